This is an optimization exercise on Yosys and OpenROAD, whose aim is small area, not a production implementation. RTL that was checked went through simulation tests only; none was proved equivalent to the original. Runs are listed by start time; runs that overlapped did not see each other's results, and the first one shown may already differ from the original design. Not every run is shown, and edits may drop behaviour that the tests do not exercise. No functional check of the RTL was part of runs 7, 8 and 19. The flow treats the clock pin as an ideal source, which a real chip does not have.

==> design.v <==
module vg63_loop_law (
    input  wire        clk,
    input  wire        rst,
    input  wire        cfg_we,
    input  wire [6:0]  cfg_addr,
    input  wire [31:0] cfg_wdata,
    input  wire        in_valid,
    output wire        in_ready,
    input  wire [31:0] in_e,
    input  wire [31:0] in_vn,
    input  wire [31:0] in_an,
    output reg         out_valid,
    output wire [31:0] out_y,
    output wire [31:0] out_ye,
    output reg         out_hi,
    output reg         out_lo,
    output reg         out_frozen
);
    localparam signed [30:0] Q30_MAX = 31'sh3FFFFFFF;
    localparam signed [30:0] Q30_MIN = -31'sh40000000;
    localparam [2:0] S_IDLE = 3'd0,
                     S_FWD  = 3'd1,
                     S_OUT1 = 3'd2,
                     S_OUT2 = 3'd3,
                     S_UPD  = 3'd4,
                     S_DONE = 3'd5;
    function [63:0] sat64;
        input signed [65:0] v;
        begin
            if (v > 66'sh0_7FFF_FFFF_FFFF_FFFF)
                sat64 = 64'h7FFF_FFFF_FFFF_FFFF;
            else if (v < -66'sh0_8000_0000_0000_0000)
                sat64 = 64'h8000_0000_0000_0000;
            else
                sat64 = v[63:0];
        end
    endfunction
    function [30:0] rnd_sat30;
        input signed [63:0] v;
        reg signed [64:0] t;
        reg signed [36:0] q;
        begin
            if (v[63])
                t = {v[63], v} + 65'sd134217727;    
            else
                t = {v[63], v} + 65'sd134217728;    
            q = t[64:28];
            if (q > 37'sd1073741823)
                rnd_sat30 = Q30_MAX;
            else if (q < -37'sd1073741824)
                rnd_sat30 = Q30_MIN;
            else
                rnd_sat30 = q[30:0];
        end
    endfunction
    reg signed [30:0] kv, ka, out_min, out_max, slew;
    reg [3:0]  n_sec;
    reg [7:0]  imask;
    wire cfg_sec  = cfg_we && !cfg_addr[6];
    wire cfg_ctrl = cfg_we && cfg_addr == 7'h45;
    always @(posedge clk) begin
        if (rst) begin
            kv      <= 31'sd0;
            ka      <= 31'sd0;
            out_min <= 31'sd0;
            out_max <= 31'sd0;
            slew    <= 31'sd0;
            n_sec   <= 4'd0;
            imask   <= 8'd0;
        end else if (cfg_we) begin
            case (cfg_addr)
                7'h40: kv      <= cfg_wdata[30:0];
                7'h41: ka      <= cfg_wdata[30:0];
                7'h42: out_min <= cfg_wdata[30:0];
                7'h43: out_max <= cfg_wdata[30:0];
                7'h44: slew    <= cfg_wdata[30:0];
                7'h45: begin
                    n_sec <= cfg_wdata[3:0];
                    imask <= cfg_wdata[15:8];
                end
                default: ;
            endcase
        end
    end
    reg [2:0] state;
    reg [2:0] k;           
    reg signed [30:0] x_in, vn, an;
    reg signed [30:0] y_law;    
    reg signed [30:0] y_e;      
    wire signed [30:0] b0_w [0:7];
    wire signed [30:0] b1_w [0:7];
    wire signed [30:0] b2_w [0:7];
    wire signed [30:0] a1_w [0:7];
    wire signed [30:0] a2_w [0:7];
    wire signed [63:0] s1_w [0:7];
    wire signed [63:0] s2_w [0:7];
    wire signed [30:0] x_w  [0:7];
    wire signed [30:0] y_w  [0:7];
    wire signed [30:0] fwd_x    = (k == 3'd0) ? x_in : y_w[k - 3'd1];
    wire signed [61:0] fwd_prod = b0_w[k] * fwd_x;
    wire signed [65:0] fwd_sum  = fwd_prod + s1_w[k];
    wire signed [30:0] fwd_y    = rnd_sat30(sat64(fwd_sum));
    wire signed [30:0] m1_a = (state == S_OUT1) ? kv : b1_w[k];
    wire signed [30:0] m1_b = (state == S_OUT1) ? vn : x_w[k];
    wire signed [30:0] m2_a = (state == S_OUT1) ? ka : a1_w[k];
    wire signed [30:0] m2_b = (state == S_OUT1) ? an : y_w[k];
    wire signed [61:0] upd_p1 = m1_a * m1_b;
    wire signed [61:0] upd_p2 = m2_a * m2_b;
    wire signed [61:0] upd_p3 = b2_w[k] * x_w[k];
    wire signed [61:0] upd_p4 = a2_w[k] * y_w[k];
    wire signed [63:0] upd_s1 = sat64(upd_p1 - upd_p2 + s2_w[k]);
    wire signed [63:0] upd_s2 = sat64(upd_p3 - upd_p4);
    reg  g_zero, g_neg;
    wire gx_pos = !g_zero && (x_w[k] != 31'sd0) && (g_neg == x_w[k][30]);
    wire gx_neg = !g_zero && (x_w[k] != 31'sd0) && (g_neg != x_w[k][30]);
    wire freeze = imask[k] && ((out_hi && gx_pos) || (out_lo && gx_neg));
    genvar g;
    generate
        for (g = 0; g < 8; g = g + 1) begin : sec
            reg signed [30:0] b0, b1, b2, a1, a2;
            reg signed [63:0] s1, s2;
            reg signed [30:0] x, y;
            always @(posedge clk) begin
                if (rst) begin
                    b0 <= 31'sd0;
                    b1 <= 31'sd0;
                    b2 <= 31'sd0;
                    a1 <= 31'sd0;
                    a2 <= 31'sd0;
                end else if (cfg_sec && cfg_addr[5:3] == g) begin
                    case (cfg_addr[2:0])
                        3'd0: b0 <= cfg_wdata[30:0];
                        3'd1: b1 <= cfg_wdata[30:0];
                        3'd2: b2 <= cfg_wdata[30:0];
                        3'd3: a1 <= cfg_wdata[30:0];
                        3'd4: a2 <= cfg_wdata[30:0];
                        default: ;
                    endcase
                end
            end
            always @(posedge clk) begin
                if (rst || cfg_ctrl) begin
                    s1 <= 64'sd0;
                    s2 <= 64'sd0;
                end else if (state == S_UPD && k == g && !freeze) begin
                    s1 <= upd_s1;
                    s2 <= upd_s2;
                end
            end
            always @(posedge clk) begin
                if (state == S_FWD && k == g) begin
                    x <= fwd_x;
                    y <= fwd_y;
                end
            end
            assign b0_w[g] = b0;
            assign b1_w[g] = b1;
            assign b2_w[g] = b2;
            assign a1_w[g] = a1;
            assign a2_w[g] = a2;
            assign s1_w[g] = s1;
            assign s2_w[g] = s2;
            assign x_w[g]  = x;
            assign y_w[g]  = y;
        end
    endgenerate
    wire [2:0]         last   = n_sec[2:0] - 3'd1;
    wire signed [63:0] law_c   = $signed({{5{y_w[last][30]}}, y_w[last], 28'd0});
    wire signed [63:0] law_sum = law_c + upd_p1 + upd_p2;
    wire signed [30:0] law_y   = rnd_sat30(law_sum);
    wire signed [30:0] y_lim = (y_law < out_min) ? out_min :
                               (y_law > out_max) ? out_max : y_law;
    wire signed [31:0] d_slew = y_lim - y_e;
    wire signed [31:0] d_clip = (d_slew < -slew) ? -slew :
                                (d_slew >  slew) ?  slew : d_slew;
    wire signed [30:0] y_emit = (slew == 31'sd0) ? y_lim : y_e + $signed(d_clip[30:0]);
    assign in_ready = (state == S_IDLE);
    assign out_y    = {y_law[30], y_law};
    assign out_ye   = {y_e[30], y_e};
    always @(posedge clk) begin
        if (rst) begin
            state      <= S_IDLE;
            k          <= 3'd0;
            out_valid  <= 1'b0;
            out_hi     <= 1'b0;
            out_lo     <= 1'b0;
            out_frozen <= 1'b0;
            g_zero     <= 1'b0;
            g_neg      <= 1'b0;
            x_in       <= 31'sd0;
            vn         <= 31'sd0;
            an         <= 31'sd0;
            y_law      <= 31'sd0;
            y_e        <= 31'sd0;
        end else begin
            out_valid <= 1'b0;
            if (cfg_ctrl)
                y_e <= 31'sd0;
            case (state)
                S_IDLE: begin
                    if (in_valid) begin
                        x_in  <= in_e[30:0];
                        vn    <= in_vn[30:0];
                        an    <= in_an[30:0];
                        k     <= 3'd0;
                        state <= S_FWD;
                    end
                end
                S_FWD: begin
                    if (k == last)
                        state <= S_OUT1;
                    else
                        k <= k + 3'd1;
                end
                S_OUT1: begin
                    y_law <= law_y;
                    state <= S_OUT2;
                end
                S_OUT2: begin
                    y_e        <= y_emit;
                    out_hi     <= (y_emit < y_lim) || (y_law >= out_max);
                    out_lo     <= (y_emit > y_lim) || (y_law <= out_min);
                    out_frozen <= 1'b0;
                    g_zero     <= 1'b0;
                    g_neg      <= 1'b0;
                    k          <= last;
                    state      <= S_UPD;
                end
                S_UPD: begin
                    if (freeze)
                        out_frozen <= 1'b1;
                    g_zero <= g_zero || (b0_w[k] == 31'sd0);
                    g_neg  <= g_neg ^ b0_w[k][30];
                    if (k == 3'd0) begin
                        out_valid <= 1'b1;
                        state     <= S_DONE;
                    end else begin
                        k <= k - 3'd1;
                    end
                end
                default: begin    
                    state <= S_IDLE;
                end
            endcase
        end
    end
endmodule
==> run.sh <==
#!/bin/bash
# synth_recipe.tcl (not shown) runs the flow's synth.tcl, then flattens the netlist and writes it again
# the make line also repeats each setting of config.mk as NAME=value (left out here)
make -C /OpenROAD-flow-scripts/flow DESIGN_CONFIG=/design/flow/config.mk WORK_HOME=/design/flow/orfs CLKGATE_MAP_FILE= SYNTH_SCRIPT=/design/flow/synth_recipe.tcl finish
==> config.mk <==
export PLATFORM = sky130hd
export DESIGN_NAME = vg63_loop_law
export DESIGN_NICKNAME = vg63_loop_law
export VERILOG_FILES = /design/flow/design.v
export SDC_FILE = /design/flow/constraint.sdc
export NUM_CORES = 8
export LEC_CHECK = 0
export CAP_MARGIN = 20
export CORE_MARGIN = 2
export CORE_UTILIZATION = 25
export PLACE_DENSITY = 0.5
export SLEW_MARGIN = 20
==> constraint.sdc <==
create_clock -name core_clock -period 18.0 [get_ports {clk}]
set_input_delay 3.6000 -clock core_clock [delete_from_list [all_inputs] [get_ports {clk}]]
set_output_delay 3.6000 -clock core_clock [all_outputs]
set_load 0.01 [all_outputs]
==> results of run 1 <==
per-layer routing:
metal | up-vias | GRT usage [%] | wire (um)
met1 | 134900 | 26.48 | 547300
li1 | 115100 | - | -
met2 | 10380 | 33.29 | 619300
met5 | - | 0.2278 | 782
met3 | 2330 | 4.463 | 118300
met4 | 58 | 12.50 | 100500
kinds of logic (layout without fill, tap and decap cells):
logic type,count (synthesis),in the layout,share of synthesized area (%)
buffers and inverters,8090,7792,9.492
other,0,55,0
DFF,3093,3093,20.83
muxes,701,701,2.424
AOI/OAI and AO/OA,5720,5720,11.01
xor gates and xnor gates,490,490,1.343
and+or+nand+nor,12200,12200,15.35
adders and majority gates,6858,6858,39.55
worst paths after layout:
check | endpoint | slack [ns] | cells after the start
setup / recovery | sec[3].s1[25]$_SDFFE_PP0P_ | 0.43 | 52
hold / removal | sec[6].s1[4]$_SDFFE_PP0P_ | 0.45 | 2
setup reg to reg | sec[3].s1[25]$_SDFFE_PP0P_ | 0.43 | 52
hold reg to reg | sec[6].s1[4]$_SDFFE_PP0P_ | 0.45 | 2
registers in the layout (all words and copies together), names as in the netlist, 8 cells and up:
name / flops
x_in: 31
sec.a1: 248
out_min: 31
sec.s2: 512
sec.b2: 248
sec.y: 248
slew: 31
y_e: 31
out_max: 31
an: 31
sec.b1: 248
sec.x: 248
sec.b0: 248
kv: 31
imask: 8
sec.s1: 512
ka: 31
sec.a2: 248
vn: 31
y_law: 31
layout make-up:
| class | instances | area (um2) | share of cell area (%) |
|---|---|---|---|
| clock inverter | 118 | 1329 | 0.3688 |
| tap | 17140 | 21440 | 5.952 |
| antenna | 55 | 137.6 | 0.03820 |
| inverter | 5787 | 21720 | 6.029 |
| clock buffer | 493 | 10010 | 2.778 |
| sequential | 3093 | 66890 | 18.57 |
| timing repair buffer | 1394 | 11650 | 3.235 |
| multi-input combinational | 25970 | 227100 | 63.03 |
repair_timing:
action / in CTS / in global routing
endpoints found under the setup margin: 0 / 32
hold buffers: 0 / 0
endpoints found under the hold margin: 0 / 0
setup buffers: 0 / 4
gates resized for setup: 0 / 7
placed cells by master, fill, tap and decap left out, types with 224 or more instances in the layout:
cell type | synthesis | routed
a222oi_1 | 383 | 383
nand4_1 | 320 | 320
nor2_1 | 3014 | 2954
o21ai_0 | 999 | 894
inv_1 | 5784 | 5781
edfxtp_1 | 496 | 496
dfxtp_1 | 2597 | 2596
a21oi_1 | 2531 | 2497
xnor2_1 | 337 | 292
a22oi_1 | 299 | 299
clkbuf_16 | 0 | 361
a21o_1 | 312 | 312
nand2_1 | 7740 | 7707
buf_4 | 7 | 1165
mux2_2 | 594 | 594
fa_1 | 5497 | 5497
o21a_1 | 232 | 224
ha_1 | 1346 | 1337
metrics by stage:
stage               std cells  setup TNS, ns  hold slack (ns)
floorplan               37150              0           0.4196
CTS                     53980              0           0.4510
global route            54010       -0.01781           0.4629
finish                  54040              0           0.4497
detailed placement      53360              0           0.4383
global placement        53360              0           0.4278
worst min-delay path: stages (launching register included):
cell     delay [ns]
dfxtp_1        0.32
nand2_1        0.04
o21ai_0        0.05
==> impl_metrics.csv, run 1 <==
group,metric,value,unit
run_status,status,"complete, no violations",
cts,clockBufferDepth,5,
yosys,synth_fp_nets,44130,
worst_setup_path,cp_slowest_stage_delay,0.77,ns
yosys,async_reset_ff_share,0,%
worst_setup_path,cp_common_cell,"fa_1",
die,design.die.area,1294000,um2
yosys,ys_types,127,
timing,fmax,56.92,MHz
yosys,ys_seq_area_share,20.83,%
yosys,yosysTopAreaCellShare,34.26,%
yosys,syn_area,321200,um2
timing,setup_viol,0,
die,io_pins,208,
placed_design,portBuffers,203,
yosys,synth-seq-cells,3093,
timing,tightest_slew,1.306,ns
global_route,grt_pass1_vias,263700,
yosys,ys.flop_type,"dfxtp_1",
layout,final_util,28.10,%
layout,nets,43580,
cts,cts.htree.levels,5,
cts,clk_latency,1.11,ns
layout,synthToLayoutAreaGrowth,12.17,%
timing,finalClockSkew,0.1442,ns
route,routed_wl,1386000,um
worst_setup_path,crit_buf_inv,10,
route,firstDrtPassIters,11,
die,die_w,1137,um
timing,period_minus_slack,17.57,ns
timing,max_slew_margin,11.98,%
placed_design,gp_congestion,0.9700,
worst_setup_path,r2r-start,"k[1]$_SDFFE_PP0P_",
die,fp.dieH,1137,um
die,row_count,416,
global_route,track_usage,21.06,%
yosys,synth_top_area_cell,"fa_1",
worst_setup_path,cp-start-kind,"flip-flop",
timing,timing.final.crit_share,97.60,%
yosys,avgSynthCellArea,8.646,um2
yosys,yosys-top-cells-area,"fa_1 (34%), dfxtp_1 (16%), nand2_1 (9.0%), inv_1 (6.8%), ha_1 (5.2%)",
worst_setup_path,critPathCaptureType,"flip-flop",
worst_setup_path,cp_max_fo,51,
die,initial_core_util,25.05,%
cts,cts_sinks,3093,
placed_design,dp_hpwl,1064000,um
global_route,grt_pass1_wl,1973000,um
die,coreArea,1282000,um2
yosys,synth.most_common_cell,"nand2_1",
yosys,ys.warnings.count,1,
cts,path_clk_slew,0.07,ns
worst_setup_path,cp-startpoint,"k[1]$_SDFFE_PP0P_",
placed_design,post_dp_cell_area,348400,um2
cts,cts_tree,"done",
min_path,hold_path.class,"flip-flop to flip-flop",
route,drc,0,
yosys,synth_edf_count,496,
route,wl_per_cell,25.65,um
worst_setup_path,required,18.92,ns
worst_setup_path,crit_family,"adder cells",
flow_run,cap_violations,0,
global_route,globalRouteOverflowTotal,0,
yosys,synthCells,37150,
route,avgViaCountPerCell,4.863,
placed_design,dp_slack,0.5330,ns
layout,stdcell_area,360300,um2
worst_setup_path,worstPathArrival,18.48,ns
yosys,synth_commonest_cells,"nand2_1 (7740), inv_1 (5784), fa_1 (5497), nor2_1 (3014), dfxtp_1 (2597)",
route,vias,262800,
cts,cts_made_buffers,356,
route,postRouteAntennaNets,0,
cts,clockRootBuffer,"clkbuf_16",
timing,hold_viol,0,
global_route,antenna_found_initial,119,
global_route,grt_max_degree,155,
worst_setup_path,critPathSlowestCell,"a41oi_4",
layout,drive_gt1_share,7.932,%
route,drt_iter0_drc,26680,
worst_setup_path,crit_type,"flip-flop to flip-flop",
timing,worst_slack,0.4325,ns
min_path,hp-start,"sec[6].s1[4]$_SDFFE_PP0P_",
layout,nFillCells,137800,
timing,drv_slew,0,
Power of run 1 is left out: the tool's default activity adds up to more than one toggle a clock period on the data nets, which glitch-free logic cannot reach.
==> inputs of run 2 (changes only) <==
==> design.v (replaced) <==
module vg63_loop_law (
    input  wire        clk,
    input  wire        rst,
    input  wire        cfg_we,
    input  wire [6:0]  cfg_addr,
    input  wire [31:0] cfg_wdata,
    input  wire        in_valid,
    output wire        in_ready,
    input  wire [31:0] in_e,
    input  wire [31:0] in_vn,
    input  wire [31:0] in_an,
    output reg         out_valid,
    output wire [31:0] out_y,
    output wire [31:0] out_ye,
    output reg         out_hi,
    output reg         out_lo,
    output reg         out_frozen
);
    localparam [3:0] ST_IDLE = 4'd0,
                     ST_FF   = 4'd1,
                     ST_FWD  = 4'd2,
                     ST_L1   = 4'd3,
                     ST_L2   = 4'd4,
                     ST_OW   = 4'd5,
                     ST_OP   = 4'd6,
                     ST_UW   = 4'd7,
                     ST_UPD  = 4'd8;
    reg  [3:0] ph;
    wire [2:0] p8 = ph[2:0];
    reg  [3:0] st;
    reg  [2:0] k;           
    reg  [5:0] c;           
    reg  [1:0] pass;        
    reg        pend;        
    reg  [6:0] adr;         
    reg  [2:0] nm1;         
    reg  [7:0] imask;
    assign in_ready = (st == ST_IDLE) && (ph == 4'd15);
    wire acc_cfg = in_ready && cfg_we;
    wire acc_smp = in_ready && in_valid;
    reg signed [30:0] E, W;
    reg signed [35:0] V;
    reg signed [35:0] A;
    reg  [1:0] psel;        
    reg  [3:0] dd;          
    reg        dtop;        
    reg        dneg;        
    reg        clrA;
    reg        shift;
    reg        rin;
    reg signed [37:0] erow;
    wire signed [30:0] P = (psel == 2'd0) ? E : (psel == 2'd1) ? V[30:0] : W;
    wire signed [4:0]  dv0 = dtop ? {{2{dd[2]}}, dd[2:0]} : {1'b0, dd};
    wire signed [4:0]  dv  = dneg ? -dv0 : dv0;
    wire signed [35:0] pp  = P * dv;
    wire signed [37:0] ain = clrA ? 38'sd0 : {{2{A[35]}}, A};
    wire signed [37:0] S   = ain + {{2{pp[35]}}, pp} + erow + {37'd0, rin};
    wire [3:0] dout = S[3:0];
    function [30:0] sat31;
        input signed [37:0] v;
        begin
            if (v[37:30] != {8{v[37]}})
                sat31 = v[37] ? 31'h40000000 : 31'h3FFFFFFF;
            else
                sat31 = v[30:0];
        end
    endfunction
    wire [30:0] Ssat = sat31(S);
    always @(posedge clk)
        A <= shift ? {{2{S[37]}}, S[37:4]} : S[35:0];
    wire [30:0] qb0, qb1, qb2, qa1, qa2;
    wire [62:0] qs1;
    wire [61:0] qs2;
    reg  [4:0] wcf;         
    wire       clr = pend && (adr == 7'h45);
    reg  [7:0] w1lo, w2lo;  
    reg        w1hi, w2hi;
    reg        frz;         
    reg        s2w;         
    genvar g;
    generate
        for (g = 0; g < 31; g = g + 1) begin : RB0
            localparam integer TR = g / 4;
            reg [7:0] r;
            always @(posedge clk) r <= {r[6:0], wcf[0] ? E[g] : r[7]};
            assign qb0[g] = r[(7 + TR) % 8];
        end
        for (g = 0; g < 31; g = g + 1) begin : RB1
            localparam integer TR = (1 + 2 * (g / 4)) % 8;
            reg [7:0] r;
            always @(posedge clk) r <= {r[6:0], wcf[1] ? E[g] : r[7]};
            assign qb1[g] = r[(7 + TR) % 8];
        end
        for (g = 0; g < 31; g = g + 1) begin : RB2
            localparam integer TR = (1 + 2 * (g / 4)) % 8;
            reg [7:0] r;
            always @(posedge clk) r <= {r[6:0], wcf[2] ? E[g] : r[7]};
            assign qb2[g] = r[(7 + TR) % 8];
        end
        for (g = 0; g < 31; g = g + 1) begin : RA1
            localparam integer TR = (2 + 2 * (g / 4)) % 8;
            reg [7:0] r;
            always @(posedge clk) r <= {r[6:0], wcf[3] ? E[g] : r[7]};
            assign qa1[g] = r[(7 + TR) % 8];
        end
        for (g = 0; g < 31; g = g + 1) begin : RA2
            localparam integer TR = (2 + 2 * (g / 4)) % 8;
            reg [7:0] r;
            always @(posedge clk) r <= {r[6:0], wcf[4] ? E[g] : r[7]};
            assign qa2[g] = r[(7 + TR) % 8];
        end
        for (g = 0; g < 63; g = g + 1) begin : RS1
            localparam integer DG = (g < 32) ? g / 4 : (g - 32) / 4;
            localparam integer TR = DG;
            localparam integer TW = (g < 32) ? (2 + 2 * DG) % 8 : 1;
            reg [7:0] r;
            wire we, d;
            if (g < 32) begin : LO
                assign we = clr || w1lo[DG];
                assign d  = !clr && dout[g % 4];
            end else begin : HI
                assign we = clr || w1hi;
                assign d  = !clr && A[g - 32];
            end
            always @(posedge clk) r <= {r[6:0], we ? d : r[7]};
            assign qs1[g] = r[(15 - TW + TR) % 8];
        end
        for (g = 0; g < 62; g = g + 1) begin : RS2
            localparam integer DG = (g < 32) ? g / 4 : (g - 32) / 4;
            localparam integer TR = (2 + 2 * DG) % 8;
            localparam integer TW = (g < 32) ? TR : 1;
            reg [7:0] r;
            wire we, d;
            if (g < 32) begin : LO
                assign we = clr || w2lo[DG];
                assign d  = !clr && dout[g % 4];
            end else begin : HI
                assign we = clr || w2hi;
                assign d  = !clr && A[g - 32];
            end
            always @(posedge clk) r <= {r[6:0], we ? d : r[7]};
            assign qs2[g] = r[(15 - TW + TR) % 8];
        end
    endgenerate
    wire [3:0] b0d [0:7];
    wire [3:0] b1d [0:7];
    wire [3:0] b2d [0:7];
    wire [3:0] a1d [0:7];
    wire [3:0] a2d [0:7];
    wire [3:0] s1ld [0:7];
    wire [3:0] s1hd [0:7];
    wire [3:0] s2ld [0:7];
    wire [3:0] s2hd [0:7];
    generate
        for (g = 0; g < 7; g = g + 1) begin : DG
            assign b0d[g]  = qb0[4*g+3:4*g];
            assign b1d[g]  = qb1[4*g+3:4*g];
            assign b2d[g]  = qb2[4*g+3:4*g];
            assign a1d[g]  = qa1[4*g+3:4*g];
            assign a2d[g]  = qa2[4*g+3:4*g];
            assign s1hd[g] = qs1[32+4*g+3:32+4*g];
            assign s2hd[g] = qs2[32+4*g+3:32+4*g];
        end
        for (g = 0; g < 8; g = g + 1) begin : DL
            assign s1ld[g] = qs1[4*g+3:4*g];
            assign s2ld[g] = qs2[4*g+3:4*g];
        end
    endgenerate
    assign b0d[7]  = {1'b0, qb0[30:28]};
    assign b1d[7]  = {1'b0, qb1[30:28]};
    assign b2d[7]  = {1'b0, qb2[30:28]};
    assign a1d[7]  = {1'b0, qa1[30:28]};
    assign a2d[7]  = {1'b0, qa2[30:28]};
    assign s1hd[7] = {qs1[62], qs1[62:60]};
    assign s2hd[7] = {qs2[61], qs2[61], qs2[61:60]};
    wire [2:0] jo = p8 - 3'd3;            
    wire [2:0] esel = (adr[6:1] == 6'b100000) ? ph[3:1] : jo;
    reg  [3:0] edig;
    always @* begin
        case (esel)
            3'd0: edig = E[3:0];
            3'd1: edig = E[7:4];
            3'd2: edig = E[11:8];
            3'd3: edig = E[15:12];
            3'd4: edig = E[19:16];
            3'd5: edig = E[23:20];
            3'd6: edig = E[27:24];
            default: edig = {E[30], E[30:28]};
        endcase
    end
    reg  [63:0] rk;
    wire wk = pend && (adr == {6'b100000, ph[0]});
    always @(posedge clk) rk <= {rk[59:0], wk ? edig : rk[63:60]};
    wire [3:0] kkd = rk[63:60];
    reg  [31:0] rmin, rmax, rslw, rye;
    wire [3:0]  omn = rmin[31:28];
    wire [3:0]  omx = rmax[31:28];
    wire [3:0]  slw = rslw[31:28];
    wire [3:0]  yep = rye[31:28];
    wire        wye;
    wire [3:0]  yen;
    always @(posedge clk) begin
        rmin <= {rmin[27:0], (pend && adr == 7'h42) ? edig : omn};
        rmax <= {rmax[27:0], (pend && adr == 7'h43) ? edig : omx};
        rslw <= {rslw[27:0], (pend && adr == 7'h44) ? edig : slw};
        rye  <= {rye[27:0],  clr ? 4'd0 : wye ? yen : yep};
    end
    wire       in_step = (st == ST_FWD) || (st == ST_UPD);
    wire       dig_c   = in_step && (c[5:3] == 3'd0);         
    wire       rnd_c   = in_step && (c == 6'd8);
    wire [5:0] cm9     = c - 6'd9;
    wire [2:0] pi      = cm9[3:1];                              
    wire       pfirst  = !cm9[0];
    wire       in_pair = (st == ST_UPD) && (c >= 6'd9) && (c <= 6'd40);
    wire       s1ph    = (c <= 6'd24);
    wire       kodd    = k[0];
    wire [1:0] rx = (st == ST_FWD) ? ((k == 3'd0) ? 2'd0 : 2'd2) : (kodd ? 2'd2 : 2'd0);
    wire [1:0] ry = kodd ? 2'd0 : 2'd2;
    always @* begin
        psel  = 2'd2;
        dd    = 4'd0;
        dtop  = 1'b0;
        dneg  = 1'b0;
        clrA  = 1'b0;
        shift = 1'b0;
        erow  = 38'sd0;
        if (st == ST_FF) begin
            psel  = ph[0] ? 2'd2 : 2'd1;
            dd    = kkd;
            dtop  = (ph[3:1] == 3'd7);
            clrA  = (ph == 4'd0);
            shift = ph[0] && (ph != 4'd15);
        end else if (dig_c) begin
            psel  = rx;
            dd    = b0d[c[2:0]];
            dtop  = (c[2:0] == 3'd7);
            clrA  = (c == 6'd0);
            shift = (c[2:0] != 3'd7);
            erow  = {(c[2:0] == 3'd7) ? {2{s1hd[c[2:0]][3]}} : 2'b00,
                     s1hd[c[2:0]], 28'd0, s1ld[c[2:0]]};
        end else if (in_pair) begin
            psel  = pfirst ? rx : ry;
            dd    = pfirst ? (s1ph ? b1d[pi] : b2d[pi]) : (s1ph ? a1d[pi] : a2d[pi]);
            dtop  = (pi == 3'd7);
            dneg  = !pfirst;
            clrA  = pfirst && (pi == 3'd0);
            shift = !pfirst;
            if (!pfirst && s1ph)
                erow = {(pi == 3'd7) ? {2{s2hd[pi][3]}} : 2'b00,
                        s2hd[pi], 28'd0, s2ld[pi]};
        end else if (st == ST_L1) begin
            psel  = 2'd2;
            dd    = 4'd1;
            clrA  = 1'b1;
            erow  = {{2{V[35]}}, V};
        end
    end
    reg  b27, stk, fb27, fstk;
    always @* begin
        if (st == ST_L2)
            rin = fb27 && (!A[35] || fstk);
        else if (rnd_c)
            rin = b27 && (!A[35] || stk);
        else
            rin = 1'b0;
    end
    integer ii;
    always @* begin
        wcf = 5'd0;
        if (pend && !adr[6] && adr[5:3] == p8) begin
            case (adr[2:0])
                3'd0: wcf[0] = 1'b1;
                3'd1: wcf[1] = 1'b1;
                3'd2: wcf[2] = 1'b1;
                3'd3: wcf[3] = 1'b1;
                3'd4: wcf[4] = 1'b1;
                default: ;
            endcase
        end
        for (ii = 0; ii < 8; ii = ii + 1) begin
            w1lo[ii] = in_pair && !pfirst && s1ph && (pi == ii) && !frz;
            w2lo[ii] = in_pair && !pfirst && !s1ph && (pi == ii) && !frz;
        end
        w1hi = (st == ST_UPD) && (c == 6'd25) && !frz;
        w2hi = s2w;
    end
    reg bnz, bsg, pfx, T, lzv, q0, q1;
    reg [2:0] lz;
    wire [30:0] PX = (rx == 2'd0) ? E : W;
    wire xnz = |PX;
    wire xs  = PX[30];
    wire pin = pfx ^ bsg;
    wire sgG = T ^ pin;
    wire gnz = !(lzv && (lz > k));
    reg [3:0] ydig;
    always @* begin
        case (jo)
            3'd0: ydig = W[3:0];
            3'd1: ydig = W[7:4];
            3'd2: ydig = W[11:8];
            3'd3: ydig = W[15:12];
            3'd4: ydig = W[19:16];
            3'd5: ydig = W[23:20];
            3'd6: ydig = W[27:24];
            default: ydig = {W[30], W[30:28]};
        endcase
    end
    reg cA, cB, cC, zA, zB, zD, zC, sgA, sgB, szr, spos, sneg;
    wire op    = (st == ST_OP);
    wire j0    = (jo == 3'd0);
    wire j7    = (jo == 3'd7);
    wire ltmin = sgA;
    wire lemin = sgA || !zA;
    wire gtmax = !sgB && zB;
    wire gemax = !sgB;
    wire [3:0] yl = ltmin ? omn : gtmax ? omx : ydig;
    wire [4:0] t1 = {1'b0, ydig} + {1'b0, ~omn} + {4'd0, j0 ? 1'b1 : cA};
    wire [4:0] t2 = {1'b0, ydig} + {1'b0, ~omx} + {4'd0, j0 ? 1'b1 : cB};
    wire [4:0] t3 = {1'b0, yl} + {1'b0, ~yep} + {4'd0, j0 ? 1'b1 : cA};
    wire [4:0] t4 = {1'b0, t3[3:0]} + {1'b0, ~slw} + {4'd0, j0 ? 1'b1 : cB};
    wire [4:0] t5 = {1'b0, t3[3:0]} + {1'b0, slw} + {4'd0, j0 ? 1'b0 : cC};
    wire [4:0] t6 = {1'b0, yep} + {1'b0, sneg ? ~slw : slw} + {4'd0, j0 ? sneg : cA};
    wire [3:0] yen0 = (spos || sneg) ? t6[3:0] : yl;
    assign     yen  = j7 ? {yen0[2], yen0[2:0]} : yen0;
    wire [4:0] t7 = {1'b0, yen} + {1'b0, ~yl} + {4'd0, j0 ? 1'b1 : cB};
    assign     wye  = op && (pass == 2'd2);
    wire gt_s = !(t3[3] ^ ~slw[3] ^ t4[4]) && (zD || (t4[3:0] != 4'd0));
    wire lt_s = t3[3] ^ slw[3] ^ t5[4];
    wire e_lt = t7[3];
    wire e_gt = !t7[3] && (zC || (t7[3:0] != 4'd0));
    wire hi_n = e_lt || gemax;
    wire lo_n = e_gt || lemin;
    always @(posedge clk) begin
        if (rst) begin
            ph        <= 4'd0;
            st        <= ST_IDLE;
            pend      <= 1'b0;
            out_valid <= 1'b0;
            s2w       <= 1'b0;
        end else begin
            ph        <= ph + 4'd1;
            out_valid <= 1'b0;
            s2w       <= (st == ST_UPD) && (c == 6'd40) && !frz;
            if (acc_cfg)
                pend <= 1'b1;
            else if (ph == 4'd15)
                pend <= 1'b0;
            case (st)
                ST_IDLE: begin
                    if (acc_smp)
                        st <= ST_FF;
                end
                ST_FF: begin
                    if (ph == 4'd15) begin
                        st <= ST_FWD;
                        k  <= 3'd0;
                        c  <= 6'd0;
                    end
                end
                ST_FWD: begin
                    if (c == 6'd8) begin
                        c <= 6'd0;
                        if (k == nm1)
                            st <= ST_L1;
                        else
                            k <= k + 3'd1;
                    end else
                        c <= c + 6'd1;
                end
                ST_L1: st <= ST_L2;
                ST_L2: st <= (p8 == 3'd2) ? ST_OP : ST_OW;
                ST_OW: if (p8 == 3'd2) st <= ST_OP;
                ST_OP: begin
                    if (j7) begin
                        if (pass == 2'd2) begin
                            out_valid <= 1'b1;
                            st        <= ST_UW;
                        end
                    end
                end
                ST_UW: begin
                    if (p8 == 3'd7) begin
                        st <= ST_UPD;
                        k  <= 3'd0;
                        c  <= 6'd0;
                    end
                end
                ST_UPD: begin
                    if (c == 6'd40) begin
                        c <= 6'd0;
                        if (k == nm1)
                            st <= ST_IDLE;
                        else
                            k <= k + 3'd1;
                    end else
                        c <= c + 6'd1;
                end
                default: st <= ST_IDLE;
            endcase
        end
    end
    always @(posedge clk) begin
        if (acc_cfg) begin
            adr <= cfg_addr;
            if (cfg_addr == 7'h45) begin
                nm1   <= cfg_wdata[2:0] - 3'd1;
                imask <= cfg_wdata[15:8];
            end
        end
    end
    always @(posedge clk) begin
        if (acc_cfg)
            E <= cfg_wdata[30:0];
        else if (acc_smp)
            E <= in_e[30:0];
        else if (st == ST_UPD && rnd_c && ry == 2'd0)
            E <= Ssat;
        if (acc_smp)
            V <= {{5{in_vn[30]}}, in_vn[30:0]};
        else if (st == ST_FF && ph == 4'd15)
            V <= S[35:0];
        if (acc_smp)
            W <= in_an[30:0];
        else if ((st == ST_FWD && rnd_c) || st == ST_L2 ||
                 (st == ST_UPD && rnd_c && ry == 2'd2))
            W <= Ssat;
    end
    always @(posedge clk) begin
        if (dig_c && c[2:0] != 3'd7) begin
            if (c[2:0] == 3'd6) begin
                b27 <= dout[3];
                stk <= stk || (dout[2:0] != 3'd0);
            end else
                stk <= ((c[2:0] != 3'd0) && stk) || (dout != 4'd0);
        end
        if (st == ST_FF && ph[0] && ph[3:1] != 3'd7) begin
            if (ph[3:1] == 3'd6) begin
                fb27 <= dout[3];
                fstk <= fstk || (dout[2:0] != 3'd0);
            end else
                fstk <= ((ph[3:1] != 3'd0) && fstk) || (dout != 4'd0);
        end
    end
    always @(posedge clk) begin
        if (dig_c) begin
            bnz <= ((c[2:0] != 3'd0) && bnz) || (dd != 4'd0);
            if (c[2:0] == 3'd7)
                bsg <= dd[2];
        end
        if (st == ST_FF) begin
            pfx <= 1'b0;
            lzv <= 1'b0;
            q0  <= 1'b0;
            q1  <= 1'b0;
        end else if (st == ST_FWD && rnd_c) begin
            pfx <= pin;
            if (k == nm1)
                T <= pin;
            if (!bnz) begin
                lz  <= k;
                lzv <= 1'b1;
            end
            if (imask[k] && xnz) begin
                if (xs ^ pin) begin
                    q1 <= 1'b1;
                    q0 <= bnz && q0;
                end else begin
                    q0 <= 1'b1;
                    q1 <= bnz && q1;
                end
            end else if (!bnz) begin
                q0 <= 1'b0;
                q1 <= 1'b0;
            end
        end else if (st == ST_UW) begin
            pfx <= 1'b0;
        end else if (st == ST_UPD && rnd_c) begin
            pfx <= pin;
            frz <= imask[k] && gnz && xnz &&
                   ((out_hi && !(sgG ^ xs)) || (out_lo && (sgG ^ xs)));
        end
    end
    always @(posedge clk) begin
        if (st == ST_L2)
            pass <= 2'd0;
        else if (op && j7)
            pass <= pass + 2'd1;
        if (op) begin
            case (pass)
                2'd0: begin
                    cA  <= t1[4];
                    cB  <= t2[4];
                    zA  <= (!j0 && zA) || (t1[3:0] != 4'd0);
                    zB  <= (!j0 && zB) || (t2[3:0] != 4'd0);
                    szr <= (!j0 && szr) || (slw != 4'd0);
                    if (j7) begin
                        sgA <= t1[3];
                        sgB <= t2[3];
                    end
                end
                2'd1: begin
                    cA <= t3[4];
                    cB <= t4[4];
                    cC <= t5[4];
                    zD <= (!j0 && zD) || (t4[3:0] != 4'd0);
                    if (j7) begin
                        sneg <= szr && lt_s;
                        spos <= szr && !lt_s && gt_s;
                    end
                end
                default: begin
                    cA <= t6[4];
                    cB <= t7[4];
                    zC <= (!j0 && zC) || (t7[3:0] != 4'd0);
                    if (j7) begin
                        out_hi     <= hi_n;
                        out_lo     <= lo_n;
                        out_frozen <= (hi_n && (T ? q1 : q0)) || (lo_n && (T ? q0 : q1));
                    end
                end
            endcase
        end
    end
    assign out_y  = {W[30], W};
    assign out_ye = {rye[3:0], rye[7:4], rye[11:8], rye[15:12],
                     rye[19:16], rye[23:20], rye[27:24], rye[31:28]};
endmodule
==> impl_metrics.csv, run 2 <==
group,metric,value,unit
run_status,status,"complete, no violations",
global_route,grt_pass1_vias,43460,
layout,layout_commonest_cell,"dfxtp_1",
worst_setup_path,cp_common_cell,"fa_1",
worst_setup_path,critPathCaptureType,"flip-flop",
worst_setup_path,crit_buf_inv,3,
worst_setup_path,worstReg2RegEnd,"E[1]$_DFFE_PP_",
yosys,syn_area,76180,um2
layout,nets,6704,
worst_setup_path,required,18.66,ns
die,io_pins,208,
worst_setup_path,cp_max_fo,60,
worst_setup_path,cp-start-kind,"flip-flop",
yosys,synth_fp_nets,6371,
timing,finalClockSkew,0.03876,ns
yosys,ys_types,87,
timing,drv_slew,0,
layout,nFillCells,30310,
yosys,synth_commonest_cells,"dfxtp_1 (2485), nand2_1 (473), nor2_1 (422), inv_1 (313), a21oi_1 (232)",
timing,hold_viol,0,
yosys,yosysTopAreaCellShare,65.30,%
cts,cts_made_buffers,236,
cts,cts_setup_buffers,0,
min_path,holdPathStages,0,
route,avgViaCountPerCell,4.139,
cts,cts_tree,"done",
cts,path_clk_slew,0.07,ns
layout,top_register,"RS1.r",
worst_setup_path,critPathSlowestCell,"edfxtp_1",
route,drc,0,
layout,synthToLayoutAreaGrowth,20.29,%
worst_setup_path,cp-startpoint,"c[3]$_DFFE_PP_",
global_route,grt_pass1_wl,301100,um
global_route,grt_max_degree,70,
yosys,async_reset_ff_share,0,%
layout,largest_reg_flops,504,
placed_design,dp_hpwl,144500,um
cts,cts_sinks,2636,
global_route,antenna_found_initial,28,
flow_run,cap_violations,0,
worst_setup_path,crit_family,"compound AO/OA/AOI/OAI gates",
timing,fmax,64.74,MHz
yosys,ys.warnings.count,1,
cts,clockBufferDepth,3,
yosys,yosys-top-cells-area,"dfxtp_1 (65%), edfxtp_1 (6.0%), fa_1 (3.8%), mux2_2 (2.6%), ha_1 (2.5%)",
worst_setup_path,r2r-start,"c[3]$_DFFE_PP_",
worst_setup_path,path_depth,40,
timing,timing.final.crit_share,85.81,%
route,postRouteAntennaNets,0,
die,die_w,556.0,um
worst_setup_path,endpoint,"E[1]$_DFFE_PP_",
route,routed_wl,206800,um
die,row_count,202,
worst_setup_path,cp_slowest_stage_delay,0.95,ns
placed_design,portBuffers,203,
yosys,synth-seq-cells,2636,
worst_setup_path,reg2reg_depth,40,
die,fp.dieH,556.0,um
route,firstDrtPassIters,9,
yosys,ys.flop_type,"dfxtp_1",
global_route,track_usage,13.24,%
layout,final_util,30.24,%
yosys,ys_seq_area_share,71.26,%
yosys,synthCells,5936,
worst_setup_path,worstPathArrival,16.10,ns
placed_design,post_dp_cell_area,83320,um2
worst_setup_path,crit_type,"flip-flop to flip-flop",
layout,largest_registers,"RS1.r x504, RS2.r x496",
die,initial_core_util,25.14,%
die,design.die.area,309100,um2
cts,clk_latency,0.86,ns
timing,setup_viol,0,
layout,stdcell_area,91640,um2
placed_design,gp_congestion,0.9086,
timing,final.setup.tns,0,ns
layout,drive_gt1_share,11.91,%
cts,clockRootBuffer,"clkbuf_16",
timing,max_slew_margin,15.57,%
die,coreArea,303000,um2
route,drt_iter0_drc,3232,
route,vias,43330,
timing,period_minus_slack,15.45,ns
yosys,synth_top_area_cell,"dfxtp_1",
worst_setup_path,r2r_slack,2.55,ns
route,wl_per_cell,19.75,um
layout,layout_common_cells,"dfxtp_1 (2484), nand2_1 (471), nor2_1 (418)",
min_path,hold_path.class,"flip-flop to flip-flop",
yosys,synth_edf_count,151,
cts,ctsResizeCount,0,
global_route,globalRouteOverflowTotal,0,
timing,rsz0062_at_grt,"false",
yosys,synth.most_common_cell,"dfxtp_1",
cts,cts_hold_buf,0,
yosys,avgSynthCellArea,12.83,um2
timing,tightest_slew,1.266,ns
cts,cts.htree.levels,4,
[run 2: cell types whose count changed after synthesis, sizes merged, moves of 418 or more]
cell,change
mux2,-418
nor2,-2594
fa,-5351
ha,-1196
o21ai,-1020
clkbuf,-1931
nand2,-7257
inv,-5471
a21oi,-2280
[run 2: routing by layer]
layer  vias up  routed length, um  track usage [%]  share of wire [%]
met3       352              10740            2.288                5.2
met4         0               7404            5.025                3.6
met2      1194              90400            20.30                 44
met5         -                  0                0                  0
li1      20420                  -                -                  -
met1     21370              98210            18.47                 48
[run 2: worst min path at each step]
stage                                     from              endpoint  slack [ns]
final                     RA2[18].r[6]$_DFF_P_  RA2[18].r[7]$_DFF_P_        0.29
after global routing             rk[6]$_DFF_P_        rk[10]$_DFF_P_        0.29
after CTS                 RA2[18].r[6]$_DFF_P_  RA2[18].r[7]$_DFF_P_        0.28
after detailed placement  RA1[18].r[0]$_DFF_P_  RA1[18].r[1]$_DFF_P_        0.31
after global placement    RS1[28].r[0]$_DFF_P_  RS1[28].r[1]$_DFF_P_        0.31
after floorplan            RA1[0].r[0]$_DFF_P_   RA1[0].r[1]$_DFF_P_        0.31
[run 2: final cells by class]
class                           instances  area (um2)  share of cell area, %
Multi-Input combinational cell       2770       20040                  21.87
Inverter                              316        1186                  1.294
Clock buffer                          341        6975                  7.612
Timing Repair Buffer                  309        2865                  3.127
Antenna cell                           17       42.54                0.04642
Sequential cell                      2636       54280                  59.24
Clock inverter                        102        1266                  1.382
Tap cell                             3978        4977                  5.432
[run 2: per-stage QoR]
stage	worst slack, ns	hold WS [ns]	cells
after floorplan	5.697	0.3096	5936
after global placement	2.844	0.3098	10010
after detailed placement	2.728	0.3121	10010
after CTS	2.658	0.2821	10450
after global routing	1.964	0.2907	10460
final	2.554	0.2921	10470
[run 2: worst register-to-register path: cells and delay by family (launching register included)]
kind / cells / cell delay [ns]
muxes: 2 / 0.50
and+or+nand+nor: 11 / 4.24
AOI/OAI and AO/OA: 17 / 5.59
xor gates and xnor gates: 1 / 0.78
adders and majority gates: 6 / 2.85
DFF: 1 / 0.95
buffers and inverters: 3 / 0.38
[run 2: kinds of logic after synthesis]
logic type	synth area share [%]
and+or+nand+nor	7.402
AOI/OAI and AO/OA	6.544
xor gates and xnor gates	1.207
muxes	4.563
adders and majority gates	6.300
DFF	71.26
buffers and inverters	2.728
Power of run 2 is not shown: the default activity estimate is doubtful for this run.
==> inputs of run 3 (changes only) <==
==> design.v (replaced) <==
module vg63_loop_law (
    input  wire        clk,
    input  wire        rst,
    input  wire        cfg_we,
    input  wire [6:0]  cfg_addr,
    input  wire [31:0] cfg_wdata,
    input  wire        in_valid,
    output wire        in_ready,
    input  wire [31:0] in_e,
    input  wire [31:0] in_vn,
    input  wire [31:0] in_an,
    output reg         out_valid,
    output wire [31:0] out_y,
    output wire [31:0] out_ye,
    output reg         out_hi,
    output reg         out_lo,
    output reg         out_frozen
);
    localparam [3:0] ST_IDLE = 4'd0,
                     ST_FF   = 4'd1,
                     ST_FWD  = 4'd2,
                     ST_L1   = 4'd3,
                     ST_L2   = 4'd4,
                     ST_OW   = 4'd5,
                     ST_OP   = 4'd6,
                     ST_UW   = 4'd7,
                     ST_UPD  = 4'd8;
    reg  [3:0] ph;
    wire [2:0] p8 = ph[2:0];
    reg  [3:0] st;
    reg  [2:0] k;           
    reg  [5:0] c;           
    reg  [1:0] pass;        
    reg        pend;        
    reg  [6:0] adr;         
    reg  [2:0] nm1;         
    reg  [7:0] imask;
    assign in_ready = (st == ST_IDLE) && (ph == 4'd15);
    wire acc_cfg = in_ready && cfg_we;
    wire acc_smp = in_ready && in_valid;
    reg signed [30:0] E, W;
    reg signed [35:0] V;
    reg signed [35:0] A;
    reg  [1:0] psel,   n_psel;      
    reg  [3:0] dd,     n_dd;        
    reg        dfirst, n_dfirst;    
    reg        dstrm,  n_dstrm;     
    reg        dneg,   n_dneg;      
    reg        clrA,   n_clrA;
    reg        shift,  n_shift;
    reg        ldV,    n_ldV;       
    reg  [1:0] rndt,   n_rndt;      
    reg  [3:0] elo,    n_elo;       
    reg  [5:0] ehi,    n_ehi;       
    reg        rin;
    wire [37:0] erow = {ehi, 28'd0, elo};
    reg        pb0, pb1;
    always @(posedge clk) begin
        psel   <= n_psel;
        dd     <= n_dd;
        dfirst <= n_dfirst;
        dstrm  <= n_dstrm;
        dneg   <= n_dneg;
        clrA   <= n_clrA;
        shift  <= n_shift;
        ldV    <= n_ldV;
        rndt   <= n_rndt;
        elo    <= n_elo;
        ehi    <= n_ehi;
    end
    wire [30:0] P = (psel == 2'd0) ? E : (psel == 2'd1) ? V[30:0] : W;
    wire        pb = !dfirst && (dstrm ? pb1 : pb0);
    wire one0 = dd[0] ^ pb;
    wire two0 = (dd[1] & ~dd[0] & ~pb) | (~dd[1] & dd[0] & pb);
    wire s0   = (dd[1] ^ dneg) & (one0 | two0);
    wire one1 = dd[2] ^ dd[1];
    wire two1 = (dd[3] & ~dd[2] & ~dd[1]) | (~dd[3] & dd[2] & dd[1]);
    wire s1   = (dd[3] ^ dneg) & (one1 | two1);
    wire [31:0] Pe = {P[30], P};
    wire [31:0] P2 = {P, 1'b0};
    wire [31:0] r0 = (({32{one0}} & Pe) | ({32{two0}} & P2)) ^ {32{s0}};
    wire [31:0] r1 = (({32{one1}} & Pe) | ({32{two1}} & P2)) ^ {32{s1}};
    wire [35:0] ain = clrA ? 36'd0 : A;
    wire m_s1 = ain[0] ^ r0[0];
    wire m_c2 = ain[0] & r0[0];
    wire m_s3 = ain[2] ^ r0[2];
    wire m_c4 = ain[2] & r0[2];
    wire m_s5 = ain[3] ^ r0[3];
    wire m_c6 = ain[3] & r0[3];
    wire m_s7 = m_s1 ^ s0;
    wire m_c8 = m_s1 & s0;
    wire m_s9 = m_c2 ^ ain[1] ^ r0[1];
    wire m_c10 = (m_c2 & ain[1]) | (m_c2 & r0[1]) | (ain[1] & r0[1]);
    wire m_s11 = m_s3 ^ r1[0] ^ s1;
    wire m_c12 = (m_s3 & r1[0]) | (m_s3 & s1) | (r1[0] & s1);
    wire m_s13 = m_c4 ^ m_s5 ^ r1[1];
    wire m_c14 = (m_c4 & m_s5) | (m_c4 & r1[1]) | (m_s5 & r1[1]);
    wire m_s15 = m_c6 ^ ain[4] ^ r0[4];
    wire m_c16 = (m_c6 & ain[4]) | (m_c6 & r0[4]) | (ain[4] & r0[4]);
    wire m_s17 = ain[5] ^ r0[5];
    wire m_c18 = ain[5] & r0[5];
    wire m_s19 = ain[6] ^ r0[6];
    wire m_c20 = ain[6] & r0[6];
    wire m_s21 = ain[7] ^ r0[7];
    wire m_c22 = ain[7] & r0[7];
    wire m_s23 = ain[8] ^ r0[8];
    wire m_c24 = ain[8] & r0[8];
    wire m_s25 = ain[9] ^ r0[9];
    wire m_c26 = ain[9] & r0[9];
    wire m_s27 = ain[10] ^ r0[10];
    wire m_c28 = ain[10] & r0[10];
    wire m_s29 = ain[11] ^ r0[11];
    wire m_c30 = ain[11] & r0[11];
    wire m_s31 = ain[12] ^ r0[12];
    wire m_c32 = ain[12] & r0[12];
    wire m_s33 = ain[13] ^ r0[13];
    wire m_c34 = ain[13] & r0[13];
    wire m_s35 = ain[14] ^ r0[14];
    wire m_c36 = ain[14] & r0[14];
    wire m_s37 = ain[15] ^ r0[15];
    wire m_c38 = ain[15] & r0[15];
    wire m_s39 = ain[16] ^ r0[16];
    wire m_c40 = ain[16] & r0[16];
    wire m_s41 = ain[17] ^ r0[17];
    wire m_c42 = ain[17] & r0[17];
    wire m_s43 = ain[18] ^ r0[18];
    wire m_c44 = ain[18] & r0[18];
    wire m_s45 = ain[19] ^ r0[19];
    wire m_c46 = ain[19] & r0[19];
    wire m_s47 = ain[20] ^ r0[20];
    wire m_c48 = ain[20] & r0[20];
    wire m_s49 = ain[21] ^ r0[21];
    wire m_c50 = ain[21] & r0[21];
    wire m_s51 = ain[22] ^ r0[22];
    wire m_c52 = ain[22] & r0[22];
    wire m_s53 = ain[23] ^ r0[23];
    wire m_c54 = ain[23] & r0[23];
    wire m_s55 = ain[24] ^ r0[24];
    wire m_c56 = ain[24] & r0[24];
    wire m_s57 = ain[25] ^ r0[25];
    wire m_c58 = ain[25] & r0[25];
    wire m_s59 = ain[26] ^ r0[26];
    wire m_c60 = ain[26] & r0[26];
    wire m_s61 = ain[27] ^ r0[27];
    wire m_c62 = ain[27] & r0[27];
    wire m_s63 = ain[28] ^ r0[28];
    wire m_c64 = ain[28] & r0[28];
    wire m_s65 = ain[29] ^ r0[29];
    wire m_c66 = ain[29] & r0[29];
    wire m_s67 = ain[30] ^ r0[30];
    wire m_c68 = ain[30] & r0[30];
    wire m_s69 = ain[31] ^ ~r0[31] ^ r1[29];
    wire m_c70 = (ain[31] & ~r0[31]) | (ain[31] & r1[29]) | (~r0[31] & r1[29]);
    wire m_s71 = ain[32] ^ r1[30] ^ erow[32];
    wire m_c72 = (ain[32] & r1[30]) | (ain[32] & erow[32]) | (r1[30] & erow[32]);
    wire m_s73 = ain[33] ^ ~r1[31];
    wire m_c74 = ain[33] & ~r1[31];
    wire m_s75 = ain[34] ^ erow[34];
    wire m_c76 = ain[34] & erow[34];
    wire m_s77 = m_s7 ^ erow[0];
    wire m_c78 = m_s7 & erow[0];
    wire m_s79 = m_c8 ^ m_s9 ^ erow[1];
    wire m_c80 = (m_c8 & m_s9) | (m_c8 & erow[1]) | (m_s9 & erow[1]);
    wire m_s81 = m_c10 ^ m_s11 ^ erow[2];
    wire m_c82 = (m_c10 & m_s11) | (m_c10 & erow[2]) | (m_s11 & erow[2]);
    wire m_s83 = m_c12 ^ m_s13 ^ erow[3];
    wire m_c84 = (m_c12 & m_s13) | (m_c12 & erow[3]) | (m_s13 & erow[3]);
    wire m_s85 = m_c14 ^ m_s15 ^ r1[2];
    wire m_c86 = (m_c14 & m_s15) | (m_c14 & r1[2]) | (m_s15 & r1[2]);
    wire m_s87 = m_c16 ^ m_s17 ^ r1[3];
    wire m_c88 = (m_c16 & m_s17) | (m_c16 & r1[3]) | (m_s17 & r1[3]);
    wire m_s89 = m_c18 ^ m_s19 ^ r1[4];
    wire m_c90 = (m_c18 & m_s19) | (m_c18 & r1[4]) | (m_s19 & r1[4]);
    wire m_s91 = m_c20 ^ m_s21 ^ r1[5];
    wire m_c92 = (m_c20 & m_s21) | (m_c20 & r1[5]) | (m_s21 & r1[5]);
    wire m_s93 = m_c22 ^ m_s23 ^ r1[6];
    wire m_c94 = (m_c22 & m_s23) | (m_c22 & r1[6]) | (m_s23 & r1[6]);
    wire m_s95 = m_c24 ^ m_s25 ^ r1[7];
    wire m_c96 = (m_c24 & m_s25) | (m_c24 & r1[7]) | (m_s25 & r1[7]);
    wire m_s97 = m_c26 ^ m_s27 ^ r1[8];
    wire m_c98 = (m_c26 & m_s27) | (m_c26 & r1[8]) | (m_s27 & r1[8]);
    wire m_s99 = m_c28 ^ m_s29 ^ r1[9];
    wire m_c100 = (m_c28 & m_s29) | (m_c28 & r1[9]) | (m_s29 & r1[9]);
    wire m_s101 = m_c30 ^ m_s31 ^ r1[10];
    wire m_c102 = (m_c30 & m_s31) | (m_c30 & r1[10]) | (m_s31 & r1[10]);
    wire m_s103 = m_c32 ^ m_s33 ^ r1[11];
    wire m_c104 = (m_c32 & m_s33) | (m_c32 & r1[11]) | (m_s33 & r1[11]);
    wire m_s105 = m_c34 ^ m_s35 ^ r1[12];
    wire m_c106 = (m_c34 & m_s35) | (m_c34 & r1[12]) | (m_s35 & r1[12]);
    wire m_s107 = m_c36 ^ m_s37 ^ r1[13];
    wire m_c108 = (m_c36 & m_s37) | (m_c36 & r1[13]) | (m_s37 & r1[13]);
    wire m_s109 = m_c38 ^ m_s39 ^ r1[14];
    wire m_c110 = (m_c38 & m_s39) | (m_c38 & r1[14]) | (m_s39 & r1[14]);
    wire m_s111 = m_c40 ^ m_s41 ^ r1[15];
    wire m_c112 = (m_c40 & m_s41) | (m_c40 & r1[15]) | (m_s41 & r1[15]);
    wire m_s113 = m_c42 ^ m_s43 ^ r1[16];
    wire m_c114 = (m_c42 & m_s43) | (m_c42 & r1[16]) | (m_s43 & r1[16]);
    wire m_s115 = m_c44 ^ m_s45 ^ r1[17];
    wire m_c116 = (m_c44 & m_s45) | (m_c44 & r1[17]) | (m_s45 & r1[17]);
    wire m_s117 = m_c46 ^ m_s47 ^ r1[18];
    wire m_c118 = (m_c46 & m_s47) | (m_c46 & r1[18]) | (m_s47 & r1[18]);
    wire m_s119 = m_c48 ^ m_s49 ^ r1[19];
    wire m_c120 = (m_c48 & m_s49) | (m_c48 & r1[19]) | (m_s49 & r1[19]);
    wire m_s121 = m_c50 ^ m_s51 ^ r1[20];
    wire m_c122 = (m_c50 & m_s51) | (m_c50 & r1[20]) | (m_s51 & r1[20]);
    wire m_s123 = m_c52 ^ m_s53 ^ r1[21];
    wire m_c124 = (m_c52 & m_s53) | (m_c52 & r1[21]) | (m_s53 & r1[21]);
    wire m_s125 = m_c54 ^ m_s55 ^ r1[22];
    wire m_c126 = (m_c54 & m_s55) | (m_c54 & r1[22]) | (m_s55 & r1[22]);
    wire m_s127 = m_c56 ^ m_s57 ^ r1[23];
    wire m_c128 = (m_c56 & m_s57) | (m_c56 & r1[23]) | (m_s57 & r1[23]);
    wire m_s129 = m_c58 ^ m_s59 ^ r1[24];
    wire m_c130 = (m_c58 & m_s59) | (m_c58 & r1[24]) | (m_s59 & r1[24]);
    wire m_s131 = m_c60 ^ m_s61 ^ r1[25];
    wire m_c132 = (m_c60 & m_s61) | (m_c60 & r1[25]) | (m_s61 & r1[25]);
    wire m_s133 = m_c62 ^ m_s63 ^ r1[26];
    wire m_c134 = (m_c62 & m_s63) | (m_c62 & r1[26]) | (m_s63 & r1[26]);
    wire m_s135 = m_c64 ^ m_s65 ^ r1[27];
    wire m_c136 = (m_c64 & m_s65) | (m_c64 & r1[27]) | (m_s65 & r1[27]);
    wire m_s137 = m_c66 ^ m_s67 ^ r1[28];
    wire m_c138 = (m_c66 & m_s67) | (m_c66 & r1[28]) | (m_s67 & r1[28]);
    wire m_s139 = m_c68 ^ m_s69 ^ 1'b1;
    wire m_c140 = (m_c68 & m_s69) | (m_c68 & 1'b1) | (m_s69 & 1'b1);
    wire m_s141 = m_c70 ^ m_s71 ^ 1'b1;
    wire m_c142 = (m_c70 & m_s71) | (m_c70 & 1'b1) | (m_s71 & 1'b1);
    wire m_s143 = m_c72 ^ m_s73 ^ erow[33];
    wire m_c144 = (m_c72 & m_s73) | (m_c72 & erow[33]) | (m_s73 & erow[33]);
    wire m_s145 = m_c74 ^ m_s75 ^ 1'b1;
    wire m_c146 = (m_c74 & m_s75) | (m_c74 & 1'b1) | (m_s75 & 1'b1);
    wire m_s147 = m_c76 ^ ~ain[35] ^ erow[35];
    wire m_c148 = (m_c76 & ~ain[35]) | (m_c76 & erow[35]) | (~ain[35] & erow[35]);
    wire m_s149 = erow[36] ^ 1'b1;
    wire m_c150 = erow[36] & 1'b1;
    wire m_s151 = erow[37] ^ 1'b1;
    wire m_c152 = erow[37] & 1'b1;
    wire m_s153 = m_s77 ^ rin;
    wire m_c154 = m_s77 & rin;
    wire m_s155 = m_c78 ^ m_s79 ^ m_c154;
    wire m_c156 = (m_c78 & m_s79) | (m_c78 & m_c154) | (m_s79 & m_c154);
    wire m_s157 = m_c80 ^ m_s81 ^ m_c156;
    wire m_c158 = (m_c80 & m_s81) | (m_c80 & m_c156) | (m_s81 & m_c156);
    wire m_s159 = m_c82 ^ m_s83 ^ m_c158;
    wire m_c160 = (m_c82 & m_s83) | (m_c82 & m_c158) | (m_s83 & m_c158);
    wire m_s161 = m_c84 ^ m_s85 ^ m_c160;
    wire m_c162 = (m_c84 & m_s85) | (m_c84 & m_c160) | (m_s85 & m_c160);
    wire m_s163 = m_c86 ^ m_s87 ^ m_c162;
    wire m_c164 = (m_c86 & m_s87) | (m_c86 & m_c162) | (m_s87 & m_c162);
    wire m_s165 = m_c88 ^ m_s89 ^ m_c164;
    wire m_c166 = (m_c88 & m_s89) | (m_c88 & m_c164) | (m_s89 & m_c164);
    wire m_s167 = m_c90 ^ m_s91 ^ m_c166;
    wire m_c168 = (m_c90 & m_s91) | (m_c90 & m_c166) | (m_s91 & m_c166);
    wire m_s169 = m_c92 ^ m_s93 ^ m_c168;
    wire m_c170 = (m_c92 & m_s93) | (m_c92 & m_c168) | (m_s93 & m_c168);
    wire m_s171 = m_c94 ^ m_s95 ^ m_c170;
    wire m_c172 = (m_c94 & m_s95) | (m_c94 & m_c170) | (m_s95 & m_c170);
    wire m_s173 = m_c96 ^ m_s97 ^ m_c172;
    wire m_c174 = (m_c96 & m_s97) | (m_c96 & m_c172) | (m_s97 & m_c172);
    wire m_s175 = m_c98 ^ m_s99 ^ m_c174;
    wire m_c176 = (m_c98 & m_s99) | (m_c98 & m_c174) | (m_s99 & m_c174);
    wire m_s177 = m_c100 ^ m_s101 ^ m_c176;
    wire m_c178 = (m_c100 & m_s101) | (m_c100 & m_c176) | (m_s101 & m_c176);
    wire m_s179 = m_c102 ^ m_s103 ^ m_c178;
    wire m_c180 = (m_c102 & m_s103) | (m_c102 & m_c178) | (m_s103 & m_c178);
    wire m_s181 = m_c104 ^ m_s105 ^ m_c180;
    wire m_c182 = (m_c104 & m_s105) | (m_c104 & m_c180) | (m_s105 & m_c180);
    wire m_s183 = m_c106 ^ m_s107 ^ m_c182;
    wire m_c184 = (m_c106 & m_s107) | (m_c106 & m_c182) | (m_s107 & m_c182);
    wire m_s185 = m_c108 ^ m_s109 ^ m_c184;
    wire m_c186 = (m_c108 & m_s109) | (m_c108 & m_c184) | (m_s109 & m_c184);
    wire m_s187 = m_c110 ^ m_s111 ^ m_c186;
    wire m_c188 = (m_c110 & m_s111) | (m_c110 & m_c186) | (m_s111 & m_c186);
    wire m_s189 = m_c112 ^ m_s113 ^ m_c188;
    wire m_c190 = (m_c112 & m_s113) | (m_c112 & m_c188) | (m_s113 & m_c188);
    wire m_s191 = m_c114 ^ m_s115;
    wire m_c192 = m_c114 & m_s115;
    wire m_s193 = m_c116 ^ m_s117 ^ m_c192;
    wire m_c194 = (m_c116 & m_s117) | (m_c116 & m_c192) | (m_s117 & m_c192);
    wire m_s195 = m_c118 ^ m_s119 ^ m_c194;
    wire m_c196 = (m_c118 & m_s119) | (m_c118 & m_c194) | (m_s119 & m_c194);
    wire m_s197 = m_c120 ^ m_s121 ^ m_c196;
    wire m_c198 = (m_c120 & m_s121) | (m_c120 & m_c196) | (m_s121 & m_c196);
    wire m_s199 = m_c122 ^ m_s123 ^ m_c198;
    wire m_c200 = (m_c122 & m_s123) | (m_c122 & m_c198) | (m_s123 & m_c198);
    wire m_s201 = m_c124 ^ m_s125 ^ m_c200;
    wire m_c202 = (m_c124 & m_s125) | (m_c124 & m_c200) | (m_s125 & m_c200);
    wire m_s203 = m_c126 ^ m_s127 ^ m_c202;
    wire m_c204 = (m_c126 & m_s127) | (m_c126 & m_c202) | (m_s127 & m_c202);
    wire m_s205 = m_c128 ^ m_s129 ^ m_c204;
    wire m_c206 = (m_c128 & m_s129) | (m_c128 & m_c204) | (m_s129 & m_c204);
    wire m_s207 = m_c130 ^ m_s131 ^ m_c206;
    wire m_c208 = (m_c130 & m_s131) | (m_c130 & m_c206) | (m_s131 & m_c206);
    wire m_s209 = m_c132 ^ m_s133 ^ m_c208;
    wire m_c210 = (m_c132 & m_s133) | (m_c132 & m_c208) | (m_s133 & m_c208);
    wire m_s211 = m_c134 ^ m_s135 ^ m_c210;
    wire m_c212 = (m_c134 & m_s135) | (m_c134 & m_c210) | (m_s135 & m_c210);
    wire m_s213 = m_c136 ^ m_s137 ^ m_c212;
    wire m_c214 = (m_c136 & m_s137) | (m_c136 & m_c212) | (m_s137 & m_c212);
    wire m_s215 = m_c138 ^ m_s139 ^ m_c214;
    wire m_c216 = (m_c138 & m_s139) | (m_c138 & m_c214) | (m_s139 & m_c214);
    wire m_s217 = m_c140 ^ m_s141 ^ m_c216;
    wire m_c218 = (m_c140 & m_s141) | (m_c140 & m_c216) | (m_s141 & m_c216);
    wire m_s219 = m_c142 ^ m_s143 ^ m_c218;
    wire m_c220 = (m_c142 & m_s143) | (m_c142 & m_c218) | (m_s143 & m_c218);
    wire m_s221 = m_c144 ^ m_s145 ^ m_c220;
    wire m_c222 = (m_c144 & m_s145) | (m_c144 & m_c220) | (m_s145 & m_c220);
    wire m_s223 = m_c146 ^ m_s147 ^ m_c222;
    wire m_c224 = (m_c146 & m_s147) | (m_c146 & m_c222) | (m_s147 & m_c222);
    wire m_s225 = m_c148 ^ m_s149 ^ m_c224;
    wire m_c226 = (m_c148 & m_s149) | (m_c148 & m_c224) | (m_s149 & m_c224);
    wire m_s227 = m_c150 ^ m_s151 ^ m_c226;
    wire m_c228 = (m_c150 & m_s151) | (m_c150 & m_c226) | (m_s151 & m_c226);
    wire m_s229 = m_c114 ^ m_s115 ^ 1'b1;
    wire m_c230 = (m_c114 & m_s115) | (m_c114 & 1'b1) | (m_s115 & 1'b1);
    wire m_s231 = m_c116 ^ m_s117 ^ m_c230;
    wire m_c232 = (m_c116 & m_s117) | (m_c116 & m_c230) | (m_s117 & m_c230);
    wire m_s233 = m_c118 ^ m_s119 ^ m_c232;
    wire m_c234 = (m_c118 & m_s119) | (m_c118 & m_c232) | (m_s119 & m_c232);
    wire m_s235 = m_c120 ^ m_s121 ^ m_c234;
    wire m_c236 = (m_c120 & m_s121) | (m_c120 & m_c234) | (m_s121 & m_c234);
    wire m_s237 = m_c122 ^ m_s123 ^ m_c236;
    wire m_c238 = (m_c122 & m_s123) | (m_c122 & m_c236) | (m_s123 & m_c236);
    wire m_s239 = m_c124 ^ m_s125 ^ m_c238;
    wire m_c240 = (m_c124 & m_s125) | (m_c124 & m_c238) | (m_s125 & m_c238);
    wire m_s241 = m_c126 ^ m_s127 ^ m_c240;
    wire m_c242 = (m_c126 & m_s127) | (m_c126 & m_c240) | (m_s127 & m_c240);
    wire m_s243 = m_c128 ^ m_s129 ^ m_c242;
    wire m_c244 = (m_c128 & m_s129) | (m_c128 & m_c242) | (m_s129 & m_c242);
    wire m_s245 = m_c130 ^ m_s131 ^ m_c244;
    wire m_c246 = (m_c130 & m_s131) | (m_c130 & m_c244) | (m_s131 & m_c244);
    wire m_s247 = m_c132 ^ m_s133 ^ m_c246;
    wire m_c248 = (m_c132 & m_s133) | (m_c132 & m_c246) | (m_s133 & m_c246);
    wire m_s249 = m_c134 ^ m_s135 ^ m_c248;
    wire m_c250 = (m_c134 & m_s135) | (m_c134 & m_c248) | (m_s135 & m_c248);
    wire m_s251 = m_c136 ^ m_s137 ^ m_c250;
    wire m_c252 = (m_c136 & m_s137) | (m_c136 & m_c250) | (m_s137 & m_c250);
    wire m_s253 = m_c138 ^ m_s139 ^ m_c252;
    wire m_c254 = (m_c138 & m_s139) | (m_c138 & m_c252) | (m_s139 & m_c252);
    wire m_s255 = m_c140 ^ m_s141 ^ m_c254;
    wire m_c256 = (m_c140 & m_s141) | (m_c140 & m_c254) | (m_s141 & m_c254);
    wire m_s257 = m_c142 ^ m_s143 ^ m_c256;
    wire m_c258 = (m_c142 & m_s143) | (m_c142 & m_c256) | (m_s143 & m_c256);
    wire m_s259 = m_c144 ^ m_s145 ^ m_c258;
    wire m_c260 = (m_c144 & m_s145) | (m_c144 & m_c258) | (m_s145 & m_c258);
    wire m_s261 = m_c146 ^ m_s147 ^ m_c260;
    wire m_c262 = (m_c146 & m_s147) | (m_c146 & m_c260) | (m_s147 & m_c260);
    wire m_s263 = m_c148 ^ m_s149 ^ m_c262;
    wire m_c264 = (m_c148 & m_s149) | (m_c148 & m_c262) | (m_s149 & m_c262);
    wire m_s265 = m_c150 ^ m_s151 ^ m_c264;
    wire m_c266 = (m_c150 & m_s151) | (m_c150 & m_c264) | (m_s151 & m_c264);
    wire m_x267 = m_c190 ? m_s229 : m_s191;
    wire m_x268 = m_c190 ? m_s231 : m_s193;
    wire m_x269 = m_c190 ? m_s233 : m_s195;
    wire m_x270 = m_c190 ? m_s235 : m_s197;
    wire m_x271 = m_c190 ? m_s237 : m_s199;
    wire m_x272 = m_c190 ? m_s239 : m_s201;
    wire m_x273 = m_c190 ? m_s241 : m_s203;
    wire m_x274 = m_c190 ? m_s243 : m_s205;
    wire m_x275 = m_c190 ? m_s245 : m_s207;
    wire m_x276 = m_c190 ? m_s247 : m_s209;
    wire m_x277 = m_c190 ? m_s249 : m_s211;
    wire m_x278 = m_c190 ? m_s251 : m_s213;
    wire m_x279 = m_c190 ? m_s253 : m_s215;
    wire m_x280 = m_c190 ? m_s255 : m_s217;
    wire m_x281 = m_c190 ? m_s257 : m_s219;
    wire m_x282 = m_c190 ? m_s259 : m_s221;
    wire m_x283 = m_c190 ? m_s261 : m_s223;
    wire m_x284 = m_c190 ? m_s263 : m_s225;
    wire m_x285 = m_c190 ? m_s265 : m_s227;
    wire [37:0] m_sum = {m_x285, m_x284, m_x283, m_x282, m_x281, m_x280, m_x279, m_x278, m_x277, m_x276, m_x275, m_x274, m_x273, m_x272, m_x271, m_x270, m_x269, m_x268, m_x267, m_s189, m_s187, m_s185, m_s183, m_s181, m_s179, m_s177, m_s175, m_s173, m_s171, m_s169, m_s167, m_s165, m_s163, m_s161, m_s159, m_s157, m_s155, m_s153};
    wire [37:0] S = m_sum;
    wire [3:0] dout = S[3:0];
    always @(posedge clk) begin
        if (dstrm)
            pb1 <= dd[3];
        else
            pb0 <= dd[3];
    end
    function [30:0] sat31;
        input [37:0] v;
        begin
            if (v[37:30] != {8{v[37]}})
                sat31 = v[37] ? 31'h40000000 : 31'h3FFFFFFF;
            else
                sat31 = v[30:0];
        end
    endfunction
    wire [30:0] Ssat = sat31(S);
    always @(posedge clk)
        A <= shift ? {{2{S[37]}}, S[37:4]} : ldV ? V : S[35:0];
    wire [30:0] qb0, qb12, qa12;
    wire [62:0] qs1;
    wire [61:0] qs2;
    reg  [2:0] wcf;         
    wire       clr = pend && (adr == 7'h45);
    reg  [7:0] w1lo, w2lo;  
    reg        w1hi, w2hi;
    reg        frz;         
    genvar g;
    generate
        for (g = 0; g < 31; g = g + 1) begin : RB0
            localparam integer TR = g / 4;
            reg [7:0] r;
            always @(posedge clk) r <= {r[6:0], wcf[0] ? W[g] : r[7]};
            assign qb0[g] = r[(6 + TR) % 8];
        end
        for (g = 0; g < 31; g = g + 1) begin : RB12
            localparam integer I = g / 4;
            reg [15:0] r;
            always @(posedge clk) r <= {r[14:0], wcf[1] ? W[g] : r[15]};
            assign qb12[g] = r[(7 + 2 * I) % 16];
        end
        for (g = 0; g < 31; g = g + 1) begin : RA12
            localparam integer I = g / 4;
            reg [15:0] r;
            always @(posedge clk) r <= {r[14:0], wcf[2] ? W[g] : r[15]};
            assign qa12[g] = r[(8 + 2 * I) % 16];
        end
        for (g = 0; g < 32; g = g + 1) begin : RS12L
            localparam integer I = g / 4;
            reg [15:0] r;
            wire we = clr || w1lo[I] || w2lo[I];
            always @(posedge clk) r <= {r[14:0], we ? dout[g % 4] : r[15]};
            assign qs1[g] = r[(20 - I) % 16];
            assign qs2[g] = r[6];
        end
        for (g = 32; g < 62; g = g + 1) begin : RS12H
            localparam integer I = (g - 32) / 4;
            reg [15:0] r;
            wire we = clr || w1hi || w2hi;
            always @(posedge clk) r <= {r[14:0], we ? A[g - 32] : r[15]};
            assign qs1[g] = r[(5 + I) % 16];
            assign qs2[g] = r[(7 + 2 * I) % 16];
        end
        if (1) begin : RS1T
            reg [7:0] r;
            wire we = clr || w1hi;
            always @(posedge clk) r <= {r[6:0], we ? A[30] : r[7]};
            assign qs1[62] = r[4];
        end
    endgenerate
    wire [3:0] b0d  [0:7];
    wire [3:0] b12d [0:7];
    wire [3:0] a12d [0:7];
    wire [3:0] s1ld [0:7];
    wire [3:0] s1hd [0:7];
    wire [3:0] s2ld [0:7];
    wire [3:0] s2hd [0:7];
    generate
        for (g = 0; g < 7; g = g + 1) begin : DG
            assign b0d[g]  = qb0[4*g+3:4*g];
            assign b12d[g] = qb12[4*g+3:4*g];
            assign a12d[g] = qa12[4*g+3:4*g];
            assign s1hd[g] = qs1[32+4*g+3:32+4*g];
            assign s2hd[g] = qs2[32+4*g+3:32+4*g];
        end
        for (g = 0; g < 8; g = g + 1) begin : DL
            assign s1ld[g] = qs1[4*g+3:4*g];
            assign s2ld[g] = qs2[4*g+3:4*g];
        end
    endgenerate
    assign b0d[7]  = {qb0[30], qb0[30:28]};
    assign b12d[7] = {qb12[30], qb12[30:28]};
    assign a12d[7] = {qa12[30], qa12[30:28]};
    assign s1hd[7] = {qs1[62], qs1[62:60]};
    assign s2hd[7] = {qs2[61], qs2[61], qs2[61:60]};
    wire [2:0] jo = p8 - 3'd3;            
    wire [2:0] esel = (pend && adr[6:1] == 6'b100000) ? ph[3:1] : jo;
    reg  [3:0] edig;
    always @* begin
        case (esel)
            3'd0: edig = W[3:0];
            3'd1: edig = W[7:4];
            3'd2: edig = W[11:8];
            3'd3: edig = W[15:12];
            3'd4: edig = W[19:16];
            3'd5: edig = W[23:20];
            3'd6: edig = W[27:24];
            default: edig = {W[30], W[30:28]};
        endcase
    end
    reg  [63:0] rk;
    wire wk = pend && (adr == {6'b100000, ph[0]});
    always @(posedge clk) rk <= {rk[59:0], wk ? edig : rk[63:60]};
    wire [3:0] kkd = rk[59:56];       
    reg  [31:0] rmin, rmax, rslw, rye;
    wire [3:0]  omn = rmin[31:28];
    wire [3:0]  omx = rmax[31:28];
    wire [3:0]  slw = rslw[31:28];
    wire [3:0]  yep = rye[31:28];
    wire        wye;
    wire [3:0]  yen;
    always @(posedge clk) begin
        rmin <= {rmin[27:0], (pend && adr == 7'h42) ? edig : omn};
        rmax <= {rmax[27:0], (pend && adr == 7'h43) ? edig : omx};
        rslw <= {rslw[27:0], (pend && adr == 7'h44) ? edig : slw};
        rye  <= {rye[27:0],  clr ? 4'd0 : wye ? yen : yep};
    end
    wire       in_step = (st == ST_FWD) || (st == ST_UPD);
    wire       dig_c   = in_step && (c[5:3] == 3'd0);         
    wire       rnd_c   = in_step && (c == 6'd8);
    wire       s1ph    = (c <= 6'd24);
    wire [5:0] cq      = s1ph ? c - 6'd9 : c - 6'd33;
    wire [2:0] pi      = cq[3:1];                               
    wire       pfirst  = !cq[0];
    wire       in_pair = (st == ST_UPD) &&
                         (((c >= 6'd9) && (c <= 6'd24)) || ((c >= 6'd33) && (c <= 6'd48)));
    wire       kodd    = k[0];
    wire [1:0] rx = (st == ST_FWD) ? ((k == 3'd0) ? 2'd0 : 2'd2) : (kodd ? 2'd2 : 2'd0);
    wire [1:0] ry = kodd ? 2'd0 : 2'd2;
    wire [3:0] ph_n     = ph + 4'd1;
    wire       n_step   = (st_n == ST_FWD) || (st_n == ST_UPD);
    wire       n_dig    = n_step && (c_n[5:3] == 3'd0);            
    wire       n_s1ph   = (c_n <= 6'd24);
    wire [5:0] n_cq     = n_s1ph ? c_n - 6'd9 : c_n - 6'd33;
    wire [2:0] n_pi     = n_cq[3:1];
    wire       n_pfirst = !n_cq[0];
    wire       n_pair   = (st_n == ST_UPD) &&
                          (((c_n >= 6'd9) && (c_n <= 6'd24)) || ((c_n >= 6'd33) && (c_n <= 6'd48)));
    wire [1:0] n_rx     = (st_n == ST_FWD) ? ((k_n == 3'd0) ? 2'd0 : 2'd2) :
                          (k_n[0] ? 2'd2 : 2'd0);
    wire [1:0] n_ry     = k_n[0] ? 2'd0 : 2'd2;
    always @* begin
        n_psel   = 2'd2;
        n_dd     = 4'd0;
        n_dfirst = 1'b1;
        n_dstrm  = 1'b0;
        n_dneg   = 1'b0;
        n_clrA   = 1'b0;
        n_shift  = 1'b0;
        n_ldV    = 1'b0;
        n_rndt   = 2'd0;
        n_elo    = 4'd0;
        n_ehi    = 6'd0;
        if (st_n == ST_IDLE) begin
            n_clrA   = 1'b1;
        end else if (st_n == ST_FF) begin
            n_psel   = ph_n[0] ? 2'd2 : 2'd1;
            n_dd     = kkd;
            n_dfirst = (ph_n[3:1] == 3'd0);
            n_dstrm  = ph_n[0];
            n_clrA   = (ph_n == 4'd0);
            n_shift  = ph_n[0] && (ph_n != 4'd15);
        end else if (n_dig) begin
            n_psel   = n_rx;
            n_dd     = b0d[c_n[2:0]];
            n_dfirst = (c_n == 6'd0);
            n_clrA   = (c_n == 6'd0);
            n_shift  = (c_n[2:0] != 3'd7);
            n_elo    = s1ld[c_n[2:0]];
            n_ehi    = {(c_n[2:0] == 3'd7) ? {2{s1hd[c_n[2:0]][3]}} : 2'b00, s1hd[c_n[2:0]]};
        end else if (n_pair) begin
            n_psel   = n_pfirst ? n_rx : n_ry;
            n_dd     = n_pfirst ? b12d[n_pi] : a12d[n_pi];
            n_dfirst = (n_pi == 3'd0);
            n_dstrm  = !n_pfirst;
            n_dneg   = !n_pfirst;
            n_clrA   = n_pfirst && (n_pi == 3'd0);
            n_shift  = !n_pfirst;
            if (!n_pfirst && n_s1ph) begin
                n_elo = s2ld[n_pi];
                n_ehi = {(n_pi == 3'd7) ? {2{s2hd[n_pi][3]}} : 2'b00, s2hd[n_pi]};
            end
        end else if (st_n == ST_L1) begin
            n_psel   = 2'd2;
            n_dd     = 4'd1;
        end else if (st_n == ST_L2) begin
            n_rndt   = 2'd2;
        end
        if (n_step && c_n == 6'd8)
            n_rndt = 2'd1;
        if (st_n == ST_FWD && c_n == 6'd8 && k_n == nm1)
            n_ldV = 1'b1;
    end
    reg  b27, stk, fb27, fstk;
    always @* begin
        if (rndt[1])
            rin = fb27 && (!A[35] || fstk);
        else if (rndt[0])
            rin = b27 && (!A[35] || stk);
        else
            rin = 1'b0;
    end
    integer ii;
    always @* begin
        wcf = 3'd0;
        if (pend && !adr[6]) begin
            wcf[0] = (adr[2:0] == 3'd0) && (adr[5:3] == p8);
            if (adr[5:3] == p8 && ph[3] == (adr[3] ^ (adr[2:0] == 3'd2 || adr[2:0] == 3'd4))) begin
                wcf[1] = (adr[2:0] == 3'd1) || (adr[2:0] == 3'd2);
                wcf[2] = (adr[2:0] == 3'd3) || (adr[2:0] == 3'd4);
            end
        end
        for (ii = 0; ii < 8; ii = ii + 1) begin
            w1lo[ii] = in_pair && !pfirst && s1ph && (pi == ii) && !frz;
            w2lo[ii] = in_pair && !pfirst && !s1ph && (pi == ii) && !frz;
        end
        w1hi = (st == ST_UPD) && (c == 6'd25) && !frz;
        w2hi = (st == ST_UPD) && (c == 6'd49) && !frz;
    end
    reg bnz, bsg, pfx, T, lzv, q0, q1;
    reg [2:0] lz;
    wire [30:0] PX = (rx == 2'd0) ? E : W;
    wire xnz = |PX;
    wire xs  = PX[30];
    wire pin = pfx ^ bsg;
    wire sgG = T ^ pin;
    wire gnz = !(lzv && (lz > k));
    wire [3:0] ydig = edig;
    reg cA, cB, cC, zA, zB, zD, zC, sgA, sgB, szr, spos, sneg;
    wire op    = (st == ST_OP);
    wire j0    = (jo == 3'd0);
    wire j7    = (jo == 3'd7);
    wire ltmin = sgA;
    wire lemin = sgA || !zA;
    wire gtmax = !sgB && zB;
    wire gemax = !sgB;
    wire [3:0] yl = ltmin ? omn : gtmax ? omx : ydig;
    wire [4:0] t1 = {1'b0, ydig} + {1'b0, ~omn} + {4'd0, j0 ? 1'b1 : cA};
    wire [4:0] t2 = {1'b0, ydig} + {1'b0, ~omx} + {4'd0, j0 ? 1'b1 : cB};
    wire [4:0] t3 = {1'b0, yl} + {1'b0, ~yep} + {4'd0, j0 ? 1'b1 : cA};
    wire [4:0] t4 = {1'b0, t3[3:0]} + {1'b0, ~slw} + {4'd0, j0 ? 1'b1 : cB};
    wire [4:0] t5 = {1'b0, t3[3:0]} + {1'b0, slw} + {4'd0, j0 ? 1'b0 : cC};
    wire [4:0] t6 = {1'b0, yep} + {1'b0, sneg ? ~slw : slw} + {4'd0, j0 ? sneg : cA};
    wire [3:0] yen0 = (spos || sneg) ? t6[3:0] : yl;
    assign     yen  = j7 ? {yen0[2], yen0[2:0]} : yen0;
    wire [4:0] t7 = {1'b0, yen} + {1'b0, ~yl} + {4'd0, j0 ? 1'b1 : cB};
    assign     wye  = op && (pass == 2'd2);
    wire gt_s = !(t3[3] ^ ~slw[3] ^ t4[4]) && (zD || (t4[3:0] != 4'd0));
    wire lt_s = t3[3] ^ slw[3] ^ t5[4];
    wire e_lt = t7[3];
    wire e_gt = !t7[3] && (zC || (t7[3:0] != 4'd0));
    wire hi_n = e_lt || gemax;
    wire lo_n = e_gt || lemin;
    reg [3:0] st_n;
    reg [2:0] k_n;
    reg [5:0] c_n;
    always @* begin
        st_n = st;
        k_n  = k;
        c_n  = c;
        case (st)
            ST_IDLE: begin
                if (acc_smp)
                    st_n = ST_FF;
            end
            ST_FF: begin
                if (ph == 4'd15) begin
                    st_n = ST_FWD;
                    k_n  = 3'd0;
                    c_n  = 6'd0;
                end
            end
            ST_FWD: begin
                if (c == 6'd8) begin
                    c_n = 6'd0;
                    if (k == nm1)
                        st_n = ST_L1;
                    else
                        k_n = k + 3'd1;
                end else
                    c_n = c + 6'd1;
            end
            ST_L1: st_n = ST_L2;
            ST_L2: st_n = (p8 == 3'd2) ? ST_OP : ST_OW;
            ST_OW: if (p8 == 3'd2) st_n = ST_OP;
            ST_OP: begin
                if (j7 && pass == 2'd2)
                    st_n = ST_UW;
            end
            ST_UW: begin
                if (ph == 4'd15) begin
                    st_n = ST_UPD;
                    k_n  = 3'd0;
                    c_n  = 6'd0;
                end
            end
            ST_UPD: begin
                if (c == 6'd56) begin
                    c_n = 6'd0;
                    if (k == nm1)
                        st_n = ST_IDLE;
                    else
                        k_n = k + 3'd1;
                end else
                    c_n = c + 6'd1;
            end
            default: st_n = ST_IDLE;
        endcase
        if (rst)
            st_n = ST_IDLE;
    end
    always @(posedge clk) begin
        st <= st_n;
        k  <= k_n;
        c  <= c_n;
        if (rst) begin
            ph        <= 4'd0;
            pend      <= 1'b0;
            out_valid <= 1'b0;
        end else begin
            ph        <= ph + 4'd1;
            out_valid <= (st == ST_OP) && j7 && (pass == 2'd2);
            if (acc_cfg)
                pend <= 1'b1;
            else if (ph == 4'd15)
                pend <= 1'b0;
        end
    end
    always @(posedge clk) begin
        if (acc_cfg) begin
            adr <= cfg_addr;
            if (cfg_addr == 7'h45) begin
                nm1   <= cfg_wdata[2:0] - 3'd1;
                imask <= cfg_wdata[15:8];
            end
        end
    end
    always @(posedge clk) begin
        if (acc_smp)
            E <= in_e[30:0];
        else if (st == ST_UPD && rnd_c && ry == 2'd0)
            E <= Ssat;
        if (acc_smp)
            V <= {{5{in_vn[30]}}, in_vn[30:0]};
        else if (st == ST_FF && ph == 4'd15)
            V <= S[35:0];
        if (acc_cfg)
            W <= cfg_wdata[30:0];
        else if (acc_smp)
            W <= in_an[30:0];
        else if ((st == ST_FWD && rnd_c) || st == ST_L2 ||
                 (st == ST_UPD && rnd_c && ry == 2'd2))
            W <= Ssat;
    end
    always @(posedge clk) begin
        if (dig_c && c[2:0] != 3'd7) begin
            if (c[2:0] == 3'd6) begin
                b27 <= dout[3];
                stk <= stk || (dout[2:0] != 3'd0);
            end else
                stk <= ((c[2:0] != 3'd0) && stk) || (dout != 4'd0);
        end
        if (st == ST_FF && ph[0] && ph[3:1] != 3'd7) begin
            if (ph[3:1] == 3'd6) begin
                fb27 <= dout[3];
                fstk <= fstk || (dout[2:0] != 3'd0);
            end else
                fstk <= ((ph[3:1] != 3'd0) && fstk) || (dout != 4'd0);
        end
    end
    always @(posedge clk) begin
        if (dig_c) begin
            bnz <= ((c[2:0] != 3'd0) && bnz) || (dd != 4'd0);
            if (c[2:0] == 3'd7)
                bsg <= dd[3];
        end
        if (st == ST_FF) begin
            pfx <= 1'b0;
            lzv <= 1'b0;
            q0  <= 1'b0;
            q1  <= 1'b0;
        end else if (st == ST_FWD && rnd_c) begin
            pfx <= pin;
            if (k == nm1)
                T <= pin;
            if (!bnz) begin
                lz  <= k;
                lzv <= 1'b1;
            end
            if (imask[k] && xnz) begin
                if (xs ^ pin) begin
                    q1 <= 1'b1;
                    q0 <= bnz && q0;
                end else begin
                    q0 <= 1'b1;
                    q1 <= bnz && q1;
                end
            end else if (!bnz) begin
                q0 <= 1'b0;
                q1 <= 1'b0;
            end
        end else if (st == ST_UW) begin
            pfx <= 1'b0;
        end else if (st == ST_UPD && rnd_c) begin
            pfx <= pin;
            frz <= imask[k] && gnz && xnz &&
                   ((out_hi && !(sgG ^ xs)) || (out_lo && (sgG ^ xs)));
        end
    end
    always @(posedge clk) begin
        if (st == ST_L2)
            pass <= 2'd0;
        else if (op && j7)
            pass <= pass + 2'd1;
        if (op) begin
            case (pass)
                2'd0: begin
                    cA  <= t1[4];
                    cB  <= t2[4];
                    zA  <= (!j0 && zA) || (t1[3:0] != 4'd0);
                    zB  <= (!j0 && zB) || (t2[3:0] != 4'd0);
                    szr <= (!j0 && szr) || (slw != 4'd0);
                    if (j7) begin
                        sgA <= t1[3];
                        sgB <= t2[3];
                    end
                end
                2'd1: begin
                    cA <= t3[4];
                    cB <= t4[4];
                    cC <= t5[4];
                    zD <= (!j0 && zD) || (t4[3:0] != 4'd0);
                    if (j7) begin
                        sneg <= szr && lt_s;
                        spos <= szr && !lt_s && gt_s;
                    end
                end
                default: begin
                    cA <= t6[4];
                    cB <= t7[4];
                    zC <= (!j0 && zC) || (t7[3:0] != 4'd0);
                    if (j7) begin
                        out_hi     <= hi_n;
                        out_lo     <= lo_n;
                        out_frozen <= (hi_n && (T ? q1 : q0)) || (lo_n && (T ? q0 : q1));
                    end
                end
            endcase
        end
    end
    assign out_y  = {W[30], W};
    assign out_ye = {rye[3:0], rye[7:4], rye[11:8], rye[15:12],
                     rye[19:16], rye[23:20], rye[27:24], rye[31:28]};
endmodule
==> flow/run.sh (new file) <==
#!/bin/bash
# The standard layout (standard.sh), with three of its settings changed:
# ports buffered with buf_1, clock tree without dummy loads, and power
# recovery (downsizing of cells that have slack) after global routing.
set -euo pipefail
export BUFFER_PORTS_ARGS="-buffer_cell sky130_fd_sc_hd__buf_1"
export CTS_ARGS="-sink_clustering_enable -repair_clock_nets -sink_clustering_size 16 -sink_clustering_max_diameter 50 -buf_list sky130_fd_sc_hd__clkbuf_8 -dont_use_dummy_load"
export RECOVER_POWER=100
bash standard.sh finish > standard_flow.log 2>&1
==> standard.sh (new file) <==
#!/bin/bash
# synth_recipe.tcl (not shown) runs the flow's synth.tcl, then flattens the netlist and writes it again
# the make line also repeats each setting of config.mk as NAME=value (left out here)
make -C /OpenROAD-flow-scripts/flow DESIGN_CONFIG=/design/flow/config.mk WORK_HOME=/design/flow/orfs CLKGATE_MAP_FILE= SYNTH_SCRIPT=/design/flow/synth_recipe.tcl "${@:-finish}"
--- a/config.mk
+++ b/config.mk
@@ -8,5 +8,8 @@
 export CAP_MARGIN = 20
 export CORE_MARGIN = 2
-export CORE_UTILIZATION = 25
-export PLACE_DENSITY = 0.5
+export CORE_UTILIZATION = 65
+export CTS_BUF_LIST = sky130_fd_sc_hd__clkbuf_8
+export CTS_CLUSTER_DIAMETER = 50
+export CTS_CLUSTER_SIZE = 16
+export PLACE_DENSITY = 0.72
 export SLEW_MARGIN = 20
removed: run.sh
==> impl_metrics.csv, run 3 <==
group,metric,value,unit
worst_setup_path,cp_slowest_stage_delay,1.62,ns
cts,cts.htree.levels,4,
cts,clockBufferDepth,3,
yosys,ys.flop_type,"dfxtp_1",
timing,rsz0062_at_grt,"false",
timing,period_minus_slack,16.16,ns
cts,clockRootBuffer,"clkbuf_8",
yosys,ys_seq_area_share,77.87,%
timing,whs,0.2565,ns
worst_setup_path,required,18.61,ns
yosys,synthCells,4868,
route,vias,36300,
die,design.die.area,110700,um2
worst_setup_path,cp-start-kind,"flip-flop",
yosys,synth-seq-cells,2660,
flow_run,cap_violations,16,
cts,cts_made_buffers,200,
cts,ctsResizeCount,0,
cts,cts_sinks,2660,
global_route,track_usage,27.53,%
cts,cts_hold_buf,0,
layout,synthToLayoutAreaGrowth,7.229,%
route,postRouteAntennaNets,0,
global_route,globalRouteOverflowTotal,0,
timing,finalClockSkew,0.1127,ns
layout,nets,5485,
layout,top_register,"RS12L.r",
global_route,grt_pass1_vias,34810,
route,avgViaCountPerCell,5.510,
yosys,synth_top_area_cell,"dfxtp_1",
global_route,grt_pass1_wl,222400,um
yosys,async_reset_ff_share,0,%
die,row_count,120,
route,drt_iter0_drc,3391,
worst_setup_path,critPathCaptureType,"flip-flop",
yosys,yosysTopAreaCellShare,71.71,%
yosys,synth_commonest_cells,"dfxtp_1 (2516), nand2_1 (217), nor2_1 (192), a21oi_1 (186), mux2_2 (177)",
yosys,avgSynthCellArea,14.43,um2
layout,layout_common_cells,"dfxtp_1 (2513), nand2_1 (217), clkbuf_8 (200)",
layout,largest_reg_flops,512,
timing,max_slew_margin,-218.7,%
run_status,status,"finished with violations",
die,coreArea,107100,um2
die,fp.dieH,332.7,um
route,wl_per_cell,23.09,um
timing,timing.final.crit_share,89.76,%
timing,fmax,61.90,MHz
layout,stdcell_area,75320,um2
die,initial_core_util,65.61,%
layout,layout_commonest_cell,"dfxtp_1",
placed_design,portBuffers,203,
cts,cts_tree,"done",
layout,largest_registers,"RS12L.r x512, RA12.r x496, RB12.r x496",
layout,nFillCells,7319,
worst_setup_path,crit_type,"flip-flop to flip-flop",
die,die_w,332.7,um
yosys,yosys-top-cells-area,"dfxtp_1 (72%), edfxtp_1 (6.2%), mux2_2 (2.8%), fa_1 (1.9%), ha_1 (1.8%)",
route,firstDrtPassIters,6,
cts,path_clk_slew,0.10,ns
worst_setup_path,cp_max_fo,60,
worst_setup_path,critPathSlowestCell,"dfxtp_1",
timing,hold_viol,0,
placed_design,dp_hpwl,104400,um
layout,drive_gt1_share,8.581,%
placed_design,gp_congestion,0.9333,
yosys,synth_fp_nets,5177,
run_status,check-failures,"max-capacitance violations, max-slew violations",
global_route,antenna_found_initial,16,
timing,tightest_slew,4.781,ns
yosys,ys.warnings.count,1,
yosys,synth_edf_count,144,
global_route,grt_max_degree,98,
route,drc,0,
timing,final.setup.tns,0,ns
min_path,hold_path.class,"flip-flop to flip-flop",
yosys,syn_area,70240,um2
worst_setup_path,worstPathArrival,16.76,ns
worst_setup_path,cp_common_cell,"fa_1",
cts,cts_setup_buffers,0,
timing,drv_slew,558,
yosys,synth.most_common_cell,"dfxtp_1",
timing,setup_viol,0,
die,io_pins,208,
cts,clk_latency,0.92,ns
yosys,ys_types,97,
route,routed_wl,152100,um
placed_design,post_dp_cell_area,72760,um2
## run 3: changes by cell type in the layout (fill, tap and decap cells not counted), moves of 196 or more
cell and change:
nand2_1 -254, clkbuf_16 -240, nor2_1 -227, clkdlybuf4s50_1 -203, inv_1 -199, buf_1 +196
## run 3: worst max-delay path: cells and delay by family (launching register included)
family	cells	cell delay [ns]
adder cells (fa/ha/maj)	21	9.10
buffers and inverters	5	0.61
AND/OR/NAND/NOR	4	1.08
AO/OA/AOI/OAI	8	2.69
flip-flops	1	1.62
XOR/XNOR	2	0.49
multiplexers	1	0.31
## run 3: worst paths after layout
check / start / to / slack, ns / depth (start not counted)
worst max-delay path: psel[0]$_SDFF_PP0_ / W[26]$_DFFE_PP_ / 1.84 / 41
worst min-delay path: RS12H[34].r[13]$_DFF_P_ / RS12H[34].r[14]$_DFF_P_ / 0.26 / 0
worst max register to register: psel[0]$_SDFF_PP0_ / W[26]$_DFFE_PP_ / 1.84 / 41
worst min register to register: RS12H[34].r[13]$_DFF_P_ / RS12H[34].r[14]$_DFF_P_ / 0.26 / 0
## run 3: cell type report
type | instances | area (um2) | area share, %
flip-flops and latches | 2660 | 54700 | 72.62
multi-input cells | 1921 | 14480 | 19.23
clock buffers | 200 | 2753 | 3.655
well taps | 1403 | 1755 | 2.331
repair buffers | 276 | 1164 | 1.545
inverters | 117 | 439.2 | 0.5831
diodes | 10 | 25.02 | 0.03323
## run 3: stage by stage
stage / worst slack, ns / cells / util (%)
2_1_floorplan: 4.365 / 4868 / -
3_3_place_gp: 2.910 / 6377 / 67.97
3_5_place_dp: 2.784 / 6377 / 67.97
4_1_cts: 2.847 / 6577 / 70.54
5_1_grt: 1.100 / 6581 / 70.34
6_report: 1.844 / 6587 / 70.35
## run 3: cells by family after synthesis
family	count (synthesis)	synth area share (%)
AO/OA/AOI/OAI	709	6.671
adder cells (fa/ha/maj)	171	3.759
XOR/XNOR	96	1.197
AND/OR/NAND/NOR	667	4.471
flip-flops	2660	77.87
multiplexers	278	4.450
buffers and inverters	287	1.585
## run 3: routing by layer
metal / vias to the layer above / GRT usage [%] / part of all wire, %
li1: 16960 / - / -
met1: 17450 / 39.22 / 44
met2: 1516 / 41.21 / 43
met3: 367 / 5.667 / 8.5
met4: 4 / 11.71 / 4.3
met5: - / 0 / 0.016
Power of run 3 is not shown: the default activity estimate is doubtful for this run.
==> inputs of run 4 (changes only) <==
==> run.sh (new file) <==
#!/bin/bash
# synth_recipe.tcl (not shown) runs the flow's synth.tcl, then flattens the netlist and writes it again
# the make line also repeats each setting of config.mk as NAME=value (left out here)
make -C /OpenROAD-flow-scripts/flow DESIGN_CONFIG=/design/flow/config.mk WORK_HOME=/design/flow/orfs CLKGATE_MAP_FILE= SYNTH_SCRIPT=/design/flow/synth_recipe.tcl finish
removed: flow/run.sh
removed: standard.sh
==> impl_metrics.csv, run 4 <==
group,metric,value,unit
global_route,grt_pass1_wl,225200,um
layout,synthToLayoutAreaGrowth,10.44,%
yosys,yosysTopAreaCellShare,71.71,%
timing,timing.final.crit_share,84.71,%
worst_setup_path,crit_type,"flip-flop to flip-flop",
cts,cts_hold_buf,0,
yosys,synth_commonest_cells,"dfxtp_1 (2516), nand2_1 (217), nor2_1 (192), a21oi_1 (186), mux2_2 (177)",
die,io_pins,208,
timing,max_slew_margin,23.89,%
timing,tightest_slew,1.134,ns
route,vias,36450,
cts,cts.htree.levels,4,
layout,largest_reg_flops,512,
yosys,avgSynthCellArea,14.43,um2
cts,cts_setup_buffers,0,
route,routed_wl,153800,um
cts,path_clk_slew,0.09,ns
yosys,synth-seq-cells,2660,
route,avgViaCountPerCell,5.471,
die,coreArea,107100,um2
layout,largest_registers,"RS12L.r x512, RA12.r x496, RB12.r x496",
layout,layout_common_cells,"dfxtp_1 (2512), nand2_1 (215), clkbuf_8 (207)",
timing,finalClockSkew,0.04220,ns
die,row_count,120,
run_status,status,"complete, no violations",
timing,drv_slew,0,
yosys,async_reset_ff_share,0,%
placed_design,dp_hpwl,105500,um
placed_design,portBuffers,203,
worst_setup_path,critPathCaptureType,"flip-flop",
cts,cts_made_buffers,202,
yosys,ys_seq_area_share,77.87,%
yosys,ys_types,97,
cts,clockRootBuffer,"clkbuf_8",
cts,ctsResizeCount,0,
yosys,ys.warnings.count,1,
layout,top_register,"RS12L.r",
yosys,synth_fp_nets,5177,
die,fp.dieH,332.7,um
cts,cts_sinks,2660,
timing,fmax,65.59,MHz
global_route,grt_pass1_vias,34980,
worst_setup_path,cp_slowest_stage_delay,1.04,ns
flow_run,cap_violations,0,
timing,rsz0062_at_grt,"false",
yosys,synthCells,4868,
worst_setup_path,cp_max_fo,60,
yosys,synth.most_common_cell,"dfxtp_1",
global_route,globalRouteOverflowTotal,0,
yosys,syn_area,70240,um2
placed_design,gp_congestion,0.9469,
min_path,hold_path.class,"flip-flop to flip-flop",
worst_setup_path,required,18.64,ns
worst_setup_path,critPathSlowestCell,"dfxtp_2",
route,postRouteAntennaNets,0,
die,initial_core_util,65.61,%
timing,final.setup.tns,0,ns
die,die_w,332.7,um
worst_setup_path,crit_buf_inv,4,
cts,clk_latency,0.92,ns
yosys,synth_compound_area_share,6.671,%
route,drt_iter0_drc,3026,
timing,period_minus_slack,15.25,ns
worst_setup_path,cp_common_cell,"fa_1",
route,firstDrtPassIters,6,
cts,cts_tree,"done",
yosys,yosys-top-cells-area,"dfxtp_1 (72%), edfxtp_1 (6.2%), mux2_2 (2.8%), fa_1 (1.9%), ha_1 (1.8%)",
global_route,antenna_found_initial,13,
timing,setup_viol,0,
worst_setup_path,worstPathArrival,15.89,ns
yosys,synth_comb_area_leader,"compound AO/OA/AOI/OAI gates",
yosys,ys.flop_type,"dfxtp_1",
yosys,synth_mux_area_share,4.450,%
layout,layout_commonest_cell,"dfxtp_1",
yosys,synth_top_area_cell,"dfxtp_1",
route,wl_per_cell,23.08,um
die,design.die.area,110700,um2
route,drc,0,
worst_setup_path,cp-start-kind,"flip-flop",
layout,nets,5492,
global_route,track_usage,27.81,%
yosys,synthSimpleGateAreaFrac,4.471,%
worst_setup_path,crit_family,"adder cells",
yosys,synthAdderAreaFrac,3.759,%
yosys,synthXorXnorAreaFrac,1.197,%
yosys,synth_edf_count,144,
global_route,grt_max_degree,71,
layout,drive_gt1_share,11.02,%
timing,hold_viol,0,
cts,clockBufferDepth,3,
==> run 4: area by class of cell <==
type,count,area (um2)
flip-flops and latches,2660,54700
well taps,1403,1755
fillers,7030,29480
multi-input cells,1921,14560
clock inverters,67,634.4
repair buffers,281,2618
inverters,117,439.2
diodes,7,17.52
clock buffers,207,2849
==> run 4: kinds of logic (layout without fill, tap and decap cells) <==
logic type,count (synthesis),in the layout
multiplexers,278,278
XOR/XNOR,96,96
other,0,7
AND/OR/NAND/NOR,667,667
buffers and inverters,287,672
adder cells (fa/ha/maj),171,171
flip-flops,2660,2660
AO/OA/AOI/OAI,709,709
==> run 4: metrics by stage <==
stage / setup WS [ns] / hold WS (ns) / std cells / area [um2] / utilization [%]
floorplan: 4.365 / 0.3096 / 4868 / 70240 / -
finish: 2.753 / 0.3075 / 6663 / 77570 / 72.46
CTS: 2.777 / 0.3014 / 6656 / 77550 / 72.44
detailed placement: 2.766 / 0.3121 / 6382 / 74060 / 69.19
global placement: 2.938 / 0.3095 / 6382 / 74060 / 69.19
global route: 1.798 / 0.3060 / 6657 / 77560 / 72.45
==> run 4: metal layers <==
layer,part of all wire (%),global-route usage (%),wire length [um],vias to the layer above
li1,-,-,-,17060
met2,43,40.85,65600,1492
met1,45,40.16,68680,17570
met5,0.027,0,41,-
met3,8.4,6.104,12900,327
met4,4.3,11.62,6550,6
==> run 4: path summary, 6_finish.rpt <==
| kind | cells after the start | slack, ns | endpoint | start |
|---|---|---|---|---|
| max | 40 | 2.75 | W[9]$_DFFE_PP_ | psel[0]$_SDFF_PP0_ |
| max reg2reg | 40 | 2.75 | W[9]$_DFFE_PP_ | psel[0]$_SDFF_PP0_ |
| min reg2reg | 0 | 0.31 | RS12L[25].r[4]$_DFF_P_ | RS12L[25].r[3]$_DFF_P_ |
| min | 0 | 0.31 | RS12L[25].r[4]$_DFF_P_ | RS12L[25].r[3]$_DFF_P_ |
Power of run 4 is not shown: the default activity estimate is doubtful for this run.
==> inputs of run 5 (changes only) <==
==> flow/run.sh (new file) <==
#!/bin/bash
# The standard layout (standard.sh), with two of its settings changed:
# ports buffered with buf_1, and a clock tree without dummy loads.
set -euo pipefail
export BUFFER_PORTS_ARGS="-buffer_cell sky130_fd_sc_hd__buf_1"
export CTS_ARGS="-sink_clustering_enable -repair_clock_nets -sink_clustering_size 16 -sink_clustering_max_diameter 50 -buf_list sky130_fd_sc_hd__clkbuf_8 -dont_use_dummy_load"
bash standard.sh finish > standard_flow.log 2>&1
==> standard.sh (new file) <==
#!/bin/bash
# synth_recipe.tcl (not shown) runs the flow's synth.tcl, then flattens the netlist and writes it again
# the make line also repeats each setting of config.mk as NAME=value (left out here)
make -C /OpenROAD-flow-scripts/flow DESIGN_CONFIG=/design/flow/config.mk WORK_HOME=/design/flow/orfs CLKGATE_MAP_FILE= SYNTH_SCRIPT=/design/flow/synth_recipe.tcl "${@:-finish}"
removed: run.sh
==> impl_metrics.csv, run 5 <==
group,metric,value,unit
global_route,grt_pass1_wl,222400,um
worst_setup_path,cp_slowest_stage_delay,1.02,ns
yosys,syn_area,70240,um2
cts,clk_latency,0.92,ns
placed_design,portBuffers,203,
die,fp.dieH,332.7,um
yosys,synth_top_area_cell,"dfxtp_1",
cts,cts_hold_buf,0,
layout,top_register,"RS12L.r",
layout,layout_common_cells,"dfxtp_1 (2512), nand2_1 (215), buf_1 (203)",
worst_setup_path,reg2reg_depth,41,
worst_setup_path,worstReg2RegEnd,"W[26]$_DFFE_PP_",
layout,nets,5485,
yosys,synth_edf_count,144,
worst_setup_path,r2r-start,"psel[0]$_SDFF_PP0_",
route,postRouteAntennaNets,0,
cts,clockRootBuffer,"clkbuf_8",
global_route,globalRouteOverflowTotal,0,
timing,hold_viol,0,
cts,path_clk_slew,0.10,ns
worst_setup_path,worstPathArrival,15.84,ns
yosys,synth.most_common_cell,"dfxtp_1",
timing,tightest_slew,1.147,ns
cts,cts_made_buffers,200,
placed_design,placedCellCount,6377,
layout,largest_reg_flops,512,
die,row_count,120,
timing,period_minus_slack,15.23,ns
die,coreArea,107100,um2
layout,synthToLayoutAreaGrowth,7.535,%
layout,layout_commonest_cell,"dfxtp_1",
route,routed_wl,152100,um
yosys,yosys-top-cells-area,"dfxtp_1 (72%), edfxtp_1 (6.2%), mux2_2 (2.8%), fa_1 (1.9%), ha_1 (1.8%)",
placed_design,dp_hpwl,104400,um
worst_setup_path,r2r_slack,2.77,ns
route,avgViaCountPerCell,5.516,
min_path,holdPathStages,0,
route,drt_iter0_drc,3280,
worst_setup_path,crit_type,"flip-flop to flip-flop",
timing,fmax,65.65,MHz
cts,ctsResizeCount,0,
min_path,hp-start,"RS12H[34].r[13]$_DFF_P_",
yosys,yosysTopAreaCellShare,71.71,%
layout,layoutNonFillerInstCount,6583,
die,die_w,332.7,um
placed_design,post_dp_cell_area,72760,um2
worst_setup_path,required,18.61,ns
die,design.die.area,110700,um2
timing,drv_slew,0,
yosys,ys.warnings.count,1,
layout,drive_gt1_share,10.03,%
placed_design,gp_congestion,0.9333,
route,vias,36310,
timing,max_slew_margin,23.56,%
die,io_pins,208,
route,firstDrtPassIters,8,
yosys,synth-seq-cells,2660,
timing,worst_slack,2.767,ns
global_route,grt_max_degree,98,
yosys,synth_commonest_cells,"dfxtp_1 (2516), nand2_1 (217), nor2_1 (192), a21oi_1 (186), mux2_2 (177)",
cts,cts.htree.levels,4,
cts,clockBufferDepth,3,
yosys,async_reset_ff_share,0,%
route,drc,0,
yosys,ys.flop_type,"dfxtp_1",
layout,stdcell_area,75530,um2
timing,final.setup.tns,0,ns
layout,largest_registers,"RS12L.r x512, RA12.r x496, RB12.r x496",
yosys,synthCells,4868,
yosys,ys_seq_area_share,77.87,%
min_path,min_to,"RS12H[34].r[14]$_DFF_P_",
cts,cts_sinks,2660,
worst_setup_path,cp_max_fo,60,
placed_design,dp_slack,2.784,ns
worst_setup_path,cp-startpoint,"psel[0]$_SDFF_PP0_",
yosys,avgSynthCellArea,14.43,um2
yosys,synth_fp_nets,5177,
worst_setup_path,critPathSlowestCell,"dfxtp_2",
global_route,track_usage,27.53,%
worst_setup_path,critPathCaptureType,"flip-flop",
route,wl_per_cell,23.10,um
timing,rsz0062_at_grt,"false",
min_path,hold_path.class,"flip-flop to flip-flop",
global_route,grt_pass1_vias,34810,
timing,finalClockSkew,0.1101,ns
global_route,antenna_found_initial,16,
die,initial_core_util,65.61,%
cts,cts_setup_buffers,0,
timing,setup_viol,0,
yosys,ys_types,97,
flow_run,cap_violations,0,
timing,timing.final.crit_share,84.63,%
run_status,status,"complete, no violations",
worst_setup_path,cp_common_cell,"fa_1",
worst_setup_path,cp-start-kind,"flip-flop",
cts,cts_tree,"done",
-- run 5: stage by stage --
| step | hold WS, ns | utilization [%] |
|---|---|---|
| 4_1_cts | 0.2483 | 70.54 |
| 3_3_place_gp | 0.3095 | 67.97 |
| 5_1_grt | 0.2569 | 70.55 |
| 3_5_place_dp | 0.3121 | 67.97 |
| 2_1_floorplan | 0.3096 | - |
| 6_report | 0.2608 | 70.56 |
-- run 5: critical path: cells and delay by family, from the launching register on --
kind / cells / cell delay (ns)
flops: 1 / 1.02
compound gates: 8 / 2.42
mux: 1 / 0.27
simple gates: 4 / 1.09
buf+inv: 5 / 0.60
xor+xnor: 2 / 0.46
fa+ha+maj: 21 / 9.10
-- run 5: layout make-up --
cell class                      count  area [um2]
Sequential cell                  2660       54700
Fill cell                        7280       31520
Multi-Input combinational cell   1921       14560
Clock buffer                      200        2753
Tap cell                         1403        1755
Timing Repair Buffer              276        1310
Inverter                          117       439.2
Antenna cell                        6       15.01
-- run 5: how the worst max path moves through the flow --
stage,cells past startpoint,end
6_report,41,W[26]$_DFFE_PP_
5_1_grt,41,W[0]$_DFFE_PP_
4_1_cts,41,W[26]$_DFFE_PP_
3_5_place_dp,41,W[26]$_DFFE_PP_
3_3_place_gp,41,W[27]$_DFFE_PP_
2_1_floorplan,44,E[10]$_DFFE_PP_
-- run 5: logic make-up (layout without fill, tap and decap cells) --
kind of cell             Yosys count  in the layout  synth area share (%)
XOR/XNOR                          96             96                 1.197
multiplexers                     278            278                 4.450
buffers and inverters            287            593                 1.585
AND/OR/NAND/NOR                  667            667                 4.471
adder cells (fa/ha/maj)          171            171                 3.759
flip-flops                      2660           2660                 77.87
other                              0              6                     0
AO/OA/AOI/OAI                    709            709                 6.671
-- run 5: per-layer routing --
layer  part of all wire, %  GRT usage (%)
met1                    45          39.22
met2                    43          41.21
met3                   7.8          5.667
met4                   4.2          11.71
met5                 0.025              0
Power of run 5 is not shown: the default activity estimate is doubtful for this run.
==> inputs of run 6 (changes only) <==
==> flow/run.sh (replaced) <==
#!/bin/bash
# The standard layout (standard.sh), with two of its settings changed:
# ports buffered with buf_1, and a clock tree without dummy loads.
set -euo pipefail
export BUFFER_PORTS_ARGS="-buffer_cell sky130_fd_sc_hd__buf_1"
export CTS_ARGS="-sink_clustering_enable -repair_clock_nets -sink_clustering_size 30 -sink_clustering_max_diameter 70 -buf_list sky130_fd_sc_hd__clkbuf_16 -dont_use_dummy_load"
bash standard.sh finish > standard_flow.log 2>&1
==> impl_metrics.csv, run 6 <==
group,metric,value,unit
timing,timing.final.crit_share,85.05,%
cts,clockBufferDepth,3,
cts,cts.htree.levels,3,
timing,fmax,65.32,MHz
run_status,status,"complete, no violations",
die,design.die.area,110700,um2
placed_design,dp_hpwl,104400,um
worst_setup_path,cp_slowest_stage_delay,1.03,ns
global_route,grt_pass1_wl,220800,um
placed_design,post_dp_cell_area,72760,um2
yosys,ys_seq_area_share,77.87,%
min_path,hold_path.class,"flip-flop to flip-flop",
worst_setup_path,critPathCaptureType,"flip-flop",
route,firstDrtPassIters,8,
layout,largest_reg_flops,512,
yosys,ys.flop_type,"dfxtp_1",
cts,cts_made_buffers,108,
layout,stdcell_area,75490,um2
yosys,synth_fp_nets,5177,
timing,finalClockSkew,0.09769,ns
route,drt_iter0_drc,3447,
layout,layout_common_cells,"dfxtp_1 (2512), nand2_1 (215), buf_1 (203)",
layout,synthToLayoutAreaGrowth,7.475,%
yosys,synth-seq-cells,2660,
worst_setup_path,critPathSlowestCell,"dfxtp_2",
worst_setup_path,cp_max_fo,60,
cts,cts_setup_buffers,0,
route,avgViaCountPerCell,5.543,
layout,layout_commonest_cell,"dfxtp_1",
die,fp.dieH,332.7,um
global_route,antenna_found_initial,16,
global_route,grt_max_degree,98,
timing,drv_slew,0,
die,row_count,120,
yosys,yosys-top-cells-area,"dfxtp_1 (72%), edfxtp_1 (6.2%), mux2_2 (2.8%), fa_1 (1.9%), ha_1 (1.8%)",
global_route,globalRouteOverflowTotal,0,
yosys,synth_edf_count,144,
worst_setup_path,crit_type,"flip-flop to flip-flop",
yosys,ys.warnings.count,1,
layout,top_register,"RS12L.r",
worst_setup_path,worstPathArrival,15.76,ns
die,io_pins,208,
cts,ctsResizeCount,0,
yosys,avgSynthCellArea,14.43,um2
worst_setup_path,required,18.45,ns
timing,tightest_slew,1.173,ns
yosys,syn_area,70240,um2
layout,largest_registers,"RS12L.r x512, RA12.r x496, RB12.r x496",
timing,hold_viol,0,
yosys,synth_top_area_cell,"dfxtp_1",
route,routed_wl,151800,um
route,drc,0,
layout,drive_gt1_share,8.402,%
global_route,track_usage,27.29,%
die,coreArea,107100,um2
cts,clockRootBuffer,"clkbuf_16",
flow_run,cap_violations,0,
route,vias,35990,
yosys,async_reset_ff_share,0,%
timing,max_slew_margin,21.54,%
yosys,ys_types,97,
die,die_w,332.7,um
worst_setup_path,r2r_slack,2.69,ns
yosys,synthCells,4868,
cts,cts_hold_buf,0,
route,wl_per_cell,23.38,um
timing,period_minus_slack,15.31,ns
yosys,synth.most_common_cell,"dfxtp_1",
worst_setup_path,cp_common_cell,"fa_1",
timing,setup_viol,0,
die,initial_core_util,65.61,%
timing,final.setup.tns,0,ns
placed_design,gp_congestion,0.9333,
timing,rsz0062_at_grt,"false",
cts,path_clk_slew,0.10,ns
route,postRouteAntennaNets,0,
cts,cts_sinks,2660,
yosys,synth_commonest_cells,"dfxtp_1 (2516), nand2_1 (217), nor2_1 (192), a21oi_1 (186), mux2_2 (177)",
layout,nets,5393,
placed_design,portBuffers,203,
global_route,grt_pass1_vias,33960,
worst_setup_path,cp-start-kind,"flip-flop",
yosys,yosysTopAreaCellShare,71.71,%
cts,clk_latency,0.74,ns
cts,cts_tree,"done",
==> run 6: cell counts after synthesis <==
Identical to the previous run, type by type.
==> run 6: worst paths after layout <==
| kind | from | end | cells past startpoint |
|---|---|---|---|
| worst max-delay path | psel[0]$_SDFF_PP0_ | W[26]$_DFFE_PP_ | 41 |
| worst max register to register | psel[0]$_SDFF_PP0_ | W[26]$_DFFE_PP_ | 41 |
| worst min register to register | rmin[11]$_DFF_P_ | rmin[15]$_DFF_P_ | 0 |
| worst min-delay path | rmin[11]$_DFF_P_ | rmin[15]$_DFF_P_ | 0 |
==> run 6: layer usage <==
metal	wire (um)	global-route usage, %	vias to the layer above
met3	11800	5.066	318
met4	6263	10.07	12
met5	113	0	-
met1	67410	39.36	17430
li1	-	-	16810
met2	66240	41.46	1427
==> run 6: worst max-delay path: cells and delay by family (launching register included) <==
family	cells	cell delay, ns
fa+ha+maj	21	9.10
xor+xnor	2	0.48
buf+inv	5	0.61
mux	1	0.27
compound gates	8	2.41
flops	1	1.03
simple gates	4	1.11
==> run 6: layout make-up <==
type	instances	area (um2)
fill	7212	31560
clock buffer	108	2703
tap	1403	1755
antenna	9	22.52
timing repair buffer	276	1310
sequential	2660	54700
multi-input combinational	1921	14560
inverter	117	439.2
==> run 6: metrics by stage <==
stage	setup slack (ns)	std cells	util (%)	hold WS (ns)
2_1_floorplan	4.365	4868	-	0.3096
3_3_place_gp	2.910	6377	67.97	0.3095
3_5_place_dp	2.784	6377	67.97	0.3121
4_1_cts	2.818	6485	70.49	0.2642
5_1_grt	1.933	6486	70.50	0.2693
6_report	2.692	6494	70.52	0.2710
==> run 6: cell families after synthesis <==
logic type	share of synthesized area, %
multiplexers	4.450
AO/OA/AOI/OAI	6.671
flip-flops	77.87
buffers and inverters	1.585
XOR/XNOR	1.197
adder cells (fa/ha/maj)	3.759
AND/OR/NAND/NOR	4.471
Power of run 6 is not shown: the default activity estimate is doubtful for this run.
==> inputs of run 7 (changes only) <==
--- a/design.v
+++ b/design.v
@@ -26,9 +26,9 @@
                      ST_UW   = 4'd7,
                      ST_UPD  = 4'd8;
-    reg  [3:0] ph;
+    reg  [4:0] ph;
     wire [2:0] p8 = ph[2:0];
     reg  [3:0] st;
     reg  [2:0] k;           
-    reg  [5:0] c;           
+    reg  [6:0] c;           
     reg  [1:0] pass;        
     reg        pend;        
@@ -36,9 +36,9 @@
     reg  [2:0] nm1;         
     reg  [7:0] imask;
-    assign in_ready = (st == ST_IDLE) && (ph == 4'd15);
+    assign in_ready = (st == ST_IDLE) && (ph == 5'd15);
     wire acc_cfg = in_ready && cfg_we;
     wire acc_smp = in_ready && in_valid;
     reg signed [30:0] E, W;
-    reg signed [35:0] V;
+    reg signed [34:0] V;
     reg signed [35:0] A;
     reg  [1:0] psel,   n_psel;      
@@ -387,9 +387,9 @@
     wire [30:0] Ssat = sat31(S);
     always @(posedge clk)
-        A <= shift ? {{2{S[37]}}, S[37:4]} : ldV ? V : S[35:0];
+        A <= shift ? {{2{S[37]}}, S[37:4]} : ldV ? {V[34], V} : S[35:0];
     wire [30:0] qb0, qb12, qa12;
     wire [62:0] qs1;
     wire [61:0] qs2;
-    reg  [2:0] wcf;         
+    reg  [1:0] wcf;         
     wire       clr = pend && (adr == 7'h45);
     reg  [7:0] w1lo, w2lo;  
@@ -404,15 +404,10 @@
             assign qb0[g] = r[(6 + TR) % 8];
         end
-        for (g = 0; g < 31; g = g + 1) begin : RB12
+        for (g = 0; g < 31; g = g + 1) begin : RC
             localparam integer I = g / 4;
-            reg [15:0] r;
-            always @(posedge clk) r <= {r[14:0], wcf[1] ? W[g] : r[15]};
-            assign qb12[g] = r[(7 + 2 * I) % 16];
-        end
-        for (g = 0; g < 31; g = g + 1) begin : RA12
-            localparam integer I = g / 4;
-            reg [15:0] r;
-            always @(posedge clk) r <= {r[14:0], wcf[2] ? W[g] : r[15]};
-            assign qa12[g] = r[(8 + 2 * I) % 16];
+            reg [31:0] r;
+            always @(posedge clk) r <= {r[30:0], wcf[1] ? W[g] : r[31]};
+            assign qb12[g] = r[(7 + 2 * I) % 32];
+            assign qa12[g] = r[(24 + 2 * I) % 32];
         end
         for (g = 0; g < 32; g = g + 1) begin : RS12L
@@ -497,24 +492,24 @@
     end
     wire       in_step = (st == ST_FWD) || (st == ST_UPD);
-    wire       dig_c   = in_step && (c[5:3] == 3'd0);         
-    wire       rnd_c   = in_step && (c == 6'd8);
-    wire       s1ph    = (c <= 6'd24);
-    wire [5:0] cq      = s1ph ? c - 6'd9 : c - 6'd33;
+    wire       dig_c   = in_step && (c[6:3] == 4'd0);         
+    wire       rnd_c   = in_step && (c == 7'd8);
+    wire       s1ph    = (c <= 7'd24);
+    wire [6:0] cq      = s1ph ? c - 7'd9 : c - 7'd33;
     wire [2:0] pi      = cq[3:1];                               
     wire       pfirst  = !cq[0];
     wire       in_pair = (st == ST_UPD) &&
-                         (((c >= 6'd9) && (c <= 6'd24)) || ((c >= 6'd33) && (c <= 6'd48)));
+                         (((c >= 7'd9) && (c <= 7'd24)) || ((c >= 7'd33) && (c <= 7'd48)));
     wire       kodd    = k[0];
     wire [1:0] rx = (st == ST_FWD) ? ((k == 3'd0) ? 2'd0 : 2'd2) : (kodd ? 2'd2 : 2'd0);
     wire [1:0] ry = kodd ? 2'd0 : 2'd2;
-    wire [3:0] ph_n     = ph + 4'd1;
+    wire [3:0] ph_n     = ph[3:0] + 4'd1;
     wire       n_step   = (st_n == ST_FWD) || (st_n == ST_UPD);
-    wire       n_dig    = n_step && (c_n[5:3] == 3'd0);            
-    wire       n_s1ph   = (c_n <= 6'd24);
-    wire [5:0] n_cq     = n_s1ph ? c_n - 6'd9 : c_n - 6'd33;
+    wire       n_dig    = n_step && (c_n[6:3] == 4'd0);            
+    wire       n_s1ph   = (c_n <= 7'd24);
+    wire [6:0] n_cq     = n_s1ph ? c_n - 7'd9 : c_n - 7'd33;
     wire [2:0] n_pi     = n_cq[3:1];
     wire       n_pfirst = !n_cq[0];
     wire       n_pair   = (st_n == ST_UPD) &&
-                          (((c_n >= 6'd9) && (c_n <= 6'd24)) || ((c_n >= 6'd33) && (c_n <= 6'd48)));
+                          (((c_n >= 7'd9) && (c_n <= 7'd24)) || ((c_n >= 7'd33) && (c_n <= 7'd48)));
     wire [1:0] n_rx     = (st_n == ST_FWD) ? ((k_n == 3'd0) ? 2'd0 : 2'd2) :
                           (k_n[0] ? 2'd2 : 2'd0);
@@ -544,6 +539,6 @@
             n_psel   = n_rx;
             n_dd     = b0d[c_n[2:0]];
-            n_dfirst = (c_n == 6'd0);
-            n_clrA   = (c_n == 6'd0);
+            n_dfirst = (c_n == 7'd0);
+            n_clrA   = (c_n == 7'd0);
             n_shift  = (c_n[2:0] != 3'd7);
             n_elo    = s1ld[c_n[2:0]];
@@ -567,7 +562,7 @@
             n_rndt   = 2'd2;
         end
-        if (n_step && c_n == 6'd8)
+        if (n_step && c_n == 7'd8)
             n_rndt = 2'd1;
-        if (st_n == ST_FWD && c_n == 6'd8 && k_n == nm1)
+        if (st_n == ST_FWD && c_n == 7'd8 && k_n == nm1)
             n_ldV = 1'b1;
     end
@@ -583,11 +578,14 @@
     integer ii;
     always @* begin
-        wcf = 3'd0;
-        if (pend && !adr[6]) begin
-            wcf[0] = (adr[2:0] == 3'd0) && (adr[5:3] == p8);
-            if (adr[5:3] == p8 && ph[3] == (adr[3] ^ (adr[2:0] == 3'd2 || adr[2:0] == 3'd4))) begin
-                wcf[1] = (adr[2:0] == 3'd1) || (adr[2:0] == 3'd2);
-                wcf[2] = (adr[2:0] == 3'd3) || (adr[2:0] == 3'd4);
-            end
+        wcf = 2'd0;
+        if (pend && !adr[6] && adr[5:3] == p8) begin
+            wcf[0] = (adr[2:0] == 3'd0);
+            case (adr[2:0])
+                3'd1: wcf[1] = (ph[4:3] == adr[4:3]);
+                3'd4: wcf[1] = (ph[4:3] == adr[4:3] + 2'd1);
+                3'd3: wcf[1] = (ph[4:3] == adr[4:3] + 2'd2);
+                3'd2: wcf[1] = (ph[4:3] == adr[4:3] + 2'd3);
+                default: ;
+            endcase
         end
         for (ii = 0; ii < 8; ii = ii + 1) begin
@@ -595,6 +593,6 @@
             w2lo[ii] = in_pair && !pfirst && !s1ph && (pi == ii) && !frz;
         end
-        w1hi = (st == ST_UPD) && (c == 6'd25) && !frz;
-        w2hi = (st == ST_UPD) && (c == 6'd49) && !frz;
+        w1hi = (st == ST_UPD) && (c == 7'd25) && !frz;
+        w2hi = (st == ST_UPD) && (c == 7'd49) && !frz;
     end
     reg bnz, bsg, pfx, T, lzv, q0, q1;
@@ -634,5 +632,5 @@
     reg [3:0] st_n;
     reg [2:0] k_n;
-    reg [5:0] c_n;
+    reg [6:0] c_n;
     always @* begin
         st_n = st;
@@ -645,13 +643,13 @@
             end
             ST_FF: begin
-                if (ph == 4'd15) begin
+                if (ph == 5'd31) begin
                     st_n = ST_FWD;
                     k_n  = 3'd0;
-                    c_n  = 6'd0;
+                    c_n  = 7'd0;
                 end
             end
             ST_FWD: begin
-                if (c == 6'd8) begin
-                    c_n = 6'd0;
+                if (c == 7'd8) begin
+                    c_n = 7'd0;
                     if (k == nm1)
                         st_n = ST_L1;
@@ -659,5 +657,5 @@
                         k_n = k + 3'd1;
                 end else
-                    c_n = c + 6'd1;
+                    c_n = c + 7'd1;
             end
             ST_L1: st_n = ST_L2;
@@ -669,13 +667,13 @@
             end
             ST_UW: begin
-                if (ph == 4'd15) begin
+                if (ph == 5'd31) begin
                     st_n = ST_UPD;
                     k_n  = 3'd0;
-                    c_n  = 6'd0;
+                    c_n  = 7'd0;
                 end
             end
             ST_UPD: begin
-                if (c == 6'd56) begin
-                    c_n = 6'd0;
+                if (c == 7'd72) begin
+                    c_n = 7'd0;
                     if (k == nm1)
                         st_n = ST_IDLE;
@@ -683,5 +681,5 @@
                         k_n = k + 3'd1;
                 end else
-                    c_n = c + 6'd1;
+                    c_n = c + 7'd1;
             end
             default: st_n = ST_IDLE;
@@ -699,9 +697,9 @@
             out_valid <= 1'b0;
         end else begin
-            ph        <= ph + 4'd1;
+            ph        <= ph + 5'd1;
             out_valid <= (st == ST_OP) && j7 && (pass == 2'd2);
             if (acc_cfg)
                 pend <= 1'b1;
-            else if (ph == 4'd15)
+            else if (ph == 5'd15)
                 pend <= 1'b0;
         end
@@ -722,7 +720,7 @@
             E <= Ssat;
         if (acc_smp)
-            V <= {{5{in_vn[30]}}, in_vn[30:0]};
-        else if (st == ST_FF && ph == 4'd15)
-            V <= S[35:0];
+            V <= {{4{in_vn[30]}}, in_vn[30:0]};
+        else if (st == ST_FF && ph[3:0] == 4'd15)
+            V <= S[34:0];
         if (acc_cfg)
             W <= cfg_wdata[30:0];
==> flow/run.sh (replaced) <==
#!/bin/bash
# The standard layout (standard.sh), with two of its settings changed:
# ports buffered with buf_1, and a clock tree without dummy loads.
set -euo pipefail
export BUFFER_PORTS_ARGS="-buffer_cell sky130_fd_sc_hd__buf_1"
export CTS_ARGS="-sink_clustering_enable -repair_clock_nets -sink_clustering_size 16 -sink_clustering_max_diameter 50 -buf_list sky130_fd_sc_hd__clkbuf_8 -dont_use_dummy_load"
bash standard.sh finish > standard_flow.log 2>&1
==> impl_metrics.csv, run 7 <==
group,metric,value,unit
cts,clockRootBuffer,"clkbuf_8",
yosys,synth_top_area_cell,"dfxtp_1",
route,drc,0,
die,io_pins,208,
layout,top_register,"RC.r",
placed_design,portBuffers,203,
yosys,synth_edf_count,143,
layout,layout_common_cells,"dfxtp_1 (2514), nand2_1 (262), a21oi_1 (210)",
yosys,synth_commonest_cells,"dfxtp_1 (2518), nand2_1 (265), a21oi_1 (213), nor2_1 (209), edfxtp_1 (143)",
timing,drv_slew,0,
flow_run,cap_violations,0,
layout,largest_reg_flops,992,
yosys,synthCells,4875,
timing,max_slew_margin,19.93,%
worst_setup_path,cp_common_cell,"fa_1",
global_route,globalRouteOverflowTotal,0,
cts,cts_hold_buf,0,
worst_setup_path,cp_slowest_stage_delay,0.68,ns
layout,stdcell_area,75350,um2
route,avgViaCountPerCell,5.463,
global_route,grt_max_degree,69,
worst_setup_path,worstPathArrival,16.17,ns
min_path,hold_path.class,"flip-flop to flip-flop",
layout,drive_gt1_share,9.666,%
yosys,ys.flop_type,"dfxtp_1",
cts,ctsResizeCount,0,
die,row_count,120,
global_route,grt_pass1_vias,34730,
timing,finalClockSkew,0.1273,ns
layout,multiInputGateArea,14360,um2
timing,rsz0062_at_grt,"false",
layout,layout_commonest_cell,"dfxtp_1",
worst_setup_path,cp_max_fo,31,
layout,largest_registers,"RC.r x992, RS12L.r x512, RS12H.r x480",
worst_setup_path,required,18.63,ns
global_route,grt_pass1_wl,224100,um
yosys,ys_types,100,
cts,clk_latency,0.92,ns
worst_setup_path,critPathSlowestCell,"a211oi_1",
die,design.die.area,110300,um2
die,fp.dieH,332.1,um
layout,layoutNonFillerInstCount,6619,
cts,cts_sinks,2661,
worst_setup_path,critPathCaptureType,"flip-flop",
die,coreArea,106900,um2
timing,setup_viol,0,
cts,cts_setup_buffers,0,
placed_design,gp_congestion,0.9332,
route,wl_per_cell,23.46,um
cts,cts_tree,"done",
die,die_w,332.1,um
cts,clockBufferDepth,3,
worst_setup_path,cp-start-kind,"flip-flop",
cts,cts_made_buffers,198,
placed_design,dp_hpwl,110100,um
yosys,ys_seq_area_share,78.20,%
yosys,synth-seq-cells,2661,
cts,path_clk_slew,0.10,ns
yosys,yosysTopAreaCellShare,72.06,%
route,routed_wl,155300,um
timing,final.setup.tns,0,ns
worst_setup_path,cp-startpoint,"psel[0]$_SDFF_PP0_",
yosys,syn_area,69950,um2
timing,hold_viol,0,
cts,cts.htree.levels,4,
timing,period_minus_slack,15.54,ns
yosys,avgSynthCellArea,14.35,um2
layout,synthToLayoutAreaGrowth,7.722,%
route,vias,36160,
route,postRouteAntennaNets,0,
route,firstDrtPassIters,6,
die,initial_core_util,65.44,%
worst_setup_path,crit_buf_inv,7,
yosys,synth.most_common_cell,"dfxtp_1",
yosys,async_reset_ff_share,0,%
global_route,track_usage,28.09,%
yosys,ys.warnings.count,1,
worst_setup_path,crit_type,"flip-flop to flip-flop",
worst_setup_path,crit_family,"adder cells",
worst_setup_path,r2r-start,"psel[0]$_SDFF_PP0_",
timing,fmax,64.35,MHz
layout,nets,5517,
min_path,hp-start,"RS12H[32].r[12]$_DFF_P_",
placed_design,post_dp_cell_area,72590,um2
layout,seq_area,54710,um2
global_route,antenna_found_initial,21,
placed_design,placedCellCount,6409,
layout,nFillCells,7258,
route,drt_iter0_drc,3282,
run_status,status,"complete, no violations",
timing,tightest_slew,1.195,ns
timing,timing.final.crit_share,86.34,%
yosys,yosys-top-cells-area,"dfxtp_1 (72%), edfxtp_1 (6.1%), mux2_2 (2.1%), fa_1 (1.9%), ha_1 (1.9%)",
yosys,synth_fp_nets,5186,
run 7: cell types whose count changed after synthesis, sizes merged, moves of 18 or more:
cell    change
o32ai      +18
mux2       -47
a221o      -33
a21oi      +26
clkbuf     -25
o22ai      +31
nand2      +48
nor2       +18
a211oi     -29
run 7: final timing paths:
check             depth (start not counted)                 endpoint  slack, ns
setup reg to reg                         43          W[24]$_DFFE_PP_       2.46
hold reg to reg                           0  RS12H[32].r[13]$_DFF_P_       0.26
setup / recovery                         43          W[24]$_DFFE_PP_       2.46
hold / removal                            0  RS12H[32].r[13]$_DFF_P_       0.26
run 7: kinds of logic after synthesis:
kind of cell	after synthesis	share of synthesized area, %
AO/OA/AOI/OAI	718	6.783
adder cells (fa/ha/maj)	175	3.838
XOR/XNOR	96	1.202
multiplexers	222	3.572
AND/OR/NAND/NOR	742	4.930
flip-flops	2661	78.20
buffers and inverters	261	1.476
run 7: final cells by class:
cell class / instances / area share (%)
antenna: 12 / 0.03985
clock buffer: 198 / 3.616
inverter: 111 / 0.5529
multi-input combinational: 1953 / 19.06
sequential: 2661 / 72.60
tap: 1403 / 2.330
timing repair buffer: 281 / 1.805
run 7: layer usage:
layer / wire (um) / global-route usage [%] / vias to the layer above
met5: 75 / 0 / -
met1: 69810 / 40.93 / 17560
met4: 4773 / 9.739 / 10
met2: 66580 / 41.27 / 1323
met3: 14040 / 6.866 / 267
li1: - / - / 17010
run 7: per-stage QoR:
| stage | hold slack [ns] | utilization [%] | setup WS (ns) |
|---|---|---|---|
| floorplan | 0.3096 | - | 4.416 |
| global placement | 0.3095 | 67.88 | 2.669 |
| detailed placement | 0.3121 | 67.90 | 2.619 |
| CTS | 0.2553 | 70.45 | 2.513 |
| global route | 0.2546 | 70.46 | 1.857 |
| finish | 0.2581 | 70.49 | 2.460 |
Power of run 7 is not shown: the default activity estimate is doubtful for this run.
==> inputs of run 8 (changes only) <==
--- a/config.mk
+++ b/config.mk
@@ -8,8 +8,8 @@
 export CAP_MARGIN = 20
 export CORE_MARGIN = 2
-export CORE_UTILIZATION = 65
+export CORE_UTILIZATION = 75
 export CTS_BUF_LIST = sky130_fd_sc_hd__clkbuf_8
 export CTS_CLUSTER_DIAMETER = 50
 export CTS_CLUSTER_SIZE = 16
-export PLACE_DENSITY = 0.72
+export PLACE_DENSITY = 0.82
 export SLEW_MARGIN = 20
==> impl_metrics.csv, run 8 <==
group,metric,value,unit
yosys,synth_commonest_cells,"dfxtp_1 (2518), nand2_1 (265), a21oi_1 (213), nor2_1 (209), edfxtp_1 (143)",
global_route,globalRouteOverflowTotal,0,
yosys,synth_mux_area_share,3.572,%
yosys,synthXorXnorAreaFrac,1.202,%
worst_setup_path,endpoint,"W[23]$_DFFE_PP_",
yosys,synth.most_common_cell,"dfxtp_1",
global_route,grt_pass1_wl,241900,um
placed_design,dp_hpwl,113300,um
route,drt_iter0_drc,4308,
route,routed_wl,168100,um
cts,clockBufferDepth,3,
global_route,antenna_found_initial,28,
yosys,synth_compound_area_share,6.783,%
yosys,avgSynthCellArea,14.35,um2
yosys,synthCells,4875,
cts,ctsResizeCount,0,
worst_setup_path,path_depth,41,
worst_setup_path,cp_slowest_stage_delay,0.68,ns
layout,seq_area,54710,um2
timing,worst_slack,2.807,ns
timing,finalClockSkew,0.1178,ns
cts,cts_tree,"done",
placed_design,dp_slack,2.829,ns
run_status,status,"complete, no violations",
timing,rsz0062_at_grt,"false",
cts,clk_latency,0.94,ns
cts,path_clk_slew,0.09,ns
die,row_count,112,
layout,nFillCells,4791,
layout,top_register,"RC.r",
cts,cts.htree.levels,4,
worst_setup_path,cp-start-kind,"flip-flop",
layout,nets,5503,
yosys,syn_area,69950,um2
timing,setup_viol,0,
die,fp.dieH,309.4,um
global_route,grt_pass1_vias,37790,
flow_run,cap_violations,0,
timing,final.setup.tns,0,ns
worst_setup_path,r2r-start,"dstrm$_SDFF_PP0_",
route,drc,0,
placed_design,gp_congestion,0.9567,
cts,cts_setup_buffers,0,
layout,drive_gt1_share,9.403,%
timing,timing.final.crit_share,84.40,%
worst_setup_path,critPathCaptureType,"flip-flop",
timing,max_slew_margin,15.90,%
worst_setup_path,crit_buf_inv,5,
layout,multiInputGateArea,14350,um2
yosys,async_reset_ff_share,0,%
yosys,synth_edf_count,143,
cts,cts_hold_buf,0,
yosys,synth_comb_area_leader,"compound AO/OA/AOI/OAI gates",
worst_setup_path,crit_family,"adder cells",
cts,cts_made_buffers,194,
worst_setup_path,critPathSlowestCell,"nand2_1",
die,io_pins,208,
timing,fmax,65.82,MHz
min_path,hold_path.class,"flip-flop to flip-flop",
yosys,synthSimpleGateAreaFrac,4.930,%
layout,synthToLayoutAreaGrowth,7.244,%
yosys,synth-seq-cells,2661,
yosys,yosys-top-cells-area,"dfxtp_1 (72%), edfxtp_1 (6.1%), mux2_2 (2.1%), fa_1 (1.9%), ha_1 (1.9%)",
route,avgViaCountPerCell,5.842,
timing,drv_slew,0,
layout,layout_commonest_cell,"dfxtp_1",
cts,cts_sinks,2661,
route,vias,37730,
route,wl_per_cell,26.03,um
worst_setup_path,cp_common_cell,"fa_1",
timing,period_minus_slack,15.19,ns
layout,layout_common_cells,"dfxtp_1 (2514), nand2_1 (262), a21oi_1 (210)",
yosys,ys_seq_area_share,78.20,%
worst_setup_path,reg2reg_depth,41,
yosys,synth_fp_nets,5186,
layout,largest_reg_flops,992,
worst_setup_path,required,18.66,ns
worst_setup_path,cp_max_fo,33,
yosys,ys_types,100,
yosys,synthAdderAreaFrac,3.838,%
yosys,ys.warnings.count,1,
worst_setup_path,worstPathArrival,15.86,ns
route,firstDrtPassIters,7,
die,coreArea,92910,um2
route,postRouteAntennaNets,0,
die,die_w,309.4,um
worst_setup_path,cp-startpoint,"dstrm$_SDFF_PP0_",
timing,tightest_slew,1.256,ns
worst_setup_path,crit_type,"flip-flop to flip-flop",
die,design.die.area,95730,um2
global_route,track_usage,35.33,%
timing,hold_viol,0,
worst_setup_path,worstReg2RegEnd,"W[23]$_DFFE_PP_",
yosys,yosysTopAreaCellShare,72.06,%
placed_design,portBuffers,203,
global_route,grt_max_degree,69,
cts,clockRootBuffer,"clkbuf_8",
layout,largest_registers,"RC.r x992, RS12L.r x512, RS12H.r x480",
die,initial_core_util,75.29,%
worst_setup_path,r2r_slack,2.81,ns
yosys,synth_top_area_cell,"dfxtp_1",
yosys,ys.flop_type,"dfxtp_1",
## run 8: cell families (layout without fill, tap and decap cells)
logic type | Yosys count | in the layout
compound gates | 718 | 718
simple gates | 742 | 742
xor+xnor | 96 | 96
fa+ha+maj | 175 | 175
buf+inv | 261 | 576
other cells | 0 | 14
flops | 2661 | 2661
mux | 222 | 222
## run 8: how the worst min path moves through the flow
stage	slack [ns]	from	end	cells past startpoint
final	0.22	RC[1].r[26]$_DFF_P_	RC[1].r[27]$_DFF_P_	0
after global routing	0.22	RC[1].r[26]$_DFF_P_	RC[1].r[27]$_DFF_P_	0
after CTS	0.22	RC[1].r[26]$_DFF_P_	RC[1].r[27]$_DFF_P_	0
after detailed placement	0.31	RC[14].r[22]$_DFF_P_	RC[14].r[23]$_DFF_P_	0
after global placement	0.31	RS12H[41].r[13]$_DFF_P_	RS12H[41].r[14]$_DFF_P_	0
after floorplan	0.31	RB0[0].r[0]$_DFF_P_	RB0[0].r[1]$_DFF_P_	0
## run 8: worst reg2reg max path, delay by kind of cell (launching register included)
family          cells  cell delay [ns]
mux                 1             0.27
fa+ha+maj          19             8.40
xor+xnor            2             0.39
flops               1             0.40
buf+inv             5             1.17
compound gates      7             2.07
simple gates        7             2.33
## run 8: through the flow
stage / instances / util, % / hold slack [ns] / instance area, um2
floorplan: 4875 / - / 0.3096 / 69950
global placement: 6250 / 77.83 / 0.3096 / 72310
detailed placement: 6250 / 77.83 / 0.3121 / 72310
CTS: 6444 / 80.70 / 0.2191 / 74980
global route: 6451 / 80.73 / 0.2193 / 75000
finish: 6458 / 80.75 / 0.2165 / 75020
## run 8: layout make-up
type / instances / share of cell area (%)
clock buffers: 194 / 3.559
multi-input cells: 1953 / 19.12
repair buffers: 271 / 1.696
diodes: 14 / 0.04670
inverters: 111 / 0.5554
well taps: 1254 / 2.091
flip-flops and latches: 2661 / 72.93
## run 8: layer usage
| layer | track usage (%) | routed length [um] | up-vias |
|---|---|---|---|
| met5 | 0 | 72 | - |
| met4 | 17.83 | 8925 | 12 |
| met3 | 7.842 | 16230 | 504 |
| met2 | 55.07 | 76200 | 1943 |
| met1 | 47.12 | 66680 | 18320 |
| li1 | - | - | 16950 |
Power of run 8 is not shown: the default activity estimate is doubtful for this run.
==> inputs of run 9 (changes only) <==
--- a/design.v
+++ b/design.v
@@ -515,4 +515,27 @@
                           (k_n[0] ? 2'd2 : 2'd0);
     wire [1:0] n_ry     = k_n[0] ? 2'd0 : 2'd2;
+    wire [2:0] n_idx    = n_dig ? c_n[2:0] : n_pi;
+    wire [7:0] n_oh     = 8'd1 << n_idx;
+    wire       f_b0     = n_dig;
+    wire       f_b12    = n_pair && n_pfirst;
+    wire       f_a12    = n_pair && !n_pfirst;
+    wire       f_s2     = n_pair && !n_pfirst && n_s1ph;
+    reg  [3:0] dsel, esel_lo;
+    reg  [5:0] esel_hi;
+    integer    di;
+    always @* begin
+        dsel    = 4'd0;
+        esel_lo = 4'd0;
+        esel_hi = 6'd0;
+        for (di = 0; di < 8; di = di + 1) begin
+            dsel    = dsel | ({4{f_b0 && n_oh[di]}} & b0d[di])
+                           | ({4{f_b12 && n_oh[di]}} & b12d[di])
+                           | ({4{f_a12 && n_oh[di]}} & a12d[di]);
+            esel_lo = esel_lo | ({4{f_b0 && n_oh[di]}} & s1ld[di])
+                              | ({4{f_s2 && n_oh[di]}} & s2ld[di]);
+            esel_hi = esel_hi | ({6{f_b0 && n_oh[di]}} & {(di == 7) ? {2{s1hd[di][3]}} : 2'b00, s1hd[di]})
+                              | ({6{f_s2 && n_oh[di]}} & {(di == 7) ? {2{s2hd[di][3]}} : 2'b00, s2hd[di]});
+        end
+    end
     always @* begin
         n_psel   = 2'd2;
@@ -538,13 +561,13 @@
         end else if (n_dig) begin
             n_psel   = n_rx;
-            n_dd     = b0d[c_n[2:0]];
+            n_dd     = dsel;
             n_dfirst = (c_n == 7'd0);
             n_clrA   = (c_n == 7'd0);
             n_shift  = (c_n[2:0] != 3'd7);
-            n_elo    = s1ld[c_n[2:0]];
-            n_ehi    = {(c_n[2:0] == 3'd7) ? {2{s1hd[c_n[2:0]][3]}} : 2'b00, s1hd[c_n[2:0]]};
+            n_elo    = esel_lo;
+            n_ehi    = esel_hi;
         end else if (n_pair) begin
             n_psel   = n_pfirst ? n_rx : n_ry;
-            n_dd     = n_pfirst ? b12d[n_pi] : a12d[n_pi];
+            n_dd     = dsel;
             n_dfirst = (n_pi == 3'd0);
             n_dstrm  = !n_pfirst;
@@ -552,8 +575,6 @@
             n_clrA   = n_pfirst && (n_pi == 3'd0);
             n_shift  = !n_pfirst;
-            if (!n_pfirst && n_s1ph) begin
-                n_elo = s2ld[n_pi];
-                n_ehi = {(n_pi == 3'd7) ? {2{s2hd[n_pi][3]}} : 2'b00, s2hd[n_pi]};
-            end
+            n_elo    = esel_lo;
+            n_ehi    = esel_hi;
         end else if (st_n == ST_L1) begin
             n_psel   = 2'd2;
==> impl_metrics.csv, run 9 <==
group,metric,value,unit
yosys,ys_seq_area_share,78.25,%
yosys,yosysTopAreaCellShare,72.11,%
cts,cts_sinks,2661,
yosys,ys.flop_type,"dfxtp_1",
worst_setup_path,cp_common_cell,"fa_1",
yosys,synth_compound_area_share,6.486,%
yosys,ys_types,110,
layout,final_util,81.32,%
yosys,ys.warnings.count,1,
layout,synthToLayoutAreaGrowth,7.115,%
global_route,grt_pass1_wl,233400,um
timing,finalClockSkew,0.1079,ns
yosys,synth_edf_count,143,
yosys,yosys-top-cells-area,"dfxtp_1 (72%), edfxtp_1 (6.1%), mux2_2 (2.1%), fa_1 (1.9%), ha_1 (1.9%)",
global_route,track_usage,34.02,%
timing,setup_viol,0,
route,drt_iter0_drc,3781,
route,wl_per_cell,25.30,um
global_route,globalRouteOverflowTotal,0,
worst_setup_path,critPathSlowestCell,"and4b_2",
global_route,grt_pass1_vias,36810,
route,drc,0,
timing,max_slew_margin,23.43,%
yosys,synth_fp_nets,5149,
die,die_w,309.3,um
cts,clk_latency,0.92,ns
timing,final.setup.tns,0,ns
yosys,synth_top_area_cell,"dfxtp_1",
cts,cts_hold_buf,0,
cts,ctsResizeCount,0,
global_route,grt_max_degree,96,
cts,clockRootBuffer,"clkbuf_8",
die,coreArea,92080,um2
layout,layout_commonest_cell,"dfxtp_1",
timing,rsz0062_at_grt,"false",
placed_design,portBuffers,203,
yosys,synth-seq-cells,2661,
route,vias,37130,
yosys,avgSynthCellArea,14.45,um2
placed_design,dp_hpwl,112600,um
cts,cts.htree.levels,4,
yosys,synth_commonest_cells,"dfxtp_1 (2518), nand2_1 (257), a21oi_1 (234), nor2_1 (183), edfxtp_1 (143)",
worst_setup_path,crit_buf_inv,3,
yosys,syn_area,69910,um2
yosys,synth_comb_area_leader,"compound AO/OA/AOI/OAI gates",
placed_design,gp_congestion,0.9632,
timing,drv_slew,0,
yosys,async_reset_ff_share,0,%
cts,path_clk_slew,0.10,ns
cts,cts_tree,"done",
worst_setup_path,cp-start-kind,"flip-flop",
die,io_pins,208,
cts,cts_setup_buffers,0,
yosys,synth.most_common_cell,"dfxtp_1",
flow_run,cap_violations,0,
worst_setup_path,crit_type,"flip-flop to flip-flop",
placed_design,placedCellCount,6190,
yosys,synthXorXnorAreaFrac,1.253,%
timing,period_minus_slack,15.38,ns
timing,hold_viol,0,
cts,cts_made_buffers,198,
layout,top_register,"RC.r",
layout,drive_gt1_share,8.999,%
die,fp.dieH,309.3,um
worst_setup_path,required,18.70,ns
route,firstDrtPassIters,12,
yosys,synthAdderAreaFrac,3.809,%
layout,nets,5457,
layout,largest_registers,"RC.r x992, RS12L.r x512, RS12H.r x480",
layout,largest_reg_flops,992,
run_status,status,"complete, no violations",
yosys,synth_mux_area_share,3.476,%
die,initial_core_util,75.92,%
worst_setup_path,critPathCaptureType,"flip-flop",
die,design.die.area,95670,um2
min_path,hold_path.class,"flip-flop to flip-flop",
worst_setup_path,crit_family,"adder cells",
worst_setup_path,cp_slowest_stage_delay,0.77,ns
die,row_count,111,
route,postRouteAntennaNets,0,
yosys,synthSimpleGateAreaFrac,5.258,%
layout,layout_common_cells,"dfxtp_1 (2514), nand2_1 (257), a21oi_1 (229)",
route,avgViaCountPerCell,5.805,
yosys,synthCells,4839,
timing,fmax,65.03,MHz
timing,tightest_slew,1.139,ns
cts,clockBufferDepth,3,
route,routed_wl,161800,um
layout,layoutNonFillerInstCount,6395,
worst_setup_path,cp_max_fo,33,
worst_setup_path,worstPathArrival,16.08,ns
global_route,antenna_found_initial,21,
timing,timing.final.crit_share,85.43,%
-- run 9: cell types whose count changed after synthesis, sizes merged, moves of 12 or more --
| cell | delta |
|---|---|
| nor2 | -26 |
| o32ai | -16 |
| a22oi | +21 |
| a211oi | +30 |
| o22ai | -61 |
| o21ai | -23 |
| and2 | +12 |
| a21oi | +22 |
| nand4 | +13 |
-- run 9: final cells by class --
type                            count  area, um2
Antenna cell                        7      17.52
Fill cell                        4658      17200
Sequential cell                  2661      54710
Clock buffer                      198       2725
Timing Repair Buffer              254       1145
Tap cell                         1243       1555
Multi-Input combinational cell   1923      14320
Inverter                          109      409.1
-- run 9: final timing paths --
path                         end  slack [ns]                 from  cells after the start
max              W[23]$_DFFE_PP_        2.62     dstrm$_SDFF_PP0_                     40
min          RB0[1].r[3]$_DFF_P_        0.24  RB0[1].r[2]$_DFF_P_                      0
max reg2reg      W[23]$_DFFE_PP_        2.62     dstrm$_SDFF_PP0_                     40
min reg2reg  RB0[1].r[3]$_DFF_P_        0.24  RB0[1].r[2]$_DFF_P_                      0
-- run 9: through the flow --
stage / cell area [um2] / hold WS (ns) / setup WS [ns]
after CTS: 74850 / 0.2203 / 2.765
final: 74880 / 0.2400 / 2.623
after global placement: 72120 / 0.3095 / 2.551
after floorplan: 69910 / 0.3096 / 4.468
after global routing: 74870 / 0.2315 / 2.004
after detailed placement: 72120 / 0.3121 / 2.818
-- run 9: cell families (layout without fill, tap and decap cells) --
group / count (synthesis) / count (layout)
AND/OR/NAND/NOR: 746 / 746
multiplexers: 223 / 223
XOR/XNOR: 100 / 100
flip-flops: 2661 / 2661
other: 0 / 7
buffers and inverters: 255 / 561
AO/OA/AOI/OAI: 681 / 681
adder cells (fa/ha/maj): 173 / 173
-- run 9: per-layer routing --
metal / routed length, um / global-route usage (%) / up-vias
met3: 14630 / 7.869 / 494
li1: - / - / 16820
met1: 64060 / 44.38 / 17920
met2: 73800 / 53.46 / 1897
met4: 9263 / 18.11 / 2
met5: 10 / 0 / -
Power of run 9 is not shown: the default activity estimate is doubtful for this run.
==> inputs of run 10 (changes only) <==
--- a/design.v
+++ b/design.v
@@ -408,6 +408,6 @@
             reg [31:0] r;
             always @(posedge clk) r <= {r[30:0], wcf[1] ? W[g] : r[31]};
-            assign qb12[g] = r[(7 + 2 * I) % 32];
-            assign qa12[g] = r[(24 + 2 * I) % 32];
+            assign qb12[g] = r[(14 + 2 * I) % 32];
+            assign qa12[g] = r[(31 + 2 * I) % 32];
         end
         for (g = 0; g < 32; g = g + 1) begin : RS12L
@@ -416,5 +416,5 @@
             wire we = clr || w1lo[I] || w2lo[I];
             always @(posedge clk) r <= {r[14:0], we ? dout[g % 4] : r[15]};
-            assign qs1[g] = r[(20 - I) % 16];
+            assign qs1[g] = r[(13 - I) % 16];
             assign qs2[g] = r[6];
         end
@@ -424,5 +424,5 @@
             wire we = clr || w1hi || w2hi;
             always @(posedge clk) r <= {r[14:0], we ? A[g - 32] : r[15]};
-            assign qs1[g] = r[(5 + I) % 16];
+            assign qs1[g] = r[(14 + I) % 16];
             assign qs2[g] = r[(7 + 2 * I) % 16];
         end
@@ -431,5 +431,5 @@
             wire we = clr || w1hi;
             always @(posedge clk) r <= {r[6:0], we ? A[30] : r[7]};
-            assign qs1[62] = r[4];
+            assign qs1[62] = r[5];
         end
     endgenerate
@@ -494,10 +494,9 @@
     wire       dig_c   = in_step && (c[6:3] == 4'd0);         
     wire       rnd_c   = in_step && (c == 7'd8);
-    wire       s1ph    = (c <= 7'd24);
-    wire [6:0] cq      = s1ph ? c - 7'd9 : c - 7'd33;
-    wire [2:0] pi      = cq[3:1];                               
-    wire       pfirst  = !cq[0];
-    wire       in_pair = (st == ST_UPD) &&
-                         (((c >= 7'd9) && (c <= 7'd24)) || ((c >= 7'd33) && (c <= 7'd48)));
+    wire       s1ph    = (c[6:4] == 3'd1);
+    wire       s2ph    = (c[6:3] == 4'd5) || (c[6:3] == 4'd6);
+    wire [2:0] pi      = s1ph ? c[3:1] : {~c[3], c[2:1]};           
+    wire       pfirst  = !c[0];
+    wire       in_pair = (st == ST_UPD) && (s1ph || s2ph);
     wire       kodd    = k[0];
     wire [1:0] rx = (st == ST_FWD) ? ((k == 3'd0) ? 2'd0 : 2'd2) : (kodd ? 2'd2 : 2'd0);
@@ -506,10 +505,9 @@
     wire       n_step   = (st_n == ST_FWD) || (st_n == ST_UPD);
     wire       n_dig    = n_step && (c_n[6:3] == 4'd0);            
-    wire       n_s1ph   = (c_n <= 7'd24);
-    wire [6:0] n_cq     = n_s1ph ? c_n - 7'd9 : c_n - 7'd33;
-    wire [2:0] n_pi     = n_cq[3:1];
-    wire       n_pfirst = !n_cq[0];
-    wire       n_pair   = (st_n == ST_UPD) &&
-                          (((c_n >= 7'd9) && (c_n <= 7'd24)) || ((c_n >= 7'd33) && (c_n <= 7'd48)));
+    wire       n_s1ph   = (c_n[6:4] == 3'd1);
+    wire       n_s2ph   = (c_n[6:3] == 4'd5) || (c_n[6:3] == 4'd6);
+    wire [2:0] n_pi     = n_s1ph ? c_n[3:1] : {~c_n[3], c_n[2:1]};
+    wire       n_pfirst = !c_n[0];
+    wire       n_pair   = (st_n == ST_UPD) && (n_s1ph || n_s2ph);
     wire [1:0] n_rx     = (st_n == ST_FWD) ? ((k_n == 3'd0) ? 2'd0 : 2'd2) :
                           (k_n[0] ? 2'd2 : 2'd0);
@@ -614,6 +612,6 @@
             w2lo[ii] = in_pair && !pfirst && !s1ph && (pi == ii) && !frz;
         end
-        w1hi = (st == ST_UPD) && (c == 7'd25) && !frz;
-        w2hi = (st == ST_UPD) && (c == 7'd49) && !frz;
+        w1hi = (st == ST_UPD) && (c == 7'd32) && !frz;
+        w2hi = (st == ST_UPD) && (c == 7'd56) && !frz;
     end
     reg bnz, bsg, pfx, T, lzv, q0, q1;
--- a/config.mk
+++ b/config.mk
@@ -8,8 +8,8 @@
 export CAP_MARGIN = 20
 export CORE_MARGIN = 2
-export CORE_UTILIZATION = 75
+export CORE_UTILIZATION = 85
 export CTS_BUF_LIST = sky130_fd_sc_hd__clkbuf_8
 export CTS_CLUSTER_DIAMETER = 50
 export CTS_CLUSTER_SIZE = 16
-export PLACE_DENSITY = 0.82
+export PLACE_DENSITY = 0.9
 export SLEW_MARGIN = 20
==> impl_metrics.csv, run 10 <==
group,metric,value,unit
cts,cts_sinks,2661,
cts,ctsResizeCount,0,
cts,clockRootBuffer,"clkbuf_8",
yosys,avgSynthCellArea,14.55,um2
yosys,syn_area,69390,um2
die,io_pins,208,
run_status,stop_stage,"global routing (5_1_grt)",
yosys,ys.warnings.count,1,
placed_design,post_dp_cell_area,71310,um2
die,initial_core_util,86.01,%
yosys,synth_fp_nets,5074,
global_route,track_usage,55.71,%
cts,clockBufferDepth,3,
global_route,grt_pass1_wl,329400,um
yosys,ys_types,98,
cts,cts.htree.levels,4,
placed_design,portBuffers,203,
yosys,ys_seq_area_share,78.84,%
yosys,synth_edf_count,143,
die,fp.dieH,289.7,um
run_status,status,"aborted with a tool error",
global_route,grt_max_degree,70,
yosys,yosysTopAreaCellShare,72.65,%
yosys,synth_commonest_cells,"dfxtp_1 (2518), nand2_1 (252), a21oi_1 (179), nor2_1 (168), edfxtp_1 (143)",
placed_design,dp_hpwl,136200,um
cts,cts_setup_buffers,0,
yosys,yosys-top-cells-area,"dfxtp_1 (73%), edfxtp_1 (6.2%), mux2_2 (2.1%), fa_1 (1.9%), ha_1 (1.8%)",
yosys,synth-seq-cells,2661,
die,row_count,104,
cts,cts_hold_buf,0,
yosys,synth.most_common_cell,"dfxtp_1",
die,die_w,289.7,um
placed_design,gp_congestion,0.9699,
yosys,async_reset_ff_share,0,%
yosys,ys.flop_type,"dfxtp_1",
global_route,globalRouteOverflowTotal,4,
run_status,tool.error,"[ERROR GRT-0116] Global routing finished with congestion. Check the congestion regions in the DRC Viewer.",
cts,cts_made_buffers,188,
yosys,synth_top_area_cell,"dfxtp_1",
yosys,synthCells,4770,
global_route,grt_pass1_vias,48210,
run 10: worst max-delay path by stage:
stage                                   from               to
after floorplan           psel[0]$_SDFF_PP0_  W[20]$_DFFE_PP_
after CTS                 psel[1]$_SDFF_PP1_  W[13]$_DFFE_PP_
after global placement    psel[1]$_SDFF_PP1_  W[13]$_DFFE_PP_
after detailed placement    dstrm$_SDFF_PP0_  W[16]$_DFFE_PP_
run 10: per-stage QoR:
stage | cells | setup WS [ns]
floorplan | 4770 | 4.383
global placement | 5926 | 3.433
detailed placement | 5926 | 2.972
CTS | 6114 | 2.551
run 10: metal layers:
| metal | global-route usage (%) | GRT overflow |
|---|---|---|
| met2 | 78.13 | 1 |
| met4 | 51.63 | 2 |
| met5 | 14.20 | 0 |
| met3 | 31.92 | 1 |
| met1 | 57.44 | 0 |
run 10: logic make-up after synthesis:
group                      share of synthesized area (%)
buffers and inverters                              1.535
DFF                                                78.84
AOI/OAI and AO/OA                                  6.228
and+or+nand+nor                                    5.134
adders and majority gates                          3.700
xor gates and xnor gates                           1.149
muxes                                              3.419
==> inputs of run 11 (changes only) <==
--- a/config.mk
+++ b/config.mk
@@ -8,8 +8,8 @@
 export CAP_MARGIN = 20
 export CORE_MARGIN = 2
-export CORE_UTILIZATION = 85
+export CORE_UTILIZATION = 75
 export CTS_BUF_LIST = sky130_fd_sc_hd__clkbuf_8
 export CTS_CLUSTER_DIAMETER = 50
 export CTS_CLUSTER_SIZE = 16
-export PLACE_DENSITY = 0.9
+export PLACE_DENSITY = 0.82
 export SLEW_MARGIN = 20
==> impl_metrics.csv, run 11 <==
group,metric,value,unit
placed_design,gp_congestion,0.9338,
global_route,grt_pass1_vias,36070,
global_route,globalRouteOverflowTotal,0,
worst_setup_path,cp_max_fo,31,
min_path,hold_path.class,"flip-flop to flip-flop",
worst_setup_path,cp_common_cell,"fa_1",
cts,cts_setup_buffers,0,
worst_setup_path,required,18.56,ns
worst_setup_path,cp-start-kind,"flip-flop",
layout,layout_commonest_cell,"dfxtp_1",
route,firstDrtPassIters,7,
layout,top_register,"RC.r",
yosys,yosys-top-cells-area,"dfxtp_1 (73%), edfxtp_1 (6.2%), mux2_2 (2.1%), fa_1 (1.9%), ha_1 (1.8%)",
die,fp.dieH,308.2,um
layout,drive_gt1_share,9.024,%
yosys,ys_types,98,
timing,fmax,66.54,MHz
yosys,synth.most_common_cell,"dfxtp_1",
route,drc,0,
global_route,track_usage,33.34,%
die,io_pins,208,
yosys,synth-seq-cells,2661,
die,design.die.area,94970,um2
cts,cts_made_buffers,194,
layout,nets,5370,
timing,whs,0.2842,ns
die,initial_core_util,75.70,%
worst_setup_path,critPathSlowestCell,"nor3_2",
cts,clk_latency,0.91,ns
timing,max_slew_margin,22.61,%
cts,path_clk_slew,0.10,ns
cts,cts.htree.levels,4,
cts,cts_tree,"done",
yosys,syn_area,69390,um2
timing,hold_viol,0,
yosys,ys.warnings.count,1,
global_route,antenna_found_initial,15,
layout,final_util,80.95,%
route,vias,36670,
yosys,synth_fp_nets,5074,
cts,cts_sinks,2661,
layout,largest_reg_flops,992,
timing,tightest_slew,1.157,ns
worst_setup_path,critPathCaptureType,"flip-flop",
worst_setup_path,crit_type,"flip-flop to flip-flop",
die,coreArea,91660,um2
cts,clockRootBuffer,"clkbuf_8",
yosys,ys.flop_type,"dfxtp_1",
worst_setup_path,worstPathArrival,15.59,ns
yosys,ys_seq_area_share,78.84,%
layout,largest_registers,"RC.r x992, RS12L.r x512, RS12H.r x480",
timing,setup_viol,0,
yosys,synth_edf_count,143,
global_route,grt_pass1_wl,228300,um
timing,timing.final.crit_share,83.49,%
route,routed_wl,156500,um
die,die_w,308.2,um
timing,final.setup.tns,0,ns
route,postRouteAntennaNets,0,
die,row_count,111,
cts,ctsResizeCount,0,
layout,layout_common_cells,"dfxtp_1 (2514), nand2_1 (251), buf_1 (203)",
cts,cts_hold_buf,0,
yosys,synthCells,4770,
cts,clockBufferDepth,3,
run_status,status,"complete, no violations",
route,avgViaCountPerCell,5.855,
yosys,avgSynthCellArea,14.55,um2
yosys,synth_top_area_cell,"dfxtp_1",
yosys,synth_commonest_cells,"dfxtp_1 (2518), nand2_1 (252), a21oi_1 (179), nor2_1 (168), edfxtp_1 (143)",
placed_design,portBuffers,203,
yosys,async_reset_ff_share,0,%
global_route,grt_max_degree,70,
worst_setup_path,cp_slowest_stage_delay,0.67,ns
flow_run,cap_violations,0,
timing,drv_slew,0,
timing,finalClockSkew,0.1076,ns
yosys,yosysTopAreaCellShare,72.65,%
timing,period_minus_slack,15.03,ns
route,wl_per_cell,24.99,um
layout,synthToLayoutAreaGrowth,6.937,%
route,drt_iter0_drc,3594,
timing,rsz0062_at_grt,"false",
placed_design,dp_hpwl,109800,um
==> run 11: worst paths after layout <==
path | endpoint | cells past startpoint | slack, ns | from
hold reg to reg | RS12H[46].r[3]$_DFF_P_ | 0 | 0.28 | RS12H[46].r[2]$_DFF_P_
hold / removal | RS12H[46].r[3]$_DFF_P_ | 0 | 0.28 | RS12H[46].r[2]$_DFF_P_
setup / recovery | W[17]$_DFFE_PP_ | 42 | 2.97 | psel[0]$_SDFF_PP0_
setup reg to reg | W[17]$_DFFE_PP_ | 42 | 2.97 | psel[0]$_SDFF_PP0_
==> run 11: cells by family (layout without fill, tap and decap cells) <==
| kind of cell | count (synthesis) | count (layout) | synth area share (%) |
|---|---|---|---|
| other cells | 0 | 13 | 0 |
| compound gates | 647 | 647 | 6.228 |
| fa+ha+maj | 165 | 165 | 3.700 |
| simple gates | 724 | 724 | 5.134 |
| xor+xnor | 91 | 91 | 1.149 |
| flops | 2661 | 2661 | 78.84 |
| buf+inv | 266 | 560 | 1.535 |
| mux | 216 | 216 | 3.419 |
==> run 11: per-stage QoR <==
step	worst slack [ns]	instance area (um2)	cells
3_3_place_gp	3.251	71480	6054
6_report	2.972	74200	6263
2_1_floorplan	4.383	69390	4770
5_1_grt	2.379	74170	6252
4_1_cts	3.094	74160	6249
3_5_place_dp	3.203	71490	6055
==> run 11: worst max-delay path, delay by kind of cell (launching register included) <==
family	cells	cell delay [ns]
adder cells (fa/ha/maj)	20	9.12
AO/OA/AOI/OAI	9	2.20
AND/OR/NAND/NOR	5	1.23
buffers and inverters	5	1.14
multiplexers	2	0.39
flip-flops	1	0.32
XOR/XNOR	1	0.28
==> run 11: routing by layer <==
metal | track usage (%) | share of wire [%]
met2 | 51.96 | 45
met3 | 6.569 | 9.0
met4 | 15.77 | 5.1
met1 | 45.45 | 41
met5 | 0 | 0.0064
==> run 11: final cells by class <==
| type | instances | area (um2) |
|---|---|---|
| multi-input combinational | 1843 | 13730 |
| timing repair buffer | 257 | 1171 |
| sequential | 2661 | 54710 |
| fill | 4759 | 17460 |
| antenna | 13 | 32.53 |
| tap | 1186 | 1484 |
| inverter | 109 | 409.1 |
| clock buffer | 194 | 2670 |
Power of run 11 is not shown: the default activity estimate is doubtful for this run.
==> inputs of run 12 (changes only) <==
--- a/config.mk
+++ b/config.mk
@@ -6,5 +6,5 @@
 export NUM_CORES = 8
 export LEC_CHECK = 0
-export CAP_MARGIN = 20
+export CAP_MARGIN = 10
 export CORE_MARGIN = 2
 export CORE_UTILIZATION = 75
@@ -13,3 +13,3 @@
 export CTS_CLUSTER_SIZE = 16
 export PLACE_DENSITY = 0.82
-export SLEW_MARGIN = 20
+export SLEW_MARGIN = 10
==> impl_metrics.csv, run 12 <==
group,metric,value,unit
placed_design,portBuffers,203,
layout,largest_reg_flops,992,
global_route,antenna_found_initial,18,
timing,drv_slew,0,
yosys,ys_types,98,
placed_design,dp_hpwl,109600,um
min_path,hold_path.class,"flip-flop to flip-flop",
global_route,grt_pass1_wl,226900,um
route,vias,36440,
cts,path_clk_slew,0.09,ns
yosys,synth_fp_nets,5074,
yosys,avgSynthCellArea,14.55,um2
yosys,yosys-top-cells-area,"dfxtp_1 (73%), edfxtp_1 (6.2%), mux2_2 (2.1%), fa_1 (1.9%), ha_1 (1.8%)",
route,avgViaCountPerCell,5.818,
cts,cts.htree.levels,4,
layout,drive_gt1_share,9.024,%
timing,max_slew_margin,11.98,%
cts,cts_sinks,2661,
yosys,synth-seq-cells,2661,
layout,nets,5370,
yosys,synth.most_common_cell,"dfxtp_1",
worst_setup_path,cp_common_cell,"fa_1",
worst_setup_path,crit_type,"flip-flop to flip-flop",
layout,layoutNonFillerInstCount,6264,
die,coreArea,91660,um2
run_status,status,"complete, no violations",
cts,clockRootBuffer,"clkbuf_8",
cts,cts_setup_buffers,0,
timing,period_minus_slack,15.02,ns
timing,setup_viol,0,
timing,worst_slack,2.981,ns
die,initial_core_util,75.70,%
route,drt_iter0_drc,3975,
placed_design,dp_slack,3.177,ns
yosys,synth_edf_count,143,
global_route,grt_max_degree,70,
yosys,async_reset_ff_share,0,%
die,design.die.area,94970,um2
timing,rsz0062_at_grt,"false",
layout,largest_registers,"RC.r x992, RS12L.r x512, RS12H.r x480",
die,fp.dieH,308.2,um
cts,cts_hold_buf,0,
global_route,grt_pass1_vias,36120,
timing,whs,0.2764,ns
yosys,ys_seq_area_share,78.84,%
yosys,yosysTopAreaCellShare,72.65,%
timing,final.setup.tns,0,ns
layout,layout_commonest_cell,"dfxtp_1",
timing,finalClockSkew,0.1087,ns
yosys,synth_commonest_cells,"dfxtp_1 (2518), nand2_1 (252), a21oi_1 (179), nor2_1 (168), edfxtp_1 (143)",
layout,synthToLayoutAreaGrowth,6.953,%
die,die_w,308.2,um
worst_setup_path,cp_slowest_stage_delay,0.65,ns
timing,tightest_slew,1.313,ns
global_route,track_usage,33.18,%
die,row_count,111,
worst_setup_path,crit_buf_inv,5,
route,routed_wl,156300,um
yosys,ys.flop_type,"dfxtp_1",
yosys,synthCells,4770,
worst_setup_path,cp_max_fo,31,
worst_setup_path,critPathCaptureType,"flip-flop",
worst_setup_path,required,18.52,ns
route,wl_per_cell,24.96,um
worst_setup_path,critPathSlowestCell,"nor3_2",
worst_setup_path,crit_family,"adder cells",
timing,timing.final.crit_share,83.44,%
worst_setup_path,cp-start-kind,"flip-flop",
cts,cts_tree,"done",
worst_setup_path,worstPathArrival,15.54,ns
yosys,syn_area,69390,um2
layout,layout_common_cells,"dfxtp_1 (2514), nand2_1 (251), buf_1 (203)",
placed_design,placedCellCount,6054,
die,io_pins,208,
route,drc,0,
global_route,globalRouteOverflowTotal,0,
timing,fmax,66.58,MHz
yosys,ys.warnings.count,1,
route,postRouteAntennaNets,0,
cts,clockBufferDepth,3,
yosys,synth_top_area_cell,"dfxtp_1",
layout,top_register,"RC.r",
flow_run,cap_violations,0,
timing,hold_viol,0,
cts,ctsResizeCount,0,
cts,clk_latency,0.89,ns
route,firstDrtPassIters,14,
layout,nFillCells,4753,
cts,cts_made_buffers,196,
placed_design,gp_congestion,0.9338,
-- run 12: cell count changes in the layout (fill, tap and decap cells not counted) --
cell	before	now
clkbuf_8	194	196
buf_4	53	52
buf_6	1	0
diode_2	13	14
-- run 12: cells by family (layout without fill, tap and decap cells) --
family	count (synthesis)	after routing	share of synthesized area (%)
flops	2661	2661	78.84
mux	216	216	3.419
buf+inv	266	560	1.535
simple gates	724	724	5.134
xor+xnor	91	91	1.149
compound gates	647	647	6.228
other cells	0	14	0
fa+ha+maj	165	165	3.700
-- run 12: metrics by stage --
step           utilization, %  area (um2)
6_report                80.96       74210
5_1_grt                 80.94       74190
4_1_cts                 80.92       74180
3_5_place_dp            77.98       71480
3_3_place_gp            77.98       71480
2_1_floorplan               -       69390
-- run 12: final timing paths --
check | from | slack, ns | cells after the start | endpoint
worst max-delay path | psel[0]$_SDFF_PP0_ | 2.98 | 42 | W[3]$_DFFE_PP_
worst min-delay path | RS12H[46].r[2]$_DFF_P_ | 0.28 | 0 | RS12H[46].r[3]$_DFF_P_
worst max register to register | psel[0]$_SDFF_PP0_ | 2.98 | 42 | W[3]$_DFFE_PP_
worst min register to register | RS12H[46].r[2]$_DFF_P_ | 0.28 | 0 | RS12H[46].r[3]$_DFF_P_
-- run 12: cell type report --
| type | instances | area [um2] | area share, % |
|---|---|---|---|
| clock buffers | 196 | 2698 | 3.635 |
| multi-input cells | 1843 | 13730 | 18.50 |
| flip-flops and latches | 2661 | 54710 | 73.72 |
| inverters | 109 | 409.1 | 0.5513 |
| repair buffers | 255 | 1152 | 1.553 |
| well taps | 1186 | 1484 | 2.000 |
| diodes | 14 | 35.03 | 0.04721 |
-- run 12: metal layers --
metal	track usage, %	vias up	wire (um)
li1	-	16570	-
met2	51.95	1865	70910
met5	0	-	0
met1	44.86	17560	63080
met3	6.892	449	14580
met4	15.46	0	7783
Power of run 12 is not shown: the default activity estimate is doubtful for this run.
==> inputs of run 13 (changes only) <==
==> flow/run.sh (replaced) <==
#!/bin/bash
# The standard layout (standard.sh), with two of its settings changed:
# ports buffered with buf_1, and a clock tree without dummy loads.
set -euo pipefail
export BUFFER_PORTS_ARGS="-buffer_cell sky130_fd_sc_hd__buf_1"
export CTS_ARGS="-sink_clustering_enable -repair_clock_nets -sink_clustering_size 34 -sink_clustering_max_diameter 55 -buf_list sky130_fd_sc_hd__clkbuf_16 -dont_use_dummy_load"
bash standard.sh finish > standard_flow.log 2>&1
--- a/config.mk
+++ b/config.mk
@@ -6,5 +6,5 @@
 export NUM_CORES = 8
 export LEC_CHECK = 0
-export CAP_MARGIN = 10
+export CAP_MARGIN = 20
 export CORE_MARGIN = 2
 export CORE_UTILIZATION = 75
@@ -13,3 +13,3 @@
 export CTS_CLUSTER_SIZE = 16
 export PLACE_DENSITY = 0.82
-export SLEW_MARGIN = 10
+export SLEW_MARGIN = 20
==> impl_metrics.csv, run 13 <==
group,metric,value,unit
worst_setup_path,crit_family,"adder cells",
worst_setup_path,worstReg2RegEnd,"W[25]$_DFFE_PP_",
yosys,ys_seq_area_share,78.84,%
cts,clockBufferDepth,3,
cts,clk_latency,0.77,ns
layout,layout_commonest_cell,"dfxtp_1",
layout,nets,5310,
yosys,synth_top_area_cell,"dfxtp_1",
placed_design,gp_congestion,0.9338,
die,row_count,111,
worst_setup_path,cp-start-kind,"flip-flop",
yosys,synthSimpleGateAreaFrac,5.134,%
cts,cts.htree.levels,4,
layout,largest_registers,"RC.r x992, RS12L.r x512, RS12H.r x480",
route,drt_iter0_drc,4309,
timing,tightest_slew,1.166,ns
timing,timing.final.crit_share,83.65,%
worst_setup_path,reg2reg_depth,42,
die,initial_core_util,75.70,%
placed_design,dp_slack,3.203,ns
timing,max_slew_margin,21.97,%
worst_setup_path,required,18.44,ns
global_route,grt_max_degree,70,
layout,layout_common_cells,"dfxtp_1 (2514), nand2_1 (251), buf_1 (203)",
timing,hold_viol,0,
worst_setup_path,critPathCaptureType,"flip-flop",
die,design.die.area,94970,um2
worst_setup_path,r2r-start,"psel[0]$_SDFF_PP0_",
worst_setup_path,worstPathArrival,15.50,ns
die,fp.dieH,308.2,um
yosys,synth_fp_nets,5074,
layout,multiInputGateArea,13730,um2
route,vias,37170,
route,postRouteAntennaNets,0,
yosys,async_reset_ff_share,0,%
yosys,ys_types,98,
layout,seq_area,54710,um2
timing,worst_slack,2.943,ns
cts,ctsResizeCount,0,
layout,nFillCells,4562,
yosys,yosysTopAreaCellShare,72.65,%
global_route,antenna_found_initial,22,
cts,cts_made_buffers,134,
timing,period_minus_slack,15.06,ns
cts,cts_hold_buf,0,
worst_setup_path,critPathSlowestCell,"nor3_2",
yosys,syn_area,69390,um2
global_route,track_usage,36.09,%
global_route,grt_pass1_vias,37570,
worst_setup_path,crit_type,"flip-flop to flip-flop",
cts,clockRootBuffer,"clkbuf_16",
yosys,synth_compound_area_share,6.228,%
yosys,avgSynthCellArea,14.55,um2
yosys,synthXorXnorAreaFrac,1.149,%
yosys,synth_comb_area_leader,"compound AO/OA/AOI/OAI gates",
timing,finalClockSkew,0.07895,ns
worst_setup_path,endpoint,"W[25]$_DFFE_PP_",
layout,largest_reg_flops,992,
placed_design,portBuffers,203,
yosys,synth_edf_count,143,
route,routed_wl,169300,um
yosys,yosys-top-cells-area,"dfxtp_1 (73%), edfxtp_1 (6.2%), mux2_2 (2.1%), fa_1 (1.9%), ha_1 (1.8%)",
yosys,synth_commonest_cells,"dfxtp_1 (2518), nand2_1 (252), a21oi_1 (179), nor2_1 (168), edfxtp_1 (143)",
min_path,hold_path.class,"flip-flop to flip-flop",
timing,final.setup.tns,0,ns
placed_design,dp_hpwl,109800,um
timing,fmax,66.41,MHz
yosys,ys.warnings.count,1,
route,avgViaCountPerCell,5.996,
route,wl_per_cell,27.31,um
timing,setup_viol,0,
yosys,synth-seq-cells,2661,
timing,rsz0062_at_grt,"false",
yosys,synth_mux_area_share,3.419,%
timing,drv_slew,0,
flow_run,cap_violations,0,
global_route,grt_pass1_wl,245000,um
cts,cts_sinks,2661,
layout,drive_gt1_share,7.934,%
route,firstDrtPassIters,8,
cts,path_clk_slew,0.12,ns
layout,synthToLayoutAreaGrowth,7.907,%
cts,cts_tree,"done",
yosys,synth.most_common_cell,"dfxtp_1",
yosys,synthCells,4770,
worst_setup_path,cp_common_cell,"fa_1",
yosys,synthAdderAreaFrac,3.700,%
cts,cts_setup_buffers,0,
route,drc,0,
worst_setup_path,crit_buf_inv,5,
worst_setup_path,cp_max_fo,31,
die,die_w,308.2,um
die,io_pins,208,
worst_setup_path,r2r_slack,2.94,ns
worst_setup_path,cp_slowest_stage_delay,0.66,ns
run_status,status,"complete, no violations",
global_route,globalRouteOverflowTotal,0,
worst_setup_path,cp-startpoint,"psel[0]$_SDFF_PP0_",
layout,final_util,81.68,%
worst_setup_path,path_depth,42,
layout,top_register,"RC.r",
die,coreArea,91660,um2
yosys,ys.flop_type,"dfxtp_1",
[run 13: final cells by class]
class	count	share of cell area, %
clock buffers	134	4.478
well taps	1186	1.982
diodes	9	0.03008
multi-input cells	1843	18.33
inverters	109	0.5464
flip-flops and latches	2661	73.07
repair buffers	257	1.564
[run 13: how the worst min path moves through the flow]
stage,start,end,slack (ns),cells past startpoint
after detailed placement,RC[1].r[13]$_DFF_P_,RC[1].r[14]$_DFF_P_,0.31,0
after global placement,RC[28].r[18]$_DFF_P_,RC[28].r[19]$_DFF_P_,0.31,0
after CTS,RS12H[53].r[13]$_DFF_P_,RS12H[53].r[14]$_DFF_P_,0.26,0
final,RS12H[53].r[13]$_DFF_P_,RS12H[53].r[14]$_DFF_P_,0.25,0
after floorplan,RB0[0].r[0]$_DFF_P_,RB0[0].r[1]$_DFF_P_,0.31,0
after global routing,RS12H[46].r[2]$_DFF_P_,RS12H[46].r[3]$_DFF_P_,0.25,0
[run 13: cells by family (layout without fill, tap and decap cells)]
| family | count (synthesis) | count (layout) |
|---|---|---|
| buffers and inverters | 266 | 500 |
| AO/OA/AOI/OAI | 647 | 647 |
| multiplexers | 216 | 216 |
| AND/OR/NAND/NOR | 724 | 724 |
| adder cells (fa/ha/maj) | 165 | 165 |
| other | 0 | 9 |
| XOR/XNOR | 91 | 91 |
| flip-flops | 2661 | 2661 |
[run 13: metal layers]
metal | wire length [um] | part of all wire, % | GRT usage [%] | vias to the layer above
li1 | - | - | - | 16480
met1 | 64400 | 38 | 46.19 | 18060
met2 | 78480 | 46 | 57.46 | 2051
met3 | 16130 | 9.5 | 8.418 | 561
met4 | 10220 | 6.0 | 19.40 | 12
met5 | 69 | 0.041 | 0 | -
[run 13: metrics by stage]
stage | instance area (um2) | instances | hold slack (ns)
after floorplan | 69390 | 4770 | 0.3096
after global placement | 71480 | 6054 | 0.3096
after detailed placement | 71490 | 6055 | 0.3121
after CTS | 74840 | 6189 | 0.2555
after global routing | 74860 | 6192 | 0.2506
final | 74870 | 6199 | 0.2507
Power of run 13 is not shown: the default activity estimate is doubtful for this run.
==> inputs of run 14 (changes only) <==
==> flow/run.sh (replaced) <==
#!/bin/bash
# The standard layout (standard.sh), with two of its settings changed:
# ports buffered with buf_1, and a clock tree without dummy loads.
set -euo pipefail
export BUFFER_PORTS_ARGS="-buffer_cell sky130_fd_sc_hd__buf_1"
export CTS_ARGS="-sink_clustering_enable -repair_clock_nets -sink_clustering_size 16 -sink_clustering_max_diameter 50 -buf_list sky130_fd_sc_hd__clkbuf_8 -dont_use_dummy_load"
bash standard.sh finish > standard_flow.log 2>&1
--- a/config.mk
+++ b/config.mk
@@ -6,4 +6,5 @@
 export NUM_CORES = 8
 export LEC_CHECK = 0
+export ABC_AREA = 1
 export CAP_MARGIN = 20
 export CORE_MARGIN = 2
==> impl_metrics.csv, run 14 <==
group,metric,value,unit
yosys,synth_fp_nets,5537,
placed_design,portBuffers,203,
yosys,synth_top_area_cell,"dfxtp_1",
cts,cts_sinks,2661,
route,firstDrtPassIters,7,
yosys,yosysTopAreaCellShare,72.92,%
timing,tightest_slew,1.240,ns
timing,final.setup.tns,0,ns
route,avgViaCountPerCell,5.758,
layout,nets,5853,
cts,path_clk_slew,0.10,ns
yosys,async_reset_ff_share,0,%
worst_setup_path,cp-start-kind,"flip-flop",
layout,largest_registers,"RC.r x992, RS12L.r x512, RS12H.r x480",
worst_setup_path,cp_slowest_stage_delay,0.63,ns
route,wl_per_cell,25.51,um
yosys,ys.flop_type,"dfxtp_1",
worst_setup_path,required,18.66,ns
yosys,ys_types,70,
yosys,synth_commonest_cells,"dfxtp_1 (2518), nand2_1 (546), inv_1 (367), nor2_1 (241), o21ai_0 (212)",
die,io_pins,208,
placed_design,gp_congestion,0.9805,
yosys,ys.warnings.count,1,
timing,rsz0062_at_grt,"false",
route,routed_wl,171800,um
worst_setup_path,reg2reg_depth,45,
worst_setup_path,worstPathArrival,15.51,ns
cts,cts_setup_buffers,0,
layout,layout_common_cells,"dfxtp_1 (2517), nand2_1 (545), inv_1 (366)",
route,postRouteAntennaNets,0,
timing,hold_viol,0,
route,vias,38790,
timing,period_minus_slack,14.85,ns
cts,cts.htree.levels,4,
die,coreArea,91520,um2
layout,synthToLayoutAreaGrowth,6.895,%
layout,largest_reg_flops,992,
run_status,status,"complete, no violations",
layout,final_util,80.73,%
cts,cts_hold_buf,0,
die,die_w,307.6,um
yosys,synth_edf_count,143,
global_route,grt_pass1_wl,249400,um
timing,drv_slew,0,
cts,clk_latency,0.91,ns
flow_run,cap_violations,0,
cts,cts_made_buffers,194,
yosys,ys_seq_area_share,79.14,%
min_path,hold_path.class,"flip-flop to flip-flop",
worst_setup_path,crit_type,"flip-flop to flip-flop",
die,initial_core_util,75.53,%
min_path,holdPathStages,0,
timing,setup_viol,0,
layout,nFillCells,4753,
route,drt_iter0_drc,4325,
yosys,synthCells,5233,
placed_design,dp_hpwl,119200,um
die,row_count,111,
yosys,yosys-top-cells-area,"dfxtp_1 (73%), edfxtp_1 (6.2%), nand2_1 (3.0%), inv_1 (2.0%), fa_1 (1.9%)",
worst_setup_path,cp_max_fo,60,
yosys,avgSynthCellArea,13.21,um2
timing,finalClockSkew,0.09194,ns
cts,clockBufferDepth,3,
global_route,antenna_found_initial,17,
global_route,globalRouteOverflowTotal,0,
route,drc,0,
cts,clockRootBuffer,"clkbuf_8",
die,design.die.area,94610,um2
global_route,grt_pass1_vias,39230,
worst_setup_path,cp_common_cell,"fa_1",
layout,drive_gt1_share,6.796,%
timing,max_slew_margin,17.34,%
yosys,synth-seq-cells,2661,
global_route,grt_max_degree,81,
cts,cts_tree,"done",
timing,fmax,67.35,MHz
worst_setup_path,critPathCaptureType,"flip-flop",
yosys,synth.most_common_cell,"dfxtp_1",
yosys,syn_area,69130,um2
die,fp.dieH,307.6,um
cts,ctsResizeCount,0,
layout,layout_commonest_cell,"dfxtp_1",
global_route,track_usage,36.57,%
layout,top_register,"RC.r",
worst_setup_path,critPathSlowestCell,"o21ai_0",
timing,timing.final.crit_share,82.48,%
## run 14: cell count changes in the layout (fill, tap and decap cells not counted), moves of 127 or more
cell,previous run,this run
mux2_2,128,1
nand3_1,33,180
inv_1,105,366
clkbuf_16,134,0
clkbuf_8,0,194
nand2_1,251,545
## run 14: through the flow
stage	hold slack, ns	setup WS (ns)	std cells	instance area (um2)
final	0.2684	3.153	6736	73890
after global routing	0.2660	2.448	6734	73890
after CTS	0.2709	3.374	6731	73850
after detailed placement	0.3121	3.427	6537	71180
after global placement	0.3096	3.521	6537	71180
after floorplan	0.3096	5.346	5233	69130
## run 14: worst paths after layout
kind | from | end | slack, ns
min reg2reg | RC[16].r[0]$_DFF_P_ | RC[16].r[1]$_DFF_P_ | 0.27
max reg2reg | psel[1]$_SDFF_PP1_ | W[19]$_DFFE_PP_ | 3.15
max | psel[1]$_SDFF_PP1_ | W[19]$_DFFE_PP_ | 3.15
min | RC[16].r[0]$_DFF_P_ | RC[16].r[1]$_DFF_P_ | 0.27
## run 14: per-layer routing
metal / track usage, % / share of wire, %
met1: 47.72 / 39
met2: 56.12 / 44
met3: 9.855 / 11
met4: 19.90 / 6.2
met5: 0 / 0.072
## run 14: final cells by class
class | instances | area, um2 | share of cell area [%]
well taps | 1186 | 1484 | 2.008
clock buffers | 194 | 2670 | 3.614
inverters | 417 | 1570 | 2.125
flip-flops and latches | 2661 | 54700 | 74.03
multi-input cells | 2035 | 12400 | 16.78
repair buffers | 240 | 1060 | 1.434
diodes | 3 | 7.507 | 0.01016
## run 14: cells by family (layout without fill, tap and decap cells)
kind of cell             Yosys count  in the layout  synth area share, %
other                              0              3                    0
AO/OA/AOI/OAI                    637            637                5.662
XOR/XNOR                         102            102                1.292
flip-flops                      2661           2661                79.14
multiplexers                       1              1              0.01629
AND/OR/NAND/NOR                 1130           1130                7.182
buffers and inverters            537            851                2.997
adder cells (fa/ha/maj)          165            165                3.714
## run 14: critical path, delay by kind of cell, from the launching register on
family | cells | cell delay [ns]
buffers and inverters | 10 | 2.40
AOI/OAI and AO/OA | 3 | 0.89
DFF | 1 | 0.49
and+or+nand+nor | 11 | 1.44
adders and majority gates | 20 | 9.15
xor gates and xnor gates | 1 | 0.18
Power of run 14 is not shown: the default activity estimate is doubtful for this run.
==> inputs of run 15 (changes only) <==
==> flow/run.sh (replaced) <==
#!/bin/bash
# The standard layout (standard.sh), with two of its settings changed:
# ports buffered with buf_1, and a clock tree without dummy loads.
set -euo pipefail
export BUFFER_PORTS_ARGS="-buffer_cell sky130_fd_sc_hd__buf_1"
export CTS_ARGS="-sink_clustering_enable -repair_clock_nets -sink_clustering_size 18 -sink_clustering_max_diameter 45 -buf_list sky130_fd_sc_hd__clkbuf_8 -dont_use_dummy_load"
bash standard.sh finish > standard_flow.log 2>&1
--- a/config.mk
+++ b/config.mk
@@ -6,5 +6,4 @@
 export NUM_CORES = 8
 export LEC_CHECK = 0
-export ABC_AREA = 1
 export CAP_MARGIN = 20
 export CORE_MARGIN = 2
==> impl_metrics.csv, run 15 <==
group,metric,value,unit
run_status,status,"complete, no violations",
timing,whs,0.2751,ns
worst_setup_path,crit_type,"flip-flop to flip-flop",
layout,synthToLayoutAreaGrowth,6.706,%
layout,nFillCells,4798,
die,design.die.area,94970,um2
cts,cts_made_buffers,182,
placed_design,gp_congestion,0.9338,
timing,setup_viol,0,
worst_setup_path,cp-start-kind,"flip-flop",
yosys,synthAdderAreaFrac,3.700,%
yosys,synthCells,4770,
cts,cts.htree.levels,4,
route,routed_wl,156200,um
worst_setup_path,critPathCaptureType,"flip-flop",
yosys,synth_edf_count,143,
route,firstDrtPassIters,6,
layout,nets,5357,
global_route,grt_pass1_vias,36160,
yosys,ys.warnings.count,1,
timing,hold_viol,0,
placed_design,portBuffers,203,
placed_design,dp_hpwl,109800,um
yosys,ys.flop_type,"dfxtp_1",
timing,finalClockSkew,0.1255,ns
yosys,yosys-top-cells-area,"dfxtp_1 (73%), edfxtp_1 (6.2%), mux2_2 (2.1%), fa_1 (1.9%), ha_1 (1.8%)",
yosys,ys_seq_area_share,78.84,%
cts,cts_tree,"done",
cts,clockRootBuffer,"clkbuf_8",
yosys,synth_commonest_cells,"dfxtp_1 (2518), nand2_1 (252), a21oi_1 (179), nor2_1 (168), edfxtp_1 (143)",
layout,seq_area,54710,um2
yosys,yosysTopAreaCellShare,72.65,%
yosys,synthXorXnorAreaFrac,1.149,%
yosys,synth.most_common_cell,"dfxtp_1",
global_route,grt_max_degree,70,
worst_setup_path,cp_slowest_stage_delay,0.66,ns
worst_setup_path,critPathSlowestCell,"nor3_2",
die,io_pins,208,
worst_setup_path,crit_buf_inv,5,
yosys,synth_mux_area_share,3.419,%
route,wl_per_cell,24.97,um
yosys,synthSimpleGateAreaFrac,5.134,%
global_route,track_usage,33.21,%
layout,layout_commonest_cell,"dfxtp_1",
timing,tightest_slew,1.247,ns
cts,clockBufferDepth,3,
global_route,antenna_found_initial,21,
layout,largest_registers,"RC.r x992, RS12L.r x512, RS12H.r x480",
route,avgViaCountPerCell,5.841,
yosys,synth_fp_nets,5074,
cts,clk_latency,0.88,ns
flow_run,cap_violations,0,
cts,cts_hold_buf,0,
yosys,synth_top_area_cell,"dfxtp_1",
die,coreArea,91660,um2
cts,ctsResizeCount,0,
yosys,async_reset_ff_share,0,%
die,row_count,111,
timing,timing.final.crit_share,83.42,%
timing,rsz0062_at_grt,"false",
layout,top_register,"RC.r",
layout,drive_gt1_share,8.790,%
layout,layout_common_cells,"dfxtp_1 (2514), nand2_1 (251), buf_1 (203)",
yosys,synth_compound_area_share,6.228,%
route,drt_iter0_drc,3827,
layout,multiInputGateArea,13730,um2
timing,fmax,66.60,MHz
timing,drv_slew,0,
min_path,hold_path.class,"flip-flop to flip-flop",
die,fp.dieH,308.2,um
route,vias,36540,
yosys,ys_types,98,
worst_setup_path,required,18.53,ns
route,postRouteAntennaNets,0,
route,drc,0,
worst_setup_path,worstPathArrival,15.54,ns
timing,period_minus_slack,15.01,ns
layout,largest_reg_flops,992,
worst_setup_path,crit_family,"adder cells",
cts,cts_setup_buffers,0,
die,initial_core_util,75.70,%
global_route,grt_pass1_wl,227500,um
yosys,synth-seq-cells,2661,
worst_setup_path,cp_common_cell,"fa_1",
worst_setup_path,cp_max_fo,31,
cts,cts_sinks,2661,
yosys,avgSynthCellArea,14.55,um2
timing,final.setup.tns,0,ns
timing,max_slew_margin,16.45,%
yosys,syn_area,69390,um2
cts,path_clk_slew,0.10,ns
die,die_w,308.2,um
yosys,synth_comb_area_leader,"compound AO/OA/AOI/OAI gates",
global_route,globalRouteOverflowTotal,0,
## run 15: kinds of logic after synthesis
logic type,Yosys count
flops,2661
mux,216
buf+inv,266
xor+xnor,91
compound gates,647
fa+ha+maj,165
simple gates,724
## run 15: worst register-to-register path, delay by kind of cell (launching register included)
| family | cells | cell delay, ns |
|---|---|---|
| muxes | 2 | 0.41 |
| DFF | 1 | 0.32 |
| AOI/OAI and AO/OA | 9 | 2.24 |
| adders and majority gates | 20 | 9.09 |
| buffers and inverters | 5 | 1.12 |
| xor gates and xnor gates | 1 | 0.29 |
| and+or+nand+nor | 5 | 1.21 |
## run 15: layer usage
metal / GRT usage [%] / vias up / part of all wire, %
met2: 51.52 / 1855 / 45
met3: 6.597 / 407 / 9.0
met5: 0 / - / 0.0064
li1: - / 16580 / -
met1: 45.50 / 17700 / 41
met4: 15.61 / 2 / 5.1
## run 15: final cells by class
cell class | count | area share (%)
Clock buffer | 182 | 3.383
Multi-Input combinational cell | 1843 | 18.54
Inverter | 109 | 0.5526
Sequential cell | 2661 | 73.89
Timing Repair Buffer | 256 | 1.572
Tap cell | 1186 | 2.004
Antenna cell | 18 | 0.06084
## run 15: through the flow
stage | util (%) | area [um2] | std cells | setup WS, ns
3_3_place_gp | 77.98 | 71480 | 6054 | 3.251
2_1_floorplan | - | 69390 | 4770 | 4.383
6_report | 80.78 | 74040 | 6255 | 2.985
3_5_place_dp | 77.99 | 71490 | 6055 | 3.203
5_1_grt | 80.73 | 74000 | 6239 | 2.321
4_1_cts | 80.73 | 74000 | 6237 | 3.106
## run 15: path summary, 6_finish.rpt
check	from	end	slack, ns	cells after the start
min reg2reg	RS12H[46].r[2]$_DFF_P_	RS12H[46].r[3]$_DFF_P_	0.28	0
max	psel[0]$_SDFF_PP0_	W[17]$_DFFE_PP_	2.99	42
min	RS12H[46].r[2]$_DFF_P_	RS12H[46].r[3]$_DFF_P_	0.28	0
max reg2reg	psel[0]$_SDFF_PP0_	W[17]$_DFFE_PP_	2.99	42
Power of run 15 is not shown: the default activity estimate is doubtful for this run.
==> inputs of run 16 (changes only) <==
--- a/config.mk
+++ b/config.mk
@@ -6,4 +6,5 @@
 export NUM_CORES = 8
 export LEC_CHECK = 0
+export ABC_AREA = 1
 export CAP_MARGIN = 20
 export CORE_MARGIN = 2
==> impl_metrics.csv, run 16 <==
group,metric,value,unit
die,design.die.area,94610,um2
die,die_w,307.6,um
worst_setup_path,cp_common_cell,"fa_1",
yosys,synth_top_area_cell,"dfxtp_1",
timing,max_slew_margin,22.46,%
cts,cts_tree,"done",
cts,cts_sinks,2661,
die,fp.dieH,307.6,um
global_route,grt_max_degree,81,
yosys,ys_types,70,
yosys,yosysTopAreaCellShare,72.92,%
layout,drive_gt1_share,6.612,%
yosys,synthAdderAreaFrac,3.714,%
min_path,hold_path.class,"flip-flop to flip-flop",
global_route,antenna_found_initial,18,
yosys,synth_fp_nets,5537,
yosys,async_reset_ff_share,0,%
layout,largest_registers,"RC.r x992, RS12L.r x512, RS12H.r x480",
worst_setup_path,crit_buf_inv,10,
route,wl_per_cell,25.34,um
timing,drv_slew,0,
placed_design,portBuffers,203,
yosys,yosys-top-cells-area,"dfxtp_1 (73%), edfxtp_1 (6.2%), nand2_1 (3.0%), inv_1 (2.0%), fa_1 (1.9%)",
layout,top_register,"RC.r",
placed_design,post_dp_cell_area,71180,um2
yosys,avgSynthCellArea,13.21,um2
worst_setup_path,crit_type,"flip-flop to flip-flop",
yosys,syn_area,69130,um2
run_status,status,"complete, no violations",
route,avgViaCountPerCell,5.759,
yosys,ys.warnings.count,1,
route,routed_wl,170400,um
global_route,track_usage,36.14,%
worst_setup_path,critPathSlowestCell,"o21ai_0",
yosys,synthSimpleGateAreaFrac,7.182,%
yosys,synthCells,5233,
yosys,synth_mux_area_share,0.01629,%
yosys,synthXorXnorAreaFrac,1.292,%
worst_setup_path,cp-start-kind,"flip-flop",
die,initial_core_util,75.53,%
cts,cts.htree.levels,4,
yosys,synth_edf_count,143,
timing,rsz0062_at_grt,"false",
timing,tightest_slew,1.155,ns
layout,stdcell_area,73730,um2
die,row_count,111,
worst_setup_path,required,18.62,ns
placed_design,gp_congestion,0.9805,
layout,layout_commonest_cell,"dfxtp_1",
timing,setup_viol,0,
route,firstDrtPassIters,9,
global_route,grt_pass1_wl,246800,um
flow_run,cap_violations,0,
yosys,ys_seq_area_share,79.14,%
layout,nets,5841,
route,vias,38740,
cts,cts_setup_buffers,0,
global_route,globalRouteOverflowTotal,0,
placed_design,dp_hpwl,119200,um
layout,synthToLayoutAreaGrowth,6.656,%
yosys,synth.most_common_cell,"dfxtp_1",
yosys,synth_commonest_cells,"dfxtp_1 (2518), nand2_1 (546), inv_1 (367), nor2_1 (241), o21ai_0 (212)",
route,drt_iter0_drc,4503,
die,io_pins,208,
cts,clockBufferDepth,3,
worst_setup_path,worstPathArrival,15.43,ns
timing,final.setup.tns,0,ns
layout,nFillCells,4751,
cts,cts_hold_buf,0,
timing,finalClockSkew,0.1286,ns
worst_setup_path,crit_family,"adder cells",
timing,timing.final.crit_share,82.25,%
yosys,synth-seq-cells,2661,
yosys,synth_comb_area_leader,"simple AND/OR/NAND/NOR gates",
cts,path_clk_slew,0.10,ns
cts,clockRootBuffer,"clkbuf_8",
yosys,ys.flop_type,"dfxtp_1",
layout,layout_common_cells,"dfxtp_1 (2517), nand2_1 (545), inv_1 (366)",
route,postRouteAntennaNets,0,
worst_setup_path,cp_slowest_stage_delay,0.63,ns
yosys,synth_compound_area_share,5.662,%
die,coreArea,91520,um2
route,drc,0,
worst_setup_path,critPathCaptureType,"flip-flop",
timing,fmax,67.55,MHz
timing,period_minus_slack,14.80,ns
worst_setup_path,cp_max_fo,60,
layout,largest_reg_flops,992,
global_route,grt_pass1_vias,38780,
cts,cts_made_buffers,184,
cts,ctsResizeCount,0,
timing,hold_viol,0,
cts,clk_latency,0.93,ns
## run 16: cell types whose count changed after synthesis, sizes merged, moves of 27 or more
cell    delta
nand2    +302
nand3    +150
inv      +299
o211ai    -34
o22a      -30
xor2      +58
o221ai    +27
nor2     +100
mux2i     -84
xnor2     -47
mux2     -127
o21ai    +140
nor2b     -54
## run 16: worst paths after layout
kind	slack, ns	endpoint	from	cells after the start
setup / recovery	3.20	W[15]$_DFFE_PP_	psel[1]$_SDFF_PP1_	45
hold / removal	0.26	RC[0].r[3]$_DFF_P_	RC[0].r[2]$_DFF_P_	0
setup reg to reg	3.20	W[15]$_DFFE_PP_	psel[1]$_SDFF_PP1_	45
hold reg to reg	0.26	RC[0].r[3]$_DFF_P_	RC[0].r[2]$_DFF_P_	0
## run 16: cell families (layout without fill, tap and decap cells)
logic type,Yosys count,count (layout)
flip-flops,2661,2661
buffers and inverters,537,839
other,0,6
adder cells (fa/ha/maj),165,165
AO/OA/AOI/OAI,637,637
XOR/XNOR,102,102
multiplexers,1,1
AND/OR/NAND/NOR,1130,1130
## run 16: through the flow
step                util, %  instances  hold WS, ns  setup WS (ns)
floorplan                 -       5233       0.3096          5.346
global placement      77.77       6537       0.3096          3.521
detailed placement    77.77       6537       0.3121          3.427
CTS                   80.54       6721       0.2621          3.376
global route          80.55       6725       0.2437          2.425
finish                80.55       6727       0.2554          3.196
## run 16: cell type report
cell class	count	area, um2	area share, %
inverter	417	1570	2.130
multi-input combinational	2035	12400	16.81
timing repair buffer	238	1025	1.390
tap	1186	1484	2.013
sequential	2661	54700	74.20
clock buffer	184	2532	3.435
antenna	6	15.01	0.02037
## run 16: routing by layer
layer  share of wire, %  track usage, %
met5              0.050               0
met4                6.0           19.82
met2                 44           54.81
met1                 39           48.14
met3                 11           9.050
Power of run 16 is not shown: the default activity estimate is doubtful for this run.
==> inputs of run 17 (changes only) <==
==> flow/run.sh (replaced) <==
#!/bin/bash
# The standard layout (standard.sh), with two of its settings changed:
# ports buffered with buf_1, and a clock tree without dummy loads.
set -euo pipefail
export BUFFER_PORTS_ARGS="-buffer_cell sky130_fd_sc_hd__buf_1"
export CTS_ARGS="-sink_clustering_enable -repair_clock_nets -sink_clustering_size 9 -sink_clustering_max_diameter 35 -buf_list sky130_fd_sc_hd__clkbuf_4 -dont_use_dummy_load"
bash standard.sh finish > standard_flow.log 2>&1
==> impl_metrics.csv, run 17 <==
group,metric,value,unit
yosys,synth_edf_count,143,
yosys,synth.most_common_cell,"dfxtp_1",
placed_design,portBuffers,203,
cts,clockBufferDepth,4,
layout,top_register,"RC.r",
yosys,synthCells,5233,
cts,cts_hold_buf,0,
die,row_count,111,
yosys,ys.warnings.count,1,
layout,nets,6015,
worst_setup_path,cp_common_cell,"fa_1",
cts,clockRootBuffer,"clkbuf_4",
die,io_pins,208,
worst_setup_path,cp_max_fo,60,
worst_setup_path,cp_slowest_stage_delay,0.63,ns
cts,cts_setup_buffers,0,
placed_design,dp_hpwl,119200,um
placed_design,gp_congestion,0.9805,
die,die_w,307.6,um
cts,cts_sinks,2661,
route,firstDrtPassIters,8,
yosys,yosysTopAreaCellShare,72.92,%
layout,layout_commonest_cell,"dfxtp_1",
die,design.die.area,94610,um2
layout,largest_registers,"RC.r x992, RS12L.r x512, RS12H.r x480",
global_route,globalRouteOverflowTotal,0,
timing,timing.final.crit_share,82.13,%
worst_setup_path,worstPathArrival,15.80,ns
min_path,hold_path.class,"flip-flop to flip-flop",
worst_setup_path,r2r_slack,3.22,ns
timing,drv_slew,0,
yosys,syn_area,69130,um2
yosys,synth_commonest_cells,"dfxtp_1 (2518), nand2_1 (546), inv_1 (367), nor2_1 (241), o21ai_0 (212)",
cts,cts_tree,"done",
timing,tightest_slew,1.195,ns
route,wl_per_cell,24.99,um
cts,clk_latency,1.32,ns
global_route,track_usage,36.96,%
layout,drive_gt1_share,9.459,%
cts,ctsResizeCount,0,
worst_setup_path,crit_type,"flip-flop to flip-flop",
min_path,min_to,"RS12H[34].r[6]$_DFF_P_",
flow_run,cap_violations,0,
run_status,status,"complete, no violations",
timing,rsz0062_at_grt,"false",
route,postRouteAntennaNets,0,
global_route,antenna_found_initial,12,
route,drt_iter0_drc,4212,
global_route,grt_max_degree,81,
timing,final.setup.tns,0,ns
yosys,ys.flop_type,"dfxtp_1",
yosys,async_reset_ff_share,0,%
route,avgViaCountPerCell,5.744,
worst_setup_path,reg2reg_depth,45,
cts,path_clk_slew,0.10,ns
die,coreArea,91520,um2
yosys,avgSynthCellArea,13.21,um2
yosys,ys_types,70,
timing,setup_viol,0,
route,vias,39710,
layout,synthToLayoutAreaGrowth,6.923,%
route,drc,0,
route,routed_wl,172800,um
cts,cts.htree.levels,5,
global_route,grt_pass1_vias,40740,
worst_setup_path,critPathCaptureType,"flip-flop",
yosys,yosys-top-cells-area,"dfxtp_1 (73%), edfxtp_1 (6.2%), nand2_1 (3.0%), inv_1 (2.0%), fa_1 (1.9%)",
timing,max_slew_margin,20.31,%
worst_setup_path,cp-start-kind,"flip-flop",
min_path,holdPathStages,0,
layout,nFillCells,4850,
yosys,synth-seq-cells,2661,
yosys,synth_fp_nets,5537,
yosys,ys_seq_area_share,79.14,%
yosys,synth_top_area_cell,"dfxtp_1",
die,initial_core_util,75.53,%
timing,fmax,67.64,MHz
timing,period_minus_slack,14.78,ns
timing,finalClockSkew,0.1662,ns
min_path,hp-start,"RS12H[34].r[5]$_DFF_P_",
worst_setup_path,required,19.01,ns
die,fp.dieH,307.6,um
layout,layout_common_cells,"dfxtp_1 (2517), nand2_1 (545), inv_1 (366)",
worst_setup_path,critPathSlowestCell,"o21ai_0",
worst_setup_path,r2r-start,"psel[1]$_SDFF_PP1_",
layout,largest_reg_flops,992,
timing,hold_viol,0,
global_route,grt_pass1_wl,252500,um
cts,cts_made_buffers,358,
worst_setup_path,worstReg2RegEnd,"W[15]$_DFFE_PP_",
-- run 17: critical path: cells and delay by family, from the launching register on --
family,cells,cell delay [ns]
flip-flops,1,0.49
buffers and inverters,10,2.37
AND/OR/NAND/NOR,11,1.39
AO/OA/AOI/OAI,3,0.88
XOR/XNOR,1,0.20
adder cells (fa/ha/maj),20,9.14
-- run 17: area by class of cell --
type,count,area [um2],area share [%]
sequential,2661,54700,74.01
multi-input combinational,2035,12400,16.77
clock buffer,358,2688,3.636
inverter,417,1570,2.125
tap,1186,1484,2.008
timing repair buffer,238,1025,1.386
antenna,18,45.04,0.06094
-- run 17: metrics by stage --
step	std cells	hold slack [ns]	util, %	instance area [um2]	setup slack [ns]
floorplan	5233	0.3096	-	69130	5.346
global placement	6537	0.3096	77.77	71180	3.521
detailed placement	6537	0.3121	77.77	71180	3.427
CTS	6895	0.2280	80.71	73870	3.396
global route	6907	0.2307	80.74	73900	2.495
finish	6913	0.2430	80.76	73910	3.216
-- run 17: cells by family (layout without fill, tap and decap cells) --
| kind of cell | count (synthesis) | count (layout) | share of synthesized area, % |
|---|---|---|---|
| compound gates | 637 | 637 | 5.662 |
| xor+xnor | 102 | 102 | 1.292 |
| fa+ha+maj | 165 | 165 | 3.714 |
| buf+inv | 537 | 1013 | 2.997 |
| flops | 2661 | 2661 | 79.14 |
| mux | 1 | 1 | 0.01629 |
| other cells | 0 | 18 | 0 |
| simple gates | 1130 | 1130 | 7.182 |
-- run 17: per-layer routing --
layer	vias to the layer above	global-route usage, %	part of all wire (%)
met5	-	0	0.050
met4	14	21.61	6.1
met3	604	9.944	11
met2	2406	56.54	45
met1	18860	47.75	39
li1	17830	-	-
-- run 17: how the worst max path moves through the flow --
stage | end | cells past startpoint | slack (ns) | start
after floorplan | W[0]$_DFFE_PP_ | 51 | 5.35 | dstrm$_SDFF_PP0_
after global routing | W[15]$_DFFE_PP_ | 55 | 2.50 | dstrm$_SDFF_PP0_
after detailed placement | W[19]$_DFFE_PP_ | 42 | 3.43 | psel[1]$_SDFF_PP1_
final | W[15]$_DFFE_PP_ | 45 | 3.22 | psel[1]$_SDFF_PP1_
after global placement | W[10]$_DFFE_PP_ | 42 | 3.52 | psel[1]$_SDFF_PP1_
after CTS | W[15]$_DFFE_PP_ | 45 | 3.40 | psel[1]$_SDFF_PP1_
Power of run 17 is not shown: the default activity estimate is doubtful for this run.
==> inputs of run 18 (changes only) <==
--- a/design.v
+++ b/design.v
@@ -581,6 +581,8 @@
             n_rndt   = 2'd2;
         end
-        if (n_step && c_n == 7'd8)
+        if (n_step && c_n == 7'd8) begin
             n_rndt = 2'd1;
+            n_psel = n_rx;
+        end
         if (st_n == ST_FWD && c_n == 7'd8 && k_n == nm1)
             n_ldV = 1'b1;
@@ -617,36 +619,30 @@
     reg bnz, bsg, pfx, T, lzv, q0, q1;
     reg [2:0] lz;
-    wire [30:0] PX = (rx == 2'd0) ? E : W;
-    wire xnz = |PX;
-    wire xs  = PX[30];
+    wire xnz = |P;           
+    wire xs  = P[30];
     wire pin = pfx ^ bsg;
     wire sgG = T ^ pin;
     wire gnz = !(lzv && (lz > k));
     wire [3:0] ydig = edig;
-    reg cA, cB, cC, zA, zB, zD, zC, sgA, sgB, szr, spos, sneg;
+    reg cA, cB, cC, sgA, sgB, szr, spos, sneg;
     wire op    = (st == ST_OP);
     wire j0    = (jo == 3'd0);
     wire j7    = (jo == 3'd7);
-    wire ltmin = sgA;
-    wire lemin = sgA || !zA;
-    wire gtmax = !sgB && zB;
+    wire lemin = sgA;
     wire gemax = !sgB;
-    wire [3:0] yl = ltmin ? omn : gtmax ? omx : ydig;
-    wire [4:0] t1 = {1'b0, ydig} + {1'b0, ~omn} + {4'd0, j0 ? 1'b1 : cA};
+    wire [3:0] yl = lemin ? omn : gemax ? omx : ydig;
+    wire [4:0] t1 = {1'b0, ydig} + {1'b0, ~omn} + {4'd0, !j0 && cA};
     wire [4:0] t2 = {1'b0, ydig} + {1'b0, ~omx} + {4'd0, j0 ? 1'b1 : cB};
     wire [4:0] t3 = {1'b0, yl} + {1'b0, ~yep} + {4'd0, j0 ? 1'b1 : cA};
-    wire [4:0] t4 = {1'b0, t3[3:0]} + {1'b0, ~slw} + {4'd0, j0 ? 1'b1 : cB};
+    wire [4:0] t4 = {1'b0, t3[3:0]} + {1'b0, ~slw} + {4'd0, !j0 && cB};
     wire [4:0] t5 = {1'b0, t3[3:0]} + {1'b0, slw} + {4'd0, j0 ? 1'b0 : cC};
     wire [4:0] t6 = {1'b0, yep} + {1'b0, sneg ? ~slw : slw} + {4'd0, j0 ? sneg : cA};
     wire [3:0] yen0 = (spos || sneg) ? t6[3:0] : yl;
     assign     yen  = j7 ? {yen0[2], yen0[2:0]} : yen0;
-    wire [4:0] t7 = {1'b0, yen} + {1'b0, ~yl} + {4'd0, j0 ? 1'b1 : cB};
     assign     wye  = op && (pass == 2'd2);
-    wire gt_s = !(t3[3] ^ ~slw[3] ^ t4[4]) && (zD || (t4[3:0] != 4'd0));
+    wire gt_s = !(t3[3] ^ ~slw[3] ^ t4[4]);      
     wire lt_s = t3[3] ^ slw[3] ^ t5[4];
-    wire e_lt = t7[3];
-    wire e_gt = !t7[3] && (zC || (t7[3:0] != 4'd0));
-    wire hi_n = e_lt || gemax;
-    wire lo_n = e_gt || lemin;
+    wire hi_n = spos || gemax;
+    wire lo_n = sneg || lemin;
     reg [3:0] st_n;
     reg [2:0] k_n;
@@ -815,6 +811,4 @@
                     cA  <= t1[4];
                     cB  <= t2[4];
-                    zA  <= (!j0 && zA) || (t1[3:0] != 4'd0);
-                    zB  <= (!j0 && zB) || (t2[3:0] != 4'd0);
                     szr <= (!j0 && szr) || (slw != 4'd0);
                     if (j7) begin
@@ -827,5 +821,4 @@
                     cB <= t4[4];
                     cC <= t5[4];
-                    zD <= (!j0 && zD) || (t4[3:0] != 4'd0);
                     if (j7) begin
                         sneg <= szr && lt_s;
@@ -835,6 +828,4 @@
                 default: begin
                     cA <= t6[4];
-                    cB <= t7[4];
-                    zC <= (!j0 && zC) || (t7[3:0] != 4'd0);
                     if (j7) begin
                         out_hi     <= hi_n;
==> flow/run.sh (replaced) <==
#!/bin/bash
# The standard layout (standard.sh), with two of its settings changed:
# ports buffered with buf_1, and a clock tree without dummy loads.
set -euo pipefail
export BUFFER_PORTS_ARGS="-buffer_cell sky130_fd_sc_hd__buf_1"
export CTS_ARGS="-sink_clustering_enable -repair_clock_nets -sink_clustering_size 16 -sink_clustering_max_diameter 50 -buf_list sky130_fd_sc_hd__clkbuf_8 -dont_use_dummy_load"
bash standard.sh finish > standard_flow.log 2>&1
--- a/config.mk
+++ b/config.mk
@@ -9,8 +9,8 @@
 export CAP_MARGIN = 20
 export CORE_MARGIN = 2
-export CORE_UTILIZATION = 75
+export CORE_UTILIZATION = 65
 export CTS_BUF_LIST = sky130_fd_sc_hd__clkbuf_8
 export CTS_CLUSTER_DIAMETER = 50
 export CTS_CLUSTER_SIZE = 16
-export PLACE_DENSITY = 0.82
+export PLACE_DENSITY = 0.72
 export SLEW_MARGIN = 20
==> impl_metrics.csv, run 18 <==
group,metric,value,unit
flow_run,cap_violations,0,
yosys,syn_area,68580,um2
yosys,synth_edf_count,139,
cts,cts_setup_buffers,0,
die,fp.dieH,328.8,um
cts,cts.htree.levels,4,
cts,ctsResizeCount,0,
route,firstDrtPassIters,8,
worst_setup_path,required,18.59,ns
timing,setup_viol,0,
layout,seq_area,54580,um2
min_path,min_to,"RS1T.r[1]$_DFF_P_",
global_route,grt_pass1_vias,34790,
yosys,synth_top_area_cell,"dfxtp_1",
layout,synthToLayoutAreaGrowth,7.431,%
worst_setup_path,worstPathArrival,15.49,ns
yosys,ys.flop_type,"dfxtp_1",
worst_setup_path,critPathSlowestCell,"nand2_2",
global_route,grt_pass1_wl,220500,um
layout,nets,5796,
placed_design,dp_hpwl,108900,um
layout,layout_commonest_cell,"dfxtp_1",
cts,path_clk_slew,0.09,ns
layout,layoutNonFillerInstCount,6899,
layout,layout_common_cells,"dfxtp_1 (2518), nand2_1 (553), inv_1 (366)",
yosys,synth_commonest_cells,"dfxtp_1 (2518), nand2_1 (554), inv_1 (366), o21ai_0 (221), nor2_1 (206)",
yosys,synth_fp_nets,5473,
worst_setup_path,cp_slowest_stage_delay,0.70,ns
min_path,hp-start,"RS1T.r[0]$_DFF_P_",
route,drc,0,
cts,clockRootBuffer,"clkbuf_8",
timing,period_minus_slack,14.89,ns
timing,final.setup.tns,0,ns
die,row_count,119,
min_path,holdPathStages,0,
timing,fmax,67.14,MHz
layout,multiInputGateArea,12070,um2
worst_setup_path,crit_type,"flip-flop to flip-flop",
layout,top_register,"RC.r",
yosys,synthCells,5179,
die,die_w,328.8,um
layout,nFillCells,7202,
yosys,ys.warnings.count,1,
worst_setup_path,cp-start-kind,"flip-flop",
timing,hold_viol,0,
timing,timing.final.crit_share,82.75,%
route,routed_wl,152200,um
yosys,yosysTopAreaCellShare,73.50,%
layout,stdcell_area,73680,um2
run_status,status,"complete, no violations",
worst_setup_path,critPathCaptureType,"flip-flop",
timing,rsz0062_at_grt,"false",
min_path,hold_path.class,"flip-flop to flip-flop",
global_route,grt_max_degree,84,
layout,largest_reg_flops,992,
placed_design,placedCellCount,6693,
timing,max_slew_margin,19.47,%
die,coreArea,105000,um2
placed_design,post_dp_cell_area,70940,um2
cts,clockBufferDepth,3,
worst_setup_path,reg2reg_depth,42,
yosys,yosys-top-cells-area,"dfxtp_1 (74%), edfxtp_1 (6.1%), nand2_1 (3.0%), inv_1 (2.0%), ha_1 (1.8%)",
global_route,track_usage,28.28,%
global_route,antenna_found_initial,16,
yosys,ys_seq_area_share,79.59,%
worst_setup_path,cp_common_cell,"fa_1",
timing,drv_slew,0,
yosys,async_reset_ff_share,0,%
yosys,synth-seq-cells,2657,
worst_setup_path,r2r_slack,3.11,ns
timing,finalClockSkew,0.1366,ns
placed_design,gp_congestion,0.9373,
cts,cts_hold_buf,0,
worst_setup_path,worstReg2RegEnd,"W[12]$_DFFE_PP_",
worst_setup_path,r2r-start,"psel[1]$_DFF_P_",
die,initial_core_util,65.33,%
die,io_pins,208,
yosys,ys_types,63,
yosys,synth.most_common_cell,"dfxtp_1",
cts,cts_made_buffers,197,
yosys,avgSynthCellArea,13.24,um2
timing,tightest_slew,1.207,ns
layout,drive_gt1_share,6.745,%
route,wl_per_cell,22.06,um
placed_design,portBuffers,203,
global_route,globalRouteOverflowTotal,0,
layout,largest_registers,"RC.r x992, RS12L.r x512, RS12H.r x480",
worst_setup_path,cp_max_fo,39,
die,design.die.area,108100,um2
cts,cts_tree,"done",
cts,cts_sinks,2657,
route,vias,36210,
route,drt_iter0_drc,3319,
cts,clk_latency,0.93,ns
route,postRouteAntennaNets,0,
route,avgViaCountPerCell,5.249,
## run 18: cell types whose count changed in the layout (fill, tap and decap cells not counted), sizes merged, moves of 9 or more
cell / delta
a22oi: -16
nor3: +14
a21oi: +27
clkbuf: -161
diode: -10
o221ai: -18
inv: -9
nor2: -35
## run 18: area by class of cell
type | count | area share [%]
Clock buffer | 197 | 3.680
Inverter | 402 | 2.077
Antenna cell | 8 | 0.02717
Multi-Input combinational cell | 2007 | 16.39
Timing Repair Buffer | 237 | 1.381
Tap cell | 1391 | 2.362
Sequential cell | 2657 | 74.08
## run 18: routing by layer
layer,vias up,wire length (um),GRT usage (%)
met4,6,4480,9.053
met1,17350,67900,40.54
li1,17240,-,-
met2,1351,65850,42.14
met5,-,38,0
met3,261,13930,7.490
## run 18: logic make-up after synthesis
| kind of cell | share of synthesized area (%) |
|---|---|
| flops | 79.59 |
| simple gates | 7.208 |
| buf+inv | 2.899 |
| fa+ha+maj | 3.474 |
| xor+xnor | 1.252 |
| compound gates | 5.546 |
| mux | 0.03102 |
## run 18: critical path, delay by kind of cell (launching register included)
family	cells	cell delay, ns
adder cells (fa/ha/maj)	20	9.11
buffers and inverters	8	1.65
AND/OR/NAND/NOR	8	1.57
AO/OA/AOI/OAI	4	1.17
XOR/XNOR	2	0.62
flip-flops	1	0.47
## run 18: worst max-delay path by stage
stage | from | end | slack, ns | cells after the start
final | psel[1]$_DFF_P_ | W[12]$_DFFE_PP_ | 3.11 | 42
after detailed placement | psel[1]$_DFF_P_ | W[12]$_DFFE_PP_ | 3.33 | 42
after global placement | psel[1]$_DFF_P_ | W[12]$_DFFE_PP_ | 3.43 | 42
after floorplan | dstrm$_SDFF_PP0_ | W[0]$_DFFE_PP_ | 5.33 | 51
after CTS | psel[1]$_DFF_P_ | W[12]$_DFFE_PP_ | 3.26 | 42
after global routing | psel[1]$_DFF_P_ | W[10]$_DFFE_PP_ | 2.59 | 44
## run 18: metrics by stage
stage / util (%) / hold slack [ns] / setup slack, ns
after global routing: 70.17 / 0.1928 / 2.595
final: 70.19 / 0.2081 / 3.105
after global placement: 67.58 / 0.3095 / 3.431
after floorplan: - / 0.3096 / 5.328
after CTS: 70.16 / 0.1904 / 3.262
after detailed placement: 67.58 / 0.3121 / 3.325
Power of run 18 is not shown: the default activity estimate is doubtful for this run.
==> inputs of run 19 (changes only) <==
--- a/design.v
+++ b/design.v
@@ -42,31 +42,18 @@
     reg signed [34:0] V;
     reg signed [35:0] A;
-    reg  [1:0] psel,   n_psel;      
-    reg  [3:0] dd,     n_dd;        
-    reg        dfirst, n_dfirst;    
-    reg        dstrm,  n_dstrm;     
-    reg        dneg,   n_dneg;      
-    reg        clrA,   n_clrA;
-    reg        shift,  n_shift;
-    reg        ldV,    n_ldV;       
-    reg  [1:0] rndt,   n_rndt;      
-    reg  [3:0] elo,    n_elo;       
-    reg  [5:0] ehi,    n_ehi;       
+    reg  [1:0] psel;        
+    reg  [3:0] dd;          
+    reg        dfirst;      
+    reg        dstrm;       
+    reg        dneg;        
+    reg        clrA;
+    reg        shift;
+    reg        ldV;         
+    reg  [1:0] rndt;        
+    reg  [3:0] elo;         
+    reg  [5:0] ehi;         
     reg        rin;
     wire [37:0] erow = {ehi, 28'd0, elo};
     reg        pb0, pb1;
-    always @(posedge clk) begin
-        psel   <= n_psel;
-        dd     <= n_dd;
-        dfirst <= n_dfirst;
-        dstrm  <= n_dstrm;
-        dneg   <= n_dneg;
-        clrA   <= n_clrA;
-        shift  <= n_shift;
-        ldV    <= n_ldV;
-        rndt   <= n_rndt;
-        elo    <= n_elo;
-        ehi    <= n_ehi;
-    end
     wire [30:0] P = (psel == 2'd0) ? E : (psel == 2'd1) ? V[30:0] : W;
     wire        pb = !dfirst && (dstrm ? pb1 : pb0);
@@ -402,5 +389,5 @@
             reg [7:0] r;
             always @(posedge clk) r <= {r[6:0], wcf[0] ? W[g] : r[7]};
-            assign qb0[g] = r[(6 + TR) % 8];
+            assign qb0[g] = r[(7 + TR) % 8];
         end
         for (g = 0; g < 31; g = g + 1) begin : RC
@@ -408,6 +395,6 @@
             reg [31:0] r;
             always @(posedge clk) r <= {r[30:0], wcf[1] ? W[g] : r[31]};
-            assign qb12[g] = r[(14 + 2 * I) % 32];
-            assign qa12[g] = r[(31 + 2 * I) % 32];
+            assign qb12[g] = r[(15 + 2 * I) % 32];
+            assign qa12[g] = r[(2 * I) % 32];
         end
         for (g = 0; g < 32; g = g + 1) begin : RS12L
@@ -416,6 +403,6 @@
             wire we = clr || w1lo[I] || w2lo[I];
             always @(posedge clk) r <= {r[14:0], we ? dout[g % 4] : r[15]};
-            assign qs1[g] = r[(13 - I) % 16];
-            assign qs2[g] = r[6];
+            assign qs1[g] = r[(14 - I) % 16];
+            assign qs2[g] = r[7];
         end
         for (g = 32; g < 62; g = g + 1) begin : RS12H
@@ -424,6 +411,6 @@
             wire we = clr || w1hi || w2hi;
             always @(posedge clk) r <= {r[14:0], we ? A[g - 32] : r[15]};
-            assign qs1[g] = r[(14 + I) % 16];
-            assign qs2[g] = r[(7 + 2 * I) % 16];
+            assign qs1[g] = r[(15 + I) % 16];
+            assign qs2[g] = r[(8 + 2 * I) % 16];
         end
         if (1) begin : RS1T
@@ -431,5 +418,5 @@
             wire we = clr || w1hi;
             always @(posedge clk) r <= {r[6:0], we ? A[30] : r[7]};
-            assign qs1[62] = r[5];
+            assign qs1[62] = r[6];
         end
     endgenerate
@@ -477,5 +464,5 @@
     wire wk = pend && (adr == {6'b100000, ph[0]});
     always @(posedge clk) rk <= {rk[59:0], wk ? edig : rk[63:60]};
-    wire [3:0] kkd = rk[59:56];       
+    wire [3:0] kkd = rk[63:60];       
     reg  [31:0] rmin, rmax, rslw, rye;
     wire [3:0]  omn = rmin[31:28];
@@ -500,18 +487,16 @@
     wire       in_pair = (st == ST_UPD) && (s1ph || s2ph);
     wire       kodd    = k[0];
-    wire [1:0] rx = (st == ST_FWD) ? ((k == 3'd0) ? 2'd0 : 2'd2) : (kodd ? 2'd2 : 2'd0);
     wire [1:0] ry = kodd ? 2'd0 : 2'd2;
-    wire [3:0] ph_n     = ph[3:0] + 4'd1;
-    wire       n_step   = (st_n == ST_FWD) || (st_n == ST_UPD);
-    wire       n_dig    = n_step && (c_n[6:3] == 4'd0);            
-    wire       n_s1ph   = (c_n[6:4] == 3'd1);
-    wire       n_s2ph   = (c_n[6:3] == 4'd5) || (c_n[6:3] == 4'd6);
-    wire [2:0] n_pi     = n_s1ph ? c_n[3:1] : {~c_n[3], c_n[2:1]};
-    wire       n_pfirst = !c_n[0];
-    wire       n_pair   = (st_n == ST_UPD) && (n_s1ph || n_s2ph);
-    wire [1:0] n_rx     = (st_n == ST_FWD) ? ((k_n == 3'd0) ? 2'd0 : 2'd2) :
-                          (k_n[0] ? 2'd2 : 2'd0);
-    wire [1:0] n_ry     = k_n[0] ? 2'd0 : 2'd2;
-    wire [2:0] n_idx    = n_dig ? c_n[2:0] : n_pi;
+    wire       n_step   = (st == ST_FWD) || (st == ST_UPD);
+    wire       n_dig    = n_step && (c[6:3] == 4'd0);            
+    wire       n_s1ph   = (c[6:4] == 3'd1);
+    wire       n_s2ph   = (c[6:3] == 4'd5) || (c[6:3] == 4'd6);
+    wire [2:0] n_pi     = n_s1ph ? c[3:1] : {~c[3], c[2:1]};
+    wire       n_pfirst = !c[0];
+    wire       n_pair   = (st == ST_UPD) && (n_s1ph || n_s2ph);
+    wire [1:0] n_rx     = (st == ST_FWD) ? ((k == 3'd0) ? 2'd0 : 2'd2) :
+                          (k[0] ? 2'd2 : 2'd0);
+    wire [1:0] n_ry     = k[0] ? 2'd0 : 2'd2;
+    wire [2:0] n_idx    = n_dig ? c[2:0] : n_pi;
     wire [7:0] n_oh     = 8'd1 << n_idx;
     wire       f_b0     = n_dig;
@@ -537,54 +522,54 @@
     end
     always @* begin
-        n_psel   = 2'd2;
-        n_dd     = 4'd0;
-        n_dfirst = 1'b1;
-        n_dstrm  = 1'b0;
-        n_dneg   = 1'b0;
-        n_clrA   = 1'b0;
-        n_shift  = 1'b0;
-        n_ldV    = 1'b0;
-        n_rndt   = 2'd0;
-        n_elo    = 4'd0;
-        n_ehi    = 6'd0;
-        if (st_n == ST_IDLE) begin
-            n_clrA   = 1'b1;
-        end else if (st_n == ST_FF) begin
-            n_psel   = ph_n[0] ? 2'd2 : 2'd1;
-            n_dd     = kkd;
-            n_dfirst = (ph_n[3:1] == 3'd0);
-            n_dstrm  = ph_n[0];
-            n_clrA   = (ph_n == 4'd0);
-            n_shift  = ph_n[0] && (ph_n != 4'd15);
+        psel   = 2'd2;
+        dd     = 4'd0;
+        dfirst = 1'b1;
+        dstrm  = 1'b0;
+        dneg   = 1'b0;
+        clrA   = 1'b0;
+        shift  = 1'b0;
+        ldV    = 1'b0;
+        rndt   = 2'd0;
+        elo    = 4'd0;
+        ehi    = 6'd0;
+        if (st == ST_IDLE) begin
+            clrA   = 1'b1;
+        end else if (st == ST_FF) begin
+            psel   = ph[0] ? 2'd2 : 2'd1;
+            dd     = kkd;
+            dfirst = (ph[3:1] == 3'd0);
+            dstrm  = ph[0];
+            clrA   = (ph[3:0] == 4'd0);
+            shift  = ph[0] && (ph[3:0] != 4'd15);
         end else if (n_dig) begin
-            n_psel   = n_rx;
-            n_dd     = dsel;
-            n_dfirst = (c_n == 7'd0);
-            n_clrA   = (c_n == 7'd0);
-            n_shift  = (c_n[2:0] != 3'd7);
-            n_elo    = esel_lo;
-            n_ehi    = esel_hi;
+            psel   = n_rx;
+            dd     = dsel;
+            dfirst = (c == 7'd0);
+            clrA   = (c == 7'd0);
+            shift  = (c[2:0] != 3'd7);
+            elo    = esel_lo;
+            ehi    = esel_hi;
         end else if (n_pair) begin
-            n_psel   = n_pfirst ? n_rx : n_ry;
-            n_dd     = dsel;
-            n_dfirst = (n_pi == 3'd0);
-            n_dstrm  = !n_pfirst;
-            n_dneg   = !n_pfirst;
-            n_clrA   = n_pfirst && (n_pi == 3'd0);
-            n_shift  = !n_pfirst;
-            n_elo    = esel_lo;
-            n_ehi    = esel_hi;
-        end else if (st_n == ST_L1) begin
-            n_psel   = 2'd2;
-            n_dd     = 4'd1;
-        end else if (st_n == ST_L2) begin
-            n_rndt   = 2'd2;
-        end
-        if (n_step && c_n == 7'd8) begin
-            n_rndt = 2'd1;
-            n_psel = n_rx;
+            psel   = n_pfirst ? n_rx : n_ry;
+            dd     = dsel;
+            dfirst = (n_pi == 3'd0);
+            dstrm  = !n_pfirst;
+            dneg   = !n_pfirst;
+            clrA   = n_pfirst && (n_pi == 3'd0);
+            shift  = !n_pfirst;
+            elo    = esel_lo;
+            ehi    = esel_hi;
+        end else if (st == ST_L1) begin
+            psel   = 2'd2;
+            dd     = 4'd1;
+        end else if (st == ST_L2) begin
+            rndt   = 2'd2;
+        end
+        if (n_step && c == 7'd8) begin
+            rndt = 2'd1;
+            psel = n_rx;
         end
-        if (st_n == ST_FWD && c_n == 7'd8 && k_n == nm1)
-            n_ldV = 1'b1;
+        if (st == ST_FWD && c == 7'd8 && k == nm1)
+            ldV = 1'b1;
     end
     reg  b27, stk, fb27, fstk;
==> flow/run.sh (replaced) <==
#!/bin/bash
# The standard layout (standard.sh) with two changes: ports buffered with
# buf_1, and a clock tree without dummy loads whose leaf clusters are as large
# as the clock slew at the flip-flops allows: clock tree synthesis is redone
# with smaller clusters while the worst estimated clock pin slew exceeds
# 110 ps (flow/clkslew.tcl).
set -euo pipefail
export BUFFER_PORTS_ARGS="-buffer_cell sky130_fd_sc_hd__buf_1"
for size in 16 14 12 10 8; do
  export CTS_ARGS="-sink_clustering_enable -repair_clock_nets -sink_clustering_size $size -sink_clustering_max_diameter 50 -buf_list sky130_fd_sc_hd__clkbuf_8 -dont_use_dummy_load"
  bash standard.sh clean_cts > clean_cts_$size.log 2>&1
  bash standard.sh cts > standard_cts_$size.log 2>&1
  rm -f clkslew.txt
  openroad -no_init -exit flow/clkslew.tcl > clkslew_$size.log 2>&1 || true
  slew=$(cat clkslew.txt 2>/dev/null || echo 999)
  if [ "$slew" -le 110 ]; then
    break
  fi
done
bash standard.sh finish > standard_finish.log 2>&1
==> flow/clkslew.tcl (new file) <==
set res orfs/results/sky130hd/vg63_loop_law/base
read_db $res/4_cts.odb
read_liberty $::env(FLOW_HOME)/platforms/sky130hd/lib/sky130_fd_sc_hd__tt_025C_1v80.lib
read_sdc $res/4_cts.sdc
source $::env(FLOW_HOME)/platforms/sky130hd/setRC.tcl
set_propagated_clock [all_clocks]
estimate_parasitics -placement
set worst 0
foreach pin [get_pins -hierarchical */CLK] {
  foreach a {max min} {
    foreach e {rise fall} {
      set v [get_property $pin slew_${a}_$e]
      if {$v > $worst} { set worst $v }
    }
  }
}
set f [open clkslew.txt w]
puts $f [expr {round($worst * 1000)}]
close $f
puts "worst clock pin slew [expr {$worst * 1000}] ps"
==> impl_metrics.csv, run 19 <==
group,metric,value,unit
route,firstDrtPassIters,8,
yosys,synth_edf_count,149,
cts,clockRootBuffer,"clkbuf_8",
worst_setup_path,critPathSlowestCell,"fa_1",
global_route,grt_pass1_wl,212500,um
timing,finalClockSkew,0.08966,ns
flow_run,cap_violations,0,
worst_setup_path,r2r_slack,1.19,ns
timing,fmax,59.50,MHz
timing,tightest_slew,1.043,ns
layout,layoutNonFillerInstCount,6836,
cts,cts_hold_buf,0,
cts,cts_made_buffers,200,
cts,cts.htree.levels,4,
yosys,async_reset_ff_share,0,%
layout,largest_registers,"RC.r x992, RS12L.r x512, RS12H.r x480",
yosys,synth_top_area_cell,"dfxtp_1",
worst_setup_path,required,18.71,ns
worst_setup_path,worstPathArrival,17.52,ns
timing,setup_viol,0,
cts,cts_tree,"done",
layout,nFillCells,7169,
timing,worst_slack,1.192,ns
placed_design,gp_congestion,0.9124,
die,coreArea,103800,um2
yosys,synth_fp_nets,5428,
route,routed_wl,145100,um
worst_setup_path,cp_slowest_stage_delay,0.74,ns
timing,whs,0.2508,ns
placed_design,placedCellCount,6632,
timing,rsz0062_at_grt,"false",
worst_setup_path,cp_common_cell,"fa_1",
placed_design,dp_slack,1.419,ns
cts,cts_setup_buffers,0,
die,row_count,118,
worst_setup_path,crit_type,"flip-flop to flip-flop",
global_route,antenna_found_initial,8,
global_route,globalRouteOverflowTotal,0,
global_route,top_usage_layer,"met1",
layout,layout_common_cells,"dfxtp_1 (2485), nand2_1 (474), inv_1 (422)",
die,fp.dieH,327.9,um
worst_setup_path,reg2reg_depth,60,
global_route,met1_usage,40.89,%
timing,hold_viol,0,
yosys,yosys-top-cells-area,"dfxtp_1 (73%), edfxtp_1 (6.6%), nand2_1 (2.6%), inv_1 (2.3%), ha_1 (1.8%)",
die,design.die.area,107500,um2
layout,top_register,"RC.r",
cts,cts_sinks,2634,
route,wl_per_cell,21.23,um
yosys,synth_commonest_cells,"dfxtp_1 (2485), nand2_1 (479), inv_1 (422), o21ai_0 (221), nor2_1 (216)",
layout,largest_reg_flops,992,
yosys,avgSynthCellArea,13.29,um2
layout,layout_commonest_cell,"dfxtp_1",
min_path,hp-start,"RS12L[8].r[14]$_DFF_P_",
worst_setup_path,crit_buf_inv,9,
yosys,ys.flop_type,"dfxtp_1",
global_route,track_usage,27.09,%
worst_setup_path,crit_family,"adder cells",
die,io_pins,208,
run_status,status,"complete, no violations",
worst_setup_path,cp_max_fo,30,
route,postRouteAntennaNets,0,
timing,drv_slew,0,
die,initial_core_util,65.72,%
route,drt_iter0_drc,2949,
placed_design,portBuffers,203,
global_route,use_met2,39.73,%
yosys,yosysTopAreaCellShare,72.94,%
layout,synthToLayoutAreaGrowth,7.483,%
worst_setup_path,worstReg2RegEnd,"W[9]$_DFFE_PP_",
timing,period_minus_slack,16.81,ns
layout,seq_area,54220,um2
cts,path_clk_slew,0.09,ns
die,die_w,327.9,um
yosys,synth.most_common_cell,"dfxtp_1",
route,avgViaCountPerCell,5.303,
cts,clk_latency,0.90,ns
yosys,ys.warnings.count,1,
timing,final.setup.tns,0,ns
route,drc,0,
yosys,syn_area,68210,um2
cts,ctsResizeCount,0,
layout,drive_gt1_share,6.310,%
timing,max_slew_margin,30.27,%
yosys,synth-seq-cells,2634,
layout,nets,5749,
min_path,min_to,"RS12L[8].r[15]$_DFF_P_",
yosys,synthCells,5133,
global_route,grtUsageMet3,4.897,%
global_route,grt_pass1_vias,34480,
min_path,holdPathStages,0,
yosys,ys_types,61,
cts,clockBufferDepth,3,
yosys,ys_seq_area_share,79.50,%
worst_setup_path,critPathCaptureType,"flip-flop",
worst_setup_path,cp-start-kind,"flip-flop",
placed_design,dp_hpwl,104400,um
min_path,hold_path.class,"flip-flop to flip-flop",
global_route,grt_max_degree,87,
worst_setup_path,r2r-start,"st[0]$_SDFFE_PP0P_",
route,vias,36250,
layout,multiInputGateArea,11860,um2
timing,timing.final.crit_share,93.38,%
-- run 19: cell types whose count changed in the layout (fill, tap and decap cells not counted), sizes merged, moves of 10 or more --
| cell | change |
|---|---|
| nand2 | -76 |
| a21oi | -67 |
| xnor2 | +56 |
| xor2 | -54 |
| inv | +46 |
| o211ai | +37 |
| dfxtp | -33 |
| mux2i | +23 |
| o21ai | +13 |
| a22oi | -12 |
| edfxtp | +10 |
| nand3 | +10 |
-- run 19: worst max path at each step --
stage,from,endpoint,slack [ns],depth (start not counted)
4_1_cts,st[0]$_SDFFE_PP0P_,W[14]$_DFFE_PP_,1.37,59
3_3_place_gp,st[0]$_SDFFE_PP0P_,W[23]$_DFFE_PP_,1.57,59
6_report,st[0]$_SDFFE_PP0P_,W[9]$_DFFE_PP_,1.19,60
5_1_grt,st[3]$_SDFFE_PP0P_,W[13]$_DFFE_PP_,0.36,61
2_1_floorplan,st[3]$_SDFFE_PP0P_,E[0]$_DFFE_PP_,4.27,60
3_5_place_dp,st[0]$_SDFFE_PP0P_,W[23]$_DFFE_PP_,1.42,59
-- run 19: stage by stage --
step | util (%) | area [um2]
after floorplan | - | 68210
after global placement | 67.97 | 70540
after detailed placement | 67.97 | 70540
after CTS | 70.62 | 73300
after global routing | 70.63 | 73300
final | 70.63 | 73310
-- run 19: cell families (layout without fill, tap and decap cells) --
kind of cell / count (synthesis) / in the layout / share of synthesized area [%]
flip-flops: 2634 / 2634 / 79.50
AND/OR/NAND/NOR: 1032 / 1032 / 6.574
AO/OA/AOI/OAI: 616 / 616 / 5.518
buffers and inverters: 569 / 888 / 3.232
adder cells (fa/ha/maj): 156 / 156 / 3.511
XOR/XNOR: 100 / 100 / 1.284
multiplexers: 26 / 26 / 0.3852
other: 0 / 4 / 0
-- run 19: final cells by class --
| class | instances | share of cell area [%] |
|---|---|---|
| Inverter | 447 | 2.297 |
| Clock buffer | 200 | 3.755 |
| Antenna cell | 4 | 0.01365 |
| Sequential cell | 2634 | 73.96 |
| Multi-Input combinational cell | 1930 | 16.17 |
| Tap cell | 1380 | 2.355 |
| Timing Repair Buffer | 241 | 1.446 |
-- run 19: worst register-to-register path, delay by kind of cell (launching register included) --
family | cells | cell delay, ns
adders and majority gates | 21 | 9.09
AOI/OAI and AO/OA | 4 | 0.98
xor gates and xnor gates | 2 | 0.81
and+or+nand+nor | 24 | 3.95
buffers and inverters | 9 | 1.51
DFF | 1 | 0.35
-- run 19: per-layer routing --
metal  share of wire, %  vias to the layer above
li1                   -                    17080
met1                 46                    17450
met2                 43                     1430
met3                8.1                      290
met4                3.1                        0
met5                  0                        -
Power of run 19 is not shown: the default activity estimate is doubtful for this run.

## separate check: timing with driven ports
No port has a modelled driver above. Below, the same layouts with a new extraction and two added sets of constraints. Step 1 sets driving cells, clkbuf_16 on the clock port and buf_2 on the other inputs (assumed; they add their load-dependent delay and slew). Step 2 times the ports against the registers' clock, not the clock port: input delays grow and output delays shrink by t, the midpoint of the rising clock arrivals with the driver on. Three values: ideal, step 1, step 2; two values: the first two.
run | t (ns) | setup slack, ns | worst register clock-pin slew, ns
run 1 | 1.175 | 0.432 / 0.432 / 0.432 | 0.08 / 0.08
run 2 | 0.944 | 2.554 / 2.554 / 2.554 | 0.07 / 0.07
run 3 | 0.933 | 1.844 / 1.844 / 1.844 | 0.10 / 0.10
run 4 | 0.974 | 2.753 / 2.753 / 2.753 | 0.10 / 0.10
run 5 | 0.938 | 2.767 / 2.767 / 2.767 | 0.10 / 0.10
run 6 | 0.770 | 2.692 / 2.692 / 2.692 | 0.11 / 0.11
run 7 | 0.923 | 2.460 / 2.460 / 2.460 | 0.10 / 0.10
run 8 | 0.959 | 2.807 / 2.807 / 2.807 | 0.12 / 0.12
run 9 | 0.941 | 2.623 / 2.623 / 2.623 | 0.10 / 0.10
run 11 | 0.927 | 2.972 / 2.972 / 2.972 | 0.11 / 0.11
run 12 | 0.904 | 2.981 / 2.981 / 2.981 | 0.10 / 0.10
run 13 | 0.815 | 2.943 / 2.943 / 2.943 | 0.12 / 0.12
run 14 | 0.946 | 3.153 / 3.153 / 3.153 | 0.11 / 0.11
run 15 | 0.894 | 2.985 / 2.985 / 2.985 | 0.11 / 0.11
run 16 | 0.933 | 3.196 / 3.196 / 3.196 | 0.12 / 0.12
run 17 | 1.308 | 3.216 / 3.216 / 3.216 | 0.12 / 0.12
run 18 | 0.931 | 3.105 / 3.105 / 3.105 | 0.10 / 0.10
run 19 | 0.928 | 1.192 / 1.192 / 1.192 | 0.10 / 0.10
